This is an optimization exercise on Yosys and OpenROAD, whose aim is small area, a short achievable clock period and few clock cycles per item, not a production implementation. Where RTL was checked, it was by simulation tests only, not by an equivalence proof against the original. Order is by start time. A run may have started before the one above it ended, and the first run may already hold edits. The series may have gaps, and a smaller design here may also do less where the tests do not look. The RTL of runs 2 and 3 was laid out without a check of its function. No activity file was given, so power comes from the tool's default toggle rates.

===== flow/run.sh =====
#!/bin/bash
# synth_recipe.tcl (not shown) runs the flow's synth.tcl, then flattens the netlist and writes it again
# the make line also repeats each setting of config.mk as NAME=value (left out here)
make -C /OpenROAD-flow-scripts/flow DESIGN_CONFIG=/design/flow/config.mk WORK_HOME=/design/flow/orfs CLKGATE_MAP_FILE= SYNTH_SCRIPT=/design/flow/synth_recipe.tcl finish

===== flow/config.mk =====
export PLATFORM = sky130hd
export DESIGN_NAME = steer_hash
export DESIGN_NICKNAME = steer_hash
export VERILOG_FILES = /design/flow/design.v
export SDC_FILE = /design/flow/constraint.sdc
export NUM_CORES = 4
export LEC_CHECK = 0
export CAP_MARGIN = 20
export CORE_AREA = 5 5 375 375
export DIE_AREA = 0 0 380 380
export SLEW_MARGIN = 20

===== flow/constraint.sdc =====
create_clock -name core_clock -period 9.0 [get_ports {clk}]
set_input_delay 1.8000 -clock core_clock [delete_from_list [all_inputs] [get_ports {clk}]]
set_output_delay 1.8000 -clock core_clock [all_outputs]
set_load 0.01 [all_outputs]

===== flow/design.v =====
module steer_hash (
    input              clk,
    input              rst,         
    input              start,       
    input      [63:0]  in_cfg,      
    input      [639:0] in_key,      
    input      [319:0] in_tkey,     
    output reg         done,        
    output reg [31:0]  hash
);
    localparam [31:0] CRC_POLY = 32'h82F6_3B78;    
    reg         busy;
    reg  [5:0]  seg;           
    reg         en, func;
    reg  [39:0] mask;
    reg  [31:0] crc;
    reg  [31:0] tz;
    reg  [4:0]  nsel;          
    wire [15:0] seg_data = in_key[639 - 16*seg -: 16];
    wire        seg_on   = mask[seg];
    reg  [31:0] crc_next;
    integer     i;
    always @(*) begin
        crc_next = crc;
        for (i = 0; i < 16; i = i + 1) begin
            if (crc_next[0] ^ seg_data[(i < 8) ? (8 + i) : (i - 8)])
                crc_next = (crc_next >> 1) ^ CRC_POLY;
            else
                crc_next = crc_next >> 1;
        end
    end
    wire [319:0] tkey_sh = in_tkey << (16 * nsel);
    reg  [31:0]  tz_next;
    integer      j;
    always @(*) begin
        tz_next = tz;
        for (j = 0; j < 16; j = j + 1)
            if (seg_data[15 - j])
                tz_next = tz_next ^ tkey_sh[319 - j -: 32];
    end
    always @(posedge clk) begin
        if (rst) begin
            busy <= 1'b0;
            done <= 1'b0;
        end else begin
            done <= 1'b0;
            if (!busy) begin
                if (start) begin
                    busy <= 1'b1;
                    seg  <= 6'd0;
                    en   <= in_cfg[63];
                    func <= in_cfg[62];
                    mask <= in_cfg[55:16];
                    crc  <= 32'hFFFF_FFFF;
                    tz   <= 32'd0;
                    nsel <= 5'd0;
                end
            end else begin
                if (seg_on) begin
                    crc  <= crc_next;
                    tz   <= tz_next;
                    nsel <= nsel + 5'd1;
                end
                seg <= seg + 6'd1;
                if (seg == 6'd39) begin
                    busy <= 1'b0;
                    done <= 1'b1;
                    if (!en || (mask == 40'd0))
                        hash <= 32'd0;
                    else if (func)
                        hash <= seg_on ? tz_next : tz;
                    else
                        hash <= ~(seg_on ? crc_next : crc);
                end
            end
        end
    end
endmodule

==> summary.txt, run 1 <==
* Least-Margin Pin Slew at 1090 ps
* Syn Std Cell Area at 28800 um2
* Total number of vias at 29900
* IO Port Bufs at 1037
* CP Max Fanout at 20
* Async SR Flop Fraction at 0%
* DIE HEIGHT at 380 um
* Power Density at 465 nW/um2
* Synth Flop Type: edfxtp_1
* Max H-tree Level at 4
* Top cell by count, worst path: xnor2_1
* Leakage at 14.5 nW
* Max Root-Sink Buffers at 2
* Final HPWL DP at 148000 um
* Hold path endpoint: crc[15]
* Hold Buf Count CTS at 0
* Critical Path RT at 9250 ps
* Final worst-path cycle share at 81.5%
* Clock Latency Late Sink at 520 ps
* Site Rows at 135
* EDFF count, synth at 149
* Clock power frac at 4.0%
* Most frequent cells in the layout: 1037 x clkdlybuf4s50_1, 557 x nor2_1, 463 x xnor2_1
* Crit. End Element: flop
* Final setup TNS at 0 ps
* Drt wl/cell at 31.5 um
* Initial core utilization at 21.2%
* Seq cells post-synth at 151
* Max Freq at 0.136 GHz
* TritonCTS buffer count at 17
* Core ar. at 136000 um2
* Cell internal pwr at 0.0105 W
* TritonRoute pass-1 iters at 5
* Syn nets at 4061
* Sw Share at 46.1%
* Critical path, cell by cell: buf_4 -> xor2_4 -> buf_4 -> mux2i_1 -> o21ai_0 -> a32o_1 -> nand2_1 -> xnor2_1 -> xnor2_1 -> xnor2_1 -> xor3_1 -> xnor2_2 -> xnor3_1 -> a211oi_1 -> nor2_1
* Total I/O pin count at 1060
* Final Cell Area at 41900 um2
* Avg Inst Size Synth at 9.52 um2
* Postcts setup bufs at 0
* Drc violations at 0
* Min Tclk post-route at 7340 ps
* Distinct cells, synth at 89
* Die W at 380 um
* Max Cap Viol at 0
* Clock-pin slew on the worst setup and hold paths at 90 ps
* TritonCTS clock tree: built
* R2r setup slk at 1660 ps
* Hold Crit Depth at 1
* Post-Syn Instances at 3028
* 1st-iter DRT viols at 3448
* Vias in the first global route at 29400
* Worst IR Drop VDD at 1460 uV
* CP max stage cell: xor2_4
* Hold Crit Start: busy
* Worst R2R End: hash[4]
* Final setup fails at 0
* Worst Skew at 28.8 ps
* Comb pwr share at 90.2%
* Gp weighted congestion at 0.944
* Routed Wire Length at 181000 um
* Area grow syn2layout at 45.2%
* GRT Overall Usage at 24.0%
* Post-CTS sizing at 0
* Worst R2R Path Depth at 15
* Final global-route overflow total at 0
* Fin nets at 4952
* Util after Layout at 30.8%
* Crit Path Category: flop to flop
* Pin count of the biggest net entering global routing at 148
* Ys Warns at 1
* Sw Pwr at 0.00897 W
* Post-route ant nets at 0
* Reg2Reg Launch Point: seg[2]
* Max stage delay on crit path at 870 ps
* Sink Count at 151
* Root Buffer: clkbuf_16
* Worst rel slew slack at 27.5%
* Final number of max-transition violations at 0
* Final Hold Fails at 0
* Initial antenna violation count at 75
* Hold Path Class: flop to flop
* Seq/Total Area, Yosys at 15.7%
* DIE AREA at 144000 um2
* Unrepaired setup endpoints after global routing: no
* Startpoint types: flop
* Global-route wire length before repair at 245000 um
* Most common cell after layout, fill and taps aside: clkdlybuf4s50_1
* Sequential power share at 5.8%
* Vias per inst at 5.20
* Filler cells at 14200
* Outcome: no timing/DRC/antenna violations
* Share of layout cells above drive strength 1 at 14.4%
* Critical Path AT at 7590 ps
* Placement Cell Area at 41200 um2
logic make-up (layout without fill, tap and decap cells):
kind of cell | after synthesis | after routing | share of synthesized area, %
AO/OA/AOI/OAI | 407 | 407 | 9.96
XOR/XNOR | 666 | 666 | 23.6
adder cells (fa/ha/maj) | 6 | 6 | 0.260
buffers and inverters | 297 | 1201 | 4.73
flip-flops | 151 | 151 | 15.7
multiplexers | 494 | 494 | 30.8
other | 0 | 29 | 0
AND/OR/NAND/NOR | 1007 | 1007 | 15.0
flip-flops by register name (all words and copies together), names as in the netlist:
register and count:
done 1, crc 32, seg 6, func 1, hash 32, nsel 5
tz 32, en 1, busy 1, mask 40
power by group through the flow:
stage	Clock, W	Sequential [W]	Combinational (W)
after floorplan	0	0.00110	0.0133
after global placement	0	0.00115	0.0172
after detailed placement	0	0.00115	0.0173
after CTS	0.000789	0.00114	0.0174
after global routing	0.000811	0.00115	0.0183
final	0.000773	0.00114	0.0176
how the worst max path moves through the flow:
stage | from | end | slack, ps
2_1_floorplan | seg[0] | hash[4] | 2650
3_3_place_gp | in_key[281] | hash[7] | 1470
3_5_place_dp | in_key[577] | hash[4] | 1410
4_1_cts | seg[2] | hash[4] | 1670
5_1_grt | seg[2] | hash[4] | 1400
6_report | seg[2] | hash[4] | 1660
cells in the mapped netlist, types with 9 or more instances:
cell type,count,area (um2)
nor4_1,14,87.6
buf_4,16,120
a32oi_1,12,105
and3_1,12,75.1
xnor2_1,468,4100
edfxtp_1,149,4470
and2_1,14,87.6
nor3_1,25,125
nor2b_1,57,357
buf_6,10,113
inv_1,16,60.1
buf_2,46,230
mux4_2,311,7000
mux2_2,38,428
nand4_1,9,56.3
a21oi_1,95,475
nor2_1,560,2100
a2111oi_0,14,123
nand2b_1,35,219
o22ai_1,13,81.3
nand2_1,222,833
a211oi_1,57,428
nand3_1,33,165
a211o_1,11,96.3
xor2_1,125,1090
a31oi_1,22,138
o21ai_0,53,265
clkbuf_1,158,593
mux2i_1,143,1430
xnor3_1,50,1130
buf_1,42,158
o211ai_1,21,158
a22oi_1,30,225
stage by stage:
step	power, W	cells	setup slack (ps)	hold slack [ps]
after floorplan	0.0144	3028	2650	559
final	0.0195	5742	1660	598
after CTS	0.0193	5713	1670	602
after global routing	0.0203	5732	1400	621
after detailed placement	0.0185	5681	1410	587
after global placement	0.0184	5679	1470	584
final cells by class:
class | instances | area [um2] | share of cell area [%]
inverters | 20 | 75.1 | 0.179
diodes | 29 | 72.6 | 0.173
multi-input cells | 2580 | 23100 | 55.2
clock inverters | 12 | 131 | 0.314
repair buffers | 1149 | 11300 | 27.0
clock buffers | 20 | 447 | 1.07
well taps | 1781 | 2230 | 5.32
flip-flops and latches | 151 | 4520 | 10.8
worst max-delay path, delay by kind of cell (launching register included):
family	cells	cell delay, ps
xor+xnor	7	3300
compound gates	3	1690
flops	1	760
buf+inv	2	670
simple gates	2	510
mux	1	90
routing by layer:
layer | up-vias | share of wire, % | global-route usage, %
li1 | 12900 | - | -
met1 | 15000 | 43 | 32.4
met2 | 1788 | 45 | 37.8
met3 | 208 | 10 | 7.52
met4 | 34 | 2.1 | 4.83
met5 | - | 0.13 | 0
Testbench counts, summed over its fixed seeds: cycles 196,800, hashes 4,800.
==> inputs of run 2 (changes only) <==
==> flow/design.v (replaced) <==
module steer_hash (
    input              clk,
    input              rst,         
    input              start,       
    input      [63:0]  in_cfg,      
    input      [639:0] in_key,      
    input      [319:0] in_tkey,     
    output reg         done,        
    output     [31:0]  hash
);
    localparam [31:0] CRC_POLY = 32'h82F6_3B78;    
    function [31:0] crc_col(input integer i);
        reg [31:0] v;
        integer    n;
        begin
            v = 32'd1 << i;
            for (n = 0; n < 16; n = n + 1)
                v = v[0] ? ((v >> 1) ^ CRC_POLY) : (v >> 1);
            crc_col = v;
        end
    endfunction
    reg         busy;
    reg         func;          
    reg  [39:0] rem;           
    reg  [31:0] acc;           
    reg  [17:0] rank;          
    reg  [15:0] kc0, kc1;      
    wire        c_func = start ? in_cfg[62] : func;
    wire [39:0] c_mask = start ? (in_cfg[55:16] & {40{in_cfg[63]}}) : rem;
    wire [31:0] c_acc  = start ? 32'd0 : acc;
    wire [17:0] c_rank = start ? 18'd1 : rank;
    wire [15:0] c_k0   = start ? in_tkey[319:304] : kc0;
    wire [15:0] c_k1   = start ? in_tkey[303:288] : kc1;
    wire [39:0] lower;        
    assign lower[0] = 1'b0;
    genvar g;
    generate
        for (g = 1; g < 40; g = g + 1) begin : g_pre
            assign lower[g] = lower[g-1] | c_mask[g-1];
        end
    endgenerate
    wire [39:0] first = c_mask & ~lower;
    wire        any   = |c_mask;
    wire [39:0] rest  = c_mask & lower;
    reg  [15:0] d;
    reg  [15:0] kc2;           
    integer     s;
    always @(*) begin
        d = 16'd0;
        for (s = 0; s < 40; s = s + 1)
            d = d | (in_key[639 - 16*s -: 16] & {16{first[s]}});
        kc2 = 16'd0;
        for (s = 0; s < 18; s = s + 1)
            kc2 = kc2 | (in_tkey[319 - 16*(s+2) -: 16] & {16{c_rank[s]}});
    end
    wire [46:0] wa = {c_k0, c_k1, kc2[15:1]} & {47{c_func}};
    wire [46:0] wb = wa | {47{~c_func}};
    reg  [15:0] y;
    reg  [31:0] arr;
    reg  [31:0] col;
    integer     j, b, ci;
    always @(*) begin
        arr = 32'd0;
        for (j = 0; j < 16; j = j + 1) begin
            ci   = (j < 8) ? (7 - j) : (23 - j);
            y[j] = d[15-j] ^ (~c_func & ~c_acc[ci]);
            col  = crc_col(ci);
            for (b = 0; b < 32; b = b + 1)
                arr[b] = arr[b] ^ (y[j] & (col[b] ? wb[15-j+b] : wa[15-j+b]));
        end
    end
    wire [31:0] nxt;
    assign nxt[31:16] = arr[31:16] ^ (c_acc[31:16] | {16{~c_func}});
    assign nxt[15:0]  = arr[15:0]  ^ (c_func ? c_acc[15:0] : c_acc[31:16]);
    always @(posedge clk) begin
        if (rst) begin
            busy <= 1'b0;
            done <= 1'b0;
        end else begin
            done <= 1'b0;
            if (start || busy) begin
                busy <= |rest;
                done <= ~|rest;
            end
        end
        if (start || busy) begin
            func <= c_func;
            rem  <= rest;
            acc  <= any ? nxt : c_acc;
            rank <= any ? {c_rank[16:0], 1'b0} : c_rank;
            kc0  <= any ? c_k1 : c_k0;
            kc1  <= any ? kc2  : c_k1;
        end
    end
    assign hash = acc;
endmodule
==> run 2 against run 1 <==
  * Still clean on timing, DRC and antenna
  * Worst hold slack worse by 2.6 ps
  * Fmax shrank 9.7%
  * Sequential cell count is 27 lower
  * Via count up 11%
  * Die area stayed put
  * Critical path depth is 3 higher
  * Sequential power hardly changed
  * Synthesized area down 20%
  * Critical path type is now input pin to flop
==> summary.txt, run 2 <==
* Top Registers: rem: 39 flops, acc: 32 flops, rank: 18 flops
* Post-synth top cells: 513 x nand2_1, 320 x xnor2_1, 262 x nor2_1, 161 x a21oi_1, 151 x clkbuf_1 (was 560 x nor2_1, 468 x xnor2_1, 311 x mux4_2, 222 x nand2_1, 158 x clkbuf_1)
* Final Hold Fails at 0 (unchanged)
* Max Freq at 0.123 GHz (was 0.136 GHz)
* Share of layout cells above drive strength 1 at 8.51% (was 14.4%)
* Sink Count at 124 (was 151)
* 1st-iter DRT viols at 5301 (was 3448)
* Global-route wire length before repair at 308000 um (was 245000 um)
* Sw Pwr at 0.00418 W (was 0.00897 W)
* Comb pwr share at 77.9% (was 90.2%)
* Distinct cells, synth at 107 (was 89)
* Least-Margin Pin Slew at 1280 ps (was 1090 ps)
* Hold Crit Start: rank[0] (was busy)
* Worst rel slew slack at 14.9% (was 27.5%)
* Routed Wire Length at 240000 um (was 181000 um)
* Post-Syn Instances at 3069 (was 3028)
* Power Density at 234 nW/um2 (was 465 nW/um2)
* Site Rows at 135 (unchanged)
* Top cell type's share of synthesized area at 15.9% (was 24.3%)
* Final setup TNS at 0 ps (unchanged)
* Vias in the first global route at 30900 (was 29400)
* IO Port Bufs at 1037 (unchanged)
* Reg with most FFs: rem (was mask)
* Drc violations at 0 (unchanged)
* Reg2Reg Launch Point: rem[1] (was seg[2])
* Area grow syn2layout at 61.2% (was 45.2%)
* Final hold slack at 595 ps (was 598 ps)
* Most frequent cells in the layout: 1035 x clkdlybuf4s50_1, 512 x nand2_1, 320 x xnor2_1 (was 1037 x clkdlybuf4s50_1, 557 x nor2_1, 463 x xnor2_1)
* Final HPWL DP at 204000 um (was 148000 um)
* Sw Share at 48.2% (was 46.1%)
* Synth area leader: edfxtp_1 (was mux4_2)
* Max H-tree Level at 4 (unchanged)
* Clock Latency Late Sink at 510 ps (was 520 ps)
* Syn Std Cell Area at 23000 um2 (was 28800 um2)
* Max Root-Sink Buffers at 2 (unchanged)
* Final setup fails at 0 (unchanged)
* Async SR Flop Fraction at 0% (unchanged)
* Syn nets at 4096 (was 4061)
* Drt wl/cell at 40.4 um (was 31.5 um)
* Final global-route overflow total at 0 (unchanged)
* Sequential power share at 13.1% (was 5.8%)
* Cell internal pwr at 0.00450 W (was 0.0105 W)
* Hold Buf Count CTS at 0 (unchanged)
* Unrepaired setup endpoints after global routing: no (unchanged)
* Startpoint types: input pin (was flop)
* TritonRoute pass-1 iters at 6 (was 5)
* Seq/Total Area, Yosys at 16.1% (was 15.7%)
* CP Max Fanout at 68 (was 20)
* Core ar. at 136000 um2 (unchanged)
* Final worst-path cycle share at 90.3% (was 81.5%)
* Fin nets at 5128 (was 4952)
* Max FFs per register at 39 (was 40)
* Die W at 380 um (unchanged)
* Total number of vias at 33200 (was 29900)
* Min Tclk post-route at 8130 ps (was 7340 ps)
* Most common cell in the netlist: nand2_1 (was nor2_1)
* Worst IR Drop VDD at 149 uV (was 1460 uV)
* Ys Warns at 1 (unchanged)
* Pin count of the biggest net entering global routing at 112 (was 148)
* TritonCTS buffer count at 17 (unchanged)
* Max Cap Viol at 0 (unchanged)
* Post-route ant nets at 0 (unchanged)
* Crit. End Element: flop (unchanged)
* Seq cells post-synth at 124 (was 151)
* Most common cell after layout, fill and taps aside: clkdlybuf4s50_1 (unchanged)
* DIE HEIGHT at 380 um (unchanged)
* Initial antenna violation count at 127 (was 75)
* Critical Path RT at 9340 ps (was 9250 ps)
* GRT Overall Usage at 31.5% (was 24.0%)
* Synth Flop Type: edfxtp_1 (unchanged)
* Leakage at 13.6 nW (was 14.5 nW)
* Postcts setup bufs at 0 (unchanged)
* Initial core utilization at 16.9% (was 21.2%)
* Avg Inst Size Synth at 7.49 um2 (was 9.52 um2)
* Root Buffer: clkbuf_16 (unchanged)
* Outcome: no timing/DRC/antenna violations (unchanged)
* Clock-pin slew on the worst setup and hold paths at 80 ps (was 90 ps)
* Crit Path Category: input pin to flop (was flop to flop)
* Post-CTS sizing at 0 (unchanged)
* Clock power frac at 9.0% (was 4.0%)
* Final number of max-transition violations at 0 (unchanged)
* EDFF count, synth at 122 (was 149)
* Top cells by area, synth: edfxtp_1 16%, xnor2_1 12%, nand2_1 8.4% (was mux4_2 24%, edfxtp_1 16%, xnor2_1 14%)
* CP startpoint: start (was seg[2])
* Hold Path Class: flop to flop (unchanged)
* Vias per inst at 5.58 (was 5.20)
* Gp weighted congestion at 1.04 (was 0.944)
* TritonCTS clock tree: built (unchanged)
* DIE AREA at 144000 um2 (unchanged)
* Worst Skew at 22.7 ps (was 28.8 ps)
* Critical Path AT at 8470 ps (was 7590 ps)
* Total I/O pin count at 1060 (unchanged)
[run 2: cell types whose count changed in the layout (fill, tap and decap cells not counted), sizes merged, moves of 71 or more]
cell / previous run / this run
a22o: 1 / 82
buf: 112 / 215
nand2: 222 / 516
xnor2: 477 / 322
mux2i: 143 / 63
nor2: 560 / 263
nand3: 33 / 104
mux4: 311 / 6
a22oi: 31 / 130
[run 2: metrics by stage]
step	total power [W]	worst slack [ps]	utilization [%]	instances	instance area (um2)
after detailed placement	0.00776	606	26.8	5863	36300
after global routing	0.00902	866	27.3	5925	37000
after CTS	0.00859	1150	27.2	5895	36900
after floorplan	0.00521	956	-	3069	23000
after global placement	0.00775	657	26.8	5863	36300
final	0.00868	872	27.3	5949	37100
[run 2: worst max-delay path, stage by stage]
cell and delay [ps]:
clkbuf_8 350, and2_1 700, buf_4 360, a21oi_2 100
nand2_1 400, buf_4 290, nor4_1 110, a2111oi_0 700
nand3_1 410, a2111oi_2 860, nand2_1 520, nand3_1 240
xnor3_1 250, xnor3_1 290, xnor3_1 360, xor2_1 310
o21ai_0 140, a22oi_1 210
[run 2: power groups by stage]
stage	Sequential, W	Combinational [W]	Clock [W]
floorplan	0.00106	0.00415	0
global placement	0.00114	0.00661	0
detailed placement	0.00114	0.00662	0
CTS	0.00113	0.00666	0.000801
global route	0.00114	0.00706	0.000819
finish	0.00114	0.00676	0.000782
[run 2: logic make-up (layout without fill, tap and decap cells)]
| kind of cell | after synthesis | count (layout) | share of synthesized area (%) |
|---|---|---|---|
| compound gates | 871 | 871 | 28.2 |
| xor+xnor | 441 | 441 | 19.4 |
| buf+inv | 253 | 1298 | 5.01 |
| flops | 124 | 124 | 16.1 |
| mux | 88 | 88 | 4.26 |
| other cells | 0 | 54 | 0 |
| simple gates | 1292 | 1292 | 27.0 |
[run 2: worst paths after layout]
check | endpoint | slack (ps) | cells past startpoint
hold / removal | rank[0] | 600 | 2
hold reg to reg | rank[0] | 600 | 2
setup reg to reg | acc[20] | 2710 | 19
setup / recovery | acc[30] | 870 | 18
[run 2: area by class of cell]
type,instances,area [um2]
fillers,15000,98700
multi-input cells,2692,18300
repair buffers,1251,12100
flip-flops and latches,124,3700
well taps,1781,2230
clock buffers,17,425
clock inverters,15,173
diodes,54,135
inverters,15,58.8
[run 2: metal layers]
layer | share of wire (%) | vias to the layer above | track usage [%]
li1 | - | 13700 | -
met1 | 42 | 16400 | 41.8
met2 | 41 | 2689 | 45.9
met3 | 13 | 427 | 12.1
met4 | 4.2 | 64 | 11.9
met5 | 0.23 | - | 0
==> inputs of run 3 (changes only) <==
==> flow/design.v (replaced) <==
module steer_hash (
    input              clk,
    input              rst,         
    input              start,       
    input      [63:0]  in_cfg,      
    input      [639:0] in_key,      
    input      [319:0] in_tkey,     
    output reg         done,        
    output     [31:0]  hash
);
    localparam integer K   = 4;                  
    localparam integer QB  = 16 * K;             
    localparam integer W   = QB + 31;            
    localparam integer NST = (18 + K - 1) / K;   
    localparam [31:0] CRC_POLY = 32'h82F6_3B78;    
    function [31:0] crc_col(input integer t);
        reg [31:0] v;
        reg        fb;
        integer    n;
        begin
            v = 32'd0;
            for (n = 0; n < QB; n = n + 1) begin
                fb = v[0] ^ (n == t);
                v  = (v >> 1) ^ (fb ? CRC_POLY : 32'd0);
            end
            crc_col = v;
        end
    endfunction
    function [31:0] pad_init(input integer p);
        reg [31:0] c;
        integer    n;
        begin
            c = 32'hFFFF_FFFF;
            for (n = 0; n < 16 * p; n = n + 1)
                c = {c[30:0] ^ (c[31] ? CRC_POLY[30:0] : 31'd0), c[31]};
            pad_init = ~c;
        end
    endfunction
    function integer msg_pos(input integer q);
        integer b;
        begin
            b = 15 - (q % 16);
            msg_pos = 16 * (q / 16) + ((b >= 8) ? (b - 8) : (b + 8));
        end
    endfunction
    function [K-1:0] tcomb(input [K-1:0] a, input [K-1:0] b);
        integer x, y;
        begin
            tcomb = a | b;
            for (x = 1; x < K; x = x + 1)
                for (y = 1; x + y <= K; y = y + 1)
                    tcomb[x+y-1] = tcomb[x+y-1] | (a[x-1] & b[y-1]);
        end
    endfunction
    reg           busy;
    reg           func;          
    reg  [39:0]   rem;           
    reg  [31:0]   acc;           
    reg  [NST-1:0] step;         
    wire [39:0]   in_mask = in_cfg[55:16] & {40{in_cfg[63]}};
    wire          c_func  = start ? in_cfg[62] : func;
    wire [39:0]   c_mask  = start ? in_mask : rem;
    wire [NST-1:0] c_step = start ? {{(NST-1){1'b0}}, 1'b1} : step;
    reg  [5:0]    npop;
    integer       s;
    always @(*) begin
        npop = 6'd0;
        for (s = 0; s < 40; s = s + 1)
            npop = npop + {5'd0, in_mask[s]};
    end
    wire [5:0]    pnum = (K - (npop % K)) % K;
    reg  [K-1:0]  pad;           
    reg  [31:0]   c_acc;
    integer       p;
    always @(*) begin
        for (p = 0; p < K; p = p + 1)
            pad[p] = start ? ((in_cfg[62] ? 6'd0 : pnum) == p) : (p == 0);
        c_acc = 32'd0;
        if (!start)
            c_acc = acc;
        else if (!in_cfg[62])
            for (p = 1; p < K; p = p + 1)
                c_acc = c_acc | (pad_init(p) & {32{pad[p]}});
    end
    wire [K-1:0] pre [0:6][0:39];
    genvar g, l;
    generate
        for (g = 0; g < 40; g = g + 1) begin : g_leaf
            assign pre[0][g] = (g == 0) ? {K{1'b0}} : {{(K-1){1'b0}}, c_mask[g-1]};
        end
        for (l = 0; l < 6; l = l + 1) begin : g_lvl
            for (g = 0; g < 40; g = g + 1) begin : g_pos
                if ((g >> l) & 1)
                    assign pre[l+1][g] = tcomb(pre[l][((g >> l) << l) - 1], pre[l][g]);
                else
                    assign pre[l+1][g] = pre[l][g];
            end
        end
    endgenerate
    reg  [15:0]   dr [0:K-1];
    reg  [15:0]   ds [0:K-1];
    reg  [39:0]   rest;
    reg  [K:0]    th;
    integer       i;
    always @(*) begin
        for (i = 0; i < K; i = i + 1) dr[i] = 16'd0;
        for (s = 0; s < 40; s = s + 1) begin
            th = {pre[6][s], 1'b1};
            for (i = 0; i < K; i = i + 1)
                if (c_mask[s] && th[i] && !((i + 1 < K) ? th[i+1] : pre[6][s][K-1]))
                    dr[i] = dr[i] | in_key[639 - 16*s -: 16];
        end
        for (i = 0; i < K; i = i + 1) begin
            ds[i] = 16'd0;
            for (p = 0; p <= i; p = p + 1)
                if (pad[p]) ds[i] = ds[i] | dr[i-p];
        end
        rest = 40'd0;
        for (s = 0; s < 40; s = s + 1) begin
            th = {pre[6][s], 1'b1};
            for (p = 0; p < K; p = p + 1)
                if (pad[p] && th[K-p]) rest[s] = c_mask[s];
        end
    end
    reg  [W-1:0]  wa;
    integer       st, m;
    always @(*) begin
        wa = {W{1'b0}};
        for (st = 0; st < NST; st = st + 1)
            for (m = 0; m < W; m = m + 1)
                if (QB*st + m < 320)
                    wa[W-1-m] = wa[W-1-m] | (in_tkey[319 - QB*st - m] & c_step[st]);
        wa = wa & {W{c_func}};
    end
    wire [W-1:0]  wb = wa | {W{~c_func}};
    reg  [QB-1:0] y;
    reg  [31:0]   arr, col;
    integer       q, b, t;
    always @(*) begin
        arr = 32'd0;
        for (q = 0; q < QB; q = q + 1) begin
            t    = msg_pos(q);
            y[q] = ds[q/16][15 - q%16] ^ ((t < 32) ? (~c_func & ~c_acc[t]) : 1'b0);
            col  = crc_col(t);
            for (b = 0; b < 32; b = b + 1)
                arr[b] = arr[b] ^ (y[q] & (col[b] ? wb[W-32-q+b] : wa[W-32-q+b]));
        end
    end
    wire          none = start & ~|in_mask;
    wire [31:0]   nxt  = (arr ^ (c_func ? c_acc : 32'hFFFF_FFFF)) & {32{~none}};
    always @(posedge clk) begin
        if (rst) begin
            busy <= 1'b0;
            done <= 1'b0;
        end else begin
            done <= 1'b0;
            if (start || busy) begin
                busy <= |rest;
                done <= ~|rest;
            end
        end
        if (start || busy) begin
            func <= c_func;
            rem  <= rest;
            acc  <= nxt;
            step <= c_step << 1;
        end
    end
    assign hash = acc;
endmodule
==> flow/flow/run.sh (new file) <==
#!/bin/bash
# Standard ORFS layout; port buffers use the smallest buffer cell.
set -o pipefail
bash standard.sh "BUFFER_PORTS_ARGS=-buffer_cell sky130_fd_sc_hd__buf_1" finish > standard_flow.log 2>&1
==> flow/standard.sh (new file) <==
#!/bin/bash
# synth_recipe.tcl (not shown) runs the flow's synth.tcl, then flattens the netlist and writes it again
# the make line also repeats each setting of config.mk as NAME=value (left out here)
make -C /OpenROAD-flow-scripts/flow DESIGN_CONFIG=/design/flow/config.mk WORK_HOME=/design/flow/orfs CLKGATE_MAP_FILE= SYNTH_SCRIPT=/design/flow/synth_recipe.tcl "${@:-finish}"
removed: flow/run.sh
==> run 3 against run 2 <==
  * The flow now stops in global routing (5_1_grt)
  * Synthesized area rose to 2.9 times the previous value
  * Synthesized cell count rose to 3.3 times the previous value
==> summary.txt, run 3 <==
* Top cells by area, synth: xnor2_1 18%, nor2_1 9.4%, nand2_1 8.1% (was edfxtp_1 16%, xnor2_1 12%, nand2_1 8.4%)
* Async SR Flop Fraction at 0% (unchanged)
* Distinct cells, synth at 146 (was 107)
* Syn Std Cell Area at 66800 um2 (was 23000 um2)
* Error: [ERROR GRT-0116] Global routing finished with congestion. Check the congestion regions in the DRC Viewer.
* Ys Warns at 3 (was 1)
* Synth Flop Type: edfxtp_1 (unchanged)
* Initial core utilization at 49.2% (was 16.9%)
* Final HPWL DP at 525000 um (was 204000 um)
* Post-Syn Instances at 9996 (was 3069)
* Die W at 380 um (unchanged)
* Hold Buf Count CTS at 0 (unchanged)
* Top cell type's share of synthesized area at 18.0% (was 15.9%)
* Avg Inst Size Synth at 6.68 um2 (was 7.49 um2)
* Sink Count at 78 (was 124)
* Gp weighted congestion at 1.83 (was 1.04)
* IO Port Bufs at 1037 (unchanged)
* Placement Cell Area at 87900 um2 (was 36300 um2)
* Outcome: did not finish (was no timing/DRC/antenna violations)
* Root Buffer: clkbuf_16 (unchanged)
* Global-route wire length before repair at 996000 um
* Post-synth top cells: 1675 x nor2_1, 1444 x nand2_1, 1375 x xnor2_1, 387 x clkbuf_1, 360 x a21oi_1 (was 513 x nand2_1, 320 x xnor2_1, 262 x nor2_1, 161 x a21oi_1, 151 x clkbuf_1)
* Seq cells post-synth at 78 (was 124)
* Most common cell in the netlist: nor2_1 (was nand2_1)
* Max Root-Sink Buffers at 2 (unchanged)
* Vias in the first global route at 118000
* Total I/O pin count at 1060 (unchanged)
* TritonCTS buffer count at 9 (was 17)
* Pre-CTS setup slack at -1400 ps (was 606 ps)
* Failed at: global routing (5_1_grt)
* Syn nets at 11100 (was 4096)
* Final global-route overflow total at 5114
* DIE HEIGHT at 380 um (unchanged)
* EDFF count, synth at 76 (was 122)
* Site Rows at 135 (unchanged)
* Max H-tree Level at 3 (was 4)
* GRT Overall Usage at 93.9%
* Pin count of the biggest net entering global routing at 79
* Seq/Total Area, Yosys at 3.48% (was 16.1%)
* Synth area leader: xnor2_1 (was edfxtp_1)
[run 3: changes by cell type after synthesis, moves of 199 or more]
| cell | change |
|---|---|
| nor2_1 | +1413 |
| xnor2_1 | +1055 |
| nand2_1 | +931 |
| clkbuf_1 | +236 |
| nand3_1 | +231 |
| xor2_1 | +231 |
| a22oi_1 | +213 |
| a21oi_1 | +199 |
[run 3: logic make-up after synthesis]
| logic type | after synthesis | synth area share [%] |
|---|---|---|
| buffers and inverters | 867 | 6.14 |
| adder cells (fa/ha/maj) | 30 | 0.686 |
| multiplexers | 28 | 0.454 |
| AO/OA/AOI/OAI | 2523 | 29.0 |
| flip-flops | 78 | 3.48 |
| AND/OR/NAND/NOR | 4588 | 31.5 |
| XOR/XNOR | 1882 | 28.8 |
[run 3: worst max path at each step]
stage                     cells after the start  slack [ps]  startpoint       to
after CTS                                    36          -2  in_cfg[63]  acc[15]
after detailed placement                     34       -1400  in_cfg[63]     done
after global placement                       36       -1320  in_cfg[63]  acc[15]
after floorplan                              41        -250  in_cfg[63]  acc[20]
[run 3: power groups by stage]
stage          logic [W]  registers, W  clock network (W)
2_1_floorplan     0.0620       0.00310                  0
3_3_place_gp      0.0985       0.00316                  0
3_5_place_dp      0.0998       0.00317                  0
4_1_cts            0.102       0.00321           0.000501
[run 3: timing repair]
item / in CTS
setup buffers: 10
setup endpoints to repair: 34
pin swaps: 24
gates resized for setup: 60
[run 3: stage by stage]
step,std cells,hold slack [ps]
2_1_floorplan,9996,516
3_3_place_gp,14200,562
3_5_place_dp,14200,577
4_1_cts,14200,600
[run 3: layer usage]
layer,track usage [%],overflow
met1,92.6,801
met2,103,2293
met3,88.4,613
met4,92.4,1292
met5,72.0,115
==> inputs of run 4 (changes only) <==
--- a/flow/design.v
+++ b/flow/design.v
@@ -10,5 +10,4 @@
 );
-    localparam integer K   = 4;                  
+    localparam integer K   = 2;                  
     localparam integer QB  = 16 * K;             
-    localparam integer W   = QB + 31;            
     localparam integer NST = (18 + K - 1) / K;   
@@ -54,31 +53,38 @@
     endfunction
-    reg           busy;
-    reg           func;          
-    reg  [39:0]   rem;           
-    reg  [31:0]   acc;           
+    reg            busy;
+    reg            func;         
+    reg  [39:0]    rem;          
     reg  [NST-1:0] step;         
-    wire [39:0]   in_mask = in_cfg[55:16] & {40{in_cfg[63]}};
-    wire          c_func  = start ? in_cfg[62] : func;
-    wire [39:0]   c_mask  = start ? in_mask : rem;
-    wire [NST-1:0] c_step = start ? {{(NST-1){1'b0}}, 1'b1} : step;
-    reg  [5:0]    npop;
-    integer       s;
+    reg  [QB-1:0]  dat;          
+    reg  [63:0]    win;          
+    reg  [31:0]    acc;          
+    wire [39:0]    in_mask = in_cfg[55:16] & {40{in_cfg[63]}};
+    wire           c_func  = busy ? func : in_cfg[62];
+    wire [39:0]    c_mask  = busy ? rem : in_mask;
+    wire [NST-1:0] c_step  = busy ? step : {{(NST-1){1'b0}}, 1'b1};
+    reg  [2:0]     pc [0:63];
+    integer        s, h, lv;
     always @(*) begin
-        npop = 6'd0;
-        for (s = 0; s < 40; s = s + 1)
-            npop = npop + {5'd0, in_mask[s]};
+        for (s = 0; s < 64; s = s + 1)
+            pc[s] = (s < 40) ? {2'd0, in_mask[s]} : 3'd0;
+        for (lv = 32; lv >= 1; lv = lv / 2)
+            for (h = 0; h < lv; h = h + 1)
+                pc[h] = (pc[2*h] + pc[2*h+1]) % K;
     end
-    wire [5:0]    pnum = (K - (npop % K)) % K;
-    reg  [K-1:0]  pad;           
-    reg  [31:0]   c_acc;
-    integer       p;
+    wire [5:0]     pnum  = (K - pc[0]) % K;
+    wire           empty = ~|in_mask;
+    reg  [K-1:0]   pad;          
+    reg  [31:0]    init;         
+    integer        p;
     always @(*) begin
         for (p = 0; p < K; p = p + 1)
-            pad[p] = start ? ((in_cfg[62] ? 6'd0 : pnum) == p) : (p == 0);
-        c_acc = 32'd0;
-        if (!start)
-            c_acc = acc;
-        else if (!in_cfg[62])
-            for (p = 1; p < K; p = p + 1)
-                c_acc = c_acc | (pad_init(p) & {32{pad[p]}});
+            pad[p] = busy ? (p == 0) : ((in_cfg[62] ? 6'd0 : pnum) == p);
+        init = 32'd0;
+        if (!in_cfg[62]) begin
+            if (empty)
+                init = pad_init(K);      
+            else
+                for (p = 1; p < K; p = p + 1)
+                    init = init | (pad_init(p) & {32{pad[p]}});
+        end
     end
@@ -99,7 +105,8 @@
     endgenerate
-    reg  [15:0]   dr [0:K-1];
-    reg  [15:0]   ds [0:K-1];
-    reg  [39:0]   rest;
-    reg  [K:0]    th;
-    integer       i;
+    reg  [15:0]    dr [0:K-1];
+    reg  [15:0]    ds [0:K-1];
+    reg  [QB-1:0]  c_dat;
+    reg  [39:0]    rest;
+    reg  [K:0]     th;
+    integer        i;
     always @(*) begin
@@ -109,3 +116,3 @@
             for (i = 0; i < K; i = i + 1)
-                if (c_mask[s] && th[i] && !((i + 1 < K) ? th[i+1] : pre[6][s][K-1]))
+                if (c_mask[s] && th[i] && !th[i+1])
                     dr[i] = dr[i] | in_key[639 - 16*s -: 16];
@@ -116,2 +123,3 @@
                 if (pad[p]) ds[i] = ds[i] | dr[i-p];
+            c_dat[QB-1-16*i -: 16] = ds[i];
         end
@@ -124,16 +132,18 @@
     end
-    reg  [W-1:0]  wa;
-    integer       st, m;
+    reg  [31:0]    fetch;
+    reg  [63:0]    c_win;
+    integer        st;
     always @(*) begin
-        wa = {W{1'b0}};
-        for (st = 0; st < NST; st = st + 1)
-            for (m = 0; m < W; m = m + 1)
-                if (QB*st + m < 320)
-                    wa[W-1-m] = wa[W-1-m] | (in_tkey[319 - QB*st - m] & c_step[st]);
-        wa = wa & {W{c_func}};
+        fetch = 32'd0;
+        for (st = 1; st < NST; st = st + 1)
+            fetch = fetch | (in_tkey[319 - 32*(st+1) -: 32] & {32{c_step[st]}});
+        if (busy)
+            c_win = {win[31:0], fetch & {32{func}}};
+        else
+            c_win = in_tkey[319:256] & {64{in_cfg[62]}};
     end
-    wire [W-1:0]  wb = wa | {W{~c_func}};
-    reg  [QB-1:0] y;
-    reg  [31:0]   arr, col;
-    integer       q, b, t;
+    wire [63:0]    wb = win | {64{~func}};
+    reg  [QB-1:0]  y;
+    reg  [31:0]    arr, col;
+    integer        q, b, t;
     always @(*) begin
@@ -142,10 +152,9 @@
             t    = msg_pos(q);
-            y[q] = ds[q/16][15 - q%16] ^ ((t < 32) ? (~c_func & ~c_acc[t]) : 1'b0);
+            y[q] = dat[QB-1-q] ^ ((t < 32) ? (~func & ~acc[t]) : 1'b0);
             col  = crc_col(t);
             for (b = 0; b < 32; b = b + 1)
-                arr[b] = arr[b] ^ (y[q] & (col[b] ? wb[W-32-q+b] : wa[W-32-q+b]));
+                arr[b] = arr[b] ^ (y[q] & (col[b] ? wb[32-q+b] : win[32-q+b]));
         end
     end
-    wire          none = start & ~|in_mask;
-    wire [31:0]   nxt  = (arr ^ (c_func ? c_acc : 32'hFFFF_FFFF)) & {32{~none}};
+    wire [31:0]    nxt = arr ^ (func ? acc : 32'hFFFF_FFFF);
     always @(posedge clk) begin
@@ -161,10 +170,10 @@
         end
-        if (start || busy) begin
-            func <= c_func;
-            rem  <= rest;
-            acc  <= nxt;
-            step <= c_step << 1;
-        end
+        func <= c_func;
+        rem  <= rest;
+        step <= c_step << 1;
+        dat  <= c_dat;
+        win  <= c_win;
+        acc  <= busy ? nxt : init;
     end
-    assign hash = acc;
+    assign hash = nxt;
 endmodule
--- a/flow/config.mk
+++ b/flow/config.mk
@@ -8,4 +8,8 @@
 export CAP_MARGIN = 20
-export CORE_AREA = 5 5 375 375
-export DIE_AREA = 0 0 380 380
+export CELL_PAD_IN_SITES_DETAIL_PLACEMENT = 1
+export CELL_PAD_IN_SITES_GLOBAL_PLACEMENT = 2
+export CORE_AREA = 5 5 415 415
+export DIE_AREA = 0 0 420 420
+export PLACE_DENSITY = 0.4
+export SETUP_SLACK_MARGIN = 2.0
 export SLEW_MARGIN = 20
==> run 4 against run 3 <==
  * Now clean on timing, DRC and antenna
  * Synthesized area is 49% lower
  * Synthesized cell count is 49% lower
==> summary.txt, run 4 <==
* Outcome: no timing/DRC/antenna violations (was did not finish)
* Syn Std Cell Area at 34000 um2 (was 66800 um2)
* Post-synth top cells: 885 x nand2_1, 873 x xnor2_1, 516 x nor2_1, 371 x clkbuf_1, 327 x a22oi_1 (was 1675 x nor2_1, 1444 x nand2_1, 1375 x xnor2_1, 387 x clkbuf_1, 360 x a21oi_1)
* Share of layout cells above drive strength 1 at 7.78%
* Filler cells at 20900
* Final global-route overflow total at 0
* DIE HEIGHT at 420 um (was 380 um)
* Initial core utilization at 20.3% (was 49.2%)
* Synth Flop Type: dfxtp_1 (was edfxtp_1)
* Total I/O pin count at 1060 (unchanged)
* Ys Warns at 4 (was 3)
* Sink Count at 178 (was 78)
* 1st-iter DRT viols at 5810
* Worst Skew at 28.6 ps
* Postcts setup bufs at 0 (was 10)
* Avg Inst Size Synth at 6.73 um2 (was 6.68 um2)
* Root Buffer: clkbuf_16 (unchanged)
* Max stage delay on crit path at 750 ps
* Startpoint types: flop
* Die W at 420 um (was 380 um)
* Comb pwr share at 89.8%
* Leakage at 13.6 nW
* Area grow syn2layout at 25.8%
* Crit Path Category: flop to primary output
* Vias per inst at 5.93
* Final number of max-transition violations at 0
* Most frequent cells in the layout: 1037 x buf_1, 885 x nand2_1, 854 x xnor2_1
* Drt wl/cell at 45.3 um
* Sw Share at 64.0%
* Clock power frac at 3.7%
* Most common cell in the netlist: nand2_1 (was nor2_1)
* Distinct cells, synth at 86 (was 146)
* Reg with most FFs: win
* Hold Path Class: flop to flop
* Clock-pin slew on the worst setup and hold paths at 100 ps
* Clock Latency Late Sink at 570 ps
* Seq/Total Area, Yosys at 10.5% (was 3.48%)
* Drc violations at 0
* FF+latch area at 3590 um2
* Syn nets at 6080 (was 11100)
* Min Tclk post-route at 7010 ps
* Uppermost routed layer: met5
* Worst IR Drop VDD at 513 uV
* Max Freq at 0.143 GHz
* Pin count of the biggest net entering global routing at 84
* Final HPWL DP at 292000 um (was 525000 um)
* Sw Pwr at 0.0152 W
* Max H-tree Level at 4 (was 3)
* TritonRoute pass-1 iters at 9
* Site Rows at 150 (was 135)
* Max Root-Sink Buffers at 2 (unchanged)
* Critical Path RT at 7200 ps
* Max Cap Viol at 0
* Final Cell Area at 42800 um2
* Placement Cell Area at 42000 um2 (was 87900 um2)
* Seq cells post-synth at 178 (was 78)
* Fin nets at 6965
* Cell internal pwr at 0.00858 W
* Unrepaired setup endpoints after global routing: no
* Crit. End Element: primary output
* Critical path, cell by cell: buf_12 -> nor2_1 -> xor2_4 -> buf_4 -> nand2_1 -> xnor2_1 -> xnor2_1 -> xnor2_1 -> xnor2_1 -> xnor2_1 -> xnor2_1 -> buf_1
* Final Hold Fails at 0
* Top cell type's share of synthesized area at 22.5% (was 18.0%)
* Most common cell after layout, fill and taps aside: buf_1
* Critical Path AT at 5210 ps
* Total number of vias at 48600
* Top cell by count, worst path: xnor2_1
* Post-Syn Instances at 5051 (was 9996)
* Final setup TNS at 0 ps
* Top cells by area, synth: xnor2_1 22%, dfxtp_1 10%, nand2_1 9.8% (was xnor2_1 18%, nor2_1 9.4%, nand2_1 8.1%)
* Met3 routed WL at 24900 um
* CP Max Fanout at 83
* Power Density at 557 nW/um2
* Met2 WL at 178000 um
* CP max stage cell: xnor2_1
* Top Registers: win: 64 flops, rem: 39 flops
* Vias in the first global route at 48600
* DIE AREA at 176000 um2
* Global-route wire length before repair at 478000 um
* Sequential power share at 6.5%
* Least-Margin Pin Slew at 1290 ps
* Async SR Flop Fraction at 0% (unchanged)
* Final setup fails at 0
* Setup ws final at 1990 ps
* Routed Wire Length at 372000 um
* Wire length on met1 at 140000 um
* Pre-CTS setup slack at 1800 ps (was -1400 ps)
* Gp weighted congestion at 1.03 (was 1.83)
* GRT Overall Usage at 40.2%
* Synth area leader: xnor2_1 (unchanged)
* IO Port Bufs at 1037 (unchanged)
* Multi-input logic area at 29600 um2
* EDFF count, synth at 1 (was 76)
* TritonCTS clock tree: built
* Post-route ant nets at 0
* TritonCTS buffer count at 17 (was 9)
* Max FFs per register at 64
* Final worst-path cycle share at 77.9%
* Core ar. at 167000 um2
* Worst rel slew slack at 13.9%
* Initial antenna violation count at 84
## run 4: cell count changes after synthesis, moves of 133 or more
cell	previous run	this run
nor2_1	1675	516
nand2_1	1444	885
xnor2_1	1375	873
nand3_1	334	100
buf_2	228	31
xnor3_1	189	4
a21oi_1	360	181
dfxtp_1	2	177
and2_1	191	36
nand4_1	215	82
## run 4: path summary, 6_finish.rpt
check	to	slack, ps	cells past startpoint	startpoint
hold / removal	win[32]	470	1	win[0]
hold reg to reg	win[32]	470	1	win[0]
setup reg to reg	dat[5]	2730	15	busy
setup / recovery	hash[4]	1990	12	func
## run 4: layout make-up
cell class	instances	share of cell area (%)
multi-input combinational	4403	69.2
clock inverter	11	0.331
sequential	178	8.39
clock buffer	21	1.10
timing repair buffer	1317	14.1
inverter	19	0.173
antenna	47	0.275
tap	2204	6.45
## run 4: through the flow
step / power, W / util, % / hold slack (ps) / cells
2_1_floorplan: 0.0128 / - / 433 / 5051
3_3_place_gp: 0.0226 / 25.1 / 439 / 8121
3_5_place_dp: 0.0226 / 25.1 / 447 / 8121
4_1_cts: 0.0238 / 25.5 / 476 / 8153
5_1_grt: 0.0245 / 25.5 / 485 / 8176
6_report: 0.0238 / 25.6 / 474 / 8200
## run 4: metal layers
metal	global-route usage (%)	vias up
met5	0	-
met4	26.4	52
met3	7.34	851
met2	68.5	2836
met1	46.0	24900
li1	-	20000
## run 4: power groups by stage
stage | Sequential [W] | Combinational, W | Clock [W]
detailed placement | 0.00155 | 0.0211 | 0
CTS | 0.00153 | 0.0213 | 0.000921
floorplan | 0.00114 | 0.0116 | 0
global route | 0.00155 | 0.0220 | 0.000938
global placement | 0.00155 | 0.0210 | 0
finish | 0.00155 | 0.0214 | 0.000893
## run 4: cell families (layout without fill, tap and decap cells)
family,after synthesis,count (layout),share of synthesized area [%]
mux,7,7,0.210
xor+xnor,1124,1124,29.1
compound gates,1441,1441,31.4
flops,178,178,10.5
simple gates,1825,1825,23.1
fa+ha+maj,6,6,0.191
other cells,0,47,0
buf+inv,470,1368,5.44
## run 4: worst max-delay path: cells and delay by family, from the launching register on
| kind | cells | cell delay, ps |
|---|---|---|
| xor gates and xnor gates | 7 | 2350 |
| buffers and inverters | 3 | 870 |
| and+or+nand+nor | 2 | 690 |
| DFF | 1 | 540 |
## run 4: timing repair
item | in CTS | in global routing
setup endpoints to repair | 3 | 2
gates cloned | 0 | 0
hold buffers | 0 | 0
resized for setup | 3 | 2
endpoints found under the hold margin | 0 | 0
Testbench counts for the RTL of run 4, summed over its fixed seeds: cycles 30,055, hashes 4,800.
==> inputs of run 5 (changes only) <==
==> flow/run.sh (new file) <==
#!/bin/bash
# synth_recipe.tcl (not shown) runs the flow's synth.tcl, then flattens the netlist and writes it again
# the make line also repeats each setting of config.mk as NAME=value (left out here)
make -C /OpenROAD-flow-scripts/flow DESIGN_CONFIG=/design/flow/config.mk WORK_HOME=/design/flow/orfs CLKGATE_MAP_FILE= SYNTH_SCRIPT=/design/flow/synth_recipe.tcl finish
--- a/flow/config.mk
+++ b/flow/config.mk
@@ -13,3 +13,3 @@
 export PLACE_DENSITY = 0.4
-export SETUP_SLACK_MARGIN = 2.0
+export SETUP_SLACK_MARGIN = 3.0
 export SLEW_MARGIN = 20
removed: flow/flow/run.sh
removed: flow/standard.sh
==> run 5 against run 4 <==
  * Non-clock buffer count up 155
  * Total power up 27%
  * Core utilization grew 5.8 points
  * Register-to-register slack improved by 550 ps
  * Highest routed layer unchanged
==> summary.txt, run 5 <==
* Area grow syn2layout at 54.3% (was 25.8%)
* Die W at 420 um (unchanged)
* Most common cell after layout, fill and taps aside: clkdlybuf4s50_1 (was buf_1)
* Crit Path Category: flop to primary output (unchanged)
* CP max stage cell: clkdlybuf4s50_1 (was xnor2_1)
* Final global-route overflow total at 0 (unchanged)
* GRT Overall Usage at 40.6% (was 40.2%)
* Initial antenna violation count at 91 (was 84)
* Core ar. at 167000 um2 (unchanged)
* Max Freq at 0.162 GHz (was 0.143 GHz)
* Critical Path RT at 7200 ps (about the same)
* Reg with most FFs: win (unchanged)
* Max stage delay on crit path at 550 ps (was 750 ps)
* Hold Path Class: flop to flop (unchanged)
* Crit. End Element: primary output (unchanged)
* Hold Buf Count CTS at 0 (unchanged)
* Fin nets at 7120 (was 6965)
* DIE HEIGHT at 420 um (unchanged)
* Drt wl/cell at 44.9 um (was 45.3 um)
* Root Buffer: clkbuf_16 (unchanged)
* Distinct cells, synth at 86 (unchanged)
* Worst rel slew slack at 14.8% (was 13.9%)
* 1st-iter DRT viols at 5716 (was 5810)
* Unrepaired setup endpoints after global routing: yes (was no)
* Gp weighted congestion at 0.982 (was 1.03)
* Final setup fails at 0 (unchanged)
* Filler cells at 20100 (was 20900)
* Top Registers: win: 64 flops, rem: 39 flops (unchanged)
* TritonCTS clock tree: built (unchanged)
* Final setup TNS at 0 ps (unchanged)
* EDFF count, synth at 1 (unchanged)
* Top cells by area, synth: xnor2_1 22%, dfxtp_1 10%, nand2_1 9.8% (unchanged)
* IO Port Bufs at 1037 (unchanged)
* Met3 routed WL at 28000 um (was 24900 um)
* TritonRoute pass-1 iters at 8 (was 9)
* Routed Wire Length at 375000 um (was 372000 um)
* Avg Inst Size Synth at 6.73 um2 (unchanged)
* Max FFs per register at 64 (unchanged)
* Wire length on met1 at 138000 um (was 140000 um)
* Most common cell in the netlist: nand2_1 (unchanged)
* Power Density at 575 nW/um2 (was 557 nW/um2)
* Outcome: no timing/DRC/antenna violations (unchanged)
* Clock Latency Late Sink at 590 ps (was 570 ps)
* Seq/Total Area, Yosys at 10.5% (unchanged)
* CP Max Fanout at 36 (was 83)
* Clock-pin slew on the worst setup and hold paths at 80 ps (was 100 ps)
* Syn nets at 6080 (unchanged)
* Uppermost routed layer: met5 (unchanged)
* Top cell type's share of synthesized area at 22.5% (unchanged)
* Initial core utilization at 20.3% (unchanged)
* Max H-tree Level at 4 (unchanged)
* Global-route wire length before repair at 483000 um (was 478000 um)
* Sink Count at 178 (unchanged)
* Total I/O pin count at 1060 (unchanged)
* Synth area leader: xnor2_1 (unchanged)
* Max Cap Viol at 0 (unchanged)
* Post-route ant nets at 0 (unchanged)
* Max Root-Sink Buffers at 2 (unchanged)
* Most frequent cells in the layout: 1010 x clkdlybuf4s50_1, 885 x nand2_1, 782 x xnor2_1 (was 1037 x buf_1, 885 x nand2_1, 854 x xnor2_1)
* Least-Margin Pin Slew at 1280 ps (was 1290 ps)
* Synth Flop Type: dfxtp_1 (unchanged)
* Vias per inst at 5.89 (was 5.93)
* Critical path, cell by cell: buf_12 -> buf_8 -> nor2_4 -> buf_12 -> xnor2_4 -> buf_4 -> nor2_1 -> xor2_1 -> xnor2_1 -> xnor2_1 -> xnor2_2 -> xnor2_2 -> xnor2_2 -> buf_12 -> clkdlybuf4s50_1 (was buf_12 -> nor2_1 -> xor2_4 -> buf_4 -> nand2_1 -> xnor2_1 -> xnor2_1 -> xnor2_1 -> xnor2_1 -> xnor2_1 -> xnor2_1 -> buf_1)
* Post-Syn Instances at 5051 (unchanged)
* Final HPWL DP at 297000 um (was 292000 um)
* Final hold slack at 460 ps (was 474 ps)
* Worst Skew at 35.1 ps (was 28.6 ps)
* Syn Std Cell Area at 34000 um2 (unchanged)
* Vias in the first global route at 49800 (was 48600)
* Startpoint types: flop (unchanged)
* Leakage at 18.1 nW (was 13.6 nW)
* Share of layout cells above drive strength 1 at 12.8% (was 7.78%)
* Ys Warns at 4 (unchanged)
* Seq cells post-synth at 178 (unchanged)
* Pin count of the biggest net entering global routing at 103 (was 84)
* Final worst-path cycle share at 68.7% (was 77.9%)
* Worst IR Drop VDD at 567 uV (was 513 uV)
* Async SR Flop Fraction at 0% (unchanged)
* DIE AREA at 176000 um2 (unchanged)
* Min Tclk post-route at 6180 ps (was 7010 ps)
* Total number of vias at 49300 (was 48600)
* Met2 WL at 178000 um (about the same)
* Critical Path AT at 4380 ps (was 5210 ps)
* Final number of max-transition violations at 0 (unchanged)
* Drc violations at 0 (unchanged)
* TritonCTS buffer count at 17 (unchanged)
* Post-synth top cells: 885 x nand2_1, 873 x xnor2_1, 516 x nor2_1, 371 x clkbuf_1, 327 x a22oi_1 (unchanged)
* Final Hold Fails at 0 (unchanged)
* Site Rows at 150 (unchanged)
[run 5: cell type report]
class                   count  area (um2)  share of cell area (%)
multi-input cells        4403       30800                    58.6
repair buffers           1472       14600                    27.8
flip-flops and latches    178        3590                    6.84
well taps                2204        2760                    5.26
clock buffers              18         439                   0.837
diodes                     54         135                   0.258
clock inverters            13         124                   0.236
inverters                  19        78.8                   0.150
[run 5: power by group]
part / switching (W) / internal (W) / total [W]
sequential: 0.000555 / 0.00101 / 0.00157
combinational: 0.0156 / 0.0121 / 0.0277
clock: 0.000456 / 0.000391 / 0.000847
[run 5: final timing paths]
check | endpoint | slack, ps | from | cells past startpoint
max | hash[17] | 2820 | func | 15
min | win[32] | 460 | win[0] | 1
max reg2reg | dat[12] | 3280 | busy | 13
min reg2reg | win[32] | 460 | win[0] | 1
[run 5: cell families after synthesis]
| family | count (synthesis) | share of synthesized area (%) |
|---|---|---|
| xor+xnor | 1124 | 29.1 |
| compound gates | 1441 | 31.4 |
| flops | 178 | 10.5 |
| mux | 7 | 0.210 |
| fa+ha+maj | 6 | 0.191 |
| simple gates | 1825 | 23.1 |
| buf+inv | 470 | 5.44 |
[run 5: timing repair]
| action | CTS | global route |
|---|---|---|
| gates cloned | 3 | 0 |
| pin swaps | 64 | 40 |
| gates resized for setup | 268 | 76 |
| endpoints found under the setup margin | 67 | 41 |
| setup buffers | 120 | 7 |
[run 5: stage by stage]
step	power (W)	std cells	cell area [um2]	util, %	worst slack, ps
floorplan	0.0128	5051	34000	-	3570
global placement	0.0247	8144	48600	29.1	1400
detailed placement	0.0247	8146	48600	29.1	1420
CTS	0.0297	8300	51900	31.0	2780
global route	0.0309	8337	52400	31.3	2730
finish	0.0301	8361	52400	31.4	2820
[run 5: critical path: cells and delay by family, from the launching register on]
kind          cells  cell delay (ps)
xor+xnor          7             1450
buf+inv           6             1730
flops             1              380
simple gates      2              200
[run 5: layer usage]
metal | vias to the layer above | GRT usage [%]
met3 | 934 | 8.96
met4 | 46 | 28.1
met1 | 25100 | 45.5
met5 | - | 0
met2 | 2869 | 68.5
li1 | 20300 | -
==> inputs of run 6 (changes only) <==
--- a/flow/design.v
+++ b/flow/design.v
@@ -145,3 +145,2 @@
     wire [63:0]    wb = win | {64{~func}};
-    reg  [QB-1:0]  y;
     reg  [31:0]    arr, col;
@@ -151,7 +150,5 @@
         for (q = 0; q < QB; q = q + 1) begin
-            t    = msg_pos(q);
-            y[q] = dat[QB-1-q] ^ ((t < 32) ? (~func & ~acc[t]) : 1'b0);
-            col  = crc_col(t);
+            col = crc_col(msg_pos(q));
             for (b = 0; b < 32; b = b + 1)
-                arr[b] = arr[b] ^ (y[q] & (col[b] ? wb[32-q+b] : win[32-q+b]));
+                arr[b] = arr[b] ^ (dat[QB-1-q] & (col[b] ? wb[32-q+b] : win[32-q+b]));
         end
@@ -159,2 +156,10 @@
     wire [31:0]    nxt = arr ^ (func ? acc : 32'hFFFF_FFFF);
+    wire [31:0]    c_acc = busy ? nxt : init;
+    reg  [QB-1:0]  n_dat;
+    always @(*) begin
+        for (q = 0; q < QB; q = q + 1) begin
+            t = msg_pos(q);
+            n_dat[QB-1-q] = c_dat[QB-1-q] ^ ((t < 32) ? (~c_func & ~c_acc[t]) : 1'b0);
+        end
+    end
     always @(posedge clk) begin
@@ -173,5 +178,5 @@
         step <= c_step << 1;
-        dat  <= c_dat;
+        dat  <= n_dat;
         win  <= c_win;
-        acc  <= busy ? nxt : init;
+        acc  <= c_acc;
     end
==> flow/flow/run.sh (new file) <==
#!/bin/bash
# Standard ORFS layout; port buffers use the smallest buffer cell.
set -o pipefail
bash standard.sh "BUFFER_PORTS_ARGS=-buffer_cell sky130_fd_sc_hd__buf_1" finish > standard_flow.log 2>&1
==> flow/standard.sh (new file) <==
#!/bin/bash
# synth_recipe.tcl (not shown) runs the flow's synth.tcl, then flattens the netlist and writes it again
# the make line also repeats each setting of config.mk as NAME=value (left out here)
make -C /OpenROAD-flow-scripts/flow DESIGN_CONFIG=/design/flow/config.mk WORK_HOME=/design/flow/orfs CLKGATE_MAP_FILE= SYNTH_SCRIPT=/design/flow/synth_recipe.tcl "${@:-finish}"
--- a/flow/config.mk
+++ b/flow/config.mk
@@ -13,3 +13,3 @@
 export PLACE_DENSITY = 0.4
-export SETUP_SLACK_MARGIN = 3.0
+export SETUP_SLACK_MARGIN = 3.5
 export SLEW_MARGIN = 20
removed: flow/run.sh
==> run 6 against run 5 <==
  * Cell area fell by 13%
  * Critical path depth did not move
  * Clock power rose by 5.7%
  * Combinational power fell by 36%
  * Count of clock-buffer cells in the layout rose by 1
  * Final cell count rose by 4.6%
  * Largest cell class unchanged
==> summary.txt, run 6 <==
* Final Hold Fails at 0 (unchanged)
* Crit Path Category: input pin to flop (was flop to primary output)
* Critical path, cell by cell: buf_2 -> buf_12 -> nor2b_4 -> buf_8 -> a22o_1 -> nor3_2 -> nand2_1 -> nor3_2 -> buf_4 -> a222oi_1 -> nand3_1 -> a221oi_1 -> nand3_1 -> o22ai_2 -> xnor2_1 (was buf_12 -> buf_8 -> nor2_4 -> buf_12 -> xnor2_4 -> buf_4 -> nor2_1 -> xor2_1 -> xnor2_1 -> xnor2_1 -> xnor2_2 -> xnor2_2 -> xnor2_2 -> buf_12 -> clkdlybuf4s50_1)
* Critical Path RT at 9490 ps (was 7200 ps)
* Most common cell in the netlist: nand2_1 (unchanged)
* Global-route wire length before repair at 512000 um (was 483000 um)
* Area grow syn2layout at 25.7% (was 54.3%)
* Final worst-path cycle share at 63.0% (was 68.7%)
* Util after Layout at 27.2% (was 31.4%)
* Total I/O pin count at 1060 (unchanged)
* Leakage at 14.5 nW (was 18.1 nW)
* Cell internal pwr at 0.00718 W (was 0.0135 W)
* Post-synth top cells: 1217 x nand2_1, 681 x xnor2_1, 504 x clkbuf_1, 466 x a21oi_1, 326 x a22oi_1 (was 885 x nand2_1, 873 x xnor2_1, 516 x nor2_1, 371 x clkbuf_1, 327 x a22oi_1)
* Max Freq at 0.176 GHz (was 0.162 GHz)
* GRT Overall Usage at 43.0% (was 40.6%)
* Vias in the first global route at 52100 (was 49800)
* Ys Warns at 4 (unchanged)
* Reg with most FFs: win (unchanged)
* Hold Buf Count CTS at 0 (unchanged)
* Compound-Gate Fraction of Synth Area at 37.0% (was 31.4%)
* IO Port Bufs at 1037 (unchanged)
* Max H-tree Level at 4 (unchanged)
* Avg Inst Size Synth at 6.34 um2 (was 6.73 um2)
* Final Cell Area at 45500 um2 (was 52400 um2)
* Final setup TNS at 0 ps (unchanged)
* Initial antenna violation count at 150 (was 91)
* Pin count of the biggest net entering global routing at 124 (was 103)
* XOR/XNOR Fraction of Synth Area at 20.2% (was 29.1%)
* Root Buffer: clkbuf_16 (unchanged)
* Max stage delay on crit path at 800 ps (was 550 ps)
* Power Density at 449 nW/um2 (was 575 nW/um2)
* Comb pwr share at 86.8% (was 92.0%)
* Hold Crit Depth at 1 (unchanged)
* Final HPWL DP at 316000 um (was 297000 um)
* Core ar. at 167000 um2 (unchanged)
* EDFF count, synth at 0 (was 1)
* Most frequent cells in the layout: 1213 x nand2_1, 1021 x buf_1, 655 x xnor2_1 (was 1010 x clkdlybuf4s50_1, 885 x nand2_1, 782 x xnor2_1)
* TritonCTS clock tree: built (unchanged)
* Critical Path AT at 6160 ps (was 4380 ps)
* Most common cell after layout, fill and taps aside: nand2_1 (was clkdlybuf4s50_1)
* Final global-route overflow total at 0 (unchanged)
* CP Max Fanout at 32 (was 36)
* Reg2Reg Launch Point: busy (unchanged)
* Site Rows at 150 (unchanged)
* Min Tclk post-route at 5670 ps (was 6180 ps)
* Clock-pin slew on the worst setup and hold paths at 90 ps (was 80 ps)
* Gp weighted congestion at 1.07 (was 0.982)
* Sequential power share at 8.8% (was 5.2%)
* Initial core utilization at 21.7% (was 20.3%)
* GR Util met1 at 56.7% (was 45.5%)
* Most Used Layer, Global Route: met2 (unchanged)
* CP startpoint: in_cfg[63] (was func)
* Total number of vias at 55300 (was 49300)
* CP max stage cell: a222oi_1 (was clkdlybuf4s50_1)
* Syn Std Cell Area at 36200 um2 (was 34000 um2)
* Fin nets at 7492 (was 7120)
* Hold Path Class: flop to flop (unchanged)
* Syn nets at 6744 (was 6080)
* Top cells by area, synth: xnor2_1 16%, nand2_1 13%, dfxtp_1 9.8% (was xnor2_1 22%, dfxtp_1 10%, nand2_1 9.8%)
* Drt wl/cell at 45.6 um (was 44.9 um)
* Largest family of logic cells by synthesized area: compound AO/OA/AOI/OAI gates (unchanged)
* Total power at 0.0204 W (was 0.0301 W)
* Clock power frac at 4.4% (was 2.8%)
* Mux contribution to synthesized area at 0.366% (was 0.210%)
* Seq cells post-synth at 178 (unchanged)
* Sw Share at 64.9% (was 55.1%)
* Distinct cells, synth at 90 (was 86)
* Top Registers: win: 64 flops, rem: 39 flops (unchanged)
* Worst Skew at 33.3 ps (was 35.1 ps)
* Crit. End Element: flop (was primary output)
* Async SR Flop Fraction at 0% (unchanged)
* TritonRoute pass-1 iters at 9 (was 8)
* Max FFs per register at 64 (unchanged)
* Seq/Total Area, Yosys at 9.83% (was 10.5%)
* M3 GR Usage at 12.6% (was 8.96%)
* Die W at 420 um (unchanged)
* Simple-gate share of the synthesized area at 25.6% (was 23.1%)
* Worst rel slew slack at 18.4% (was 14.8%)
* Unrepaired setup endpoints after global routing: yes (unchanged)
* Clock Latency Late Sink at 580 ps (was 590 ps)
* CP Depth at 15 (unchanged)
* Adder-cell share of the synthesized area at 0.0967% (was 0.191%)
* DIE HEIGHT at 420 um (unchanged)
* Synth Flop Type: dfxtp_1 (unchanged)
* DIE AREA at 176000 um2 (unchanged)
* Final number of max-transition violations at 0 (unchanged)
* Crit-path leading delay family: compound AO/OA/AOI/OAI gates (was buffers and inverters)
* Sw Pwr at 0.0133 W (was 0.0166 W)
* Routing usage on met2 at 64.1% (was 68.5%)
* Synth area leader: xnor2_1 (unchanged)
* Placement Cell Area at 43000 um2 (was 48600 um2)
* Worst IR Drop VDD at 330 uV (was 567 uV)
* Post-route ant nets at 0 (unchanged)
* Top cell type's share of synthesized area at 16.5% (was 22.5%)
* Vias per inst at 6.32 (was 5.89)
* Startpoint types: input pin (was flop)
* Max Cap Viol at 0 (unchanged)
* Max Root-Sink Buffers at 2 (unchanged)
* Outcome: no timing/DRC/antenna violations (unchanged)
* Drc violations at 0 (unchanged)
* Worst R2R Path Depth at 13 (unchanged)
* Routed Wire Length at 399000 um (was 375000 um)
* TritonCTS buffer count at 17 (unchanged)
* Crit path buf inv count at 4 (was 6)
* Hold Crit Start: win[0] (unchanged)
* Share of layout cells above drive strength 1 at 10.3% (was 12.8%)
* Post-Syn Instances at 5715 (was 5051)
* Final hold slack at 474 ps (was 460 ps)
* Least-Margin Pin Slew at 1220 ps (was 1280 ps)
* 1st-iter DRT viols at 8116 (was 5716)
* Sink Count at 178 (unchanged)
* Final setup fails at 0 (unchanged)
==> run 6: cell count changes after synthesis, sizes merged, moves of 26 or more <==
cell    previous run  this run
a21oi            181       466
a311oi             6        43
buf               80       124
clkbuf           371       504
nand2            885      1219
nand2b             9        35
nand3            100       238
nor2             517       279
nor3              67       103
o211ai            16       164
o21ai            235       278
xnor2            873       681
xor2             247       148
==> run 6: cell families (layout without fill, tap and decap cells) <==
logic type / count (synthesis) / after routing
AOI/OAI and AO/OA: 1918 / 1918
other: 0 / 67
adders and majority gates: 3 / 3
muxes: 13 / 13
buffers and inverters: 650 / 1411
xor gates and xnor gates: 832 / 832
and+or+nand+nor: 2121 / 2121
DFF: 178 / 178
==> run 6: repair_timing <==
item | CTS | global route
resized for setup | 231 | 77
pin swaps | 21 | 17
setup endpoints to repair | 74 | 37
setup buffers | 39 | 12
==> run 6: worst paths after layout <==
kind | slack [ps] | endpoint
max reg2reg | 3470 | dat[12]
max | 3330 | dat[12]
min | 470 | win[32]
min reg2reg | 470 | win[32]
==> run 6: power by group through the flow <==
| stage | clock, W | combinational (W) | sequential (W) |
|---|---|---|---|
| 2_1_floorplan | 0 | 0.00889 | 0.00110 |
| 3_3_place_gp | 0 | 0.0161 | 0.00179 |
| 3_5_place_dp | 0 | 0.0162 | 0.00179 |
| 4_1_cts | 0.000917 | 0.0173 | 0.00177 |
| 5_1_grt | 0.000937 | 0.0181 | 0.00180 |
| 6_report | 0.000895 | 0.0177 | 0.00179 |
==> run 6: metrics by stage <==
stage,setup WS (ps),std cells
global placement,1340,8595
global route,3340,8719
CTS,3440,8667
detailed placement,1340,8596
floorplan,3530,5715
finish,3330,8747
==> run 6: area by class of cell <==
type                       count  area, um2
timing repair buffer        1357       6670
multi-input combinational   4887      31600
clock buffer                  19        464
fill                       21100     122000
sequential                   178       3690
tap                         2204       2760
clock inverter                13        139
antenna                       67        168
inverter                      22       82.6
==> run 6: metal layers <==
layer | routed length [um] | vias up
met5 | 462 | -
met2 | 168000 | 3630
met4 | 22200 | 52
met1 | 166000 | 28400
li1 | - | 22400
met3 | 42000 | 811
Testbench counts for the RTL of run 6, summed over its fixed seeds: cycles 30,055, hashes 4,800.
==> inputs of run 7 (changes only) <==
--- a/flow/config.mk
+++ b/flow/config.mk
@@ -13,3 +13,3 @@
 export PLACE_DENSITY = 0.4
-export SETUP_SLACK_MARGIN = 3.5
+export SETUP_SLACK_MARGIN = 2.5
 export SLEW_MARGIN = 20
==> run 7 against run 6 <==
  * Still clean on timing, DRC and antenna
  * Routed wire length is 0.92% lower
  * Die area is the same
  * Sequential share of layout area up 0.20 points
  * Cell area shrank 3.6%
  * Worst hold slack got worse by 11 ps
  * Setup slack lost 900 ps
  * Critical path depth is 1 higher
  * Register-to-register slack lost 650 ps
  * Highest routed layer unchanged
==> summary.txt, run 7 <==
* 1st-iter DRT viols at 7998 (was 8116)
* Distinct cells, synth at 90 (unchanged)
* Min Tclk post-route at 6570 ps (was 5670 ps)
* Seq/Total Area, Yosys at 9.83% (unchanged)
* Final setup TNS at 0 ps (unchanged)
* Clock power frac at 4.7% (was 4.4%)
* CP startpoint: in_cfg[63] (unchanged)
* EDFF count, synth at 0 (unchanged)
* Post-synth top cells: 1217 x nand2_1, 681 x xnor2_1, 504 x clkbuf_1, 466 x a21oi_1, 326 x a22oi_1 (unchanged)
* Worst R2R Path Depth at 15 (was 13)
* Site Rows at 150 (unchanged)
* Hold Crit Depth at 1 (unchanged)
* R2r setup slk at 2820 ps (was 3470 ps)
* Drc violations at 0 (unchanged)
* Area grow syn2layout at 21.1% (was 25.7%)
* Seq cells post-synth at 178 (unchanged)
* Reg with most FFs: win (unchanged)
* IO Port Bufs at 1037 (unchanged)
* Routed Wire Length at 395000 um (was 399000 um)
* Total I/O pin count at 1060 (unchanged)
* Global-route wire length before repair at 509000 um (was 512000 um)
* Final hold slack at 463 ps (was 474 ps)
* Reg2Reg Launch Point: busy (unchanged)
* Post-route ant nets at 0 (unchanged)
* Unrepaired setup endpoints after global routing: yes (unchanged)
* Gp weighted congestion at 1.05 (was 1.07)
* Vias per inst at 6.33 (was 6.32)
* Final worst-path cycle share at 73.0% (was 63.0%)
* Sequential power share at 9.5% (was 8.8%)
* CP Max Fanout at 21 (was 32)
* Total placed cells including tap cells at 8591 (was 8596)
* Cell internal pwr at 0.00645 W (was 0.00718 W)
* Crit Path Category: input pin to flop (unchanged)
* Filler cells at 21200 (was 21100)
* Least-Margin Pin Slew at 1300 ps (was 1220 ps)
* Syn nets at 6744 (unchanged)
* DIE AREA at 176000 um2 (unchanged)
* Startpoint types: input pin (unchanged)
* GRT Overall Usage at 42.6% (was 43.0%)
* Max Cap Viol at 0 (unchanged)
* Worst R2R End: dat[10] (was dat[12])
* Vias in the first global route at 51800 (was 52100)
* CP Depth at 16 (was 15)
* Ys Warns at 4 (unchanged)
* Crit-path leading delay family: compound AO/OA/AOI/OAI gates (unchanged)
* Most frequent cells in the layout: 1217 x nand2_1, 1037 x buf_1, 678 x xnor2_1 (was 1213 x nand2_1, 1021 x buf_1, 655 x xnor2_1)
* Worst Skew at 32.4 ps (was 33.3 ps)
* Leakage at 13.8 nW (was 14.5 nW)
* Most common cell after layout, fill and taps aside: nand2_1 (unchanged)
* Total power at 0.0192 W (was 0.0204 W)
* Hold Buf Count CTS at 0 (unchanged)
* Top cells by area, synth: xnor2_1 16%, nand2_1 13%, dfxtp_1 9.8% (unchanged)
* Share of layout cells above drive strength 1 at 7.30% (was 10.3%)
* Max Root-Sink Buffers at 2 (unchanged)
* Final setup fails at 0 (unchanged)
* Final global-route overflow total at 0 (unchanged)
* Critical Path AT at 7050 ps (was 6160 ps)
* Critical path, cell by cell: buf_1 -> nand2b_2 -> buf_12 -> o21ai_4 -> buf_4 -> nor4_2 -> buf_4 -> a222oi_1 -> nand4_1 -> a21oi_1 -> and3_1 -> nand3_1 -> a2111oi_0 -> nand4_1 -> o32ai_1 -> xnor2_1 (was buf_2 -> buf_12 -> nor2b_4 -> buf_8 -> a22o_1 -> nor3_2 -> nand2_1 -> nor3_2 -> buf_4 -> a222oi_1 -> nand3_1 -> a221oi_1 -> nand3_1 -> o22ai_2 -> xnor2_1)
* Clock-pin slew on the worst setup and hold paths at 80 ps (was 90 ps)
* Finished Layout Cells at 8705 (was 8747)
* DIE HEIGHT at 420 um (unchanged)
* Outcome: no timing/DRC/antenna violations (unchanged)
* Critical Path RT at 9480 ps (was 9490 ps)
* Sw Share at 66.4% (was 64.9%)
* Fin nets at 7440 (was 7492)
* Last element of the critical path: dat[5] (was dat[12])
* TritonCTS clock tree: built (unchanged)
* Synth area leader: xnor2_1 (unchanged)
* Crit. End Element: flop (unchanged)
* Core ar. at 167000 um2 (unchanged)
* Clock Latency Late Sink at 580 ps (about the same)
* Max Freq at 0.152 GHz (was 0.176 GHz)
* Max stage delay on crit path at 730 ps (was 800 ps)
* Worst IR Drop VDD at 390 uV (was 330 uV)
* Worst rel slew slack at 12.6% (was 18.4%)
* TritonCTS buffer count at 17 (unchanged)
* Sink Count at 178 (unchanged)
* Initial core utilization at 21.7% (unchanged)
* Synth Flop Type: dfxtp_1 (unchanged)
* Comb pwr share at 85.8% (was 86.8%)
* Syn Std Cell Area at 36200 um2 (unchanged)
* Top cell type's share of synthesized area at 16.5% (unchanged)
* Die W at 420 um (unchanged)
* Root Buffer: clkbuf_16 (unchanged)
* Top Registers: win: 64 flops, rem: 39 flops (unchanged)
* Drt wl/cell at 45.4 um (was 45.6 um)
* Power Density at 437 nW/um2 (was 449 nW/um2)
* CP max stage cell: a2111oi_0 (was a222oi_1)
* Most common cell in the netlist: nand2_1 (unchanged)
* Max H-tree Level at 4 (unchanged)
* Max FFs per register at 64 (unchanged)
* Hold Path Class: flop to flop (unchanged)
* Avg Inst Size Synth at 6.34 um2 (unchanged)
* Crit path buf inv count at 4 (unchanged)
* Final Hold Fails at 0 (unchanged)
* TritonRoute pass-1 iters at 9 (unchanged)
* Total number of vias at 55100 (was 55300)
* Final HPWL DP at 310000 um (was 316000 um)
* Final number of max-transition violations at 0 (unchanged)
* Initial antenna violation count at 150 (unchanged)
* Sw Pwr at 0.0127 W (was 0.0133 W)
* Pin count of the biggest net entering global routing at 110 (was 124)
* Post-Syn Instances at 5715 (unchanged)
* Async SR Flop Fraction at 0% (unchanged)
-- run 7: cell counts after synthesis --
No cell type changed its count.
-- run 7: area by class of cell --
cell class                      instances  area, um2  area share (%)
Multi-Input combinational cell       4887      30600            69.8
Antenna cell                           77        193           0.439
Tap cell                             2204       2760            6.28
Clock inverter                         13        164           0.373
Clock buffer                           19        433           0.986
Sequential cell                       178       3640            8.30
Timing Repair Buffer                 1305       5990            13.6
Inverter                               22       82.6           0.188
-- run 7: logic make-up (layout without fill, tap and decap cells) --
| group | count (synthesis) | count (layout) | synth area share (%) |
|---|---|---|---|
| muxes | 13 | 13 | 0.366 |
| adders and majority gates | 3 | 3 | 0.0967 |
| DFF | 178 | 178 | 9.83 |
| and+or+nand+nor | 2121 | 2121 | 25.6 |
| AOI/OAI and AO/OA | 1918 | 1918 | 37.0 |
| buffers and inverters | 650 | 1359 | 6.86 |
| other | 0 | 77 | 0 |
| xor gates and xnor gates | 832 | 832 | 20.2 |
-- run 7: timing repair --
item | 4_1_cts | 5_1_grt
pin swaps | 2 | 2
gates cloned | 0 | 0
setup buffers | 2 | 3
resized for setup | 9 | 15
endpoints found under the setup margin | 16 | 21
-- run 7: power by group through the flow --
stage	Combinational, W	Clock [W]	Sequential [W]
after detailed placement	0.0160	0	0.00182
after CTS	0.0162	0.000921	0.00180
after global routing	0.0169	0.000939	0.00183
after global placement	0.0160	0	0.00182
after floorplan	0.00889	0	0.00110
final	0.0165	0.000899	0.00183
-- run 7: per-layer routing --
layer / vias up / part of all wire, % / track usage, %
li1: 22300 / - / -
met1: 28400 / 42 / 56.6
met2: 3618 / 42 / 63.5
met3: 768 / 10 / 12.3
met4: 36 / 5.3 / 19.2
met5: - / 0.078 / 0.528
-- run 7: worst min path at each step --
stage                       from      end
after global routing      win[0]  win[32]
after global placement    win[0]  win[32]
final                     win[0]  win[32]
after CTS                 win[0]  win[32]
after floorplan           win[0]  win[32]
after detailed placement  win[0]  win[32]
-- run 7: per-stage QoR --
| step | util [%] | setup slack (ps) | cell area [um2] |
|---|---|---|---|
| global placement | 25.7 | 1430 | 43000 |
| global route | 26.2 | 2480 | 43800 |
| detailed placement | 25.7 | 1350 | 43000 |
| CTS | 26.1 | 2480 | 43600 |
| finish | 26.2 | 2430 | 43900 |
| floorplan | - | 3260 | 36200 |
==> inputs of run 8 (changes only) <==
--- a/flow/design.v
+++ b/flow/design.v
@@ -64,13 +64,5 @@
     wire [NST-1:0] c_step  = busy ? step : {{(NST-1){1'b0}}, 1'b1};
-    reg  [2:0]     pc [0:63];
+    wire [5:0]     pnum  = {5'd0, ^in_mask};
+    wire           empty = ~|in_mask;
     integer        s, h, lv;
-    always @(*) begin
-        for (s = 0; s < 64; s = s + 1)
-            pc[s] = (s < 40) ? {2'd0, in_mask[s]} : 3'd0;
-        for (lv = 32; lv >= 1; lv = lv / 2)
-            for (h = 0; h < lv; h = h + 1)
-                pc[h] = (pc[2*h] + pc[2*h+1]) % K;
-    end
-    wire [5:0]     pnum  = (K - pc[0]) % K;
-    wire           empty = ~|in_mask;
     reg  [K-1:0]   pad;          
@@ -132,2 +124,13 @@
     end
+    reg  [2:0]     sc [0:63];
+    always @(*) begin
+        for (s = 0; s < 64; s = s + 1)
+            sc[s] = (s < 40) ? {2'b00, c_mask[s]} : 3'd0;
+        for (lv = 32; lv >= 1; lv = lv / 2)
+            for (h = 0; h < lv; h = h + 1)
+                sc[h] = {sc[2*h][2] | sc[2*h+1][2] | (sc[2*h][1] & sc[2*h+1][0]) | (sc[2*h][0] & sc[2*h+1][1]),
+                         sc[2*h][1] | sc[2*h+1][1] | (sc[2*h][0] & sc[2*h+1][0]),
+                         sc[2*h][0] | sc[2*h+1][0]};
+    end
+    wire           more = sc[0][2];
     reg  [31:0]    fetch;
@@ -171,4 +174,4 @@
             if (start || busy) begin
-                busy <= |rest;
-                done <= ~|rest;
+                busy <= more;
+                done <= ~more;
             end
--- a/flow/config.mk
+++ b/flow/config.mk
@@ -13,3 +13,3 @@
 export PLACE_DENSITY = 0.4
-export SETUP_SLACK_MARGIN = 2.5
+export SETUP_SLACK_MARGIN = 3.5
 export SLEW_MARGIN = 20
==> run 8 against run 7 <==
  * Still clean
  * Die area did not move
  * Global-route usage fell by 0.81 points
  * Via count fell by 0.32%
  * Non-clock buffer count increased by 40
  * Count of clock-buffer cells in the layout unchanged
  * Register-to-register slack improved by 930 ps
  * Highest routed layer unchanged
==> summary.txt, run 8 <==
* Total power at 0.0206 W (was 0.0192 W)
* Final Hold Fails at 0 (unchanged)
* Unrepaired setup endpoints after global routing: yes (unchanged)
* Top cell type's share of synthesized area at 16.0% (was 16.5%)
* FF+latch area at 3680 um2 (was 3640 um2)
* Final setup fails at 0 (unchanged)
* Adder-cell share of the synthesized area at 0.732% (was 0.0967%)
* Final global-route overflow total at 0 (unchanged)
* Post-synth top cells: 1300 x nand2_1, 676 x xnor2_1, 476 x clkbuf_1, 469 x a21oi_1, 329 x nor2_1 (was 1217 x nand2_1, 681 x xnor2_1, 504 x clkbuf_1, 466 x a21oi_1, 326 x a22oi_1)
* Total I/O pin count at 1060 (unchanged)
* Final hold slack at 482 ps (was 463 ps)
* GRT Overall Usage at 41.8% (was 42.6%)
* Final worst-path cycle share at 63.3% (was 73.0%)
* Max Root-Sink Buffers at 2 (unchanged)
* Sw Pwr at 0.0133 W (was 0.0127 W)
* Reg with most FFs: win (unchanged)
* Clock Latency Late Sink at 550 ps (was 580 ps)
* Clock-pin slew on the worst setup and hold paths at 80 ps (about the same)
* Pin count of the biggest net entering global routing at 99 (was 110)
* Drt wl/cell at 43.8 um (was 45.4 um)
* Worst Skew at 30.5 ps (was 32.4 ps)
* Synth area leader: xnor2_1 (unchanged)
* Cell internal pwr at 0.00733 W (was 0.00645 W)
* Site Rows at 150 (unchanged)
* Syn nets at 6905 (was 6744)
* Distinct cells, synth at 99 (was 90)
* Critical Path RT at 9420 ps (was 9480 ps)
* Outcome: no timing/DRC/antenna violations (unchanged)
* Async SR Flop Fraction at 0% (unchanged)
* Seq cells post-synth at 178 (unchanged)
* Max H-tree Level at 4 (unchanged)
* Fin nets at 7658 (was 7440)
* Setup ws final at 3300 ps (was 2430 ps)
* Most frequent cells in the layout: 1285 x nand2_1, 1031 x buf_1, 649 x xnor2_1 (was 1217 x nand2_1, 1037 x buf_1, 678 x xnor2_1)
* Leakage at 14.9 nW (was 13.8 nW)
* Final setup TNS at 0 ps (unchanged)
* Worst rel slew slack at 13.4% (was 12.6%)
* 1st-iter DRT viols at 7145 (was 7998)
* Initial antenna violation count at 114 (was 150)
* Sequential power share at 8.3% (was 9.5%)
* Compound-Gate Fraction of Synth Area at 35.9% (was 37.0%)
* Synth Flop Type: dfxtp_1 (unchanged)
* Final Cell Area at 46300 um2 (was 43900 um2)
* Clock power frac at 4.3% (was 4.7%)
* Max FFs per register at 64 (unchanged)
* Initial core utilization at 22.1% (was 21.7%)
* Share of layout cells above drive strength 1 at 9.96% (was 7.30%)
* Global-route wire length before repair at 502000 um (was 509000 um)
* Drc violations at 0 (unchanged)
* Post-route ant nets at 0 (unchanged)
* Max Cap Viol at 0 (unchanged)
* Crit. End Element: flop (unchanged)
* Most common cell in the netlist: nand2_1 (unchanged)
* Routed Wire Length at 389000 um (was 395000 um)
* Sink Count at 178 (unchanged)
* XOR/XNOR Fraction of Synth Area at 19.6% (was 20.2%)
* Startpoint types: input pin (unchanged)
* Most common cell after layout, fill and taps aside: nand2_1 (unchanged)
* Multi-input logic area at 32400 um2 (was 30600 um2)
* Worst IR Drop VDD at 380 uV (was 390 uV)
* Top Registers: win: 64 flops, rem: 39 flops (unchanged)
* Syn Std Cell Area at 36900 um2 (was 36200 um2)
* Final number of max-transition violations at 0 (unchanged)
* TritonCTS clock tree: built (unchanged)
* Min Tclk post-route at 5700 ps (was 6570 ps)
* Root Buffer: clkbuf_16 (unchanged)
* Seq/Total Area, Yosys at 9.65% (was 9.83%)
* DIE AREA at 176000 um2 (unchanged)
* Total number of vias at 54900 (was 55100)
* Crit Path Category: input pin to flop (unchanged)
* Simple-gate share of the synthesized area at 27.0% (was 25.6%)
* Final HPWL DP at 302000 um (was 310000 um)
* Area grow syn2layout at 25.3% (was 21.1%)
* EDFF count, synth at 0 (unchanged)
* Sw Share at 64.4% (was 66.4%)
* Placement Cell Area at 43200 um2 (was 43000 um2)
* Avg Inst Size Synth at 6.30 um2 (was 6.34 um2)
* Die W at 420 um (unchanged)
* Power Density at 445 nW/um2 (was 437 nW/um2)
* Hold Buf Count CTS at 0 (unchanged)
* Pre-CTS setup slack at 1020 ps (was 1350 ps)
* Vias in the first global route at 52500 (was 51800)
* Gp weighted congestion at 1.08 (was 1.05)
* Hold Path Class: flop to flop (unchanged)
* Core ar. at 167000 um2 (unchanged)
* CP Max Fanout at 17 (was 21)
* TritonCTS buffer count at 17 (unchanged)
* Vias per inst at 6.19 (was 6.33)
* Largest family of logic cells by synthesized area: compound AO/OA/AOI/OAI gates (unchanged)
* Ys Warns at 4 (unchanged)
* Post-Syn Instances at 5858 (was 5715)
* Least-Margin Pin Slew at 1300 ps (about the same)
* Critical Path AT at 6120 ps (was 7050 ps)
* IO Port Bufs at 1037 (unchanged)
* TritonRoute pass-1 iters at 9 (unchanged)
* Comb pwr share at 87.4% (was 85.8%)
* Mux contribution to synthesized area at 0.264% (was 0.366%)
* Top cells by area, synth: xnor2_1 16%, nand2_1 13%, dfxtp_1 9.7% (was xnor2_1 16%, nand2_1 13%, dfxtp_1 9.8%)
* Max Freq at 0.175 GHz (was 0.152 GHz)
* DIE HEIGHT at 420 um (unchanged)
* Filler cells at 21200 (about the same)
-- run 8: cell types whose count changed in the layout (fill, tap and decap cells not counted), moves of 23 or more --
cell      change
xnor2_1      -29
nor3_1       +32
nor2_1       +46
o211ai_1     -24
a222oi_1     -23
buf_6        +27
diode_2      -30
nand2_1      +68
-- run 8: layer usage --
metal	global-route usage [%]	wire [um]	share of wire, %
met4	23.9	28300	7.3
met2	66.0	173000	44
met5	0	103	0.026
met3	8.23	30400	7.8
met1	53.0	157000	40
-- run 8: final cells by class --
cell class / count / area share (%)
Antenna cell: 47 / 0.254
Clock buffer: 19 / 1.00
Clock inverter: 13 / 0.335
Inverter: 15 / 0.122
Multi-Input combinational cell: 5054 / 70.0
Sequential cell: 178 / 7.96
Tap cell: 2204 / 5.96
Timing Repair Buffer: 1345 / 14.4
-- run 8: power groups by stage --
stage	Combinational [W]	Clock (W)	Sequential, W
after global routing	0.0185	0.000923	0.00171
after detailed placement	0.0164	0	0.00171
after CTS	0.0174	0.000902	0.00169
after global placement	0.0163	0	0.00170
after floorplan	0.00917	0	0.00112
final	0.0180	0.000888	0.00170
-- run 8: repair_timing --
action | CTS | global route
gates resized for setup | 201 | 122
setup endpoints to repair | 86 | 46
setup buffers | 34 | 38
cloned | 4 | 2
pin swaps | 37 | 44
-- run 8: cell families (layout without fill, tap and decap cells) --
family | after synthesis | count (layout)
compound gates | 1914 | 1915
xor+xnor | 824 | 824
fa+ha+maj | 22 | 22
buf+inv | 628 | 1392
flops | 178 | 178
mux | 9 | 9
other cells | 0 | 47
simple gates | 2283 | 2284
-- run 8: final timing paths --
check                           endpoint  slack, ps       start  depth (start not counted)
worst max-delay path              dat[7]       3300  in_cfg[63]                         19
worst min register to register   win[32]        480      win[0]                          1
worst min-delay path             win[32]        480      win[0]                          1
worst max register to register    dat[7]       3750        busy                         15
-- run 8: worst max-delay path: stages --
cell and delay, ps:
clkbuf_16 170, buf_12 150, nand2_1 100, ha_1 310, xnor2_1 160, xnor2_2 340, xnor3_1 430, xnor2_2 160
buf_6 140, nor3_2 50, buf_4 180, a21oi_1 120, nand3_1 150, a211oi_4 370, nand3_4 180, a221o_1 340
nor4_4 430, buf_4 190, mux2_2 320
-- run 8: through the flow --
stage / util (%) / cells
after floorplan: - / 5858
after CTS: 27.0 / 8784
after global routing: 27.6 / 8865
final: 27.7 / 8875
after detailed placement: 25.8 / 8714
after global placement: 25.8 / 8713
Testbench counts for the RTL of run 8, summed over its fixed seeds: cycles 30,055, hashes 4,800.
==> inputs of run 9 (changes only) <==
--- a/flow/config.mk
+++ b/flow/config.mk
@@ -13,3 +13,3 @@
 export PLACE_DENSITY = 0.4
-export SETUP_SLACK_MARGIN = 3.5
+export SETUP_SLACK_MARGIN = 4.0
 export SLEW_MARGIN = 20
==> run 9 against run 8 <==
  * Critical endpoint is now dat[3]
  * First-iteration DRC count up 8.0%
  * Cell area rose by 12%
  * Largest power group unchanged
  * Sequential cell count did not move
  * Combinational power rose by 23%
  * Via count rose by 5.6%
  * Synthesized area did not move
  * Global-route usage rose by 2.1 points
  * Count of clock-buffer cells in the layout decreased by 1
  * Setup slack improved by 330 ps
  * Core utilization is 3.4 points higher
  * Clock power shrank 2.3%
==> summary.txt, run 9 <==
* Outcome: no timing/DRC/antenna violations (unchanged)
* Sink Count at 178 (unchanged)
* Root Buffer: clkbuf_16 (unchanged)
* Avg Inst Size Synth at 6.30 um2 (unchanged)
* Site Rows at 150 (unchanged)
* Post-synth top cells: 1300 x nand2_1, 676 x xnor2_1, 476 x clkbuf_1, 469 x a21oi_1, 329 x nor2_1 (unchanged)
* Final Hold Fails at 0 (unchanged)
* Synth Flop Type: dfxtp_1 (unchanged)
* Final global-route overflow total at 0 (unchanged)
* Crit Path Category: input pin to flop (unchanged)
* Most common cell in the netlist: nand2_1 (unchanged)
* Synth area leader: xnor2_1 (unchanged)
* Gp weighted congestion at 1.04 (was 1.08)
* Final number of max-transition violations at 0 (unchanged)
* Max Cap Viol at 0 (unchanged)
* Top cells by area, synth: xnor2_1 16%, nand2_1 13%, dfxtp_1 9.7% (unchanged)
* Vias per inst at 6.32 (was 6.19)
* Clock Latency Late Sink at 530 ps (was 550 ps)
* TritonRoute pass-1 iters at 9 (unchanged)
* Seq cells post-synth at 178 (unchanged)
* Final HPWL DP at 303000 um (was 302000 um)
* Max H-tree Level at 4 (unchanged)
* Die W at 420 um (unchanged)
* Core ar. at 167000 um2 (unchanged)
* Critical path, cell by cell: clkbuf_16 -> buf_4 -> nand2_4 -> ha_1 -> xnor2_2 -> xnor2_2 -> xnor3_1 -> xnor2_2 -> or3_4 -> nand4_1 -> a211oi_2 -> and4b_2 -> and3_4 -> nand4_1 -> o32ai_4 -> xnor2_1 (was clkbuf_16 -> buf_12 -> nand2_1 -> ha_1 -> xnor2_1 -> xnor2_2 -> xnor3_1 -> xnor2_2 -> buf_6 -> nor3_2 -> buf_4 -> a21oi_1 -> nand3_1 -> a211oi_4 -> nand3_4 -> a221o_1 -> nor4_4 -> buf_4 -> mux2_2)
* Syn nets at 6905 (unchanged)
* Sequential power share at 6.4% (was 8.3%)
* Drt wl/cell at 45.2 um (was 43.8 um)
* Critical Path RT at 9420 ps (about the same)
* Top cell by count, worst path: xnor2_2
* Initial core utilization at 22.1% (unchanged)
* Drc violations at 0 (unchanged)
* Most common cell after layout, fill and taps aside: nand2_1 (unchanged)
* Clock power frac at 3.5% (was 4.3%)
* Reg with most FFs: win (unchanged)
* Worst rel slew slack at 4.63% (was 13.4%)
* Initial antenna violation count at 122 (was 114)
* Startpoint types: input pin (unchanged)
* Unrepaired setup endpoints after global routing: yes (unchanged)
* Routed Wire Length at 414000 um (was 389000 um)
* Global-route wire length before repair at 526000 um (was 502000 um)
* IO Port Bufs at 1037 (unchanged)
* Post-Syn Instances at 5858 (unchanged)
* Async SR Flop Fraction at 0% (unchanged)
* Ys Warns at 4 (unchanged)
* Worst IR Drop VDD at 461 uV (was 380 uV)
* Worst Skew at 39.3 ps (was 30.5 ps)
* Final worst-path cycle share at 59.6% (was 63.3%)
* Sw Pwr at 0.0149 W (was 0.0133 W)
* Seq/Total Area, Yosys at 9.65% (unchanged)
* Hold Path Class: flop to flop (unchanged)
* Distinct cells, synth at 99 (unchanged)
* Placement Cell Area at 43100 um2 (was 43200 um2)
* Post-route ant nets at 0 (unchanged)
* Pin count of the biggest net entering global routing at 137 (was 99)
* Power Density at 472 nW/um2 (was 445 nW/um2)
* Max Freq at 0.186 GHz (was 0.175 GHz)
* Top Registers: win: 64 flops, rem: 39 flops (unchanged)
* EDFF count, synth at 0 (unchanged)
* Area grow syn2layout at 40.8% (was 25.3%)
* DIE HEIGHT at 420 um (unchanged)
* Max Root-Sink Buffers at 2 (unchanged)
* Final setup fails at 0 (unchanged)
* Most frequent cells in the layout: 1254 x nand2_1, 1021 x buf_1, 604 x xnor2_1 (was 1285 x nand2_1, 1031 x buf_1, 649 x xnor2_1)
* Syn Std Cell Area at 36900 um2 (unchanged)
* Max FFs per register at 64 (unchanged)
* TritonCTS clock tree: built (unchanged)
* Leakage at 17.7 nW (was 14.9 nW)
* Least-Margin Pin Slew at 1430 ps (was 1300 ps)
* CP max stage cell: o32ai_4 (was xnor3_1)
* 1st-iter DRT viols at 7715 (was 7145)
* Cell internal pwr at 0.00966 W (was 0.00733 W)
* Top cell type's share of synthesized area at 16.0% (unchanged)
* DIE AREA at 176000 um2 (unchanged)
* Fin nets at 7956 (was 7658)
* Share of layout cells above drive strength 1 at 17.3% (was 9.96%)
* Min Tclk post-route at 5370 ps (was 5700 ps)
* Total number of vias at 58000 (was 54900)
* Crit. End Element: flop (unchanged)
* Final Cell Area at 52000 um2 (was 46300 um2)
* Total I/O pin count at 1060 (unchanged)
* Max stage delay on crit path at 470 ps (was 430 ps)
* Vias in the first global route at 54900 (was 52500)
* CP Max Fanout at 7 (was 17)
* Clock-pin slew on the worst setup and hold paths at 80 ps (about the same)
* Filler cells at 20900 (was 21200)
* TritonCTS buffer count at 17 (unchanged)
* Final setup TNS at 0 ps (unchanged)
* GRT Overall Usage at 43.9% (was 41.8%)
* Hold Buf Count CTS at 0 (unchanged)
* Critical Path AT at 5790 ps (was 6120 ps)
* Sw Share at 60.6% (was 64.4%)
* Comb pwr share at 90.0% (was 87.4%)
run 9: kinds of logic (layout without fill, tap and decap cells):
kind of cell	Yosys count	in the layout	synth area share [%]
simple gates	2283	2288	27.0
xor+xnor	824	824	19.6
fa+ha+maj	22	22	0.732
flops	178	178	9.65
mux	9	9	0.264
buf+inv	628	1685	6.79
compound gates	1914	1916	35.9
other cells	0	47	0
run 9: critical path, delay by kind of cell:
family / cells / cell delay (ps)
AO/OA/AOI/OAI: 2 / 740
XOR/XNOR: 5 / 1240
adder cells (fa/ha/maj): 1 / 340
buffers and inverters: 2 / 260
AND/OR/NAND/NOR: 6 / 1380
run 9: cell type report:
type	count	area [um2]	area share [%]
well taps	2204	2760	5.30
diodes	47	118	0.226
multi-input cells	5059	34100	65.6
repair buffers	1638	10600	20.4
clock buffers	18	450	0.866
flip-flops and latches	178	3730	7.18
clock inverters	14	185	0.356
inverters	15	58.8	0.113
run 9: timing repair:
action                                  in CTS  in global routing
endpoints found under the hold margin        0                  0
endpoints found under the setup margin     125                 64
setup buffers                              242                122
gates cloned                                22                  9
pin swaps                                  147                186
resized for setup                          661                247
run 9: path summary, 6_finish.rpt:
| kind | from | endpoint | slack [ps] | cells past startpoint |
|---|---|---|---|---|
| setup / recovery | in_cfg[63] | dat[3] | 3630 | 16 |
| hold / removal | win[0] | win[32] | 470 | 1 |
| setup reg to reg | busy | dat[2] | 3880 | 15 |
| hold reg to reg | win[0] | win[32] | 470 | 1 |
run 9: metal layers:
metal | global-route usage [%] | vias to the layer above | share of wire, % | routed length, um
li1 | - | 23400 | - | -
met1 | 55.6 | 29400 | 40 | 164000
met2 | 68.0 | 4037 | 43 | 178000
met3 | 7.74 | 1161 | 8.5 | 35200
met4 | 29.5 | 12 | 8.9 | 36900
met5 | 0 | - | 0.018 | 73
run 9: power groups by stage:
stage | Clock (W) | Sequential [W] | Combinational (W)
after floorplan | 0 | 0.00112 | 0.00922
after global placement | 0 | 0.00197 | 0.0162
after detailed placement | 0 | 0.00198 | 0.0163
after CTS | 0.000883 | 0.00165 | 0.0208
after global routing | 0.000905 | 0.00157 | 0.0223
final | 0.000868 | 0.00158 | 0.0221
run 9: stage by stage:
stage               instances  util [%]  total power (W)  hold WS (ps)  worst slack, ps
finish                   9173      31.1           0.0245           465             3630
global route             9156      31.1           0.0248           493             3660
CTS                      8993      29.6           0.0233           469             3750
detailed placement       8697      25.8           0.0182           449             1210
global placement         8696      25.8           0.0182           460             1340
floorplan                5858         -           0.0103           433             3760
==> inputs of run 10 (changes only) <==
--- a/flow/config.mk
+++ b/flow/config.mk
@@ -15 +15,2 @@
 export SLEW_MARGIN = 20
+export TNS_END_PERCENT = 10
==> run 10 against run 9 <==
  * Clock skew is 13 ps lower
  * Sequential cell count stayed put
  * Critical endpoint is now dat[24]
  * Highest routed layer unchanged
  * Total power is 12% lower
  * Largest cell class unchanged
  * Critical path type unchanged
  * Largest power group unchanged
  * Worst hold slack better by 40 ps
  * Sequential power is 12% higher
  * Clock power is 2% lower
  * Sequential share of layout area is 0.54 points higher
  * Synthesized area stayed put
==> summary.txt, run 10 <==
* Final setup TNS at 0 ps (unchanged)
* DIE AREA at 176000 um2 (unchanged)
* Site Rows at 150 (unchanged)
* Final number of max-transition violations at 0 (unchanged)
* DIE HEIGHT at 420 um (unchanged)
* Clock Latency Late Sink at 520 ps (was 530 ps)
* Critical Path AT at 5970 ps (was 5790 ps)
* Clock-pin slew on the worst setup and hold paths at 90 ps (was 80 ps)
* Startpoint types: input pin (unchanged)
* Critical Path RT at 9380 ps (was 9420 ps)
* Worst IR Drop VDD at 527 uV (was 461 uV)
* Post-Syn Instances at 5858 (unchanged)
* Root Buffer: clkbuf_16 (unchanged)
* Least-Margin Pin Slew at 1320 ps (was 1430 ps)
* Critical path, cell by cell: clkbuf_16 -> buf_4 -> nand3b_1 -> buf_4 -> a221oi_2 -> buf_4 -> a222oi_1 -> nand3_1 -> a221oi_2 -> nand4_1 -> nor3_2 -> nand4_1 -> nor3_2 -> nor2_1 -> xor2_1 (was clkbuf_16 -> buf_4 -> nand2_4 -> ha_1 -> xnor2_2 -> xnor2_2 -> xnor3_1 -> xnor2_2 -> or3_4 -> nand4_1 -> a211oi_2 -> and4b_2 -> and3_4 -> nand4_1 -> o32ai_4 -> xnor2_1)
* Sink Count at 178 (unchanged)
* Total I/O pin count at 1060 (unchanged)
* Max stage delay on crit path at 990 ps (was 470 ps)
* Hold Path Class: flop to flop (unchanged)
* Crit path buf inv count at 4 (was 2)
* TritonCTS buffer count at 17 (unchanged)
* Global-route wire length before repair at 506000 um (was 526000 um)
* Power Density at 449 nW/um2 (was 472 nW/um2)
* Initial antenna violation count at 130 (was 122)
* IO Port Bufs at 1037 (unchanged)
* Max Root-Sink Buffers at 2 (unchanged)
* Total number of vias at 55800 (was 58000)
* Min Tclk post-route at 5590 ps (was 5370 ps)
* 1st-iter DRT viols at 6793 (was 7715)
* Seq cells post-synth at 178 (unchanged)
* TritonRoute pass-1 iters at 9 (unchanged)
* Ys Warns at 4 (unchanged)
* Distinct cells, synth at 99 (unchanged)
* Top cell type's share of synthesized area at 16.0% (unchanged)
* Syn nets at 6905 (unchanged)
* Die W at 420 um (unchanged)
* Reg with most FFs: win (unchanged)
* Initial core utilization at 22.1% (unchanged)
* Most common cell after layout, fill and taps aside: nand2_1 (unchanged)
* Final setup fails at 0 (unchanged)
* Area grow syn2layout at 29.9% (was 40.8%)
* Top cells by area, synth: xnor2_1 16%, nand2_1 13%, dfxtp_1 9.7% (unchanged)
* Top Registers: win: 64 flops, rem: 39 flops (unchanged)
* Vias per inst at 6.24 (was 6.32)
* Leakage at 15.6 nW (was 17.7 nW)
* Post-synth top cells: 1300 x nand2_1, 676 x xnor2_1, 476 x clkbuf_1, 469 x a21oi_1, 329 x nor2_1 (unchanged)
* Unrepaired setup endpoints after global routing: yes (unchanged)
* Cell internal pwr at 0.00776 W (was 0.00966 W)
* Crit Path Category: input pin to flop (unchanged)
* Post-route ant nets at 0 (unchanged)
* Final worst-path cycle share at 62.2% (was 59.6%)
* Routed Wire Length at 392000 um (was 414000 um)
* Seq/Total Area, Yosys at 9.65% (unchanged)
* Synth area leader: xnor2_1 (unchanged)
* EDFF count, synth at 0 (unchanged)
* Max Cap Viol at 0 (unchanged)
* Max FFs per register at 64 (unchanged)
* Worst Skew at 25.8 ps (was 39.3 ps)
* Sw Pwr at 0.0138 W (was 0.0149 W)
* Final hold slack at 506 ps (was 465 ps)
* Most frequent cells in the layout: 1262 x nand2_1, 1027 x buf_1, 634 x xnor2_1 (was 1254 x nand2_1, 1021 x buf_1, 604 x xnor2_1)
* CP max stage cell: a222oi_1 (was o32ai_4)
* Finished Layout Cells at 8949 (was 9173)
* Max Freq at 0.179 GHz (was 0.186 GHz)
* Drc violations at 0 (unchanged)
* Core ar. at 167000 um2 (unchanged)
* Comb pwr share at 87.8% (was 90.0%)
* Clock power frac at 4.0% (was 3.5%)
* Syn Std Cell Area at 36900 um2 (unchanged)
* Top cell by count, worst path: buf_4 (was xnor2_2)
* Final Hold Fails at 0 (unchanged)
* Share of layout cells above drive strength 1 at 12.6% (was 17.3%)
* Outcome: no timing/DRC/antenna violations (unchanged)
* Worst rel slew slack at 11.8% (was 4.63%)
* TritonCTS clock tree: built (unchanged)
* Hold Buf Count CTS at 0 (unchanged)
* Final HPWL DP at 304000 um (was 303000 um)
* Drt wl/cell at 43.8 um (was 45.2 um)
* Pin count of the biggest net entering global routing at 83 (was 137)
* Synth Flop Type: dfxtp_1 (unchanged)
* Crit-path leading delay family: simple AND/OR/NAND/NOR gates (unchanged)
* Sequential power share at 8.2% (was 6.4%)
* Max H-tree Level at 4 (unchanged)
* Total placed cells including tap cells at 8716 (was 8697)
* Most common cell in the netlist: nand2_1 (unchanged)
* Crit. End Element: flop (unchanged)
* Final global-route overflow total at 0 (unchanged)
* CP Max Fanout at 8 (was 7)
* Fin nets at 7736 (was 7956)
* Avg Inst Size Synth at 6.30 um2 (unchanged)
* Sw Share at 64.0% (was 60.6%)
* Gp weighted congestion at 1.05 (was 1.04)
* Vias in the first global route at 53200 (was 54900)
* GRT Overall Usage at 42.1% (was 43.9%)
* Async SR Flop Fraction at 0% (unchanged)
[run 10: cell counts after synthesis]
Identical to the previous run, type by type.
[run 10: repair_timing]
| item | in CTS | in global routing |
|---|---|---|
| pin swaps | 84 | 52 |
| endpoints found under the setup margin | 125 | 88 |
| cloned | 12 | 0 |
| resized for setup | 426 | 113 |
| setup buffers | 109 | 35 |
[run 10: layer usage]
layer | track usage (%) | wire [um]
met5 | 0 | 101
met4 | 25.5 | 29200
met3 | 7.04 | 29200
met2 | 66.4 | 174000
met1 | 53.7 | 159000
[run 10: cell type report]
type,count,area [um2]
Sequential cell,178,3700
Clock buffer,17,425
Fill cell,21100,119000
Inverter,15,58.8
Tap cell,2204,2760
Timing Repair Buffer,1420,7540
Multi-Input combinational cell,5057,33200
Antenna cell,43,108
Clock inverter,15,176
[run 10: path summary, 6_finish.rpt]
kind / to / slack, ps / cells after the start / startpoint
max: dat[24] / 3410 / 15 / in_cfg[63]
min: win[32] / 510 / 1 / win[0]
max reg2reg: dat[0] / 4140 / 16 / busy
min reg2reg: win[32] / 510 / 1 / win[0]
[run 10: kinds of logic after synthesis]
family	Yosys count	share of synthesized area, %
and+or+nand+nor	2283	27.0
AOI/OAI and AO/OA	1914	35.9
xor gates and xnor gates	824	19.6
buffers and inverters	628	6.79
DFF	178	9.65
adders and majority gates	22	0.732
muxes	9	0.264
[run 10: power by group through the flow]
stage                     registers (W)  logic (W)  clock network [W]
after global routing            0.00178     0.0194           0.000891
after detailed placement        0.00178     0.0165                  0
after CTS                       0.00175     0.0181           0.000879
after global placement          0.00177     0.0165                  0
final                           0.00177     0.0189           0.000854
after floorplan                 0.00112    0.00920                  0
[run 10: metrics by stage]
stage | power [W] | cell area [um2] | worst slack, ps | util [%]
4_1_cts | 0.0208 | 47000 | 3560 | 28.1
3_5_place_dp | 0.0183 | 43300 | 1270 | 25.9
3_3_place_gp | 0.0182 | 43300 | 1300 | 25.9
5_1_grt | 0.0220 | 47900 | 3540 | 28.6
6_report | 0.0215 | 47900 | 3410 | 28.7
2_1_floorplan | 0.0103 | 37100 | 3760 | -
==> inputs of run 11 (changes only) <==
--- a/flow/design.v
+++ b/flow/design.v
@@ -64,4 +64,4 @@
     wire [NST-1:0] c_step  = busy ? step : {{(NST-1){1'b0}}, 1'b1};
-    wire [5:0]     pnum  = {5'd0, ^in_mask};
-    wire           empty = ~|in_mask;
+    wire [5:0]     pnum  = {5'd0, in_cfg[63] & ^in_cfg[55:16]};
+    wire           empty = ~in_cfg[63] | ~|in_cfg[55:16];
     integer        s, h, lv;
--- a/flow/config.mk
+++ b/flow/config.mk
@@ -13,3 +13,3 @@
 export PLACE_DENSITY = 0.4
-export SETUP_SLACK_MARGIN = 4.0
+export SETUP_SLACK_MARGIN = 3.5
 export SLEW_MARGIN = 20
==> run 11 against run 10 <==
  * Still clean
  * Cell area is 2.7% lower
  * First-iteration DRC count shrank 1.6%
  * Worst hold slack got worse by 15 ps
  * Sequential power about the same
  * Die area unchanged
  * Clock skew rose by 21 ps
  * Register-to-register slack worse by 450 ps
  * Non-clock buffer count decreased by 47
  * Fmax is 3.6% lower
  * Largest power group unchanged
==> summary.txt, run 11 <==
* Share of layout cells above drive strength 1 at 10.6% (was 12.6%)
* Max Root-Sink Buffers at 2 (unchanged)
* Final setup fails at 0 (unchanged)
* Most common cell after layout, fill and taps aside: nand2_1 (unchanged)
* Post-route ant nets at 0 (unchanged)
* Async SR Flop Fraction at 0% (unchanged)
* Leakage at 15.0 nW (was 15.6 nW)
* Clock-pin slew on the worst setup and hold paths at 80 ps (was 90 ps)
* Crit Path Category: input pin to flop (unchanged)
* Area grow syn2layout at 25.1% (was 29.9%)
* Initial antenna violation count at 105 (was 130)
* Global-route wire length before repair at 483000 um (was 506000 um)
* Seq cells post-synth at 178 (unchanged)
* Reg with most FFs: win (unchanged)
* Final worst-path cycle share at 64.5% (was 62.2%)
* GRT Overall Usage at 39.8% (was 42.1%)
* Outcome: no timing/DRC/antenna violations (unchanged)
* Worst IR Drop VDD at 309 uV (was 527 uV)
* EDFF count, synth at 0 (unchanged)
* Critical Path RT at 9460 ps (was 9380 ps)
* Max H-tree Level at 4 (unchanged)
* Max Freq at 0.172 GHz (was 0.179 GHz)
* Total number of vias at 54900 (was 55800)
* Initial core utilization at 22.3% (was 22.1%)
* Syn nets at 6933 (was 6905)
* Worst Skew at 46.6 ps (was 25.8 ps)
* Die W at 420 um (unchanged)
* Crit. End Element: flop (unchanged)
* Startpoint types: input pin (unchanged)
* Site Rows at 150 (unchanged)
* Sink Count at 178 (unchanged)
* Core ar. at 167000 um2 (unchanged)
* Root Buffer: clkbuf_16 (unchanged)
* Top cells by area, synth: xnor2_1 16%, nand2_1 13%, dfxtp_1 9.6% (was xnor2_1 16%, nand2_1 13%, dfxtp_1 9.7%)
* Total placed cells including tap cells at 8746 (was 8716)
* Drt wl/cell at 41.8 um (was 43.8 um)
* Fin nets at 7710 (was 7736)
* Seq/Total Area, Yosys at 9.55% (was 9.65%)
* Most frequent cells in the layout: 1260 x nand2_1, 1024 x buf_1, 649 x xnor2_1 (was 1262 x nand2_1, 1027 x buf_1, 634 x xnor2_1)
* Hold Path Class: flop to flop (unchanged)
* CP Max Fanout at 6 (was 8)
* Util after Layout at 27.9% (was 28.7%)
* Final HPWL DP at 288000 um (was 304000 um)
* Worst rel slew slack at 14.2% (was 11.8%)
* Top cell type's share of synthesized area at 15.7% (was 16.0%)
* Post-synth top cells: 1266 x nand2_1, 668 x xnor2_1, 461 x a21oi_1, 454 x clkbuf_1, 350 x nor2_1 (was 1300 x nand2_1, 676 x xnor2_1, 476 x clkbuf_1, 469 x a21oi_1, 329 x nor2_1)
* Synth area leader: xnor2_1 (unchanged)
* DIE HEIGHT at 420 um (unchanged)
* Final number of max-transition violations at 0 (unchanged)
* Max Cap Viol at 0 (unchanged)
* Final Hold Fails at 0 (unchanged)
* Distinct cells, synth at 105 (was 99)
* Critical Path AT at 6260 ps (was 5970 ps)
* Power Density at 409 nW/um2 (was 449 nW/um2)
* Max FFs per register at 64 (unchanged)
* Pin count of the biggest net entering global routing at 168 (was 83)
* Min Tclk post-route at 5800 ps (was 5590 ps)
* Pre-CTS setup slack at 1520 ps (was 1270 ps)
* Total I/O pin count at 1060 (unchanged)
* TritonCTS clock tree: built (unchanged)
* Least-Margin Pin Slew at 1290 ps (was 1320 ps)
* TritonRoute pass-1 iters at 9 (unchanged)
* Routed Wire Length at 373000 um (was 392000 um)
* Drc violations at 0 (unchanged)
* Unrepaired setup endpoints after global routing: yes (unchanged)
* 1st-iter DRT viols at 6685 (was 6793)
* Vias per inst at 6.16 (was 6.24)
* DIE AREA at 176000 um2 (unchanged)
* Setup ws final at 3200 ps (was 3410 ps)
* Hold Buf Count CTS at 0 (unchanged)
* Post-Syn Instances at 5886 (was 5858)
* Top Registers: win: 64 flops, rem: 39 flops (unchanged)
* Gp weighted congestion at 1.08 (was 1.05)
* Syn Std Cell Area at 37300 um2 (was 36900 um2)
* Avg Inst Size Synth at 6.34 um2 (was 6.30 um2)
* Vias in the first global route at 52400 (was 53200)
* Synth Flop Type: dfxtp_1 (unchanged)
* Ys Warns at 4 (unchanged)
* R2r setup slk at 3690 ps (was 4140 ps)
* Clock Latency Late Sink at 560 ps (was 520 ps)
* Final global-route overflow total at 0 (unchanged)
* IO Port Bufs at 1037 (unchanged)
* Finished Layout Cells at 8920 (was 8949)
* TritonCTS buffer count at 17 (unchanged)
* Final setup TNS at 0 ps (unchanged)
* Most common cell in the netlist: nand2_1 (unchanged)
-- run 11: cell count changes after synthesis, sizes merged, moves of 16 or more --
cell / change
a222oi: +16
a22oi: -16
a311oi: +39
buf: +27
clkbuf: -21
inv: +47
nand2: -34
nor2: +20
-- run 11: stage by stage --
stage | power [W] | hold slack, ps | area (um2)
floorplan | 0.0100 | 433 | 37300
global placement | 0.0173 | 481 | 43600
detailed placement | 0.0174 | 492 | 43600
CTS | 0.0187 | 510 | 45200
global route | 0.0196 | 525 | 46600
finish | 0.0191 | 491 | 46600
-- run 11: cell type report --
type	count	area (um2)
antenna	40	100
clock buffer	18	450
clock inverter	14	143
fill	21300	121000
inverter	62	235
multi-input combinational	5031	32500
sequential	178	3680
tap	2204	2760
timing repair buffer	1373	6820
-- run 11: kinds of logic after synthesis --
logic type	synth area share, %
simple gates	26.5
mux	0.134
fa+ha+maj	0.778
xor+xnor	19.1
flops	9.55
compound gates	36.7
buf+inv	7.29
-- run 11: what timing repair did --
action,in CTS,in global routing
endpoints found under the setup margin,68,60
setup buffers,37,53
gates cloned,2,8
resized for setup,136,182
pin swaps,26,57
-- run 11: path summary, 6_finish.rpt --
kind / start / endpoint / cells past startpoint
worst max-delay path: in_cfg[63] / dat[5] / 16
worst min-delay path: win[0] / win[32] / 1
worst max register to register: busy / dat[5] / 16
worst min register to register: win[0] / win[32] / 1
-- run 11: metal layers --
layer | track usage (%) | vias to the layer above | wire length (um)
li1 | - | 22900 | -
met1 | 48.1 | 27900 | 144000
met2 | 66.7 | 3297 | 173000
met3 | 6.13 | 834 | 26200
met4 | 23.7 | 22 | 29600
met5 | 0 | - | 171
-- run 11: power breakdown --
| group | total [W] | internal, W | switching (W) |
|---|---|---|---|
| clock | 0.000847 | 0.000384 | 0.000463 |
| sequential | 0.00174 | 0.00105 | 0.000690 |
| combinational | 0.0165 | 0.00524 | 0.0112 |
| total | 0.0191 | 0.00668 | 0.0124 |
-- run 11: critical path, stage by stage --
cell and delay (ps):
buf_12 120, nand2b_4 140, o21ai_4 190, buf_6 170, nor2_4 60, buf_6 130, a222oi_1 1080, nand3_1 230
a221oi_1 360, nand4_1 270, a211oi_2 400, buf_4 200, nand2_1 60, nand4b_1 460, o32ai_2 400, xnor2_1 170
Testbench counts for the RTL of run 11, summed over its fixed seeds: cycles 30,055, hashes 4,800.
==> inputs of run 12 (changes only) <==
--- a/flow/config.mk
+++ b/flow/config.mk
@@ -13,3 +13,3 @@
 export PLACE_DENSITY = 0.4
-export SETUP_SLACK_MARGIN = 3.5
+export SETUP_SLACK_MARGIN = 4.5
 export SLEW_MARGIN = 20
==> run 12 against run 11 <==
  * Combinational power is 5% higher
  * Sequential share of layout area down 0.31 points
  * Clock power grew 1%
  * Total power rose by 4.5%
  * Non-clock buffer count grew 99
  * Sequential power barely moved
  * Final cell count grew 1.1%
  * Synthesized cell count unchanged
  * First-iteration DRC count increased by 11%
  * Clock skew shrank 6.5 ps
  * Cell area grew 4.9%
  * Routed wire length up 2.7%
  * Largest power group unchanged
==> summary.txt, run 12 <==
* Outcome: no timing/DRC/antenna violations (unchanged)
* Setup ws final at 3280 ps (was 3200 ps)
* Most common cell in the netlist: nand2_1 (unchanged)
* IO Port Bufs at 1037 (unchanged)
* Final setup fails at 0 (unchanged)
* Cell internal pwr at 0.00714 W (was 0.00668 W)
* Crit. End Element: flop (unchanged)
* Seq/Total Area, Yosys at 9.55% (unchanged)
* Sw Pwr at 0.0128 W (was 0.0124 W)
* Final global-route overflow total at 0 (unchanged)
* Drt wl/cell at 42.5 um (was 41.8 um)
* Top cell type's share of synthesized area at 15.7% (unchanged)
* TritonCTS clock tree: built (unchanged)
* Max H-tree Level at 4 (unchanged)
* Unrepaired setup endpoints after global routing: yes (unchanged)
* Initial antenna violation count at 111 (was 105)
* Ys Warns at 4 (unchanged)
* Distinct cells, synth at 105 (unchanged)
* Avg Inst Size Synth at 6.34 um2 (unchanged)
* Hold Buf Count CTS at 0 (unchanged)
* Core ar. at 167000 um2 (unchanged)
* Hold Crit Start: win[0] (unchanged)
* Critical Path RT at 9410 ps (was 9460 ps)
* Most common cell after layout, fill and taps aside: nand2_1 (unchanged)
* Worst R2R End: dat[2] (was dat[5])
* TritonRoute pass-1 iters at 10 (was 9)
* Worst Skew at 40.1 ps (was 46.6 ps)
* Sequential power share at 8.6% (was 9.2%)
* Sw Share at 64.2% (was 65.0%)
* Routed Wire Length at 383000 um (was 373000 um)
* Synth Flop Type: dfxtp_1 (unchanged)
* Min Tclk post-route at 5720 ps (was 5800 ps)
* Post-Syn Instances at 5886 (unchanged)
* Sink Count at 178 (unchanged)
* Top Registers: win: 64 flops, rem: 39 flops (unchanged)
* Leakage at 16.0 nW (was 15.0 nW)
* Most frequent cells in the layout: 1254 x nand2_1, 1008 x buf_1, 642 x xnor2_1 (was 1260 x nand2_1, 1024 x buf_1, 649 x xnor2_1)
* Gp weighted congestion at 1.03 (was 1.08)
* Vias in the first global route at 54100 (was 52400)
* Placement Cell Area at 43700 um2 (was 43600 um2)
* Clock-pin slew on the worst setup and hold paths at 90 ps (was 80 ps)
* Drc violations at 0 (unchanged)
* Total I/O pin count at 1060 (unchanged)
* Max Freq at 0.175 GHz (was 0.172 GHz)
* DIE AREA at 176000 um2 (unchanged)
* Max Root-Sink Buffers at 2 (unchanged)
* EDFF count, synth at 0 (unchanged)
* Vias per inst at 6.24 (was 6.16)
* Seq cells post-synth at 178 (unchanged)
* R2r setup slk at 3840 ps (was 3690 ps)
* Initial core utilization at 22.3% (unchanged)
* Startpoint types: input pin (unchanged)
* Worst R2R Path Depth at 14 (was 16)
* Post-route ant nets at 0 (unchanged)
* Finished Layout Cells at 9019 (was 8920)
* Final worst-path cycle share at 63.5% (was 64.5%)
* Power Density at 407 nW/um2 (was 409 nW/um2)
* Max stage delay on crit path at 1080 ps (about the same)
* Util after Layout at 29.2% (was 27.9%)
* Crit-path leading delay family: compound AO/OA/AOI/OAI gates (unchanged)
* GRT Overall Usage at 40.8% (was 39.8%)
* Reg with most FFs: win (unchanged)
* Share of layout cells above drive strength 1 at 13.8% (was 10.6%)
* Comb pwr share at 87.1% (was 86.4%)
* Synth area leader: xnor2_1 (unchanged)
* Area grow syn2layout at 31.1% (was 25.1%)
* Hold path endpoint: win[32] (unchanged)
* Critical Path AT at 6130 ps (was 6260 ps)
* Total placed cells including tap cells at 8746 (unchanged)
* Die W at 420 um (unchanged)
* DIE HEIGHT at 420 um (unchanged)
* Root Buffer: clkbuf_16 (unchanged)
* Crit Path Category: input pin to flop (unchanged)
* Hold Crit Depth at 1 (unchanged)
* Syn Std Cell Area at 37300 um2 (unchanged)
* Reg2Reg Launch Point: busy (unchanged)
* Max Cap Viol at 0 (unchanged)
* Clock power frac at 4.3% (was 4.4%)
* Clock Latency Late Sink at 550 ps (was 560 ps)
* Worst rel slew slack at 14.7% (was 14.2%)
* Global-route wire length before repair at 496000 um (was 483000 um)
* Async SR Flop Fraction at 0% (unchanged)
* Max FFs per register at 64 (unchanged)
* Final Hold Fails at 0 (unchanged)
* TritonCTS buffer count at 17 (unchanged)
* Top cells by area, synth: xnor2_1 16%, nand2_1 13%, dfxtp_1 9.6% (unchanged)
* Final HPWL DP at 289000 um (was 288000 um)
* Worst IR Drop VDD at 328 uV (was 309 uV)
* Hold Path Class: flop to flop (unchanged)
* Critical path, cell by cell: clkbuf_16 -> nand2b_4 -> buf_6 -> o21ai_4 -> buf_4 -> buf_6 -> nor2_4 -> a222oi_1 -> nand3_1 -> a221oi_2 -> nand3_1 -> a21oi_1 -> nand4_1 -> nor3_1 -> nor2_1 -> xor2_1 (was buf_12 -> nand2b_4 -> o21ai_4 -> buf_6 -> nor2_4 -> buf_6 -> a222oi_1 -> nand3_1 -> a221oi_1 -> nand4_1 -> a211oi_2 -> buf_4 -> nand2_1 -> nand4b_1 -> o32ai_2 -> xnor2_1)
* Crit path buf inv count at 4 (unchanged)
* Pre-CTS setup slack at 1420 ps (was 1520 ps)
* Pin count of the biggest net entering global routing at 77 (was 168)
* Least-Margin Pin Slew at 1280 ps (was 1290 ps)
* Syn nets at 6933 (unchanged)
* Final Cell Area at 48900 um2 (was 46600 um2)
* Site Rows at 150 (unchanged)
* Final setup TNS at 0 ps (unchanged)
* CP Max Fanout at 9 (was 6)
* Final number of max-transition violations at 0 (unchanged)
* Post-synth top cells: 1266 x nand2_1, 668 x xnor2_1, 461 x a21oi_1, 454 x clkbuf_1, 350 x nor2_1 (unchanged)
* CP max stage cell: a222oi_1 (unchanged)
* 1st-iter DRT viols at 7414 (was 6685)
* Fin nets at 7810 (was 7710)
* Total number of vias at 56300 (was 54900)
run 12: cell counts after synthesis:
No cell type changed its count.
run 12: repair_timing:
item | CTS | global route
endpoints found under the setup margin | 114 | 86
setup buffers | 137 | 53
cloned | 10 | 0
pin swaps | 120 | 51
gates resized for setup | 428 | 133
run 12: final cells by class:
| cell class | count | area (um2) |
|---|---|---|
| diodes | 39 | 97.6 |
| clock buffers | 17 | 425 |
| clock inverters | 15 | 165 |
| fillers | 21100 | 118000 |
| inverters | 62 | 251 |
| multi-input cells | 5032 | 33300 |
| flip-flops and latches | 178 | 3710 |
| well taps | 2204 | 2760 |
| repair buffers | 1472 | 8220 |
run 12: layer usage:
layer,share of wire [%],GRT usage (%),vias up
li1,-,-,23200
met3,7.9,6.25,1053
met4,8.9,27.0,6
met1,38,49.0,28300
met2,46,67.4,3797
met5,0.010,0,-
run 12: logic make-up (layout without fill, tap and decap cells):
logic type | count (synthesis) | count (layout) | synth area share [%]
simple gates | 2241 | 2245 | 26.5
compound gates | 1945 | 1946 | 36.7
xor+xnor | 812 | 812 | 19.1
buf+inv | 681 | 1566 | 7.29
flops | 178 | 178 | 9.55
fa+ha+maj | 24 | 24 | 0.778
mux | 5 | 5 | 0.134
other cells | 0 | 39 | 0
run 12: worst max path at each step:
stage / start / end / slack [ps] / cells after the start
after CTS: dat[9] / hash[6] / 3580 / 9
after global placement: in_cfg[63] / dat[10] / 1520 / 14
after floorplan: in_cfg[63] / dat[7] / 4060 / 18
after global routing: in_cfg[19] / dat[0] / 3290 / 17
final: in_cfg[63] / dat[22] / 3280 / 16
after detailed placement: in_cfg[63] / dat[9] / 1420 / 15
run 12: worst reg2reg max path: cells and delay by family (launching register included):
kind	cells	cell delay [ps]
compound gates	6	2470
simple gates	5	1140
flops	1	770
buf+inv	2	500
xor+xnor	1	180
run 12: stage by stage:
step / hold slack, ps / power (W)
after global routing: 515 / 0.0204
final: 496 / 0.0199
after detailed placement: 506 / 0.0175
after global placement: 498 / 0.0173
after floorplan: 433 / 0.0100
after CTS: 520 / 0.0193
run 12: power groups by stage:
stage          Clock [W]  Combinational [W]  Sequential (W)
2_1_floorplan          0            0.00894         0.00111
3_3_place_gp           0             0.0155         0.00180
3_5_place_dp           0             0.0156         0.00181
4_1_cts         0.000874             0.0166         0.00177
5_1_grt         0.000898             0.0178         0.00171
6_report        0.000857             0.0173         0.00172
==> inputs of run 13 (changes only) <==
--- a/flow/config.mk
+++ b/flow/config.mk
@@ -10,6 +10,6 @@
 export CELL_PAD_IN_SITES_GLOBAL_PLACEMENT = 2
-export CORE_AREA = 5 5 415 415
-export DIE_AREA = 0 0 420 420
+export CORE_AREA = 5 5 395 395
+export DIE_AREA = 0 0 400 400
 export PLACE_DENSITY = 0.4
-export SETUP_SLACK_MARGIN = 4.5
+export SETUP_SLACK_MARGIN = 4.0
 export SLEW_MARGIN = 20
==> run 13 against run 12 <==
  * First-iteration DRC count increased by 6.7%
  * Routed wire length decreased by 3.1%
  * Count of clock-buffer cells in the layout unchanged
  * Setup slack improved by 210 ps
  * Via count increased by 0.39%
  * Register-to-register slack about the same
  * Sequential cell count unchanged
==> summary.txt, run 13 <==
* Outcome: no timing/DRC/antenna violations (unchanged)
* Hold path endpoint: win[32] (unchanged)
* Seq cells post-synth at 178 (unchanged)
* Worst rel slew slack at 11.1% (was 14.7%)
* Syn nets at 6933 (unchanged)
* Most common cell in the netlist: nand2_1 (unchanged)
* Total placed cells including tap cells at 8571 (was 8746)
* Power Density at 411 nW/um2 (was 407 nW/um2)
* Final global-route overflow total at 0 (unchanged)
* Reg with most FFs: win (unchanged)
* Worst R2R End: dat[0] (was dat[2])
* Post-Syn Instances at 5886 (unchanged)
* Met3 routed WL at 32200 um (was 30400 um)
* Startpoint types: input pin (unchanged)
* Crit Path Category: input pin to flop (unchanged)
* Post-route ant nets at 0 (unchanged)
* Max FFs per register at 64 (unchanged)
* Most common cell after layout, fill and taps aside: nand2_1 (unchanged)
* Hold Crit Depth at 1 (unchanged)
* Drt wl/cell at 42.0 um (was 42.5 um)
* R2r setup slk at 3830 ps (was 3840 ps)
* GRT Overall Usage at 44.0% (was 40.8%)
* Distinct cells, synth at 105 (unchanged)
* Top cells by area, synth: xnor2_1 16%, nand2_1 13%, dfxtp_1 9.6% (unchanged)
* Worst Skew at 54.9 ps (was 40.1 ps)
* Area grow syn2layout at 30.8% (was 31.1%)
* Uppermost routed layer: met5 (unchanged)
* Final hold slack at 472 ps (was 496 ps)
* Seq/Total Area, Yosys at 9.55% (unchanged)
* Site Rows at 143 (was 150)
* Drc violations at 0 (unchanged)
* DIE AREA at 160000 um2 (was 176000 um2)
* Sequential power share at 9.0% (was 8.6%)
* Initial antenna violation count at 80 (was 111)
* Min Tclk post-route at 5510 ps (was 5720 ps)
* Least-Margin Pin Slew at 1330 ps (was 1280 ps)
* Total I/O pin count at 1060 (unchanged)
* Final setup TNS at 0 ps (unchanged)
* CP Max Fanout at 8 (was 9)
* Gp weighted congestion at 1.05 (was 1.03)
* Hold Path Class: flop to flop (unchanged)
* Filler cells at 19300 (was 21100)
* Sink Count at 178 (unchanged)
* Clock Latency Late Sink at 570 ps (was 550 ps)
* IO Port Bufs at 1037 (unchanged)
* Finished Layout Cells at 8831 (was 9019)
* Worst IR Drop VDD at 266 uV (was 328 uV)
* Max H-tree Level at 4 (unchanged)
* Final Cell Area at 48800 um2 (was 48900 um2)
* Crit. End Element: flop (unchanged)
* Top cell type's share of synthesized area at 15.7% (unchanged)
* Final Hold Fails at 0 (unchanged)
* Clock power frac at 4.5% (was 4.3%)
* Die W at 400 um (was 420 um)
* Hold Crit Start: win[0] (unchanged)
* Share of layout cells above drive strength 1 at 13.9% (was 13.8%)
* Sw Share at 63.4% (was 64.2%)
* Final worst-path cycle share at 61.2% (was 63.5%)
* Final HPWL DP at 282000 um (was 289000 um)
* Initial core utilization at 24.6% (was 22.3%)
* Leakage at 16.1 nW (was 16.0 nW)
* Pin count of the biggest net entering global routing at 156 (was 77)
* Comb pwr share at 86.6% (was 87.1%)
* Wire length on met1 at 144000 um (about the same)
* Synth Flop Type: dfxtp_1 (unchanged)
* Global-route wire length before repair at 487000 um (was 496000 um)
* Top Registers: win: 64 flops, rem: 39 flops (unchanged)
* Critical Path AT at 5920 ps (was 6130 ps)
* Total number of vias at 56500 (was 56300)
* Met2 WL at 164000 um (was 174000 um)
* Most frequent cells in the layout: 1259 x nand2_1, 1006 x buf_1, 627 x xnor2_1 (was 1254 x nand2_1, 1008 x buf_1, 642 x xnor2_1)
* Vias in the first global route at 54400 (was 54100)
* TritonCTS clock tree: built (unchanged)
* Cell internal pwr at 0.00733 W (was 0.00714 W)
* TritonRoute pass-1 iters at 12 (was 10)
* Max Freq at 0.182 GHz (was 0.175 GHz)
* Placement Cell Area at 43400 um2 (was 43700 um2)
* EDFF count, synth at 0 (unchanged)
* Routed Wire Length at 371000 um (was 383000 um)
* Ys Warns at 4 (unchanged)
* Unrepaired setup endpoints after global routing: yes (unchanged)
* Final number of max-transition violations at 0 (unchanged)
* Core ar. at 152000 um2 (was 167000 um2)
* Max Cap Viol at 0 (unchanged)
* Critical Path RT at 9420 ps (was 9410 ps)
* Clock-pin slew on the worst setup and hold paths at 90 ps (about the same)
* Root Buffer: clkbuf_16 (unchanged)
* Synth area leader: xnor2_1 (unchanged)
* Syn Std Cell Area at 37300 um2 (unchanged)
* Vias per inst at 6.40 (was 6.24)
* Max Root-Sink Buffers at 2 (unchanged)
* DIE HEIGHT at 400 um (was 420 um)
* Post-synth top cells: 1266 x nand2_1, 668 x xnor2_1, 461 x a21oi_1, 454 x clkbuf_1, 350 x nor2_1 (unchanged)
* TritonCTS buffer count at 17 (unchanged)
* 1st-iter DRT viols at 7912 (was 7414)
* Worst R2R Path Depth at 18 (was 14)
* Reg2Reg Launch Point: busy (unchanged)
* Sw Pwr at 0.0127 W (was 0.0128 W)
* Final setup fails at 0 (unchanged)
* Avg Inst Size Synth at 6.34 um2 (unchanged)
* Fin nets at 7795 (was 7810)
* Async SR Flop Fraction at 0% (unchanged)
[run 13: area by class of cell]
type / instances / area, um2 / area share, %
flip-flops and latches: 178 / 3710 / 7.60
inverters: 62 / 248 / 0.508
clock buffers: 17 / 425 / 0.872
diodes: 40 / 100 / 0.205
clock inverters: 15 / 205 / 0.421
well taps: 2030 / 2540 / 5.21
multi-input cells: 5032 / 33400 / 68.5
repair buffers: 1457 / 8130 / 16.7
[run 13: kinds of logic after synthesis]
group | share of synthesized area (%)
flip-flops | 9.55
AO/OA/AOI/OAI | 36.7
AND/OR/NAND/NOR | 26.5
multiplexers | 0.134
adder cells (fa/ha/maj) | 0.778
buffers and inverters | 7.29
XOR/XNOR | 19.1
[run 13: power groups by stage]
| stage | clock, W | combinational (W) | sequential (W) |
|---|---|---|---|
| after floorplan | 0 | 0.00892 | 0.00111 |
| after global placement | 0 | 0.0153 | 0.00181 |
| after detailed placement | 0 | 0.0154 | 0.00183 |
| after CTS | 0.000916 | 0.0170 | 0.00177 |
| after global routing | 0.000934 | 0.0179 | 0.00180 |
| final | 0.000899 | 0.0173 | 0.00179 |
[run 13: worst max path at each step]
stage          startpoint       end  slack [ps]  cells after the start
5_1_grt        in_cfg[63]   dat[10]        3570                     19
4_1_cts           dat[15]  hash[16]        3720                      9
3_5_place_dp   in_cfg[63]    dat[0]        1350                     16
3_3_place_gp   in_cfg[63]    dat[0]        1380                     16
2_1_floorplan  in_cfg[63]    dat[8]        3990                     17
6_report       in_cfg[63]    dat[0]        3490                     18
[run 13: per-stage QoR]
| step | total power, W | utilization (%) | worst slack [ps] |
|---|---|---|---|
| 5_1_grt | 0.0206 | 32.2 | 3570 |
| 2_1_floorplan | 0.0100 | - | 3990 |
| 6_report | 0.0200 | 32.2 | 3490 |
| 3_5_place_dp | 0.0172 | 28.6 | 1350 |
| 4_1_cts | 0.0197 | 31.8 | 3720 |
| 3_3_place_gp | 0.0171 | 28.6 | 1380 |
[run 13: routing by layer]
metal | global-route usage [%] | vias up
met5 | 0.462 | -
met4 | 29.8 | 14
met1 | 54.1 | 28800
met3 | 9.83 | 957
met2 | 68.6 | 3648
li1 | - | 23100
[run 13: worst max-delay path, cell delays in order]
cell	delay [ps]
clkbuf_16	140
nand2b_4	100
buf_12	140
buf_16	150
o21ai_4	70
buf_12	150
or4_4	590
nand3_2	110
nand2_1	60
a22oi_2	250
nor2_2	80
buf_6	140
a222oi_1	620
nand4_1	550
nor4_2	450
and3_4	290
xnor2_2	110
mux2i_1	80
[run 13: timing repair]
action | 4_1_cts | 5_1_grt
setup buffers | 160 | 14
resized for setup | 534 | 65
hold buffers | 0 | 0
gates cloned | 13 | 0
pin swaps | 134 | 40
endpoints found under the setup margin | 103 | 69
==> inputs of run 14 (changes only) <==
--- a/flow/config.mk
+++ b/flow/config.mk
@@ -13,4 +13,3 @@
 export PLACE_DENSITY = 0.4
-export SETUP_SLACK_MARGIN = 4.0
+export SETUP_SLACK_MARGIN = 3.5
 export SLEW_MARGIN = 20
-export TNS_END_PERCENT = 10
==> run 14 against run 13 <==
  * Still clean on timing, DRC and antenna
  * Register-to-register slack worse by 510 ps
  * Via count down 1.6%
  * Combinational power down 2%
  * Sequential power increased by 5%
==> summary.txt, run 14 <==
* Critical Path AT at 6190 ps (was 5920 ps)
* Initial core utilization at 24.6% (unchanged)
* Avg Inst Size Synth at 6.34 um2 (unchanged)
* Worst rel slew slack at 9.37% (was 11.1%)
* Final setup fails at 0 (unchanged)
* Vias in the first global route at 52600 (was 54400)
* Crit. End Element: flop (unchanged)
* Wire length on met1 at 142000 um (was 144000 um)
* Syn nets at 6933 (unchanged)
* CP Max Fanout at 21 (was 8)
* Drt wl/cell at 42.2 um (was 42.0 um)
* Most common cell in the netlist: nand2_1 (unchanged)
* Fin nets at 7708 (was 7795)
* Post-Syn Instances at 5886 (unchanged)
* Startpoint types: input pin (unchanged)
* Post-synth top cells: 1266 x nand2_1, 668 x xnor2_1, 461 x a21oi_1, 454 x clkbuf_1, 350 x nor2_1 (unchanged)
* Clock-pin slew on the worst setup and hold paths at 90 ps (about the same)
* Area grow syn2layout at 25.5% (was 30.8%)
* Seq cells post-synth at 178 (unchanged)
* Die W at 400 um (unchanged)
* Root Buffer: clkbuf_16 (unchanged)
* Core ar. at 152000 um2 (unchanged)
* Top cells by area, synth: xnor2_1 16%, nand2_1 13%, dfxtp_1 9.6% (unchanged)
* Hold Path Class: flop to flop (unchanged)
* Final number of max-transition violations at 0 (unchanged)
* Crit Path Category: input pin to flop (unchanged)
* Total placed cells including tap cells at 8567 (was 8571)
* Initial antenna violation count at 66 (was 80)
* Finished Layout Cells at 8753 (was 8831)
* Final setup TNS at 0 ps (unchanged)
* Site Rows at 143 (unchanged)
* Met2 WL at 167000 um (was 164000 um)
* Post-route ant nets at 0 (unchanged)
* Global-route wire length before repair at 479000 um (was 487000 um)
* Worst IR Drop VDD at 358 uV (was 266 uV)
* Worst Skew at 36.0 ps (was 54.9 ps)
* Share of layout cells above drive strength 1 at 11.3% (was 13.9%)
* Ys Warns at 4 (unchanged)
* 1st-iter DRT viols at 7084 (was 7912)
* Async SR Flop Fraction at 0% (unchanged)
* Clock Latency Late Sink at 560 ps (was 570 ps)
* Final worst-path cycle share at 64.0% (was 61.2%)
* Most frequent cells in the layout: 1262 x nand2_1, 1011 x buf_1, 638 x xnor2_1 (was 1259 x nand2_1, 1006 x buf_1, 627 x xnor2_1)
* Max Cap Viol at 0 (unchanged)
* DIE HEIGHT at 400 um (unchanged)
* Max FFs per register at 64 (unchanged)
* Total number of vias at 55700 (was 56500)
* Least-Margin Pin Slew at 1360 ps (was 1330 ps)
* Syn Std Cell Area at 37300 um2 (unchanged)
* Synth area leader: xnor2_1 (unchanged)
* DIE AREA at 160000 um2 (unchanged)
* Power Density at 419 nW/um2 (was 411 nW/um2)
* Unrepaired setup endpoints after global routing: yes (unchanged)
* Drc violations at 0 (unchanged)
* Final Hold Fails at 0 (unchanged)
* Reg with most FFs: win (unchanged)
* EDFF count, synth at 0 (unchanged)
* Gp weighted congestion at 1.02 (was 1.05)
* Leakage at 15.2 nW (was 16.1 nW)
* Critical Path RT at 9430 ps (was 9420 ps)
* Distinct cells, synth at 105 (unchanged)
* TritonCTS clock tree: built (unchanged)
* TritonCTS buffer count at 17 (unchanged)
* Hold Buf Count CTS at 0 (unchanged)
* Min Tclk post-route at 5760 ps (was 5510 ps)
* Met3 routed WL at 31100 um (was 32200 um)
* Uppermost routed layer: met5 (unchanged)
* Pin count of the biggest net entering global routing at 75 (was 156)
* Max H-tree Level at 4 (unchanged)
* IO Port Bufs at 1037 (unchanged)
* Sink Count at 178 (unchanged)
* Max Freq at 0.174 GHz (was 0.182 GHz)
* Routed Wire Length at 369000 um (was 371000 um)
* Vias per inst at 6.36 (was 6.40)
* Total I/O pin count at 1060 (unchanged)
* Synth Flop Type: dfxtp_1 (unchanged)
* Most common cell after layout, fill and taps aside: nand2_1 (unchanged)
* GRT Overall Usage at 43.5% (was 44.0%)
* Seq/Total Area, Yosys at 9.55% (unchanged)
* Final hold slack at 478 ps (was 472 ps)
* Top Registers: win: 64 flops, rem: 39 flops (unchanged)
* Final HPWL DP at 284000 um (was 282000 um)
* Final global-route overflow total at 0 (unchanged)
* Outcome: no timing/DRC/antenna violations (unchanged)
* Max Root-Sink Buffers at 2 (unchanged)
* Top cell type's share of synthesized area at 15.7% (unchanged)
* TritonRoute pass-1 iters at 9 (was 12)
[run 14: layout make-up]
class                      count  area (um2)
inverter                      62         233
fill                       19400      105000
multi-input combinational   5028       32600
antenna                       49         123
clock inverter                13         153
sequential                   178        3700
clock buffer                  19         454
timing repair buffer        1374        7010
tap                         2030        2540
[run 14: metal layers]
layer	vias up	track usage, %
met5	-	1.29
met4	14	27.1
met3	866	9.53
met2	3481	69.9
met1	28300	52.6
li1	22900	-
[run 14: stage by stage]
step / setup slack (ps) / instance area, um2 / power, W / util [%]
6_report: 3240 / 46800 / 0.0196 / 30.9
5_1_grt: 3440 / 46800 / 0.0200 / 30.9
4_1_cts: 3360 / 45600 / 0.0190 / 30.1
3_5_place_dp: 1420 / 43300 / 0.0173 / 28.6
3_3_place_gp: 1510 / 43300 / 0.0172 / 28.6
2_1_floorplan: 3940 / 37300 / 0.0100 / -
[run 14: final timing paths]
check	slack, ps	cells past startpoint	to	startpoint
max	3240	16	dat[8]	in_cfg[63]
min	480	1	step[7]	step[6]
max reg2reg	3320	17	dat[8]	busy
min reg2reg	480	1	step[7]	step[6]
[run 14: cell families after synthesis]
logic type,count (synthesis),share of synthesized area [%]
AND/OR/NAND/NOR,2241,26.5
AO/OA/AOI/OAI,1945,36.7
XOR/XNOR,812,19.1
buffers and inverters,681,7.29
flip-flops,178,9.55
adder cells (fa/ha/maj),24,0.778
multiplexers,5,0.134
[run 14: power breakdown]
part | switching [W] | internal [W]
Combinational | 0.0114 | 0.00548
Clock | 0.000472 | 0.000389
Sequential | 0.000818 | 0.00106
[run 14: timing repair]
action / 4_1_cts / 5_1_grt
setup buffers: 50 / 49
hold endpoints to repair: 0 / 0
cloned: 3 / 3
endpoints found under the setup margin: 69 / 39
pin swaps: 40 / 64
gates resized for setup: 230 / 130
[run 14: critical path: stages]
cell	delay, ps
buf_12	100
nand2b_4	170
o21ai_4	280
nor4_4	90
buf_4	240
nand2_1	190
buf_6	210
nor3_2	70
buf_6	210
a222oi_1	1110
nand3_1	440
a221oi_2	290
nand4_1	210
nor3_4	350
a32oi_2	180
xnor2_1	180
==> inputs of run 15 (changes only) <==
--- a/flow/design.v
+++ b/flow/design.v
@@ -64,5 +64,13 @@
     wire [NST-1:0] c_step  = busy ? step : {{(NST-1){1'b0}}, 1'b1};
-    wire [5:0]     pnum  = {5'd0, in_cfg[63] & ^in_cfg[55:16]};
-    wire           empty = ~in_cfg[63] | ~|in_cfg[55:16];
+    reg  [2:0]     pc [0:63];
     integer        s, h, lv;
+    always @(*) begin
+        for (s = 0; s < 64; s = s + 1)
+            pc[s] = (s < 40) ? {2'd0, in_mask[s]} : 3'd0;
+        for (lv = 32; lv >= 1; lv = lv / 2)
+            for (h = 0; h < lv; h = h + 1)
+                pc[h] = (pc[2*h] + pc[2*h+1]) % K;
+    end
+    wire [5:0]     pnum  = (K - pc[0]) % K;
+    wire           empty = ~|in_mask;
     reg  [K-1:0]   pad;          
@@ -124,13 +132,2 @@
     end
-    reg  [2:0]     sc [0:63];
-    always @(*) begin
-        for (s = 0; s < 64; s = s + 1)
-            sc[s] = (s < 40) ? {2'b00, c_mask[s]} : 3'd0;
-        for (lv = 32; lv >= 1; lv = lv / 2)
-            for (h = 0; h < lv; h = h + 1)
-                sc[h] = {sc[2*h][2] | sc[2*h+1][2] | (sc[2*h][1] & sc[2*h+1][0]) | (sc[2*h][0] & sc[2*h+1][1]),
-                         sc[2*h][1] | sc[2*h+1][1] | (sc[2*h][0] & sc[2*h+1][0]),
-                         sc[2*h][0] | sc[2*h+1][0]};
-    end
-    wire           more = sc[0][2];
     reg  [31:0]    fetch;
@@ -174,4 +171,4 @@
             if (start || busy) begin
-                busy <= more;
-                done <= ~more;
+                busy <= |rest;
+                done <= ~|rest;
             end
==> run 15 against run 14 <==
  * Global-route usage rose by 1.3 points
  * Still clean on timing, DRC and antenna
  * Cell area fell by 2.7%
  * Sequential cell count did not move
  * Fmax rose by 1.6%
  * Total power rose by 1.7%
  * Non-clock buffer count fell by 5
  * Critical endpoint is now dat[29]
  * Largest cell class unchanged
  * Worst hold slack got worse by 12 ps
  * Highest routed layer unchanged
  * Clock power fell by 2%
  * Setup slack improved by 89 ps
==> summary.txt, run 15 <==
* Area grow syn2layout at 25.7% (was 25.5%)
* Vias per inst at 6.42 (was 6.36)
* GRT Overall Usage at 44.8% (was 43.5%)
* Min Tclk post-route at 5670 ps (was 5760 ps)
* TritonRoute pass-1 iters at 10 (was 9)
* Top cell type's share of synthesized area at 16.5% (was 15.7%)
* Core ar. at 152000 um2 (unchanged)
* Leakage at 14.6 nW (was 15.2 nW)
* Outcome: no timing/DRC/antenna violations (unchanged)
* Synth area leader: xnor2_1 (unchanged)
* Seq/Total Area, Yosys at 9.83% (was 9.55%)
* Most common cell in the netlist: nand2_1 (unchanged)
* Clock Latency Late Sink at 560 ps (about the same)
* IO Port Bufs at 1037 (unchanged)
* Startpoint types: input pin (unchanged)
* Vias in the first global route at 52200 (was 52600)
* Reg with most FFs: win (unchanged)
* Ys Warns at 4 (unchanged)
* Final setup fails at 0 (unchanged)
* Total I/O pin count at 1060 (unchanged)
* Seq cells post-synth at 178 (unchanged)
* Routed Wire Length at 379000 um (was 369000 um)
* Post-synth top cells: 1217 x nand2_1, 681 x xnor2_1, 504 x clkbuf_1, 466 x a21oi_1, 326 x a22oi_1 (was 1266 x nand2_1, 668 x xnor2_1, 461 x a21oi_1, 454 x clkbuf_1, 350 x nor2_1)
* DIE AREA at 160000 um2 (unchanged)
* Root Buffer: clkbuf_16 (unchanged)
* Final Cell Area at 45500 um2 (was 46800 um2)
* Pin count of the biggest net entering global routing at 76 (was 75)
* Site Rows at 143 (unchanged)
* Share of layout cells above drive strength 1 at 10.8% (was 11.3%)
* Placement Cell Area at 42400 um2 (was 43300 um2)
* Drc violations at 0 (unchanged)
* Crit Path Category: input pin to flop (unchanged)
* Max Cap Viol at 0 (unchanged)
* Gp weighted congestion at 1.06 (was 1.02)
* Syn nets at 6744 (was 6933)
* Crit. End Element: flop (unchanged)
* Avg Inst Size Synth at 6.34 um2 (about the same)
* Syn Std Cell Area at 36200 um2 (was 37300 um2)
* Worst R2R Path Depth at 15 (was 17)
* Most frequent cells in the layout: 1211 x nand2_1, 1017 x buf_1, 658 x xnor2_1 (was 1262 x nand2_1, 1011 x buf_1, 638 x xnor2_1)
* Hold Buf Count CTS at 0 (unchanged)
* Worst rel slew slack at 13.5% (was 9.37%)
* Die W at 400 um (unchanged)
* Worst Skew at 35.2 ps (was 36.0 ps)
* Fin nets at 7506 (was 7708)
* Final global-route overflow total at 0 (unchanged)
* Final HPWL DP at 296000 um (was 284000 um)
* Power Density at 438 nW/um2 (was 419 nW/um2)
* Max FFs per register at 64 (unchanged)
* Final worst-path cycle share at 63.0% (was 64.0%)
* Top Registers: win: 64 flops, rem: 39 flops (unchanged)
* Global-route wire length before repair at 488000 um (was 479000 um)
* Final Hold Fails at 0 (unchanged)
* Max Root-Sink Buffers at 2 (unchanged)
* Sink Count at 178 (unchanged)
* Max H-tree Level at 4 (unchanged)
* Initial core utilization at 23.9% (was 24.6%)
* TritonCTS clock tree: built (unchanged)
* Synth Flop Type: dfxtp_1 (unchanged)
* EDFF count, synth at 0 (unchanged)
* Post-Syn Instances at 5715 (was 5886)
* Critical Path AT at 6090 ps (was 6190 ps)
* Hold Path Class: flop to flop (unchanged)
* Top cells by area, synth: xnor2_1 16%, nand2_1 13%, dfxtp_1 9.8% (was xnor2_1 16%, nand2_1 13%, dfxtp_1 9.6%)
* Least-Margin Pin Slew at 1300 ps (was 1360 ps)
* Unrepaired setup endpoints after global routing: yes (unchanged)
* TritonCTS buffer count at 17 (unchanged)
* Drt wl/cell at 44.3 um (was 42.2 um)
* Initial antenna violation count at 83 (was 66)
* Hold Crit Depth at 1 (unchanged)
* CP Max Fanout at 17 (was 21)
* Worst IR Drop VDD at 362 uV (was 358 uV)
* Total number of vias at 55000 (was 55700)
* Distinct cells, synth at 90 (was 105)
* Critical Path RT at 9420 ps (was 9430 ps)
* Final number of max-transition violations at 0 (unchanged)
* 1st-iter DRT viols at 8301 (was 7084)
* Post-route ant nets at 0 (unchanged)
* Max Freq at 0.176 GHz (was 0.174 GHz)
* Final setup TNS at 0 ps (unchanged)
* Most common cell after layout, fill and taps aside: nand2_1 (unchanged)
* Async SR Flop Fraction at 0% (unchanged)
* Clock-pin slew on the worst setup and hold paths at 90 ps (about the same)
* DIE HEIGHT at 400 um (unchanged)
-- run 15: cell types whose count changed in the layout (fill, tap and decap cells not counted), moves of 14 or more --
cell and delta:
nor2_1 -64, nand2_1 -51, inv_1 -36, a221oi_1 -33, a22oi_1 +22, a32o_1 +21, xnor2_1 +20, nand4_1 -19
o211ai_1 +16, o21a_1 -16, a211oi_1 -14, a311oi_1 -14
-- run 15: final cells by class --
| class | count | area [um2] |
|---|---|---|
| multi-input cells | 4889 | 31700 |
| fillers | 19500 | 106000 |
| flip-flops and latches | 178 | 3680 |
| well taps | 2030 | 2540 |
| repair buffers | 1369 | 6780 |
| inverters | 22 | 82.6 |
| clock buffers | 17 | 425 |
| clock inverters | 15 | 178 |
| diodes | 45 | 113 |
-- run 15: worst paths after layout --
kind                                 start      end  slack, ps
worst max register to register        busy   dat[6]       3560
worst min register to register     step[6]  step[7]        470
worst max-delay path            in_cfg[63]  dat[29]       3330
worst min-delay path               step[6]  step[7]        470
-- run 15: cell families (layout without fill, tap and decap cells) --
| kind of cell | Yosys count | in the layout | share of synthesized area (%) |
|---|---|---|---|
| and+or+nand+nor | 2121 | 2121 | 25.6 |
| AOI/OAI and AO/OA | 1918 | 1920 | 37.0 |
| xor gates and xnor gates | 832 | 832 | 20.2 |
| buffers and inverters | 650 | 1423 | 6.86 |
| DFF | 178 | 178 | 9.83 |
| muxes | 13 | 13 | 0.366 |
| adders and majority gates | 3 | 3 | 0.0967 |
| other | 0 | 45 | 0 |
-- run 15: power by group --
part	switching (W)	internal (W)	total, W
clock	0.000468	0.000377	0.000845
combinational	0.0117	0.00565	0.0174
sequential	0.000657	0.00106	0.00171
-- run 15: per-layer routing --
| metal | wire length [um] | track usage, % | share of wire [%] | vias to the layer above |
|---|---|---|---|---|
| met5 | 644 | 1.29 | 0.17 | - |
| met4 | 28800 | 27.1 | 7.6 | 16 |
| met3 | 35900 | 12.5 | 9.5 | 976 |
| met2 | 166000 | 69.4 | 44 | 3729 |
| met1 | 148000 | 55.0 | 39 | 27900 |
| li1 | - | - | - | 22400 |
-- run 15: timing repair --
| item | in CTS | in global routing |
|---|---|---|
| resized for setup | 224 | 137 |
| pin swaps | 34 | 44 |
| setup buffers | 37 | 48 |
| cloned | 2 | 2 |
| endpoints found under the setup margin | 84 | 41 |
-- run 15: through the flow --
stage / worst slack [ps] / instances / hold slack [ps] / util [%] / power (W)
after floorplan: 3530 / 5715 / 433 / - / 0.00999
after global placement: 987 / 8389 / 444 / 28.0 / 0.0174
after detailed placement: 990 / 8391 / 450 / 28.0 / 0.0175
after CTS: 3360 / 8462 / 470 / 29.3 / 0.0193
after global routing: 3430 / 8552 / 509 / 30.0 / 0.0203
final: 3330 / 8565 / 466 / 30.1 / 0.0199
-- run 15: worst max-delay path: stages --
cell and delay [ps]:
clkbuf_4 190, nand2b_4 120, buf_4 180, o21ai_4 170, buf_4 190, nor3_2 50, buf_4 260, a222oi_1 1020
nand3_1 270, a221oi_1 410, nand3_2 300, nor4_4 450, and3_2 380, nor2_1 70, xor2_1 190
Testbench counts for the RTL of run 15, summed over its fixed seeds: cycles 30,055, hashes 4,800.

[separate check: timing with driven ports]
No port has a modelled driver above. Below, the same layouts with a new extraction and two added sets of constraints.
Step 1: set_driving_cell puts a clkbuf_16 on clk and a buf_2 on each other input, an assumption about the parent block.
Step 2, shift: input delay + t, output delay - t, t = (earliest + latest rising clock arrival at the registers) / 2. This alone moves slack from input paths to output paths.
Three values: no drivers, after step 1, after step 2; two values: the first two.
run | t (ns) | setup WS [ns] | hold slack, ns | slew at the worst register clock pin (ns) | cell pins on the clock port's net
run 1 | 0.576 | 1.662 / 1.662 / 1.384 | 0.598 / 0.598 / 0.598 | 0.09 / 0.09 | 1
run 2 | 0.569 | 0.872 / 0.901 / 0.332 | 0.595 / 0.595 / 0.595 | 0.09 / 0.09 | 1
run 4 | 0.657 | 1.987 / 1.883 / 1.680 | 0.474 / 0.474 / 0.474 | 0.11 / 0.11 | 1
run 5 | 0.677 | 2.818 / 2.712 / 2.334 | 0.460 / 0.460 / 0.460 | 0.11 / 0.11 | 1
run 6 | 0.653 | 3.326 / 3.338 / 2.685 | 0.474 / 0.474 / 0.474 | 0.10 / 0.10 | 1
run 7 | 0.655 | 2.427 / 2.386 / 1.731 | 0.463 / 0.463 / 0.463 | 0.10 / 0.10 | 1
run 8 | 0.605 | 3.299 / 3.243 / 2.638 | 0.482 / 0.482 / 0.482 | 0.10 / 0.10 | 1
run 9 | 0.583 | 3.632 / 3.468 / 2.885 | 0.465 / 0.465 / 0.465 | 0.11 / 0.11 | 1
run 10 | 0.585 | 3.406 / 3.415 / 2.829 | 0.506 / 0.506 / 0.506 | 0.10 / 0.10 | 1
run 11 | 0.607 | 3.197 / 3.165 / 2.558 | 0.491 / 0.491 / 0.491 | 0.12 / 0.12 | 1
run 12 | 0.600 | 3.282 / 3.254 / 2.654 | 0.496 / 0.496 / 0.496 | 0.12 / 0.12 | 1
run 13 | 0.615 | 3.494 / 3.497 / 2.882 | 0.472 / 0.472 / 0.472 | 0.11 / 0.11 | 1
run 14 | 0.609 | 3.242 / 3.199 / 2.590 | 0.478 / 0.478 / 0.478 | 0.10 / 0.10 | 1
run 15 | 0.642 | 3.331 / 3.361 / 2.719 | 0.466 / 0.466 / 0.466 | 0.11 / 0.11 | 1
After both steps setup and hold are still met in every run listed. The setup slack of run 9, which loses most, moves by -0.164 ns with the drivers and by -0.747 ns with both steps.
